From an optimization exercise on the open Yosys and OpenROAD flow, aimed at small area, a short achievable clock period and few clock cycles; shortcuts taken in it are not production practice.
At most, simulation tests tie the RTL to the original design; equivalence was not proved.
The runs stand in the order in which they began. Some may have run side by side, so a run need not build on the results above it, and the first need not be the original design.
Not every run is shown, and edits may drop behaviour that the tests do not exercise.
Only the layout flow was run in runs 2, 4 and 6; the RTL was not checked for function there.

==> design.v <==
module frer_rec #(
    parameter NFLOWS = 4,
    parameter FW     = 2,    
    parameter HMAX   = 64    
) (
    input             clk,
    input             rst,
    input             in_valid,
    output            in_ready,
    input      [2:0]  in_op,
    input      [1:0]  in_flow,
    input             in_tagged,
    input      [15:0] in_seq,
    input      [31:0] in_now,
    input      [3:0]  in_addr,
    input      [31:0] in_data,
    output reg        out_valid,
    input             out_ready,
    output reg        out_pass,
    output reg [31:0] out_data
);
    localparam OP_FRAME  = 3'd0;
    localparam OP_SWEEP  = 3'd1;
    localparam OP_RRESET = 3'd2;
    localparam OP_PWRITE = 3'd3;
    localparam OP_READ   = 3'd4;
    localparam V_PASS      = 3'd0;
    localparam V_DUP       = 3'd1;
    localparam V_ROGUE     = 3'd2;
    localparam V_TL_PASS   = 3'd3;
    localparam V_TL_DROP   = 3'd4;
    localparam V_NO_FLOW   = 3'd5;
    localparam [31:0] SAT_POS = 32'h7FFF_FFFF;
    localparam [31:0] SAT_NEG = 32'h8000_0001;
    reg        p_valid   [0:NFLOWS-1];
    reg [6:0]  p_hlen    [0:NFLOWS-1];
    reg        p_alg     [0:NFLOWS-1];
    reg        p_tns     [0:NFLOWS-1];
    reg        p_len     [0:NFLOWS-1];
    reg [15:0] p_rms     [0:NFLOWS-1];
    reg [15:0] p_lediff  [0:NFLOWS-1];
    reg [2:0]  p_paths   [0:NFLOWS-1];
    reg [15:0] p_leper   [0:NFLOWS-1];
    reg [7:0]  p_lerst   [0:NFLOWS-1];
    reg        s_take    [0:NFLOWS-1];
    reg [15:0] s_rcv     [0:NFLOWS-1];
    reg [HMAX-1:0] s_hist [0:NFLOWS-1];
    reg [31:0] s_pass_us [0:NFLOWS-1];
    reg [31:0] s_le_acc  [0:NFLOWS-1];
    reg [31:0] s_le_t_us [0:NFLOWS-1];
    reg [7:0]  s_le_tests[0:NFLOWS-1];
    reg        s_latent  [0:NFLOWS-1];
    reg [31:0] c_passed  [0:NFLOWS-1];
    reg [31:0] c_disc    [0:NFLOWS-1];
    reg [31:0] c_ooo     [0:NFLOWS-1];
    reg [31:0] c_rogue   [0:NFLOWS-1];
    reg [31:0] c_lost    [0:NFLOWS-1];
    reg [31:0] c_tagless [0:NFLOWS-1];
    reg [31:0] c_resets  [0:NFLOWS-1];
    reg [31:0] c_lat_err [0:NFLOWS-1];
    reg [31:0] c_lat_rst [0:NFLOWS-1];
    reg [31:0] stg_w0, stg_w1, stg_w2;
    wire accept = in_valid && in_ready;
    assign in_ready = !out_valid || out_ready;
    wire        f_valid   = p_valid[in_flow];
    wire [6:0]  f_hlen    = p_hlen[in_flow];
    wire        f_alg     = p_alg[in_flow];
    wire        f_tns     = p_tns[in_flow];
    wire        f_len     = p_len[in_flow];
    wire [15:0] f_rms     = p_rms[in_flow];
    wire [15:0] f_lediff  = p_lediff[in_flow];
    wire [2:0]  f_paths   = p_paths[in_flow];
    wire [15:0] f_leper   = p_leper[in_flow];
    wire [7:0]  f_lerst   = p_lerst[in_flow];
    wire        f_take    = s_take[in_flow];
    wire [15:0] f_rcv     = s_rcv[in_flow];
    wire [HMAX-1:0] f_hist = s_hist[in_flow];
    wire [31:0] f_pass_us = s_pass_us[in_flow];
    wire [31:0] f_le_acc  = s_le_acc[in_flow];
    wire [31:0] f_le_t_us = s_le_t_us[in_flow];
    wire [7:0]  f_le_tests= s_le_tests[in_flow];
    wire        f_latent  = s_latent[in_flow];
    reg        n_take;
    reg [15:0] n_rcv;
    reg [HMAX-1:0] n_hist;
    reg [31:0] n_pass_us;
    reg [31:0] n_le_acc;
    reg [31:0] n_le_t_us;
    reg [7:0]  n_le_tests;
    reg        n_latent;
    reg        inc_passed, inc_disc, inc_ooo, inc_rogue, inc_tagless;
    reg        inc_resets, inc_lat_err, inc_lat_rst;
    reg [6:0]  add_lost;
    reg [2:0]  verdict;
    reg        pass;
    reg        flag_reset, flag_latent;
    reg        write_state;
    wire [31:0] reset_lim  = f_rms * 32'd1000;
    wire [31:0] leper_lim  = f_leper * 32'd1000;
    wire [31:0] since_pass = in_now - f_pass_us;
    wire [31:0] since_test = in_now - f_le_t_us;
    wire        timed_out  = !f_take && ($signed(since_pass) > $signed(reset_lim));
    wire        test_due   = f_len && ($signed(since_test) >= $signed(leper_lim));
    wire [31:0] abs_acc    = f_le_acc[31] ? (32'd0 - f_le_acc) : f_le_acc;
    wire        acc_over   = abs_acc > {16'd0, f_lediff};
    wire [7:0]  tests_inc  = f_le_tests + 8'd1;
    wire [15:0] delta16   = in_seq - f_rcv;
    wire signed [16:0] delta = {delta16[15], delta16};
    wire signed [16:0] hlen_s = {10'd0, f_hlen};
    wire        is_rogue  = (delta >= hlen_s) || (delta <= -hlen_s);
    wire [15:0] neg_d     = 16'd0 - delta16;
    wire [HMAX-1:0] win_mask = ({HMAX{1'b1}} >> (HMAX - f_hlen));
    wire [HMAX-1:0] keep_mask = win_mask >> delta16[6:0];
    wire [HMAX-1:0] leaving   = f_hist & win_mask & ~keep_mask;
    reg  [6:0]  leaving_ones;
    integer k;
    always @* begin
        leaving_ones = 7'd0;
        for (k = 0; k < HMAX; k = k + 1)
            leaving_ones = leaving_ones + {6'd0, leaving[k]};
    end
    always @* begin
        n_take      = f_take;
        n_rcv       = f_rcv;
        n_hist      = f_hist;
        n_pass_us   = f_pass_us;
        n_le_acc    = f_le_acc;
        n_le_t_us   = f_le_t_us;
        n_le_tests  = f_le_tests;
        n_latent    = f_latent;
        inc_passed  = 1'b0;
        inc_disc    = 1'b0;
        inc_ooo     = 1'b0;
        inc_rogue   = 1'b0;
        inc_tagless = 1'b0;
        inc_resets  = 1'b0;
        inc_lat_err = 1'b0;
        inc_lat_rst = 1'b0;
        add_lost    = 7'd0;
        verdict     = V_PASS;
        pass        = 1'b0;
        flag_reset  = 1'b0;
        flag_latent = 1'b0;
        write_state = 1'b0;
        if (in_op == OP_RRESET && f_valid) begin
            write_state = 1'b1;
            n_take      = 1'b1;
            n_hist      = {HMAX{1'b0}};
            inc_resets  = 1'b1;
        end
        if ((in_op == OP_FRAME && in_tagged && f_valid) || (in_op == OP_SWEEP && f_valid)) begin
            write_state = 1'b1;
            if (timed_out) begin
                n_take     = 1'b1;
                n_hist     = {HMAX{1'b0}};
                inc_resets = 1'b1;
                flag_reset = 1'b1;
            end
            if (test_due) begin
                if (acc_over) begin
                    inc_lat_err = 1'b1;
                    n_latent    = 1'b1;
                    flag_latent = 1'b1;
                end
                n_le_t_us  = in_now;
                n_le_tests = tests_inc;
                if (tests_inc == f_lerst) begin
                    n_le_acc    = 32'd0;
                    n_latent    = 1'b0;
                    n_le_tests  = 8'd0;
                    inc_lat_rst = 1'b1;
                end
            end
        end
        if (in_op == OP_FRAME && f_valid && !in_tagged) begin
            inc_tagless = 1'b1;
            pass        = f_tns;
            inc_passed  = f_tns;
            verdict     = f_tns ? V_TL_PASS : V_TL_DROP;
        end else if (in_op == OP_FRAME && !f_valid) begin
            verdict = V_NO_FLOW;
        end else if (in_op == OP_FRAME) begin
            if (n_take) begin
                pass      = 1'b1;
                n_take    = 1'b0;
                n_rcv     = in_seq;
                n_pass_us = in_now;
                if (!f_alg)
                    n_hist = win_mask;
            end else if (f_alg) begin
                if (in_seq == f_rcv) begin
                    verdict  = V_DUP;
                    inc_disc = 1'b1;
                end else begin
                    pass      = 1'b1;
                    inc_ooo   = (delta16 != 16'd1);
                    n_rcv     = in_seq;
                    n_pass_us = in_now;
                end
            end else begin
                if (is_rogue) begin
                    verdict   = V_ROGUE;
                    inc_rogue = 1'b1;
                end else if (delta <= 0) begin
                    if (f_hist[neg_d[5:0]]) begin
                        verdict  = V_DUP;
                        inc_disc = 1'b1;
                    end else begin
                        pass      = 1'b1;
                        n_hist    = f_hist | ({{(HMAX-1){1'b0}}, 1'b1} << neg_d[5:0]);
                        inc_ooo   = 1'b1;
                        n_pass_us = in_now;
                    end
                end else begin
                    pass      = 1'b1;
                    add_lost  = delta16[6:0] - leaving_ones;
                    n_hist    = ((f_hist << delta16[6:0]) & win_mask) | {{(HMAX-1){1'b0}}, 1'b1};
                    n_rcv     = in_seq;
                    inc_ooo   = (delta16 != 16'd1);
                    n_pass_us = in_now;
                end
            end
            inc_passed = pass;
            if (f_len && verdict != V_ROGUE) begin
                if (pass)
                    n_le_acc = sat_add(n_le_acc, {29'd0, f_paths});
                else
                    n_le_acc = sat_add(n_le_acc, 32'hFFFF_FFFF);
            end
        end
    end
    function [31:0] sat_add(input [31:0] a, input [31:0] b);
        reg [32:0] s;
        begin
            s = {a[31], a} + {b[31], b};
            if ($signed(s) > $signed({1'b0, SAT_POS}))
                sat_add = SAT_POS;
            else if ($signed(s) < $signed({1'b1, SAT_NEG}))
                sat_add = SAT_NEG;
            else
                sat_add = s[31:0];
        end
    endfunction
    wire        w_hlen_ok = (stg_w0[10:0] >= 11'd2) && (stg_w0[10:0] <= HMAX);
    wire        w_len     = stg_w0[14];
    wire        commit_ok = w_hlen_ok && (stg_w0[31:16] != 16'd0) &&
                            (!w_len || (stg_w1[18:16] != 3'd0 && stg_w2[15:0] != 16'd0 &&
                                        stg_w2[23:16] != 8'd0));
    wire        do_commit = accept && in_op == OP_PWRITE && in_addr[1:0] == 2'd3 && commit_ok;
    reg [31:0] rd_data;
    always @* begin
        case (in_addr)
            4'd0:  rd_data = c_passed[in_flow];
            4'd1:  rd_data = c_disc[in_flow];
            4'd2:  rd_data = c_ooo[in_flow];
            4'd3:  rd_data = c_rogue[in_flow];
            4'd4:  rd_data = c_lost[in_flow];
            4'd5:  rd_data = c_tagless[in_flow];
            4'd6:  rd_data = c_resets[in_flow];
            4'd7:  rd_data = c_lat_err[in_flow];
            4'd8:  rd_data = c_lat_rst[in_flow];
            4'd9:  rd_data = {f_valid, f_take, f_latent, 13'd0, f_rcv};
            4'd10: rd_data = f_le_acc;
            4'd11: rd_data = f_pass_us;
            4'd12: rd_data = f_le_t_us;
            4'd13: rd_data = {24'd0, f_le_tests};
            4'd14: rd_data = f_hist[31:0];
            default: rd_data = f_hist[63:32];
        endcase
    end
    reg [31:0] res_data;
    always @* begin
        case (in_op)
            OP_FRAME:  res_data = {27'd0, flag_latent, flag_reset, verdict};
            OP_SWEEP:  res_data = {27'd0, flag_latent, flag_reset, 3'd0};
            OP_PWRITE: res_data = {31'd0, in_addr[1:0] == 2'd3 && commit_ok};
            OP_READ:   res_data = rd_data;
            default:   res_data = 32'd0;
        endcase
    end
    always @(posedge clk) begin
        if (rst) begin
            out_valid <= 1'b0;
            out_pass  <= 1'b0;
            out_data  <= 32'd0;
        end else if (accept) begin
            out_valid <= 1'b1;
            out_pass  <= pass;
            out_data  <= res_data;
        end else if (out_ready) begin
            out_valid <= 1'b0;
        end
    end
    always @(posedge clk) begin
        if (rst) begin
            stg_w0 <= 32'd0;
            stg_w1 <= 32'd0;
            stg_w2 <= 32'd0;
        end else if (accept && in_op == OP_PWRITE) begin
            case (in_addr[1:0])
                2'd0: stg_w0 <= in_data;
                2'd1: stg_w1 <= in_data;
                2'd2: stg_w2 <= in_data;
                default: ;
            endcase
        end
    end
    integer i;
    always @(posedge clk) begin
        for (i = 0; i < NFLOWS; i = i + 1) begin
            if (rst) begin
                p_valid[i]    <= 1'b0;
                p_hlen[i]     <= 7'd0;
                p_alg[i]      <= 1'b0;
                p_tns[i]      <= 1'b0;
                p_len[i]      <= 1'b0;
                p_rms[i]      <= 16'd0;
                p_lediff[i]   <= 16'd0;
                p_paths[i]    <= 3'd0;
                p_leper[i]    <= 16'd0;
                p_lerst[i]    <= 8'd0;
                s_take[i]     <= 1'b0;
                s_rcv[i]      <= 16'd0;
                s_hist[i]     <= {HMAX{1'b0}};
                s_pass_us[i]  <= 32'd0;
                s_le_acc[i]   <= 32'd0;
                s_le_t_us[i]  <= 32'd0;
                s_le_tests[i] <= 8'd0;
                s_latent[i]   <= 1'b0;
                c_passed[i]   <= 32'd0;
                c_disc[i]     <= 32'd0;
                c_ooo[i]      <= 32'd0;
                c_rogue[i]    <= 32'd0;
                c_lost[i]     <= 32'd0;
                c_tagless[i]  <= 32'd0;
                c_resets[i]   <= 32'd0;
                c_lat_err[i]  <= 32'd0;
                c_lat_rst[i]  <= 32'd0;
            end else if (accept && in_flow == i[FW-1:0]) begin
                if (do_commit) begin
                    p_valid[i]    <= 1'b1;
                    p_hlen[i]     <= stg_w0[6:0];
                    p_alg[i]      <= stg_w0[11];
                    p_tns[i]      <= stg_w0[13];
                    p_len[i]      <= stg_w0[14];
                    p_rms[i]      <= stg_w0[31:16];
                    p_lediff[i]   <= stg_w1[15:0];
                    p_paths[i]    <= stg_w1[18:16];
                    p_leper[i]    <= stg_w2[15:0];
                    p_lerst[i]    <= stg_w2[23:16];
                    s_take[i]     <= 1'b1;
                    s_rcv[i]      <= 16'd0;
                    s_hist[i]     <= {HMAX{1'b0}};
                    s_pass_us[i]  <= 32'd0;
                    s_le_acc[i]   <= 32'd0;
                    s_le_t_us[i]  <= in_now;
                    s_le_tests[i] <= 8'd0;
                    s_latent[i]   <= 1'b0;
                    c_passed[i]   <= 32'd0;
                    c_disc[i]     <= 32'd0;
                    c_ooo[i]      <= 32'd0;
                    c_rogue[i]    <= 32'd0;
                    c_lost[i]     <= 32'd0;
                    c_tagless[i]  <= 32'd0;
                    c_resets[i]   <= 32'd0;
                    c_lat_err[i]  <= 32'd0;
                    c_lat_rst[i]  <= 32'd0;
                end else begin
                    if (write_state) begin
                        s_take[i]     <= n_take;
                        s_rcv[i]      <= n_rcv;
                        s_hist[i]     <= n_hist;
                        s_pass_us[i]  <= n_pass_us;
                        s_le_acc[i]   <= n_le_acc;
                        s_le_t_us[i]  <= n_le_t_us;
                        s_le_tests[i] <= n_le_tests;
                        s_latent[i]   <= n_latent;
                    end
                    c_passed[i]  <= c_passed[i]  + {31'd0, inc_passed};
                    c_disc[i]    <= c_disc[i]    + {31'd0, inc_disc};
                    c_ooo[i]     <= c_ooo[i]     + {31'd0, inc_ooo};
                    c_rogue[i]   <= c_rogue[i]   + {31'd0, inc_rogue};
                    c_lost[i]    <= c_lost[i]    + {25'd0, add_lost};
                    c_tagless[i] <= c_tagless[i] + {31'd0, inc_tagless};
                    c_resets[i]  <= c_resets[i]  + {31'd0, inc_resets};
                    c_lat_err[i] <= c_lat_err[i] + {31'd0, inc_lat_err};
                    c_lat_rst[i] <= c_lat_rst[i] + {31'd0, inc_lat_rst};
                end
            end
        end
    end
endmodule
==> run.sh <==
#!/bin/bash
# synth_recipe.tcl (not shown) runs the flow's synth.tcl, then flattens the netlist and writes it again
# the make line also repeats each setting of config.mk as NAME=value (left out here)
make -C /OpenROAD-flow-scripts/flow DESIGN_CONFIG=/design/flow/config.mk WORK_HOME=/design/flow/orfs CLKGATE_MAP_FILE= SYNTH_SCRIPT=/design/flow/synth_recipe.tcl finish
==> config.mk <==
export PLATFORM = sky130hd
export DESIGN_NAME = frer_rec
export DESIGN_NICKNAME = frer_rec
export VERILOG_FILES = /design/flow/design.v
export SDC_FILE = /design/flow/constraint.sdc
export NUM_CORES = 4
export LEC_CHECK = 0
export CAP_MARGIN = 20
export CORE_MARGIN = 2
export CORE_UTILIZATION = 40
export SLEW_MARGIN = 20
==> constraint.sdc <==
create_clock -name core_clock -period 15.0 [get_ports {clk}]
set_input_delay 3.0000 -clock core_clock [delete_from_list [all_inputs] [get_ports {clk}]]
set_output_delay 3.0000 -clock core_clock [all_outputs]
set_load 0.01 [all_outputs]
==> results by group, run 1 <==
Status
  • Run status: timing/DRC/antenna clean

Global route
  • Gr ovfl total: 0
  • Antenna violations before repair: 68
  • Vias in the first global route: 117000
  • Total GRT Usage: 32.2%
  • First-pass GRT wire length: 821 mm
  • Largest net degree at the start of global routing: 217

Drt
  • Metal2 WL: 245 mm
  • WL final: 571 mm
  • Met3 WL: 54.6 mm
  • Vias: 128000
  • Vias per cell: 5.94
  • ANT nets after route: 0
  • Initial drt markers: 15300
  • Metal-1 WL: 232 mm
  • Drt pass-1 iters: 6
  • Top Metal Used: met5
  • Avg WL per Cell: 26.6 um
  • DRC errors left: 0

Logic synthesis
  • Yosys synthesis warning count: 28
  • Post-Syn Instances: 16300
  • Ys async rst share: 0%
  • #FFs+latches synth: 2283
  • Synthesized Nets: 17000
  • Top-area cell type share of the netlist area: 33.9%
  • Synthesized cell area: 135000 um^2
  • Synth Flop Type: dfxtp_1
  • Synth area leader: dfxtp_1
  • Post-synth EDFFs: 0
  • Area contributors post-synth: dfxtp_1 34%, mux4_2 9.3%, nand2_1 7.4%
  • Synth cell types: 92
  • Part of the Yosys area used for sequential elements: 33.9%
  • Syn avg cell area: 8.28 um^2

Placed design
  • Setup slack after placement: -0.364 ns
  • Number of port buffers: 128
  • Placed cell area: 147000 um^2
  • Dpl hpwl: 421 mm
  • Post-Place Cells: 21000
  • Final GP Congestion: 1.05

STA
  • Slew HR: 2.72%
  • Worst-margin pin slew: 1.46 ns
  • F_max: 68.9 MHz
  • Period utilization: 96.7%
  • Post-layout worst setup margin: 0.491 ns
  • Max Clock Skew: 0.0729 ns
  • RSZ-0062 raised after global routing: false
  • Final Hold Viols: 0
  • Slew Limit Fails: 0
  • # setup viols final: 0
  • Post-route minimum period: 14.51 ns

Critical path
  • CP Class: in2reg
  • Critical path's top delay family: adder cells
  • Crit path DAT: 15.37 ns
  • Worst R2R Setup Slack: 2.45 ns
  • R2R depth: 49
  • CP required: 15.86 ns
  • Buf+Inv Stages, Crit Path: 12
  • Launching point of the worst reg2reg path: p_hlen[3][0]$_SDFFE_PP0P_
  • Largest stage delay on the critical path: 0.59 ns
  • Worst setup EP type: flip-flop
  • R2R Path End: c_lost[3][28]$_SDFFE_PP0P_
  • Slowest CP cell: fa_1
  • CP Max Fanout: 9
  • CP dominant cell by count: fa_1
  • Startpoint types: primary input

Clocking
  • Hold Buf Count CTS: 0
  • # Post-CTS Setup Buffers: 0
  • Clk root buf: clkbuf_16
  • Deepest clock path buffer count: 4
  • PostCTS Resize Cnt: 0
  • Worst-Skew Late Latency: 0.96 ns
  • Clk slew on worst S/H paths: 0.06 ns
  • H-tree depth: 5
  • CTS buffer count: 270
  • CTS Sinks: 2283
  • CTS tree: built

Final layout
  • Layout cell share with drive strength beyond 1: 13.9%
  • Reg area: 45700 um^2
  • Fin nets: 17400
  • Area used by multi-input combinational logic: 84100 um^2
  • Finished Layout Cells: 21500
  • Area grow syn2layout: 15.8%
  • Filler cell count: 32800
  • Post-route cell area: 156000 um^2

Flow run
  • Max-cap check violation count: 0

Die
  • Die height: 585 um
  • Rows: 213
  • Area of the core: 336000 um^2
  • Initial Utilization: 40.1%
  • Die area: 342000 um^2
  • Io pins: 129
  • Die X: 585 um

Worst hold path
  • HP Class: reg2reg
  • Hold_sp: s_hist[3][9]$_SDFFE_PP0P_
  • WHS Path Cells: 2
  • WHS Endpoint: s_hist[3][9]$_SDFFE_PP0P_
==> how the worst max path moves through the flow <==
stage	slack (ns)	end	from	cells after the start
2_1_floorplan	0.0003	c_lost[0][26]$_SDFFE_PP0P_	in_flow[1]	56
4_1_cts	0.54	c_lost[3][28]$_SDFFE_PP0P_	in_flow[0]	49
5_1_grt	0.03	c_lost[0][26]$_SDFFE_PP0P_	in_flow[0]	52
3_3_place_gp	-0.25	c_lost[3][30]$_SDFFE_PP0P_	in_flow[0]	47
3_5_place_dp	-0.36	c_lost[3][30]$_SDFFE_PP0P_	in_flow[0]	50
6_report	0.49	c_lost[3][28]$_SDFFE_PP0P_	in_flow[0]	50
==> logic make-up (layout without fill, tap and decap cells) <==
| family | Yosys count | after routing | share of synthesized area [%] |
|---|---|---|---|
| buffers and inverters | 1533 | 2178 | 4.33 |
| other | 0 | 32 | 0 |
| xor gates and xnor gates | 1178 | 1178 | 7.66 |
| and+or+nand+nor | 6549 | 6549 | 21.2 |
| AOI/OAI and AO/OA | 3317 | 3317 | 14.9 |
| muxes | 834 | 834 | 11.4 |
| adders and majority gates | 606 | 606 | 6.58 |
| DFF | 2283 | 2283 | 33.9 |
==> tightest hold or removal path, cell delays in order, from the launching register on <==
cell,delay (ns)
dfxtp_1,0.31
nand2_1,0.05
a21oi_1,0.05
==> registers in the layout, indices dropped and copies added (netlist names), 128 cells and up <==
name and cells:
c_resets 128, c_lat_err 128, s_pass_us 128, s_le_t_us 128
c_lost 128, c_ooo 128, c_disc 128, c_tagless 128
c_lat_rst 128, c_passed 128, s_le_acc 128, s_hist 256
c_rogue 128
==> metrics by stage <==
| stage | util, % | setup TNS, ns | hold WS (ns) |
|---|---|---|---|
| after global placement | 43.8 | -4.68 | 0.435 |
| final | 46.5 | 0 | 0.449 |
| after global routing | 46.5 | 0 | 0.462 |
| after CTS | 46.5 | 0 | 0.449 |
| after floorplan | - | 0 | 0.429 |
| after detailed placement | 43.8 | -9.89 | 0.441 |
==> synth_stat cells, types with 193 or more instances <==
cell type and instances:
inv_1 462, nand2_1 2675, nand3_1 589, ha_1 434
clkbuf_1 876, xor2_1 820, nand4_1 291, a211oi_1 284
nor2_1 1997, xnor2_1 357, o21ai_0 542, a21oi_1 1496
mux2i_1 193, a22oi_1 263, mux4_2 559, dfxtp_1 2283
and3_1 317
==> per-layer routing <==
metal / global-route usage, % / vias up
met5: 0 / -
met1: 42.5 / 62000
met3: 6.96 / 1391
li1: - / 58200
met2: 48.2 / 6117
met4: 19.1 / 28
==> cells in the final DEF, fill, tap and decap left out, types with 125 or more instances in the layout <==
| cell type | n |
|---|---|
| a21oi_1 | 1491 |
| and3_1 | 315 |
| xnor2_1 | 351 |
| o21ai_0 | 524 |
| xor2_1 | 819 |
| or3_1 | 138 |
| nor2_1 | 1965 |
| a211oi_1 | 282 |
| nand2_1 | 2663 |
| clkdlybuf4s50_1 | 125 |
| a22oi_1 | 263 |
| nand3_1 | 581 |
| mux4_2 | 559 |
| dfxtp_1 | 2283 |
| buf_4 | 1072 |
| ha_1 | 430 |
| nand4_1 | 291 |
| clkbuf_16 | 273 |
| fa_1 | 170 |
| inv_1 | 458 |
| nor3_1 | 140 |
| mux2i_1 | 193 |
==> cell type report <==
class	count	share of cell area, %
sequential	2283	29.2
clock inverter	93	0.721
clock buffer	381	4.96
inverter	467	1.13
tap	4515	3.61
antenna	32	0.0512
timing repair buffer	1237	6.46
multi-input combinational	12500	53.8
Testbench counts, summed over its fixed seeds: cycles 24,705.
Power of run 1 is not shown: the default activity estimate is doubtful for this run.
==> run 2, diff against run 1 <==
==> design.v (replaced) <==
module frer_rec (
    input             clk,
    input             rst,
    input             in_valid,
    output reg        in_ready,
    input      [2:0]  in_op,
    input      [1:0]  in_flow,
    input             in_tagged,
    input      [15:0] in_seq,
    input      [31:0] in_now,
    input      [3:0]  in_addr,
    input      [31:0] in_data,
    output reg        out_valid,
    input             out_ready,
    output reg        out_pass,
    output reg [31:0] out_data
);
    localparam OP_FRAME  = 3'd0;
    localparam OP_SWEEP  = 3'd1;
    localparam OP_RRESET = 3'd2;
    localparam OP_PWRITE = 3'd3;
    localparam OP_READ   = 3'd4;
    localparam [2:0] V_PASS    = 3'd0;
    localparam [2:0] V_DUP     = 3'd1;
    localparam [2:0] V_ROGUE   = 3'd2;
    localparam [2:0] V_TL_PASS = 3'd3;
    localparam [2:0] V_TL_DROP = 3'd4;
    localparam [2:0] V_NO_FLOW = 3'd5;
    wire accept = in_valid && in_ready;
    reg        v1;
    reg [2:0]  op1;
    reg [1:0]  fl1;
    reg        tag1;
    reg [15:0] seq1;
    reg [31:0] now1;
    reg [3:0]  addr1;
    always @(posedge clk) begin
        v1    <= accept && !rst;
        op1   <= in_op;
        fl1   <= in_flow;
        tag1  <= in_tagged;
        seq1  <= in_seq;
        now1  <= in_now;
        addr1 <= in_addr;
    end
    reg [6:0]  sg_hlen;
    reg        sg_hlen_ok;
    reg        sg_alg, sg_tns, sg_len;
    reg [15:0] sg_rms;
    reg [15:0] sg_lediff;
    reg [2:0]  sg_paths;
    reg [15:0] sg_leper;
    reg [7:0]  sg_lerst;
    wire pw = accept && in_op == OP_PWRITE;
    always @(posedge clk) begin
        if (rst || (pw && in_addr[1:0] == 2'd0)) begin
            sg_hlen    <= rst ? 7'd0 : in_data[6:0];
            sg_hlen_ok <= !rst && in_data[10:0] >= 11'd2 && in_data[10:0] <= 11'd64;
            sg_alg     <= !rst && in_data[11];
            sg_tns     <= !rst && in_data[13];
            sg_len     <= !rst && in_data[14];
            sg_rms     <= rst ? 16'd0 : in_data[31:16];
        end
        if (rst || (pw && in_addr[1:0] == 2'd1)) begin
            sg_lediff  <= rst ? 16'd0 : in_data[15:0];
            sg_paths   <= rst ? 3'd0 : in_data[18:16];
        end
        if (rst || (pw && in_addr[1:0] == 2'd2)) begin
            sg_leper   <= rst ? 16'd0 : in_data[15:0];
            sg_lerst   <= rst ? 8'd0 : in_data[23:16];
        end
    end
    wire commit_ok = sg_hlen_ok && sg_rms != 16'd0 &&
                     (!sg_len || (sg_paths != 3'd0 && sg_leper != 16'd0 && sg_lerst != 8'd0));
    reg        p_valid   [0:3];
    reg [6:0]  p_hlen    [0:3];
    reg        p_alg     [0:3];
    reg        p_tns     [0:3];
    reg        p_len     [0:3];
    reg [15:0] p_rms     [0:3];
    reg [15:0] p_lediff  [0:3];
    reg [2:0]  p_paths   [0:3];
    reg [15:0] p_leper   [0:3];
    reg [7:0]  p_lerst   [0:3];
    reg        s_take    [0:3];
    reg [15:0] s_rcv     [0:3];
    reg [63:0] s_hist    [0:3];
    reg [31:0] s_pass_us [0:3];
    reg [31:0] s_le_acc  [0:3];
    reg [31:0] s_le_t_us [0:3];
    reg [7:0]  s_le_tests[0:3];
    reg        s_latent  [0:3];
    wire        f_valid   = p_valid[fl1];
    wire [6:0]  f_hlen    = p_hlen[fl1];
    wire        f_alg     = p_alg[fl1];
    wire        f_tns     = p_tns[fl1];
    wire        f_len     = p_len[fl1];
    wire [15:0] f_rms     = p_rms[fl1];
    wire [15:0] f_lediff  = p_lediff[fl1];
    wire [2:0]  f_paths   = p_paths[fl1];
    wire [15:0] f_leper   = p_leper[fl1];
    wire [7:0]  f_lerst   = p_lerst[fl1];
    wire        f_take    = s_take[fl1];
    wire [15:0] f_rcv     = s_rcv[fl1];
    wire [63:0] f_hist    = s_hist[fl1];
    wire [31:0] f_pass_us = s_pass_us[fl1];
    wire [31:0] f_le_acc  = s_le_acc[fl1];
    wire [31:0] f_le_t_us = s_le_t_us[fl1];
    wire [7:0]  f_le_tests= s_le_tests[fl1];
    wire        f_latent  = s_latent[fl1];
    wire is_frame  = op1 == OP_FRAME;
    wire is_sweep  = op1 == OP_SWEEP;
    wire is_rreset = op1 == OP_RRESET;
    wire is_pwrite = op1 == OP_PWRITE;
    wire is_read   = op1 == OP_READ;
    wire do_commit = is_pwrite && addr1[1:0] == 2'd3 && commit_ok;
    wire do_rreset = is_rreset && f_valid;
    wire tframe    = is_frame && tag1 && f_valid;         
    wire uframe    = is_frame && !tag1 && f_valid;        
    wire do_steps  = tframe || (is_sweep && f_valid);     
    wire [25:0] reset_lim = {f_rms, 10'd0} - {6'd0, f_rms, 4'd0} - {7'd0, f_rms, 3'd0};
    wire [31:0] since_pass = now1 - f_pass_us;
    wire [31:0] pass_over  = since_pass - {6'd0, reset_lim} - 32'd1;
    wire        timed_out  = !f_take && !since_pass[31] && !pass_over[31];
    wire [25:0] le_lim     = {f_leper, 10'd0} - {6'd0, f_leper, 4'd0} - {7'd0, f_leper, 3'd0};
    wire [31:0] since_test = now1 - f_le_t_us;
    wire [31:0] test_over  = since_test - {6'd0, le_lim};
    wire        test_due   = f_len && !since_test[31] && !test_over[31];
    wire [31:0] acc_plus   = f_le_acc + {16'd0, f_lediff};
    wire        acc_over   = f_le_acc[31] ? acc_plus[31] : (f_le_acc > {16'd0, f_lediff});
    wire [7:0]  tests_inc  = f_le_tests + 8'd1;
    wire        le_wrap    = tests_inc == f_lerst;
    wire        take0      = f_take || timed_out;
    wire [15:0] delta  = seq1 - f_rcv;
    wire [15:0] ndelta = f_rcv - seq1;
    wire        d_zero = delta == 16'd0;
    wire        d_le0  = delta[15] || d_zero;
    wire        rogue  = delta[15] ? (ndelta >= {9'd0, f_hlen}) : (delta >= {9'd0, f_hlen});
    wire [63:0] win_mask;
    genvar gj;
    generate
        for (gj = 0; gj < 64; gj = gj + 1) begin : g_win
            assign win_mask[gj] = gj < f_hlen;
        end
    endgenerate
    wire        hbit   = f_hist[ndelta[5:0]];
    wire        v_dup  = d_le0 && hbit;
    wire [63:0] h_set  = f_hist | (64'd1 << ndelta[5:0]);
    wire [63:0] h_shift = ((f_hist << delta[5:0]) & win_mask) | 64'd1;
    wire [63:0] h_leave = ~f_hist & win_mask & ~(win_mask >> delta[5:0]);
    wire        f_pass  = take0 || (f_alg ? !d_zero : (!rogue && !v_dup));
    wire        f_dup   = !take0 && (f_alg ? d_zero : (!rogue && v_dup));
    wire        f_rogue = !take0 && !f_alg && rogue;
    wire        f_adv   = take0 || f_alg || !d_le0;       
    wire        f_ooo   = !take0 && (f_alg ? (!d_zero && delta != 16'd1)
                                           : (!rogue && (d_le0 ? !v_dup : delta != 16'd1)));
    wire        f_lost  = !take0 && !f_alg && !rogue && !d_le0;
    reg        n_take;
    reg [15:0] n_rcv;
    reg [63:0] n_hist;
    reg [31:0] n_pass_us;
    reg [31:0] n_le_acc;
    reg [31:0] n_le_t_us;
    reg [7:0]  n_le_tests;
    reg        n_latent;
    reg [31:0] acc1;
    reg [32:0] acc_sum;
    always @* begin
        n_take     = f_take;
        n_rcv      = f_rcv;
        n_hist     = f_hist;
        n_pass_us  = f_pass_us;
        n_le_acc   = f_le_acc;
        n_le_t_us  = f_le_t_us;
        n_le_tests = f_le_tests;
        n_latent   = f_latent;
        acc1 = f_le_acc;
        if (do_steps && test_due) begin
            if (acc_over)
                n_latent = 1'b1;
            n_le_t_us  = now1;
            n_le_tests = tests_inc;
            if (le_wrap) begin
                acc1       = 32'd0;
                n_latent   = 1'b0;
                n_le_tests = 8'd0;
            end
        end
        n_le_acc = acc1;
        acc_sum  = {acc1[31], acc1} + (f_pass ? {30'd0, f_paths} : {33{1'b1}});
        if (tframe && f_len && !f_rogue) begin
            if (!acc_sum[32] && acc_sum[31])
                n_le_acc = 32'h7FFF_FFFF;
            else if (acc_sum[32] && (!acc_sum[31] || acc_sum[30:0] == 31'd0))
                n_le_acc = 32'h8000_0001;
            else
                n_le_acc = acc_sum[31:0];
        end
        if (do_rreset || (do_steps && timed_out)) begin
            n_take = 1'b1;
            n_hist = 64'd0;
        end
        if (tframe) begin
            n_take = 1'b0;
            if (take0) begin
                if (!f_alg)
                    n_hist = win_mask;
            end else if (!f_alg && !rogue) begin
                if (d_le0) begin
                    if (!v_dup) n_hist = h_set;
                end else begin
                    n_hist = h_shift;
                end
            end
            if (f_pass) n_pass_us = now1;
            if (f_pass && f_adv) n_rcv = seq1;
        end
        if (do_commit) begin
            n_take     = 1'b1;
            n_rcv      = 16'd0;
            n_hist     = 64'd0;
            n_pass_us  = 32'd0;
            n_le_acc   = 32'd0;
            n_le_t_us  = now1;
            n_le_tests = 8'd0;
            n_latent   = 1'b0;
        end
    end
    wire       flag_r = do_steps && timed_out;
    wire       flag_l = do_steps && test_due && acc_over;
    reg  [2:0] verdict;
    always @* begin
        if (!f_valid)      verdict = V_NO_FLOW;
        else if (!tag1)    verdict = f_tns ? V_TL_PASS : V_TL_DROP;
        else if (f_rogue)  verdict = V_ROGUE;
        else if (f_dup)    verdict = V_DUP;
        else               verdict = V_PASS;
    end
    reg [31:0] rd_state;
    always @* begin
        case (addr1[2:0])
            3'd1:    rd_state = {f_valid, f_take, f_latent, 13'd0, f_rcv};
            3'd2:    rd_state = f_le_acc;
            3'd3:    rd_state = f_pass_us;
            3'd4:    rd_state = f_le_t_us;
            3'd5:    rd_state = {24'd0, f_le_tests};
            3'd6:    rd_state = f_hist[31:0];
            3'd7:    rd_state = f_hist[63:32];
            default: rd_state = 32'd0;
        endcase
    end
    reg [31:0] res2;
    always @* begin
        case (op1)
            OP_FRAME:  res2 = {27'd0, flag_l, flag_r, verdict};
            OP_SWEEP:  res2 = {27'd0, flag_l, flag_r, 3'd0};
            OP_PWRITE: res2 = {31'd0, do_commit};
            OP_READ:   res2 = rd_state;
            default:   res2 = 32'd0;
        endcase
    end
    integer i;
    always @(posedge clk) begin
        for (i = 0; i < 4; i = i + 1) begin
            if (rst || (v1 && fl1 == i)) begin
                s_take[i]     <= !rst && n_take;
                s_rcv[i]      <= rst ? 16'd0 : n_rcv;
                s_hist[i]     <= rst ? 64'd0 : n_hist;
                s_pass_us[i]  <= rst ? 32'd0 : n_pass_us;
                s_le_acc[i]   <= rst ? 32'd0 : n_le_acc;
                s_le_t_us[i]  <= rst ? 32'd0 : n_le_t_us;
                s_le_tests[i] <= rst ? 8'd0 : n_le_tests;
                s_latent[i]   <= !rst && n_latent;
            end
            if (rst || (v1 && fl1 == i && do_commit)) begin
                p_valid[i]  <= !rst;
                p_hlen[i]   <= rst ? 7'd0 : sg_hlen;
                p_alg[i]    <= !rst && sg_alg;
                p_tns[i]    <= !rst && sg_tns;
                p_len[i]    <= !rst && sg_len;
                p_rms[i]    <= rst ? 16'd0 : sg_rms;
                p_lediff[i] <= rst ? 16'd0 : sg_lediff;
                p_paths[i]  <= rst ? 3'd0 : sg_paths;
                p_leper[i]  <= rst ? 16'd0 : sg_leper;
                p_lerst[i]  <= rst ? 8'd0 : sg_lerst;
            end
        end
    end
    reg        v3;
    reg [1:0]  fl3;
    reg        cread3;        
    reg [3:0]  addr3;
    reg        pass3;
    reg [31:0] data3;
    reg        clr3;
    reg [7:0]  inc3;          
    reg        lost3;
    reg [63:0] leave3;
    always @(posedge clk) begin
        v3     <= v1 && !rst;
        fl3    <= fl1;
        cread3 <= is_read && addr1 <= 4'd8;
        addr3  <= addr1;
        pass3  <= (tframe && f_pass) || (uframe && f_tns);
        data3  <= res2;
        clr3   <= do_commit;
        inc3   <= {(tframe && f_pass) || (uframe && f_tns),
                   tframe && f_dup,
                   tframe && f_ooo,
                   tframe && f_rogue,
                   uframe,
                   do_rreset || (do_steps && timed_out),
                   do_steps && test_due && acc_over,
                   do_steps && test_due && le_wrap};
        lost3  <= tframe && f_lost;
        leave3 <= h_leave;
    end
    reg [31:0] c_passed  [0:3];
    reg [31:0] c_disc    [0:3];
    reg [31:0] c_ooo     [0:3];
    reg [31:0] c_rogue   [0:3];
    reg [31:0] c_lost    [0:3];
    reg [31:0] c_tagless [0:3];
    reg [31:0] c_resets  [0:3];
    reg [31:0] c_lat_err [0:3];
    reg [31:0] c_lat_rst [0:3];
    wire [31:0] cf_passed  = c_passed[fl3];
    wire [31:0] cf_disc    = c_disc[fl3];
    wire [31:0] cf_ooo     = c_ooo[fl3];
    wire [31:0] cf_rogue   = c_rogue[fl3];
    wire [31:0] cf_lost    = c_lost[fl3];
    wire [31:0] cf_tagless = c_tagless[fl3];
    wire [31:0] cf_resets  = c_resets[fl3];
    wire [31:0] cf_lat_err = c_lat_err[fl3];
    wire [31:0] cf_lat_rst = c_lat_rst[fl3];
    reg [6:0] leave_cnt;
    integer k;
    always @* begin
        leave_cnt = 7'd0;
        for (k = 0; k < 64; k = k + 1)
            leave_cnt = leave_cnt + {6'd0, leave3[k]};
    end
    wire        c_clr = rst || clr3;
    wire [31:0] nc_passed  = c_clr ? 32'd0 : cf_passed  + {31'd0, inc3[7]};
    wire [31:0] nc_disc    = c_clr ? 32'd0 : cf_disc    + {31'd0, inc3[6]};
    wire [31:0] nc_ooo     = c_clr ? 32'd0 : cf_ooo     + {31'd0, inc3[5]};
    wire [31:0] nc_rogue   = c_clr ? 32'd0 : cf_rogue   + {31'd0, inc3[4]};
    wire [31:0] nc_tagless = c_clr ? 32'd0 : cf_tagless + {31'd0, inc3[3]};
    wire [31:0] nc_resets  = c_clr ? 32'd0 : cf_resets  + {31'd0, inc3[2]};
    wire [31:0] nc_lat_err = c_clr ? 32'd0 : cf_lat_err + {31'd0, inc3[1]};
    wire [31:0] nc_lat_rst = c_clr ? 32'd0 : cf_lat_rst + {31'd0, inc3[0]};
    wire [31:0] nc_lost    = c_clr ? 32'd0 : cf_lost    + (lost3 ? {25'd0, leave_cnt} : 32'd0);
    integer j;
    always @(posedge clk) begin
        for (j = 0; j < 4; j = j + 1) begin
            if (rst || (v3 && fl3 == j)) begin
                c_passed[j]  <= nc_passed;
                c_disc[j]    <= nc_disc;
                c_ooo[j]     <= nc_ooo;
                c_rogue[j]   <= nc_rogue;
                c_lost[j]    <= nc_lost;
                c_tagless[j] <= nc_tagless;
                c_resets[j]  <= nc_resets;
                c_lat_err[j] <= nc_lat_err;
                c_lat_rst[j] <= nc_lat_rst;
            end
        end
    end
    reg [31:0] rd_cnt;
    always @* begin
        case (addr3)
            4'd0:    rd_cnt = cf_passed;
            4'd1:    rd_cnt = cf_disc;
            4'd2:    rd_cnt = cf_ooo;
            4'd3:    rd_cnt = cf_rogue;
            4'd4:    rd_cnt = cf_lost;
            4'd5:    rd_cnt = cf_tagless;
            4'd6:    rd_cnt = cf_resets;
            4'd7:    rd_cnt = cf_lat_err;
            default: rd_cnt = cf_lat_rst;
        endcase
    end
    wire [31:0] res3 = cread3 ? rd_cnt : data3;
    reg [32:0] q0, q1, q2;
    reg [1:0]  q_rd, q_wr;
    reg [1:0]  q_n;
    reg [2:0]  tok;                   
    wire deliver  = out_valid && out_ready;
    wire out_free = !out_valid || out_ready;
    wire q_empty  = q_n == 2'd0;
    wire q_pop    = out_free && !q_empty;
    wire q_push   = v3 && !(out_free && q_empty);
    wire [32:0] q_head = (q_rd == 2'd0) ? q0 : (q_rd == 2'd1) ? q1 : q2;
    wire [2:0] tok_n = tok + {2'd0, accept} - {2'd0, deliver};
    always @(posedge clk) begin
        if (rst) begin
            out_valid <= 1'b0;
            q_rd      <= 2'd0;
            q_wr      <= 2'd0;
            q_n       <= 2'd0;
            tok       <= 3'd0;
            in_ready  <= 1'b1;
        end else begin
            tok      <= tok_n;
            in_ready <= tok_n < 3'd4;
            if (out_free) begin
                if (!q_empty) begin
                    out_valid <= 1'b1;
                    {out_pass, out_data} <= q_head;
                end else if (v3) begin
                    out_valid <= 1'b1;
                    {out_pass, out_data} <= {pass3, res3};
                end else begin
                    out_valid <= 1'b0;
                end
            end
            if (q_push) begin
                q_wr <= (q_wr == 2'd2) ? 2'd0 : q_wr + 2'd1;
            end
            if (q_pop) begin
                q_rd <= (q_rd == 2'd2) ? 2'd0 : q_rd + 2'd1;
            end
            q_n <= q_n + {1'b0, q_push} - {1'b0, q_pop};
        end
        if (q_push && q_wr == 2'd0) q0 <= {pass3, res3};
        if (q_push && q_wr == 2'd1) q1 <= {pass3, res3};
        if (q_push && q_wr == 2'd2) q2 <= {pass3, res3};
    end
endmodule
==> run 2 against run 1 <==
- clock skew fell by 0.025 ns
- synthesized cell count is 40% lower
- final area is 6.1% lower
- critical path depth is 11 lower
- cell count down 33%
- critical path type is now reg2reg
- highest routed layer unchanged
==> results by group, run 2 <==
Clocking
  • H-tree depth: 5
  • Clk root buf: clkbuf_16
  • Hold Buf Count CTS: 0
  • # Post-CTS Setup Buffers: 0
  • CTS buffer count: 287
  • Clk slew on worst S/H paths: 0.06 ns
  • Worst-Skew Late Latency: 0.92 ns
  • Deepest clock path buffer count: 4
  • PostCTS Resize Cnt: 0
  • CTS Sinks: 2562
  • CTS tree: built

Final layout
  • Core Util, Final: 45.0%
  • Max reg flops: 256
  • Biggest register: s_hist
  • Layout cell share with drive strength beyond 1: 15.1%
  • Area grow syn2layout: 12.2%
  • Fin nets: 10400
  • Most common cell after layout, fill and taps aside: edfxtp_1
  • Post-route cell area: 147000 um^2
  • Commonest non-fill, non-tap cells in the layout: 2378 x edfxtp_1, 751 x nor2_1, 638 x mux4_2

Logic synthesis
  • Area contributors post-synth: edfxtp_1 55%, mux4_2 11%, ha_1 3.0%
  • Syn avg cell area: 13.3 um^2
  • Yosys synthesis warning count: 28
  • Most numerous cell in the Yosys netlist: edfxtp_1
  • Post-synth EDFFs: 2378
  • Top post-synthesis cells by count: 2378 x edfxtp_1, 759 x nor2_1, 638 x mux4_2
  • Top-area cell type share of the netlist area: 54.5%
  • Post-Syn Instances: 9819
  • Synthesized cell area: 131000 um^2
  • Synth cell types: 111
  • Synth area leader: edfxtp_1
  • #FFs+latches synth: 2562
  • Ys async rst share: 0%
  • Synth Flop Type: edfxtp_1
  • Synthesized Nets: 10300
  • Part of the Yosys area used for sequential elements: 57.4%

Flow run
  • Max-cap check violation count: 0

STA
  • Slew Limit Fails: 0
  • Max Clock Skew: 0.0482 ns
  • Post-layout worst setup margin: 2.48 ns
  • Period utilization: 83.5%
  • Final Hold Viols: 0
  • Worst-margin pin slew: 1.33 ns
  • Slew HR: 11.4%
  • Post-route minimum period: 12.52 ns
  • F_max: 79.9 MHz
  • # setup viols final: 0
  • RSZ-0062 raised after global routing: false
  • Post-route setup TNS: 0 ns

Critical path
  • R2R depth: 39
  • CP required: 15.62 ns
  • CP dominant cell by count: ha_1
  • Slowest CP cell: dfxtp_4
  • Largest stage delay on the critical path: 0.88 ns
  • Worst setup EP type: flip-flop
  • Worst R2R Setup Slack: 2.48 ns
  • CP Class: reg2reg
  • Crit path DAT: 13.14 ns
  • Startpoint types: flip-flop
  • CP Max Fanout: 41

Drt
  • Vias per cell: 6.26
  • Initial drt markers: 11000
  • WL final: 469 mm
  • Vias: 90600
  • Avg WL per Cell: 32.4 um
  • DRC errors left: 0
  • Drt pass-1 iters: 8
  • ANT nets after route: 0

Global route
  • Largest net degree at the start of global routing: 174
  • Antenna violations before repair: 28
  • First-pass GRT wire length: 661 mm
  • Vias in the first global route: 87800
  • Total GRT Usage: 27.6%
  • Gr ovfl total: 0

Die
  • Die area: 332000 um^2
  • Rows: 210
  • Io pins: 129
  • Die height: 576 um
  • Area of the core: 326000 um^2
  • Die X: 576 um
  • Initial Utilization: 40.1%

Placed design
  • Number of port buffers: 128
  • Setup slack after placement: 2.39 ns
  • Placed cell area: 137000 um^2
  • Final GP Congestion: 1.02
  • Dpl hpwl: 330 mm

Worst hold path
  • WHS Path Cells: 2
  • HP Class: reg2reg

Status
  • Run status: timing/DRC/antenna clean
==> run 2: cell families after synthesis <==
logic type	Yosys count	share of synthesized area (%)
mux	911	13.1
xor+xnor	365	2.44
flops	2562	57.4
simple gates	2514	9.19
buf+inv	919	2.99
fa+ha+maj	387	4.09
compound gates	2161	10.8
==> run 2: metrics by stage <==
step | hold slack (ns) | instances
floorplan | 0.329 | 9819
global placement | 0.460 | 13900
detailed placement | 0.472 | 13900
CTS | 0.481 | 14500
global route | 0.506 | 14500
finish | 0.477 | 14500
==> run 2: routing by layer <==
metal  part of all wire, %  track usage, %  up-vias
li1                      -               -    38400
met1                    40            36.7    46500
met2                    45            42.9     4729
met3                   8.7            5.75     1004
met4                   5.9            13.8       12
met5                 0.017               0        -
==> run 2: layout make-up <==
class | count | area [um^2]
well taps | 4346 | 5440
clock inverters | 157 | 1860
fillers | 29200 | 180000
multi-input cells | 6338 | 52300
repair buffers | 354 | 3130
clock buffers | 359 | 7660
diodes | 22 | 55.1
inverters | 336 | 1260
flip-flops and latches | 2562 | 75100
==> run 2: worst paths after layout <==
| path | start | end |
|---|---|---|
| min reg2reg | q_rd[1]$_SDFFE_PP0P_ | q_rd[1]$_SDFFE_PP0P_ |
| min | q_rd[1]$_SDFFE_PP0P_ | q_rd[1]$_SDFFE_PP0P_ |
| max | fl1[1]$_DFF_P_ | s_le_acc[0][14]$_DFFE_PP_ |
| max reg2reg | fl1[1]$_DFF_P_ | s_le_acc[0][14]$_DFFE_PP_ |
==> run 2: worst max-delay path, delay by kind of cell (launching register included) <==
family                     cells  cell delay (ns)
buffers and inverters          3             1.26
and+or+nand+nor                9             2.88
AOI/OAI and AO/OA             20             4.54
xor gates and xnor gates       2             0.62
DFF                            1             0.88
muxes                          1             0.68
adders and majority gates      4             1.22
Power of run 2 is not shown: the default activity estimate is doubtful for this run.
==> run 3, diff against run 2 <==
==> design.v (replaced) <==
module frer_rec (
    input             clk,
    input             rst,
    input             in_valid,
    output reg        in_ready,
    input      [2:0]  in_op,
    input      [1:0]  in_flow,
    input             in_tagged,
    input      [15:0] in_seq,
    input      [31:0] in_now,
    input      [3:0]  in_addr,
    input      [31:0] in_data,
    output reg        out_valid,
    input             out_ready,
    output reg        out_pass,
    output reg [31:0] out_data
);
    localparam OP_FRAME  = 3'd0;
    localparam OP_SWEEP  = 3'd1;
    localparam OP_RRESET = 3'd2;
    localparam OP_PWRITE = 3'd3;
    localparam OP_READ   = 3'd4;
    localparam [2:0] V_PASS    = 3'd0;
    localparam [2:0] V_DUP     = 3'd1;
    localparam [2:0] V_ROGUE   = 3'd2;
    localparam [2:0] V_TL_PASS = 3'd3;
    localparam [2:0] V_TL_DROP = 3'd4;
    localparam [2:0] V_NO_FLOW = 3'd5;
    wire accept = in_valid && in_ready;
    reg        v1;
    reg [2:0]  op1;
    reg [1:0]  fl1;
    reg        tag1;
    reg [15:0] seq1;
    reg [31:0] now1;
    reg [3:0]  addr1;
    always @(posedge clk) begin
        v1    <= accept && !rst;
        op1   <= in_op;
        fl1   <= in_flow;
        tag1  <= in_tagged;
        seq1  <= in_seq;
        now1  <= in_now;
        addr1 <= in_addr;
    end
    reg [6:0]  sg_hlen;
    reg        sg_hlen_ok;
    reg        sg_alg, sg_tns, sg_len;
    reg [15:0] sg_rms;
    reg [15:0] sg_lediff;
    reg [2:0]  sg_paths;
    reg [15:0] sg_leper;
    reg [7:0]  sg_lerst;
    wire pw = accept && in_op == OP_PWRITE;
    always @(posedge clk) begin
        if (rst || (pw && in_addr[1:0] == 2'd0)) begin
            sg_hlen    <= rst ? 7'd0 : in_data[6:0];
            sg_hlen_ok <= !rst && in_data[10:0] >= 11'd2 && in_data[10:0] <= 11'd64;
            sg_alg     <= !rst && in_data[11];
            sg_tns     <= !rst && in_data[13];
            sg_len     <= !rst && in_data[14];
            sg_rms     <= rst ? 16'd0 : in_data[31:16];
        end
        if (rst || (pw && in_addr[1:0] == 2'd1)) begin
            sg_lediff  <= rst ? 16'd0 : in_data[15:0];
            sg_paths   <= rst ? 3'd0 : in_data[18:16];
        end
        if (rst || (pw && in_addr[1:0] == 2'd2)) begin
            sg_leper   <= rst ? 16'd0 : in_data[15:0];
            sg_lerst   <= rst ? 8'd0 : in_data[23:16];
        end
    end
    reg        p_valid   [0:3];
    reg [6:0]  p_hlen    [0:3];
    reg        p_alg     [0:3];
    reg        p_tns     [0:3];
    reg        p_len     [0:3];
    reg [15:0] p_rms     [0:3];
    reg [15:0] p_lediff  [0:3];
    reg [2:0]  p_paths   [0:3];
    reg [15:0] p_leper   [0:3];
    reg [7:0]  p_lerst   [0:3];
    reg        s_take    [0:3];
    reg [15:0] s_rcv     [0:3];
    reg [63:0] s_hist    [0:3];
    reg [31:0] s_pass_us [0:3];
    reg [31:0] s_le_acc  [0:3];
    reg [31:0] s_le_t_us [0:3];
    reg [7:0]  s_le_tests[0:3];
    reg        s_latent  [0:3];
    reg        v2;
    reg [1:0]  fl2;
    reg [15:0] seq2;
    reg [31:0] now2;
    reg [2:0]  addr2;
    reg        x_tframe, x_uframe, x_sweep, x_rreset, x_commit, x_read, x_cread, x_frame;
    reg        x_valid, x_alg, x_tns, x_len;
    reg [2:0]  x_paths;
    reg [7:0]  x_lerst_m1;
    reg [15:0] x_lediff;
    reg [6:0]  x_hlen;
    reg [3:0]  x_addr;
    reg [1:0]  x_to;          
    reg [1:0]  x_td;          
    reg [1:0]  x_rogue, x_dle0, x_dzero, x_done;
    reg [5:0]  x_nd0, x_nd1;  
    reg [5:0]  x_dd0, x_dd1;  
    reg        sel_rcv, sel_pass, sel_let;
    reg        S_take;
    reg [15:0] S_rcv;
    reg [63:0] S_hist;
    reg [31:0] S_pass_us;
    reg [31:0] S_acc;
    reg [31:0] S_le_t;
    reg [7:0]  S_tests;
    reg        S_latent;
    reg        n_take;
    reg [15:0] n_rcv;
    reg [63:0] n_hist;
    reg [31:0] n_pass_us;
    reg [31:0] n_acc;
    reg [31:0] n_le_t;
    reg [7:0]  n_tests;
    reg        n_latent;
    wire       nx_rcv, nx_pass, nx_let;    
    wire        t_valid   = p_valid[fl1];
    wire [6:0]  t_hlen    = p_hlen[fl1];
    wire        t_alg     = p_alg[fl1];
    wire        t_tns     = p_tns[fl1];
    wire        t_len     = p_len[fl1];
    wire [15:0] t_rms     = p_rms[fl1];
    wire [15:0] t_lediff  = p_lediff[fl1];
    wire [2:0]  t_paths   = p_paths[fl1];
    wire [15:0] t_leper   = p_leper[fl1];
    wire [7:0]  t_lerst   = p_lerst[fl1];
    wire        t_take    = s_take[fl1];
    wire [15:0] t_rcv     = s_rcv[fl1];
    wire [63:0] t_hist    = s_hist[fl1];
    wire [31:0] t_pass_us = s_pass_us[fl1];
    wire [31:0] t_acc     = s_le_acc[fl1];
    wire [31:0] t_le_t    = s_le_t_us[fl1];
    wire [7:0]  t_tests   = s_le_tests[fl1];
    wire        t_latent  = s_latent[fl1];
    wire p_frame  = op1 == OP_FRAME;
    wire p_sweep  = op1 == OP_SWEEP;
    wire p_rreset = op1 == OP_RRESET;
    wire p_pwrite = op1 == OP_PWRITE;
    wire p_read   = op1 == OP_READ;
    wire commit_ok = sg_hlen_ok && sg_rms != 16'd0 &&
                     (!sg_len || (sg_paths != 3'd0 && sg_leper != 16'd0 && sg_lerst != 8'd0));
    wire p_commit  = p_pwrite && addr1[1:0] == 2'd3 && commit_ok;
    wire byp = v2 && fl2 == fl1;
    wire [25:0] rlim = {t_rms, 10'd0} - {6'd0, t_rms, 4'd0} - {7'd0, t_rms, 3'd0};
    wire [31:0] sp0  = now1 - t_pass_us;
    wire [31:0] sq0  = now1 - t_pass_us - {6'd0, rlim} - 32'd1;
    wire [31:0] sp1  = now1 - now2;
    wire [31:0] sq1  = now1 - now2 - {6'd0, rlim} - 32'd1;
    wire [25:0] plim = {t_leper, 10'd0} - {6'd0, t_leper, 4'd0} - {7'd0, t_leper, 3'd0};
    wire [31:0] tp0  = now1 - t_le_t;
    wire [31:0] tq0  = now1 - t_le_t - {6'd0, plim};
    wire [31:0] tq1  = now1 - now2 - {6'd0, plim};
    wire [15:0] d0  = seq1 - t_rcv;
    wire [15:0] n0  = t_rcv - seq1;
    wire [15:0] d1  = seq1 - seq2;
    wire [15:0] n1  = seq2 - seq1;
    always @(posedge clk) begin
        v2       <= v1 && !rst;
        fl2      <= fl1;
        seq2     <= seq1;
        now2     <= now1;
        addr2    <= addr1[2:0];
        x_addr   <= addr1;
        x_frame  <= p_frame;
        x_tframe <= p_frame && tag1 && t_valid;
        x_uframe <= p_frame && !tag1 && t_valid;
        x_sweep  <= p_sweep && t_valid;
        x_rreset <= p_rreset && t_valid;
        x_commit <= p_commit;
        x_read   <= p_read;
        x_cread  <= p_read && addr1 <= 4'd8;
        x_valid  <= t_valid;
        x_alg    <= t_alg;
        x_tns    <= t_tns;
        x_len    <= t_len;
        x_paths  <= t_paths;
        x_lerst_m1 <= t_lerst - 8'd1;
        x_lediff <= t_lediff;
        x_hlen   <= t_hlen;
        x_to     <= {!sp1[31] && !sq1[31], !sp0[31] && !sq0[31]};
        x_td     <= {!sp1[31] && !tq1[31], !tp0[31] && !tq0[31]};
        x_rogue  <= {d1[15] ? (n1 >= {9'd0, t_hlen}) : (d1 >= {9'd0, t_hlen}),
                     d0[15] ? (n0 >= {9'd0, t_hlen}) : (d0 >= {9'd0, t_hlen})};
        x_dzero  <= {d1 == 16'd0, d0 == 16'd0};
        x_dle0   <= {d1[15] || d1 == 16'd0, d0[15] || d0 == 16'd0};
        x_done   <= {d1 == 16'd1, d0 == 16'd1};
        x_nd0    <= n0[5:0];
        x_nd1    <= n1[5:0];
        x_dd0    <= d0[5:0];
        x_dd1    <= d1[5:0];
        sel_rcv  <= byp && nx_rcv;
        sel_pass <= byp && nx_pass;
        sel_let  <= byp && nx_let;
        S_take    <= byp ? n_take    : t_take;
        S_rcv     <= byp ? n_rcv     : t_rcv;
        S_hist    <= byp ? n_hist    : t_hist;
        S_pass_us <= byp ? n_pass_us : t_pass_us;
        S_acc     <= byp ? n_acc     : t_acc;
        S_le_t    <= byp ? n_le_t    : t_le_t;
        S_tests   <= byp ? n_tests   : t_tests;
        S_latent  <= byp ? n_latent  : t_latent;
    end
    integer i;
    always @(posedge clk) begin
        for (i = 0; i < 4; i = i + 1) begin
            if (rst || (v1 && p_commit && fl1 == i)) begin
                p_valid[i]  <= !rst;
                p_hlen[i]   <= rst ? 7'd0 : sg_hlen;
                p_alg[i]    <= !rst && sg_alg;
                p_tns[i]    <= !rst && sg_tns;
                p_len[i]    <= !rst && sg_len;
                p_rms[i]    <= rst ? 16'd0 : sg_rms;
                p_lediff[i] <= rst ? 16'd0 : sg_lediff;
                p_paths[i]  <= rst ? 3'd0 : sg_paths;
                p_leper[i]  <= rst ? 16'd0 : sg_leper;
                p_lerst[i]  <= rst ? 8'd0 : sg_lerst;
            end
        end
    end
    wire        do_steps  = x_tframe || x_sweep;
    wire        timed_out = !S_take && (sel_pass ? x_to[1] : x_to[0]);
    wire        test_due  = x_len && (sel_let ? x_td[1] : x_td[0]);
    wire        take0     = S_take || timed_out;
    wire        rogue     = sel_rcv ? x_rogue[1] : x_rogue[0];
    wire        d_zero    = sel_rcv ? x_dzero[1] : x_dzero[0];
    wire        d_le0     = sel_rcv ? x_dle0[1]  : x_dle0[0];
    wire        d_one     = sel_rcv ? x_done[1]  : x_done[0];
    wire [5:0]  nd        = sel_rcv ? x_nd1 : x_nd0;
    wire [5:0]  dd        = sel_rcv ? x_dd1 : x_dd0;
    wire [63:0] win;
    genvar gj;
    generate
        for (gj = 0; gj < 64; gj = gj + 1) begin : g_win
            assign win[gj] = gj < x_hlen;
        end
    endgenerate
    wire        hbit    = S_hist[nd];
    wire        v_dup   = d_le0 && hbit;
    wire [63:0] h_set   = S_hist | (64'd1 << nd);
    wire [63:0] h_shift = ((S_hist << dd) & win) | 64'd1;
    wire [63:0] h_leave = ~S_hist & win & ~(win >> dd);
    wire f_pass  = take0 || (x_alg ? !d_zero : (!rogue && !v_dup));
    wire f_dup   = !take0 && (x_alg ? d_zero : (!rogue && v_dup));
    wire f_rogue = !take0 && !x_alg && rogue;
    wire f_adv   = take0 || x_alg || !d_le0;
    wire f_ooo   = !take0 && (x_alg ? (!d_zero && !d_one)
                                    : (!rogue && (d_le0 ? !v_dup : !d_one)));
    wire f_lost  = !take0 && !x_alg && !rogue && !d_le0;
    wire        acc_neg  = S_acc[31];
    wire [31:0] acc_plus = S_acc + {16'd0, x_lediff};
    wire        acc_over = acc_neg ? acc_plus[31] : (S_acc > {16'd0, x_lediff});
    wire        le_test  = do_steps && test_due;
    wire        le_wrap  = le_test && S_tests == x_lerst_m1;
    wire [31:0] acc_p    = S_acc + {29'd0, x_paths};
    wire [31:0] acc_m    = S_acc - 32'd1;
    wire [31:0] sat_p    = (!acc_neg && acc_p[31]) ? 32'h7FFF_FFFF : acc_p;
    wire [31:0] sat_m    = (S_acc[31:1] == 31'h4000_0000) ? 32'h8000_0001 : acc_m;
    wire        acc_step = x_tframe && x_len && !f_rogue;
    assign nx_rcv  = x_tframe && f_pass && f_adv;
    assign nx_pass = x_tframe && f_pass;
    assign nx_let  = le_test || x_commit;
    always @* begin
        n_take    = S_take;
        n_rcv     = S_rcv;
        n_hist    = S_hist;
        n_pass_us = S_pass_us;
        n_le_t    = S_le_t;
        n_tests   = S_tests;
        n_latent  = S_latent;
        if (le_test) begin
            n_le_t  = now2;
            n_tests = S_tests + 8'd1;
            if (acc_over) n_latent = 1'b1;
        end
        if (le_wrap) begin
            n_tests  = 8'd0;
            n_latent = 1'b0;
        end
        if (acc_step)
            n_acc = f_pass ? (le_wrap ? {29'd0, x_paths} : sat_p)
                           : (le_wrap ? 32'hFFFF_FFFF : sat_m);
        else if (le_wrap)
            n_acc = 32'd0;
        else
            n_acc = S_acc;
        if (x_rreset || (do_steps && timed_out)) begin
            n_take = 1'b1;
            n_hist = 64'd0;
        end
        if (x_tframe) begin
            n_take = 1'b0;
            if (take0) begin
                if (!x_alg) n_hist = win;
            end else if (!x_alg && !rogue) begin
                if (d_le0) begin
                    if (!v_dup) n_hist = h_set;
                end else begin
                    n_hist = h_shift;
                end
            end
        end
        if (nx_pass) n_pass_us = now2;
        if (nx_rcv)  n_rcv = seq2;
        if (x_commit) begin
            n_take    = 1'b1;
            n_rcv     = 16'd0;
            n_hist    = 64'd0;
            n_pass_us = 32'd0;
            n_acc     = 32'd0;
            n_le_t    = now2;
            n_tests   = 8'd0;
            n_latent  = 1'b0;
        end
    end
    integer w;
    always @(posedge clk) begin
        for (w = 0; w < 4; w = w + 1) begin
            if (rst || (v2 && fl2 == w)) begin
                s_take[w]     <= !rst && n_take;
                s_rcv[w]      <= rst ? 16'd0 : n_rcv;
                s_hist[w]     <= rst ? 64'd0 : n_hist;
                s_pass_us[w]  <= rst ? 32'd0 : n_pass_us;
                s_le_acc[w]   <= rst ? 32'd0 : n_acc;
                s_le_t_us[w]  <= rst ? 32'd0 : n_le_t;
                s_le_tests[w] <= rst ? 8'd0 : n_tests;
                s_latent[w]   <= !rst && n_latent;
            end
        end
    end
    wire       flag_r = do_steps && timed_out;
    wire       flag_l = le_test && acc_over;
    reg  [2:0] verdict;
    always @* begin
        if (!x_valid)       verdict = V_NO_FLOW;
        else if (x_uframe)  verdict = x_tns ? V_TL_PASS : V_TL_DROP;
        else if (f_rogue)   verdict = V_ROGUE;
        else if (f_dup)     verdict = V_DUP;
        else                verdict = V_PASS;
    end
    reg [31:0] rd_state;
    always @* begin
        case (addr2)
            3'd1:    rd_state = {x_valid, S_take, S_latent, 13'd0, S_rcv};
            3'd2:    rd_state = S_acc;
            3'd3:    rd_state = S_pass_us;
            3'd4:    rd_state = S_le_t;
            3'd5:    rd_state = {24'd0, S_tests};
            3'd6:    rd_state = S_hist[31:0];
            3'd7:    rd_state = S_hist[63:32];
            default: rd_state = 32'd0;
        endcase
    end
    reg [31:0] res2;
    always @* begin
        if (x_frame)             res2 = {27'd0, flag_l, flag_r, verdict};
        else if (x_sweep)        res2 = {27'd0, flag_l, flag_r, 3'd0};
        else if (x_commit)       res2 = 32'd1;
        else if (x_read)         res2 = rd_state;
        else                     res2 = 32'd0;
    end
    reg        v3;
    reg [1:0]  fl3;
    reg        cread3;
    reg [3:0]  addr3;
    reg        pass3;
    reg [31:0] data3;
    reg        clr3;
    reg [7:0]  inc3;          
    reg [31:0] lpc3;          
    integer g, b;
    reg [3:0] pc;
    reg [31:0] lpc;
    always @* begin
        for (g = 0; g < 8; g = g + 1) begin
            pc = 4'd0;
            for (b = 0; b < 8; b = b + 1)
                pc = pc + {3'd0, h_leave[8*g+b]};
            lpc[4*g +: 4] = (x_tframe && f_lost) ? pc : 4'd0;
        end
    end
    always @(posedge clk) begin
        v3     <= v2 && !rst;
        fl3    <= fl2;
        cread3 <= x_cread;
        addr3  <= x_addr;
        pass3  <= (x_tframe && f_pass) || (x_uframe && x_tns);
        data3  <= res2;
        clr3   <= x_commit;
        inc3   <= {(x_tframe && f_pass) || (x_uframe && x_tns),
                   x_tframe && f_dup,
                   x_tframe && f_ooo,
                   x_tframe && f_rogue,
                   x_uframe,
                   x_rreset || (do_steps && timed_out),
                   le_test && acc_over,
                   le_wrap};
        lpc3   <= lpc;
    end
    reg [31:0] c_passed  [0:3];
    reg [31:0] c_disc    [0:3];
    reg [31:0] c_ooo     [0:3];
    reg [31:0] c_rogue   [0:3];
    reg [31:0] c_lost    [0:3];
    reg [31:0] c_tagless [0:3];
    reg [31:0] c_resets  [0:3];
    reg [31:0] c_lat_err [0:3];
    reg [31:0] c_lat_rst [0:3];
    wire [31:0] cf_passed  = c_passed[fl3];
    wire [31:0] cf_disc    = c_disc[fl3];
    wire [31:0] cf_ooo     = c_ooo[fl3];
    wire [31:0] cf_rogue   = c_rogue[fl3];
    wire [31:0] cf_lost    = c_lost[fl3];
    wire [31:0] cf_tagless = c_tagless[fl3];
    wire [31:0] cf_resets  = c_resets[fl3];
    wire [31:0] cf_lat_err = c_lat_err[fl3];
    wire [31:0] cf_lat_rst = c_lat_rst[fl3];
    wire [6:0] lost_add = {3'd0, lpc3[3:0]}   + {3'd0, lpc3[7:4]}   +
                          {3'd0, lpc3[11:8]}  + {3'd0, lpc3[15:12]} +
                          {3'd0, lpc3[19:16]} + {3'd0, lpc3[23:20]} +
                          {3'd0, lpc3[27:24]} + {3'd0, lpc3[31:28]};
    wire        c_clr = rst || clr3;
    wire [31:0] nc_passed  = c_clr ? 32'd0 : cf_passed  + {31'd0, inc3[7]};
    wire [31:0] nc_disc    = c_clr ? 32'd0 : cf_disc    + {31'd0, inc3[6]};
    wire [31:0] nc_ooo     = c_clr ? 32'd0 : cf_ooo     + {31'd0, inc3[5]};
    wire [31:0] nc_rogue   = c_clr ? 32'd0 : cf_rogue   + {31'd0, inc3[4]};
    wire [31:0] nc_tagless = c_clr ? 32'd0 : cf_tagless + {31'd0, inc3[3]};
    wire [31:0] nc_resets  = c_clr ? 32'd0 : cf_resets  + {31'd0, inc3[2]};
    wire [31:0] nc_lat_err = c_clr ? 32'd0 : cf_lat_err + {31'd0, inc3[1]};
    wire [31:0] nc_lat_rst = c_clr ? 32'd0 : cf_lat_rst + {31'd0, inc3[0]};
    wire [31:0] nc_lost    = c_clr ? 32'd0 : cf_lost    + {25'd0, lost_add};
    integer j;
    always @(posedge clk) begin
        for (j = 0; j < 4; j = j + 1) begin
            if (rst || (v3 && fl3 == j)) begin
                c_passed[j]  <= nc_passed;
                c_disc[j]    <= nc_disc;
                c_ooo[j]     <= nc_ooo;
                c_rogue[j]   <= nc_rogue;
                c_lost[j]    <= nc_lost;
                c_tagless[j] <= nc_tagless;
                c_resets[j]  <= nc_resets;
                c_lat_err[j] <= nc_lat_err;
                c_lat_rst[j] <= nc_lat_rst;
            end
        end
    end
    reg [31:0] rd_cnt;
    always @* begin
        case (addr3)
            4'd0:    rd_cnt = cf_passed;
            4'd1:    rd_cnt = cf_disc;
            4'd2:    rd_cnt = cf_ooo;
            4'd3:    rd_cnt = cf_rogue;
            4'd4:    rd_cnt = cf_lost;
            4'd5:    rd_cnt = cf_tagless;
            4'd6:    rd_cnt = cf_resets;
            4'd7:    rd_cnt = cf_lat_err;
            default: rd_cnt = cf_lat_rst;
        endcase
    end
    wire [32:0] res3 = {pass3, cread3 ? rd_cnt : data3};
    reg [32:0] q0, q1, q2, q3;
    reg [1:0]  q_rd, q_wr;
    reg [2:0]  q_n;
    reg [2:0]  tok;                   
    wire deliver  = out_valid && out_ready;
    wire out_free = !out_valid || out_ready;
    wire q_empty  = q_n == 3'd0;
    wire q_pop    = out_free && !q_empty;
    wire q_push   = v3 && !(out_free && q_empty);
    reg [32:0] q_head;
    always @* begin
        case (q_rd)
            2'd0: q_head = q0;
            2'd1: q_head = q1;
            2'd2: q_head = q2;
            default: q_head = q3;
        endcase
    end
    wire [2:0] tok_n = tok + {2'd0, accept} - {2'd0, deliver};
    always @(posedge clk) begin
        if (rst) begin
            out_valid <= 1'b0;
            q_rd      <= 2'd0;
            q_wr      <= 2'd0;
            q_n       <= 3'd0;
            tok       <= 3'd0;
            in_ready  <= 1'b1;
        end else begin
            tok      <= tok_n;
            in_ready <= tok_n < 3'd5;
            if (out_free) begin
                if (!q_empty) begin
                    out_valid <= 1'b1;
                    {out_pass, out_data} <= q_head;
                end else if (v3) begin
                    out_valid <= 1'b1;
                    {out_pass, out_data} <= res3;
                end else begin
                    out_valid <= 1'b0;
                end
            end
            if (q_push) q_wr <= q_wr + 2'd1;
            if (q_pop)  q_rd <= q_rd + 2'd1;
            q_n <= q_n + {2'd0, q_push} - {2'd0, q_pop};
        end
        if (q_push && q_wr == 2'd0) q0 <= res3;
        if (q_push && q_wr == 2'd1) q1 <= res3;
        if (q_push && q_wr == 2'd2) q2 <= res3;
        if (q_push && q_wr == 2'd3) q3 <= res3;
    end
endmodule
==> run 3 against run 2 <==
- sequential share of layout area decreased by 0.19 points
- synthesized area increased by 9.6%
- cell count increased by 12%
- largest cell class unchanged
- clock skew increased by 0.035 ns
- critical path type unchanged
- synthesized cell count increased by 14%
- non-clock buffer count increased by 70
- hold slack got worse by 0.14 ns
- flip-flop and latch count increased by 325
==> results by group, run 3 <==
Final layout
  • Max reg flops: 256
  • Most common cell after layout, fill and taps aside: edfxtp_1
  • Biggest register: s_hist
  • Area grow syn2layout: 12.1%
  • Layout cell share with drive strength beyond 1: 13.5%
  • Commonest non-fill, non-tap cells in the layout: 2411 x edfxtp_1, 977 x nor2_1, 825 x nand2_1
  • Fin nets: 11800
  • Finished Layout Cells: 16200
  • Filler cell count: 31800

Logic synthesis
  • Area contributors post-synth: edfxtp_1 50%, mux4_2 9.5%, dfxtp_1 6.6%
  • Syn avg cell area: 12.9 um^2
  • #FFs+latches synth: 2887
  • Yosys synthesis warning count: 28
  • Top post-synthesis cells by count: 2411 x edfxtp_1, 988 x nor2_1, 827 x nand2_1
  • Synth cell types: 107
  • Synthesized Nets: 11700
  • Top-area cell type share of the netlist area: 50.5%
  • Post-Syn Instances: 11200
  • Synth Flop Type: edfxtp_1
  • Ys async rst share: 0%
  • Most numerous cell in the Yosys netlist: edfxtp_1
  • Part of the Yosys area used for sequential elements: 57.1%
  • Synth area leader: edfxtp_1
  • Post-synth EDFFs: 2411
  • Synthesized cell area: 143000 um^2

Placed design
  • Dpl hpwl: 358 mm
  • Number of port buffers: 128
  • Post-Place Cells: 15600
  • Final GP Congestion: 1.01

Clocking
  • PostCTS Resize Cnt: 0
  • CTS Sinks: 2887
  • CTS tree: built
  • Hold Buf Count CTS: 0
  • Worst-Skew Late Latency: 0.97 ns
  • # Post-CTS Setup Buffers: 0
  • CTS buffer count: 313
  • H-tree depth: 5
  • Deepest clock path buffer count: 4
  • Clk slew on worst S/H paths: 0.10 ns
  • Clk root buf: clkbuf_16

Drt
  • Avg WL per Cell: 31.8 um
  • ANT nets after route: 0
  • WL final: 517 mm
  • Initial drt markers: 12200
  • DRC errors left: 0
  • Vias: 100000
  • Vias per cell: 6.15
  • Drt pass-1 iters: 9

STA
  • RSZ-0062 raised after global routing: false
  • Final Hold Viols: 0
  • F_max: 138 MHz
  • # setup viols final: 0
  • Worst-margin pin slew: 1.30 ns
  • Period utilization: 48.2%
  • Slew Limit Fails: 0
  • Slew HR: 13.4%
  • Post-route minimum period: 7.24 ns
  • Max Clock Skew: 0.0828 ns

Global route
  • Largest net degree at the start of global routing: 178
  • Vias in the first global route: 97200
  • Total GRT Usage: 27.7%
  • Antenna violations before repair: 42
  • First-pass GRT wire length: 728 mm
  • Gr ovfl total: 0

Die
  • Die X: 603 um
  • Die area: 363000 um^2
  • Rows: 219
  • Initial Utilization: 40.2%
  • Area of the core: 356000 um^2
  • Die height: 603 um
  • Io pins: 129

Critical path
  • CP Max Fanout: 64
  • R2R Path End: lpc3[1]$_SDFF_PN0_
  • Worst setup EP type: flip-flop
  • Critical path's top delay family: adder cells
  • CP Class: reg2reg
  • R2R depth: 21
  • Slowest CP cell: a2111oi_0
  • CP required: 15.83 ns
  • Worst R2R Setup Slack: 7.76 ns
  • Crit path DAT: 8.07 ns
  • Largest stage delay on the critical path: 0.87 ns
  • Startpoint types: flip-flop
  • Buf+Inv Stages, Crit Path: 5
  • Launching point of the worst reg2reg path: sel_rcv$_DFF_P_
  • Critical path, cell by cell: buf_4 > mux2_4 > buf_4 > mux2i_1 > mux2_2 > nand2_1 > o21ai_0 > nor2_1 > nor2_1 > a21oi_1 > nor2_1 > a2111oi_0 > fa_1 > inv_1 > fa_1 > inv_1 > fa_1 > ha_1 > inv_1 > fa_1 > nor2_1

Worst hold path
  • HP Class: reg2reg
  • Hold_sp: x_addr[3]$_DFF_P_
  • WHS Path Cells: 0
  • WHS Endpoint: addr3[3]$_DFF_P_

Status
  • Run status: timing/DRC/antenna clean

Flow run
  • Max-cap check violation count: 0
## run 3: changes by cell type in the layout (fill, tap and decap cells not counted), moves of 42 or more
cell      before  now
a21o_1        76  141
a222oi_1      15   57
buf_4        210  274
dfxtp_1      173  462
ha_1         316  417
inv_1        326  398
mux2i_1      207  281
nand2_1      621  825
nor2_1       751  977
nor3_1       110  153
o21ai_0      405  478
xnor2_1      155  205
xor2_1       209  272
## run 3: stage by stage
step / utilization (%) / setup TNS, ns / hold WS, ns / cell area (um^2) / setup WS [ns]
4_1_cts: 45.1 / 0 / 0.335 / 161000 / 7.93
3_5_place_dp: 42.2 / 0 / 0.317 / 151000 / 8.02
6_report: 45.1 / 0 / 0.333 / 161000 / 7.76
3_3_place_gp: 42.2 / 0 / 0.315 / 151000 / 7.98
2_1_floorplan: - / -775.54 / 0.310 / 143000 / -0.714
5_1_grt: 45.1 / 0 / 0.335 / 161000 / 7.47
## run 3: worst reg2reg max path: cells and delay by family (launching register included)
kind | cells | cell delay [ns]
AOI/OAI and AO/OA | 3 | 1.27
adders and majority gates | 5 | 1.96
buffers and inverters | 5 | 1.62
DFF | 1 | 0.61
muxes | 3 | 1.17
and+or+nand+nor | 5 | 0.48
## run 3: how the worst max path moves through the flow
stage / startpoint / to / slack (ns) / depth (start not counted)
floorplan: fl3[1]$_DFF_P_ / c_disc[3][0]$_DFFE_PP_ / -0.71 / 11
global placement: fl3[1]$_DFF_P_ / c_lost[0][30]$_DFFE_PP_ / 7.98 / 19
detailed placement: fl3[1]$_DFF_P_ / c_lost[0][30]$_DFFE_PP_ / 8.02 / 19
CTS: fl3[1]$_DFF_P_ / c_lost[3][30]$_DFFE_PP_ / 7.93 / 19
global route: fl3[1]$_DFF_P_ / c_lost[3][30]$_DFFE_PP_ / 7.47 / 19
finish: sel_rcv$_DFF_P_ / lpc3[1]$_SDFF_PN0_ / 7.76 / 21
## run 3: kinds of logic (layout without fill, tap and decap cells)
family          after synthesis  count (layout)  share of synthesized area (%)
simple gates               2940            2940                           9.41
flops                      2887            2887                           57.1
compound gates             2319            2319                           10.6
buf+inv                    1075            1401                           3.17
mux                         961             961                           12.1
fa+ha+maj                   493             493                           4.66
xor+xnor                    477             477                           2.91
other cells                   0              17                              0
## run 3: area by class of cell
class                           count  area (um^2)  area share (%)
Sequential cell                  2887        82000            51.0
Multi-Input combinational cell   7190        57500            35.7
Clock buffer                      426         8500            5.29
Tap cell                         4751         5940            3.70
Timing Repair Buffer              424         3730            2.32
Clock inverter                    150         1630            1.01
Inverter                          401         1510           0.936
Antenna cell                       17         42.5          0.0265
## run 3: layer usage
| metal | vias to the layer above | wire (um) | track usage, % |
|---|---|---|---|
| met3 | 1212 | 42200 | 4.78 |
| met2 | 5163 | 234000 | 43.2 |
| met4 | 10 | 33300 | 15.5 |
| li1 | 42700 | - | - |
| met5 | - | 72 | 0 |
| met1 | 50900 | 207000 | 36.8 |
Testbench counts for the RTL of run 3, summed over its fixed seeds: cycles 24,729.
Power of run 3 is not shown: the default activity estimate is doubtful for this run.
==> run 4, diff against run 3 <==
--- a/design.v
+++ b/design.v
@@ -27,6 +27,7 @@
     localparam [2:0] V_TL_DROP = 3'd4;
     localparam [2:0] V_NO_FLOW = 3'd5;
     wire accept = in_valid && in_ready;
+    reg        rst_q;
     reg        v1;
     reg [2:0]  op1;
     reg [1:0]  fl1;
@@ -34,7 +35,9 @@
     reg [15:0] seq1;
     reg [31:0] now1;
     reg [3:0]  addr1;
+    reg [31:0] data1;
     always @(posedge clk) begin
+        rst_q <= rst;
         v1    <= accept && !rst;
         op1   <= in_op;
         fl1   <= in_flow;
@@ -42,6 +45,7 @@
         seq1  <= in_seq;
         now1  <= in_now;
         addr1 <= in_addr;
+        data1 <= in_data;
     end
     reg [6:0]  sg_hlen;
     reg        sg_hlen_ok;
@@ -51,34 +55,15 @@
     reg [2:0]  sg_paths;
     reg [15:0] sg_leper;
     reg [7:0]  sg_lerst;
-    wire pw = accept && in_op == OP_PWRITE;
-    always @(posedge clk) begin
-        if (rst || (pw && in_addr[1:0] == 2'd0)) begin
-            sg_hlen    <= rst ? 7'd0 : in_data[6:0];
-            sg_hlen_ok <= !rst && in_data[10:0] >= 11'd2 && in_data[10:0] <= 11'd64;
-            sg_alg     <= !rst && in_data[11];
-            sg_tns     <= !rst && in_data[13];
-            sg_len     <= !rst && in_data[14];
-            sg_rms     <= rst ? 16'd0 : in_data[31:16];
-        end
-        if (rst || (pw && in_addr[1:0] == 2'd1)) begin
-            sg_lediff  <= rst ? 16'd0 : in_data[15:0];
-            sg_paths   <= rst ? 3'd0 : in_data[18:16];
-        end
-        if (rst || (pw && in_addr[1:0] == 2'd2)) begin
-            sg_leper   <= rst ? 16'd0 : in_data[15:0];
-            sg_lerst   <= rst ? 8'd0 : in_data[23:16];
-        end
-    end
     reg        p_valid   [0:3];
     reg [6:0]  p_hlen    [0:3];
     reg        p_alg     [0:3];
     reg        p_tns     [0:3];
     reg        p_len     [0:3];
-    reg [15:0] p_rms     [0:3];
+    reg [25:0] p_rlim    [0:3];
     reg [15:0] p_lediff  [0:3];
     reg [2:0]  p_paths   [0:3];
-    reg [15:0] p_leper   [0:3];
+    reg [25:0] p_plim    [0:3];
     reg [7:0]  p_lerst   [0:3];
     reg        s_take    [0:3];
     reg [15:0] s_rcv     [0:3];
@@ -89,6 +74,7 @@
     reg [7:0]  s_le_tests[0:3];
     reg        s_latent  [0:3];
     reg        v2;
+    reg [3:0]  sel2;          
     reg [1:0]  fl2;
     reg [15:0] seq2;
     reg [31:0] now2;
@@ -105,21 +91,17 @@
     reg [1:0]  x_rogue, x_dle0, x_dzero, x_done;
     reg [5:0]  x_nd0, x_nd1;  
     reg [5:0]  x_dd0, x_dd1;  
+    reg [5:0]  x_k0, x_k1;    
     reg        sel_rcv, sel_pass, sel_let;
+    reg [31:0] x_rdp;         
     reg        S_take;
-    reg [15:0] S_rcv;
     reg [63:0] S_hist;
-    reg [31:0] S_pass_us;
     reg [31:0] S_acc;
-    reg [31:0] S_le_t;
     reg [7:0]  S_tests;
     reg        S_latent;
     reg        n_take;
-    reg [15:0] n_rcv;
     reg [63:0] n_hist;
-    reg [31:0] n_pass_us;
     reg [31:0] n_acc;
-    reg [31:0] n_le_t;
     reg [7:0]  n_tests;
     reg        n_latent;
     wire       nx_rcv, nx_pass, nx_let;    
@@ -128,10 +110,10 @@
     wire        t_alg     = p_alg[fl1];
     wire        t_tns     = p_tns[fl1];
     wire        t_len     = p_len[fl1];
-    wire [15:0] t_rms     = p_rms[fl1];
+    wire [25:0] t_rlim    = p_rlim[fl1];
     wire [15:0] t_lediff  = p_lediff[fl1];
     wire [2:0]  t_paths   = p_paths[fl1];
-    wire [15:0] t_leper   = p_leper[fl1];
+    wire [25:0] t_plim    = p_plim[fl1];
     wire [7:0]  t_lerst   = p_lerst[fl1];
     wire        t_take    = s_take[fl1];
     wire [15:0] t_rcv     = s_rcv[fl1];
@@ -146,25 +128,74 @@
     wire p_rreset = op1 == OP_RRESET;
     wire p_pwrite = op1 == OP_PWRITE;
     wire p_read   = op1 == OP_READ;
+    always @(posedge clk) begin
+        if (rst_q || (v1 && p_pwrite && addr1[1:0] == 2'd0)) begin
+            sg_hlen    <= rst_q ? 7'd0 : data1[6:0];
+            sg_hlen_ok <= !rst_q && data1[10:0] >= 11'd2 && data1[10:0] <= 11'd64;
+            sg_alg     <= !rst_q && data1[11];
+            sg_tns     <= !rst_q && data1[13];
+            sg_len     <= !rst_q && data1[14];
+            sg_rms     <= rst_q ? 16'd0 : data1[31:16];
+        end
+        if (rst_q || (v1 && p_pwrite && addr1[1:0] == 2'd1)) begin
+            sg_lediff  <= rst_q ? 16'd0 : data1[15:0];
+            sg_paths   <= rst_q ? 3'd0 : data1[18:16];
+        end
+        if (rst_q || (v1 && p_pwrite && addr1[1:0] == 2'd2)) begin
+            sg_leper   <= rst_q ? 16'd0 : data1[15:0];
+            sg_lerst   <= rst_q ? 8'd0 : data1[23:16];
+        end
+    end
     wire commit_ok = sg_hlen_ok && sg_rms != 16'd0 &&
                      (!sg_len || (sg_paths != 3'd0 && sg_leper != 16'd0 && sg_lerst != 8'd0));
     wire p_commit  = p_pwrite && addr1[1:0] == 2'd3 && commit_ok;
+    wire [25:0] sg_rlim = {sg_rms, 10'd0} - {6'd0, sg_rms, 4'd0} - {7'd0, sg_rms, 3'd0};
+    wire [25:0] sg_plim = {sg_leper, 10'd0} - {6'd0, sg_leper, 4'd0} - {7'd0, sg_leper, 3'd0};
+    integer i;
+    always @(posedge clk) begin
+        for (i = 0; i < 4; i = i + 1) begin
+            if (rst_q || (v1 && p_commit && fl1 == i)) begin
+                p_valid[i]  <= !rst_q;
+                p_hlen[i]   <= rst_q ? 7'd0 : sg_hlen;
+                p_alg[i]    <= !rst_q && sg_alg;
+                p_tns[i]    <= !rst_q && sg_tns;
+                p_len[i]    <= !rst_q && sg_len;
+                p_rlim[i]   <= rst_q ? 26'd0 : sg_rlim;
+                p_lediff[i] <= rst_q ? 16'd0 : sg_lediff;
+                p_paths[i]  <= rst_q ? 3'd0 : sg_paths;
+                p_plim[i]   <= rst_q ? 26'd0 : sg_plim;
+                p_lerst[i]  <= rst_q ? 8'd0 : sg_lerst;
+            end
+        end
+    end
     wire byp = v2 && fl2 == fl1;
-    wire [25:0] rlim = {t_rms, 10'd0} - {6'd0, t_rms, 4'd0} - {7'd0, t_rms, 3'd0};
+    wire [31:0] nrl  = ~{6'd0, t_rlim};
+    wire [31:0] npl  = ~{6'd0, t_plim};
     wire [31:0] sp0  = now1 - t_pass_us;
-    wire [31:0] sq0  = now1 - t_pass_us - {6'd0, rlim} - 32'd1;
+    wire [31:0] sq0  = now1 + ~t_pass_us + nrl + 32'd1;
     wire [31:0] sp1  = now1 - now2;
-    wire [31:0] sq1  = now1 - now2 - {6'd0, rlim} - 32'd1;
-    wire [25:0] plim = {t_leper, 10'd0} - {6'd0, t_leper, 4'd0} - {7'd0, t_leper, 3'd0};
+    wire [31:0] sq1  = now1 + ~now2 + nrl + 32'd1;
     wire [31:0] tp0  = now1 - t_le_t;
-    wire [31:0] tq0  = now1 - t_le_t - {6'd0, plim};
-    wire [31:0] tq1  = now1 - now2 - {6'd0, plim};
+    wire [31:0] tq0  = now1 + ~t_le_t + npl + 32'd2;
+    wire [31:0] tq1  = now1 + ~now2 + npl + 32'd2;
     wire [15:0] d0  = seq1 - t_rcv;
     wire [15:0] n0  = t_rcv - seq1;
     wire [15:0] d1  = seq1 - seq2;
     wire [15:0] n1  = seq2 - seq1;
+    wire [15:0] f_rcv    = (byp && x_commit) ? 16'd0 : (byp && nx_rcv) ? seq2 : t_rcv;
+    wire [31:0] f_passus = (byp && x_commit) ? 32'd0 : (byp && nx_pass) ? now2 : t_pass_us;
+    wire [31:0] f_let    = (byp && nx_let) ? now2 : t_le_t;
+    reg  [31:0] rd_p;
+    always @* begin
+        case (addr1[2:0])
+            3'd1:    rd_p = {16'd0, f_rcv};
+            3'd3:    rd_p = f_passus;
+            default: rd_p = f_let;
+        endcase
+    end
     always @(posedge clk) begin
         v2       <= v1 && !rst;
+        sel2     <= {fl1 == 2'd3, fl1 == 2'd2, fl1 == 2'd1, fl1 == 2'd0} & {4{v1 && !rst}};
         fl2      <= fl1;
         seq2     <= seq1;
         now2     <= now1;
@@ -186,6 +217,7 @@
         x_lerst_m1 <= t_lerst - 8'd1;
         x_lediff <= t_lediff;
         x_hlen   <= t_hlen;
+        x_rdp    <= rd_p;
         x_to     <= {!sp1[31] && !sq1[31], !sp0[31] && !sq0[31]};
         x_td     <= {!sp1[31] && !tq1[31], !tp0[31] && !tq0[31]};
         x_rogue  <= {d1[15] ? (n1 >= {9'd0, t_hlen}) : (d1 >= {9'd0, t_hlen}),
@@ -197,35 +229,17 @@
         x_nd1    <= n1[5:0];
         x_dd0    <= d0[5:0];
         x_dd1    <= d1[5:0];
+        x_k0     <= t_hlen[5:0] - d0[5:0];
+        x_k1     <= t_hlen[5:0] - d1[5:0];
         sel_rcv  <= byp && nx_rcv;
         sel_pass <= byp && nx_pass;
         sel_let  <= byp && nx_let;
         S_take    <= byp ? n_take    : t_take;
-        S_rcv     <= byp ? n_rcv     : t_rcv;
         S_hist    <= byp ? n_hist    : t_hist;
-        S_pass_us <= byp ? n_pass_us : t_pass_us;
         S_acc     <= byp ? n_acc     : t_acc;
-        S_le_t    <= byp ? n_le_t    : t_le_t;
         S_tests   <= byp ? n_tests   : t_tests;
         S_latent  <= byp ? n_latent  : t_latent;
     end
-    integer i;
-    always @(posedge clk) begin
-        for (i = 0; i < 4; i = i + 1) begin
-            if (rst || (v1 && p_commit && fl1 == i)) begin
-                p_valid[i]  <= !rst;
-                p_hlen[i]   <= rst ? 7'd0 : sg_hlen;
-                p_alg[i]    <= !rst && sg_alg;
-                p_tns[i]    <= !rst && sg_tns;
-                p_len[i]    <= !rst && sg_len;
-                p_rms[i]    <= rst ? 16'd0 : sg_rms;
-                p_lediff[i] <= rst ? 16'd0 : sg_lediff;
-                p_paths[i]  <= rst ? 3'd0 : sg_paths;
-                p_leper[i]  <= rst ? 16'd0 : sg_leper;
-                p_lerst[i]  <= rst ? 8'd0 : sg_lerst;
-            end
-        end
-    end
     wire        do_steps  = x_tframe || x_sweep;
     wire        timed_out = !S_take && (sel_pass ? x_to[1] : x_to[0]);
     wire        test_due  = x_len && (sel_let ? x_td[1] : x_td[0]);
@@ -236,18 +250,23 @@
     wire        d_one     = sel_rcv ? x_done[1]  : x_done[0];
     wire [5:0]  nd        = sel_rcv ? x_nd1 : x_nd0;
     wire [5:0]  dd        = sel_rcv ? x_dd1 : x_dd0;
-    wire [63:0] win;
+    wire [5:0]  kk        = sel_rcv ? x_k1  : x_k0;
+    wire [63:0] win;          
+    wire [63:0] from_k;       
     genvar gj;
     generate
         for (gj = 0; gj < 64; gj = gj + 1) begin : g_win
-            assign win[gj] = gj < x_hlen;
+            assign win[gj]    = gj < x_hlen;
+            assign from_k[gj] = gj >= kk;
         end
     endgenerate
-    wire        hbit    = S_hist[nd];
+    wire        hbit0   = S_hist[x_nd0];
+    wire        hbit1   = S_hist[x_nd1];
+    wire        hbit    = sel_rcv ? hbit1 : hbit0;
     wire        v_dup   = d_le0 && hbit;
     wire [63:0] h_set   = S_hist | (64'd1 << nd);
     wire [63:0] h_shift = ((S_hist << dd) & win) | 64'd1;
-    wire [63:0] h_leave = ~S_hist & win & ~(win >> dd);
+    wire [63:0] h_leave = ~S_hist & win & from_k;
     wire f_pass  = take0 || (x_alg ? !d_zero : (!rogue && !v_dup));
     wire f_dup   = !take0 && (x_alg ? d_zero : (!rogue && v_dup));
     wire f_rogue = !take0 && !x_alg && rogue;
@@ -270,14 +289,10 @@
     assign nx_let  = le_test || x_commit;
     always @* begin
         n_take    = S_take;
-        n_rcv     = S_rcv;
         n_hist    = S_hist;
-        n_pass_us = S_pass_us;
-        n_le_t    = S_le_t;
         n_tests   = S_tests;
         n_latent  = S_latent;
         if (le_test) begin
-            n_le_t  = now2;
             n_tests = S_tests + 8'd1;
             if (acc_over) n_latent = 1'b1;
         end
@@ -308,15 +323,10 @@
                 end
             end
         end
-        if (nx_pass) n_pass_us = now2;
-        if (nx_rcv)  n_rcv = seq2;
         if (x_commit) begin
             n_take    = 1'b1;
-            n_rcv     = 16'd0;
             n_hist    = 64'd0;
-            n_pass_us = 32'd0;
             n_acc     = 32'd0;
-            n_le_t    = now2;
             n_tests   = 8'd0;
             n_latent  = 1'b0;
         end
@@ -324,16 +334,19 @@
     integer w;
     always @(posedge clk) begin
         for (w = 0; w < 4; w = w + 1) begin
-            if (rst || (v2 && fl2 == w)) begin
-                s_take[w]     <= !rst && n_take;
-                s_rcv[w]      <= rst ? 16'd0 : n_rcv;
-                s_hist[w]     <= rst ? 64'd0 : n_hist;
-                s_pass_us[w]  <= rst ? 32'd0 : n_pass_us;
-                s_le_acc[w]   <= rst ? 32'd0 : n_acc;
-                s_le_t_us[w]  <= rst ? 32'd0 : n_le_t;
-                s_le_tests[w] <= rst ? 8'd0 : n_tests;
-                s_latent[w]   <= !rst && n_latent;
+            if (rst_q || sel2[w]) begin
+                s_take[w]     <= !rst_q && n_take;
+                s_hist[w]     <= rst_q ? 64'd0 : n_hist;
+                s_le_acc[w]   <= rst_q ? 32'd0 : n_acc;
+                s_le_tests[w] <= rst_q ? 8'd0 : n_tests;
+                s_latent[w]   <= !rst_q && n_latent;
             end
+            if (rst_q || (sel2[w] && (nx_rcv || x_commit)))
+                s_rcv[w]     <= (rst_q || x_commit) ? 16'd0 : seq2;
+            if (rst_q || (sel2[w] && (nx_pass || x_commit)))
+                s_pass_us[w] <= (rst_q || x_commit) ? 32'd0 : now2;
+            if (rst_q || (sel2[w] && nx_let))
+                s_le_t_us[w] <= rst_q ? 32'd0 : now2;
         end
     end
     wire       flag_r = do_steps && timed_out;
@@ -349,14 +362,12 @@
     reg [31:0] rd_state;
     always @* begin
         case (addr2)
-            3'd1:    rd_state = {x_valid, S_take, S_latent, 13'd0, S_rcv};
+            3'd1:    rd_state = {x_valid, S_take, S_latent, 13'd0, x_rdp[15:0]};
             3'd2:    rd_state = S_acc;
-            3'd3:    rd_state = S_pass_us;
-            3'd4:    rd_state = S_le_t;
             3'd5:    rd_state = {24'd0, S_tests};
             3'd6:    rd_state = S_hist[31:0];
             3'd7:    rd_state = S_hist[63:32];
-            default: rd_state = 32'd0;
+            default: rd_state = x_rdp;
         endcase
     end
     reg [31:0] res2;
@@ -368,6 +379,7 @@
         else                     res2 = 32'd0;
     end
     reg        v3;
+    reg [3:0]  sel3;          
     reg [1:0]  fl3;
     reg        cread3;
     reg [3:0]  addr3;
@@ -375,6 +387,7 @@
     reg [31:0] data3;
     reg        clr3;
     reg [7:0]  inc3;          
+    reg        lost3;
     reg [31:0] lpc3;          
     integer g, b;
     reg [3:0] pc;
@@ -384,11 +397,12 @@
             pc = 4'd0;
             for (b = 0; b < 8; b = b + 1)
                 pc = pc + {3'd0, h_leave[8*g+b]};
-            lpc[4*g +: 4] = (x_tframe && f_lost) ? pc : 4'd0;
+            lpc[4*g +: 4] = pc;
         end
     end
     always @(posedge clk) begin
         v3     <= v2 && !rst;
+        sel3   <= sel2 & {4{!rst}};
         fl3    <= fl2;
         cread3 <= x_cread;
         addr3  <= x_addr;
@@ -403,6 +417,7 @@
                    x_rreset || (do_steps && timed_out),
                    le_test && acc_over,
                    le_wrap};
+        lost3  <= x_tframe && f_lost;
         lpc3   <= lpc;
     end
     reg [31:0] c_passed  [0:3];
@@ -423,11 +438,21 @@
     wire [31:0] cf_resets  = c_resets[fl3];
     wire [31:0] cf_lat_err = c_lat_err[fl3];
     wire [31:0] cf_lat_rst = c_lat_rst[fl3];
-    wire [6:0] lost_add = {3'd0, lpc3[3:0]}   + {3'd0, lpc3[7:4]}   +
+    wire [6:0] lost_sum = {3'd0, lpc3[3:0]}   + {3'd0, lpc3[7:4]}   +
                           {3'd0, lpc3[11:8]}  + {3'd0, lpc3[15:12]} +
                           {3'd0, lpc3[19:16]} + {3'd0, lpc3[23:20]} +
                           {3'd0, lpc3[27:24]} + {3'd0, lpc3[31:28]};
-    wire        c_clr = rst || clr3;
+    wire [6:0] lost_add = lost3 ? lost_sum : 7'd0;
+    integer l;
+    always @(posedge clk) begin
+        for (l = 0; l < 4; l = l + 1) begin
+            if (rst_q || (sel3[l] && clr3))
+                c_lost[l] <= 32'd0;
+            else
+                c_lost[l] <= c_lost[l] + {25'd0, sel3[l] ? lost_add : 7'd0};
+        end
+    end
+    wire        c_clr = rst_q || clr3;
     wire [31:0] nc_passed  = c_clr ? 32'd0 : cf_passed  + {31'd0, inc3[7]};
     wire [31:0] nc_disc    = c_clr ? 32'd0 : cf_disc    + {31'd0, inc3[6]};
     wire [31:0] nc_ooo     = c_clr ? 32'd0 : cf_ooo     + {31'd0, inc3[5]};
@@ -436,16 +461,14 @@
     wire [31:0] nc_resets  = c_clr ? 32'd0 : cf_resets  + {31'd0, inc3[2]};
     wire [31:0] nc_lat_err = c_clr ? 32'd0 : cf_lat_err + {31'd0, inc3[1]};
     wire [31:0] nc_lat_rst = c_clr ? 32'd0 : cf_lat_rst + {31'd0, inc3[0]};
-    wire [31:0] nc_lost    = c_clr ? 32'd0 : cf_lost    + {25'd0, lost_add};
     integer j;
     always @(posedge clk) begin
         for (j = 0; j < 4; j = j + 1) begin
-            if (rst || (v3 && fl3 == j)) begin
+            if (rst_q || sel3[j]) begin
                 c_passed[j]  <= nc_passed;
                 c_disc[j]    <= nc_disc;
                 c_ooo[j]     <= nc_ooo;
                 c_rogue[j]   <= nc_rogue;
-                c_lost[j]    <= nc_lost;
                 c_tagless[j] <= nc_tagless;
                 c_resets[j]  <= nc_resets;
                 c_lat_err[j] <= nc_lat_err;
==> flow/run.sh (new file) <==
#!/bin/bash
# Standard layout, with timing repair aiming for extra setup slack.
set -euo pipefail
MARGIN=$(cat flow/margin.txt)
sed "s/\"\\\${@:-finish}\"/SETUP_SLACK_MARGIN=$MARGIN \"\${@:-finish}\"/" standard.sh > standard_margin.sh
grep -q "SETUP_SLACK_MARGIN=$MARGIN" standard_margin.sh
bash standard_margin.sh > make_finish.log 2>&1
==> flow/margin.txt (new file) <==
10
==> standard.sh (new file) <==
#!/bin/bash
# synth_recipe.tcl (not shown) runs the flow's synth.tcl, then flattens the netlist and writes it again
# the make line also repeats each setting of config.mk as NAME=value (left out here)
make -C /OpenROAD-flow-scripts/flow DESIGN_CONFIG=/design/flow/config.mk WORK_HOME=/design/flow/orfs CLKGATE_MAP_FILE= SYNTH_SCRIPT=/design/flow/synth_recipe.tcl "${@:-finish}"
removed: run.sh
==> run 4 against run 3 <==
- still clean on timing, DRC and antenna
- non-clock buffer count rose by 74
- cell count rose by 1.7%
- die area rose by 1.6%
- final area rose by 3.2%
- global-route usage fell by 0.55 points
- maximum frequency rose by 38%
- synthesized cell count rose by 1.0%
- register-to-register slack improved by 2.0 ns
- flip-flop and latch count rose by 62
- hold slack got worse by 0.0021 ns
- via count barely moved
==> results by group, run 4 <==
Critical path
  • Startpoint types: flip-flop
  • Worst R2R Setup Slack: 9.74 ns
  • Crit path DAT: 6.12 ns
  • Launching point of the worst reg2reg path: lpc3[23]$_DFF_P_
  • CP Max Fanout: 6
  • Critical path, cell by cell: inv_2 > fa_1 > inv_2 > fa_1 > fa_1 > inv_2 > fa_1 > inv_2 > fa_2 > buf_4 > a21o_1 > a21oi_2 > nor2b_2 > and2_1 > ha_4 > o21ai_2 > a2111oi_4 > buf_6 > nand2_8 > or3_1 > a21oi_2
  • Worst setup EP type: flip-flop
  • CP required: 15.86 ns
  • R2R depth: 21
  • Largest stage delay on the critical path: 0.54 ns
  • Slowest CP cell: fa_1
  • R2R Path End: c_lost[2][30]$_SDFF_PP0_
  • CP Class: reg2reg

Worst hold path
  • HP Class: reg2reg
  • Hold_sp: x_cread$_DFF_P_
  • WHS Path Cells: 0
  • WHS Endpoint: cread3$_DFF_P_

Flow run
  • Max-cap check violation count: 0

Drt
  • ANT nets after route: 0
  • Vias per cell: 6.05
  • Vias: 99900
  • Initial drt markers: 11500
  • WL final: 515 mm
  • DRC errors left: 0
  • Drt pass-1 iters: 8
  • Avg WL per Cell: 31.2 um

Placed design
  • Number of port buffers: 128
  • Setup slack after placement: 8.98 ns
  • Final GP Congestion: 1.03
  • Dpl hpwl: 362 mm

Clocking
  • Clk slew on worst S/H paths: 0.06 ns
  • CTS buffer count: 322
  • CTS tree: built
  • Hold Buf Count CTS: 0
  • Deepest clock path buffer count: 4
  • Worst-Skew Late Latency: 0.93 ns
  • H-tree depth: 5
  • Clk root buf: clkbuf_16
  • CTS Sinks: 2949

Global route
  • First-pass GRT wire length: 729 mm
  • Gr ovfl total: 0
  • Largest net degree at the start of global routing: 146
  • Antenna violations before repair: 48
  • Total GRT Usage: 27.2%
  • Vias in the first global route: 98400

Final layout
  • Commonest non-fill, non-tap cells in the layout: 2339 x edfxtp_1, 965 x nor2_1, 674 x nand2_1
  • Most common cell after layout, fill and taps aside: edfxtp_1
  • Layout cell share with drive strength beyond 1: 15.7%
  • Max reg flops: 256
  • Area grow syn2layout: 13.7%
  • Biggest register: s_hist
  • Fin nets: 12200
  • Core Util, Final: 45.8%

Die
  • Die X: 608 um
  • Rows: 221
  • Initial Utilization: 40.2%
  • Io pins: 129
  • Area of the core: 363000 um^2
  • Die area: 369000 um^2
  • Die height: 608 um

Logic synthesis
  • Part of the Yosys area used for sequential elements: 56.5%
  • Most numerous cell in the Yosys netlist: edfxtp_1
  • Area contributors post-synth: edfxtp_1 48%, mux4_2 8.5%, dfxtp_1 8.4%
  • Ys async rst share: 0%
  • Synth Flop Type: edfxtp_1
  • Synth cell types: 107
  • Post-synth EDFFs: 2339
  • Yosys synthesis warning count: 28
  • Syn avg cell area: 12.9 um^2
  • Synthesized Nets: 12000
  • #FFs+latches synth: 2949
  • Post-Syn Instances: 11300
  • Synthesized cell area: 146000 um^2
  • Synth area leader: edfxtp_1
  • Top-area cell type share of the netlist area: 48.2%
  • Top post-synthesis cells by count: 2339 x edfxtp_1, 1010 x nor2_1, 700 x nand2_1

STA
  • Max Clock Skew: 0.0661 ns
  • Period utilization: 35.1%
  • Final Hold Viols: 0
  • Worst-margin pin slew: 1.34 ns
  • Post-layout worst setup margin: 9.74 ns
  • RSZ-0062 raised after global routing: true
  • Slew Limit Fails: 0
  • F_max: 190 MHz
  • # setup viols final: 0
  • Post-route minimum period: 5.26 ns
  • Post-route setup TNS: 0 ns
  • Slew HR: 10.1%

Status
  • Run status: timing/DRC/antenna clean
==> run 4: worst max-delay path by stage <==
stage,from,endpoint,cells after the start
3_3_place_gp,fl3[1]$_DFF_P_,c_rogue[0][29]$_DFFE_PP_,11
5_1_grt,lpc3[10]$_DFF_P_,c_lost[2][30]$_SDFF_PP0_,20
6_report,lpc3[23]$_DFF_P_,c_lost[2][30]$_SDFF_PP0_,21
2_1_floorplan,rst_q$_DFF_P_,c_disc[0][0]$_DFFE_PP_,5
3_5_place_dp,fl1[0]$_DFF_P_,x_rogue[0]$_DFF_P_,20
4_1_cts,lpc3[23]$_DFF_P_,c_lost[2][30]$_SDFF_PP0_,21
==> run 4: layout make-up <==
type / count / area (um^2)
Sequential cell: 2949 / 82500
Timing Repair Buffer: 498 / 4520
Multi-Input combinational cell: 7103 / 60000
Clock buffer: 416 / 8730
Inverter: 559 / 2110
Tap cell: 4794 / 6000
Antenna cell: 21 / 52.6
Clock inverter: 179 / 1960
Fill cell: 31900 / 197000
==> run 4: cell families (layout without fill, tap and decap cells) <==
family                     after synthesis  after routing  share of synthesized area, %
DFF                                   2949           2949                          56.5
and+or+nand+nor                       2929           2929                          9.36
xor gates and xnor gates               500            500                          3.00
adders and majority gates              669            669                          6.42
AOI/OAI and AO/OA                     2153           2153                          9.76
muxes                                  852            852                          11.4
other                                    0             21                             0
buffers and inverters                 1214           1652                          3.49
==> run 4: stage by stage <==
step                      hold slack [ns]  area, um^2  std cells
after CTS                           0.330      165000      16500
after global routing                0.334      166000      16500
after detailed placement            0.318      153000      15800
final                               0.330      166000      16500
after floorplan                     0.310      146000      11300
after global placement              0.314      153000      15800
==> run 4: metal layers <==
metal  vias to the layer above  global-route usage, %  part of all wire (%)
met1                     51400                   35.8                    40
met3                      1051                   4.77                   7.5
li1                      43000                      -                     -
met4                        24                   14.7                   6.3
met5                         -                      0                 0.029
met2                      4507                   42.8                    46
==> run 4: worst max-delay path, delay by kind of cell, from the launching register on <==
kind | cells | cell delay (ns)
compound gates | 5 | 0.93
flops | 1 | 0.32
buf+inv | 6 | 0.50
simple gates | 4 | 0.69
fa+ha+maj | 6 | 2.77
==> run 4: timing repair <==
item | CTS | global route
resized for setup | 153 | 181
gates cloned | 2 | 2
setup buffers | 44 | 28
pin swaps | 83 | 72
setup endpoints to repair | 1053 | 486
Power of run 4 is not shown: the default activity estimate is doubtful for this run.
==> run 5, diff against run 4 <==
==> design.v: back to that of run 3 <==
==> run 5 against run 4 <==
- global-route usage is 1.3 points higher
- clock skew is 0.0017 ns higher
- critical path depth is 3 higher
- cell count is 0.78% higher
- count of clock-buffer cells in the layout is 3 lower
- first-iteration DRC count is 24% higher
- maximum frequency is 1.7% lower
- hold slack worse by 0.0016 ns
- sequential share of layout area is 1.1 points lower
- final area is 1.7% higher
- setup slack worse by 0.094 ns
- non-clock buffer count is 325 higher
==> results by group, run 5 <==
Critical path
  • Launching point of the worst reg2reg path: fl1[0]$_DFF_P_
  • CP Max Fanout: 4
  • CP Class: reg2reg
  • Crit path DAT: 6.21 ns
  • R2R depth: 24
  • CP required: 15.86 ns
  • Startpoint types: flip-flop
  • Worst R2R Setup Slack: 9.65 ns
  • Worst setup EP type: flip-flop
  • Crit. Startpoint: fl1[0]$_DFF_P_
  • R2R Path End: x_td[1]$_DFF_P_

Global route
  • Gr ovfl total: 0
  • First-pass GRT wire length: 748 mm
  • Total GRT Usage: 28.5%
  • Vias in the first global route: 100000
  • Largest net degree at the start of global routing: 132
  • Antenna violations before repair: 41

STA
  • Max Clock Skew: 0.0678 ns
  • Post-route minimum period: 5.35 ns
  • Slew Limit Fails: 0
  • RSZ-0062 raised after global routing: true
  • Worst-margin pin slew: 1.34 ns
  • Final Hold Viols: 0
  • # setup viols final: 0
  • Slew HR: 9.45%
  • F_max: 187 MHz
  • Post-route setup TNS: 0 ns
  • Hold Slack: 0.329 ns
  • Period utilization: 35.7%

Logic synthesis
  • Synth Flop Type: edfxtp_1
  • Most numerous cell in the Yosys netlist: edfxtp_1
  • Synthesized cell area: 143000 um^2
  • Synth cell types: 107
  • Xor/xnor share of the synthesized area: 2.91%
  • Simple-gate area share of the yosys netlist: 9.41%
  • Main combinational cell family by area after synthesis: multiplexers
  • Synthesized Nets: 11700
  • Synth area leader: edfxtp_1
  • Top-area cell type share of the netlist area: 50.5%
  • Area contributors post-synth: edfxtp_1 50%, mux4_2 9.5%, dfxtp_1 6.6%
  • Mux cell area share after synthesis: 12.1%
  • Adder-Cell Fraction of Synth Area: 4.66%
  • #FFs+latches synth: 2887
  • Post-Syn Instances: 11200
  • Syn avg cell area: 12.9 um^2
  • Top post-synthesis cells by count: 2411 x edfxtp_1, 988 x nor2_1, 827 x nand2_1
  • Yosys synthesis warning count: 28
  • Part of the Yosys area used for sequential elements: 57.1%
  • Post-synthesis compound-gate area fraction: 10.6%
  • Post-synth EDFFs: 2411
  • Ys async rst share: 0%

Die
  • Initial Utilization: 40.2%
  • Area of the core: 356000 um^2
  • Die area: 363000 um^2
  • Die height: 603 um
  • Io pins: 129
  • Die X: 603 um
  • Rows: 219

Final layout
  • Area used by multi-input combinational logic: 60600 um^2
  • Commonest non-fill, non-tap cells in the layout: 2411 x edfxtp_1, 914 x nor2_1, 803 x nand2_1
  • Area grow syn2layout: 17.6%
  • Reg area: 82000 um^2
  • Filler cell count: 31100
  • Fin nets: 12200
  • Layout cell share with drive strength beyond 1: 20.7%
  • Most common cell after layout, fill and taps aside: edfxtp_1
  • Biggest register: s_hist
  • Max reg flops: 256

Placed design
  • Number of port buffers: 128
  • Final GP Congestion: 1.02
  • Dpl hpwl: 355 mm

Drt
  • ANT nets after route: 0
  • Initial drt markers: 14200
  • Avg WL per Cell: 32.2 um
  • Vias: 104000
  • Vias per cell: 6.23
  • Drt pass-1 iters: 12
  • DRC errors left: 0
  • WL final: 536 mm

Clocking
  • Hold Buf Count CTS: 0
  • Worst-Skew Late Latency: 0.95 ns
  • CTS buffer count: 311
  • H-tree depth: 5
  • CTS Sinks: 2887
  • CTS tree: built
  • Deepest clock path buffer count: 4
  • Clk root buf: clkbuf_16
  • Clk slew on worst S/H paths: 0.06 ns

Flow run
  • Max-cap check violation count: 0

Worst hold path
  • Hold_sp: x_addr[3]$_DFF_P_
  • WHS Path Cells: 0
  • WHS Endpoint: addr3[3]$_DFF_P_
  • HP Class: reg2reg

Status
  • Run status: timing/DRC/antenna clean
run 5: cell count changes after synthesis, sizes merged, moves of 28 or more:
cell	change
edfxtp	+72
nand2	+128
mux2i	+119
dfxtp	-134
ha	-117
fa	-63
a31oi	+28
nor3	-53
inv	-155
o21ai	+94
buf	+34
a22o	+30
run 5: worst max-delay path by stage:
| stage | cells past startpoint | slack [ns] | end |
|---|---|---|---|
| global placement | 21 | 7.82 | lpc3[1]$_SDFF_PN0_ |
| global route | 30 | 9.46 | x_to[0]$_DFF_P_ |
| finish | 24 | 9.65 | x_td[1]$_DFF_P_ |
| CTS | 25 | 9.76 | x_td[1]$_DFF_P_ |
| detailed placement | 23 | 7.79 | lpc3[1]$_SDFF_PN0_ |
| floorplan | 11 | 8.10 | c_disc[1][0]$_DFFE_PP_ |
run 5: layout make-up:
class / instances / area share [%]
Clock inverter: 159 / 0.990
Inverter: 401 / 0.898
Sequential cell: 2887 / 48.6
Tap cell: 4751 / 3.52
Timing Repair Buffer: 823 / 4.99
Clock buffer: 413 / 5.03
Multi-Input combinational cell: 7197 / 35.9
Antenna cell: 17 / 0.0252
run 5: critical path, cell delays in order (launching register included):
cell       delay [ns]
dfxtp_4          0.37
buf_12           0.14
buf_12           0.11
buf_12           0.12
mux4_2           0.58
inv_2            0.09
fa_1             0.45
ha_4             0.32
nand2_2          0.06
o21a_1           0.19
a31oi_1          0.19
a21o_1           0.20
nand4_1          0.12
a21oi_2          0.23
xnor2_2          0.13
ha_1             0.34
o2111ai_2        0.15
nor3_2           0.19
o31a_1           0.23
nor4_4           0.07
maj3_2           0.36
a21oi_2          0.14
o21ai_1          0.06
a211o_1          0.26
a31oi_1          0.15
run 5: routing by layer:
metal | GRT usage [%] | share of wire [%]
met1 | 37.5 | 39
met2 | 44.7 | 45
met3 | 5.40 | 9.2
met4 | 15.5 | 6.5
met5 | 0 | 0.013
run 5: timing repair:
| action | in CTS | in global routing |
|---|---|---|
| pin swaps | 194 | 172 |
| gates resized for setup | 669 | 286 |
| cloned | 33 | 5 |
| setup endpoints to repair | 1679 | 836 |
| setup buffers | 276 | 96 |
run 5: kinds of logic after synthesis:
family | count (synthesis)
simple gates | 2940
flops | 2887
compound gates | 2319
buf+inv | 1075
mux | 961
fa+ha+maj | 493
xor+xnor | 477
run 5: metrics by stage:
step / util (%) / instances / worst slack, ns / instance area, um^2
2_1_floorplan: - / 11200 / 8.10 / 144000
3_3_place_gp: 42.2 / 15600 / 7.82 / 150000
3_5_place_dp: 42.2 / 15600 / 7.79 / 150000
4_1_cts: 46.7 / 16500 / 9.76 / 167000
5_1_grt: 47.3 / 16600 / 9.46 / 169000
6_report: 47.3 / 16600 / 9.65 / 169000
Testbench counts for the RTL of run 5, summed over its fixed seeds: cycles 24,729.
Power of run 5 is not shown: the default activity estimate is doubtful for this run.
==> run 6, diff against run 5 <==
--- a/design.v
+++ b/design.v
@@ -27,6 +27,51 @@
     localparam [2:0] V_TL_DROP = 3'd4;
     localparam [2:0] V_NO_FLOW = 3'd5;
     wire accept = in_valid && in_ready;
+    function msb32(input [31:0] a, input [31:0] b, input [31:0] c, input cin, input cin2);
+        reg [31:0] x, y, g, p, gn, pn;
+        integer st, k;
+        begin
+            x = a ^ b ^ c;
+            y = {(a[30:0] & b[30:0]) | (a[30:0] & c[30:0]) | (b[30:0] & c[30:0]), cin};
+            g = x & y;
+            p = x ^ y;
+            g[0] = g[0] | (p[0] & cin2);
+            for (st = 1; st < 32; st = st * 2) begin
+                gn = g;
+                pn = p;
+                for (k = st; k < 32; k = k + 1) begin
+                    gn[k] = g[k] | (p[k] & g[k-st]);
+                    pn[k] = p[k] & p[k-st];
+                end
+                g = gn;
+                p = pn;
+            end
+            msb32 = x[31] ^ y[31] ^ g[30];
+        end
+    endfunction
+    function msb16(input [15:0] a, input [15:0] b, input [15:0] c, input cin, input cin2);
+        reg [15:0] x, y, g, p, gn, pn;
+        integer st, k;
+        begin
+            x = a ^ b ^ c;
+            y = {(a[14:0] & b[14:0]) | (a[14:0] & c[14:0]) | (b[14:0] & c[14:0]), cin};
+            g = x & y;
+            p = x ^ y;
+            g[0] = g[0] | (p[0] & cin2);
+            for (st = 1; st < 16; st = st * 2) begin
+                gn = g;
+                pn = p;
+                for (k = st; k < 16; k = k + 1) begin
+                    gn[k] = g[k] | (p[k] & g[k-st]);
+                    pn[k] = p[k] & p[k-st];
+                end
+                g = gn;
+                p = pn;
+            end
+            msb16 = x[15] ^ y[15] ^ g[14];
+        end
+    endfunction
+    reg        rst_q;
     reg        v1;
     reg [2:0]  op1;
     reg [1:0]  fl1;
@@ -34,7 +79,10 @@
     reg [15:0] seq1;
     reg [31:0] now1;
     reg [3:0]  addr1;
+    reg [31:0] data1;
+    reg        byp;           
     always @(posedge clk) begin
+        rst_q <= rst;
         v1    <= accept && !rst;
         op1   <= in_op;
         fl1   <= in_flow;
@@ -42,6 +90,8 @@
         seq1  <= in_seq;
         now1  <= in_now;
         addr1 <= in_addr;
+        data1 <= in_data;
+        byp   <= v1 && !rst && in_flow == fl1;
     end
     reg [6:0]  sg_hlen;
     reg        sg_hlen_ok;
@@ -51,34 +101,15 @@
     reg [2:0]  sg_paths;
     reg [15:0] sg_leper;
     reg [7:0]  sg_lerst;
-    wire pw = accept && in_op == OP_PWRITE;
-    always @(posedge clk) begin
-        if (rst || (pw && in_addr[1:0] == 2'd0)) begin
-            sg_hlen    <= rst ? 7'd0 : in_data[6:0];
-            sg_hlen_ok <= !rst && in_data[10:0] >= 11'd2 && in_data[10:0] <= 11'd64;
-            sg_alg     <= !rst && in_data[11];
-            sg_tns     <= !rst && in_data[13];
-            sg_len     <= !rst && in_data[14];
-            sg_rms     <= rst ? 16'd0 : in_data[31:16];
-        end
-        if (rst || (pw && in_addr[1:0] == 2'd1)) begin
-            sg_lediff  <= rst ? 16'd0 : in_data[15:0];
-            sg_paths   <= rst ? 3'd0 : in_data[18:16];
-        end
-        if (rst || (pw && in_addr[1:0] == 2'd2)) begin
-            sg_leper   <= rst ? 16'd0 : in_data[15:0];
-            sg_lerst   <= rst ? 8'd0 : in_data[23:16];
-        end
-    end
     reg        p_valid   [0:3];
     reg [6:0]  p_hlen    [0:3];
     reg        p_alg     [0:3];
     reg        p_tns     [0:3];
     reg        p_len     [0:3];
-    reg [15:0] p_rms     [0:3];
+    reg [25:0] p_rlim    [0:3];
     reg [15:0] p_lediff  [0:3];
     reg [2:0]  p_paths   [0:3];
-    reg [15:0] p_leper   [0:3];
+    reg [25:0] p_plim    [0:3];
     reg [7:0]  p_lerst   [0:3];
     reg        s_take    [0:3];
     reg [15:0] s_rcv     [0:3];
@@ -89,6 +120,7 @@
     reg [7:0]  s_le_tests[0:3];
     reg        s_latent  [0:3];
     reg        v2;
+    reg [3:0]  sel2;          
     reg [1:0]  fl2;
     reg [15:0] seq2;
     reg [31:0] now2;
@@ -105,21 +137,17 @@
     reg [1:0]  x_rogue, x_dle0, x_dzero, x_done;
     reg [5:0]  x_nd0, x_nd1;  
     reg [5:0]  x_dd0, x_dd1;  
+    reg [5:0]  x_k0, x_k1;    
     reg        sel_rcv, sel_pass, sel_let;
+    reg [31:0] x_rdp;         
     reg        S_take;
-    reg [15:0] S_rcv;
     reg [63:0] S_hist;
-    reg [31:0] S_pass_us;
     reg [31:0] S_acc;
-    reg [31:0] S_le_t;
     reg [7:0]  S_tests;
     reg        S_latent;
     reg        n_take;
-    reg [15:0] n_rcv;
     reg [63:0] n_hist;
-    reg [31:0] n_pass_us;
     reg [31:0] n_acc;
-    reg [31:0] n_le_t;
     reg [7:0]  n_tests;
     reg        n_latent;
     wire       nx_rcv, nx_pass, nx_let;    
@@ -128,10 +156,10 @@
     wire        t_alg     = p_alg[fl1];
     wire        t_tns     = p_tns[fl1];
     wire        t_len     = p_len[fl1];
-    wire [15:0] t_rms     = p_rms[fl1];
+    wire [25:0] t_rlim    = p_rlim[fl1];
     wire [15:0] t_lediff  = p_lediff[fl1];
     wire [2:0]  t_paths   = p_paths[fl1];
-    wire [15:0] t_leper   = p_leper[fl1];
+    wire [25:0] t_plim    = p_plim[fl1];
     wire [7:0]  t_lerst   = p_lerst[fl1];
     wire        t_take    = s_take[fl1];
     wire [15:0] t_rcv     = s_rcv[fl1];
@@ -146,25 +174,80 @@
     wire p_rreset = op1 == OP_RRESET;
     wire p_pwrite = op1 == OP_PWRITE;
     wire p_read   = op1 == OP_READ;
+    always @(posedge clk) begin
+        if (rst_q || (v1 && p_pwrite && addr1[1:0] == 2'd0)) begin
+            sg_hlen    <= rst_q ? 7'd0 : data1[6:0];
+            sg_hlen_ok <= !rst_q && data1[10:0] >= 11'd2 && data1[10:0] <= 11'd64;
+            sg_alg     <= !rst_q && data1[11];
+            sg_tns     <= !rst_q && data1[13];
+            sg_len     <= !rst_q && data1[14];
+            sg_rms     <= rst_q ? 16'd0 : data1[31:16];
+        end
+        if (rst_q || (v1 && p_pwrite && addr1[1:0] == 2'd1)) begin
+            sg_lediff  <= rst_q ? 16'd0 : data1[15:0];
+            sg_paths   <= rst_q ? 3'd0 : data1[18:16];
+        end
+        if (rst_q || (v1 && p_pwrite && addr1[1:0] == 2'd2)) begin
+            sg_leper   <= rst_q ? 16'd0 : data1[15:0];
+            sg_lerst   <= rst_q ? 8'd0 : data1[23:16];
+        end
+    end
     wire commit_ok = sg_hlen_ok && sg_rms != 16'd0 &&
                      (!sg_len || (sg_paths != 3'd0 && sg_leper != 16'd0 && sg_lerst != 8'd0));
     wire p_commit  = p_pwrite && addr1[1:0] == 2'd3 && commit_ok;
-    wire byp = v2 && fl2 == fl1;
-    wire [25:0] rlim = {t_rms, 10'd0} - {6'd0, t_rms, 4'd0} - {7'd0, t_rms, 3'd0};
-    wire [31:0] sp0  = now1 - t_pass_us;
-    wire [31:0] sq0  = now1 - t_pass_us - {6'd0, rlim} - 32'd1;
+    wire [25:0] sg_rlim = {sg_rms, 10'd0} - {6'd0, sg_rms, 4'd0} - {7'd0, sg_rms, 3'd0};
+    wire [25:0] sg_plim = {sg_leper, 10'd0} - {6'd0, sg_leper, 4'd0} - {7'd0, sg_leper, 3'd0};
+    integer i;
+    always @(posedge clk) begin
+        for (i = 0; i < 4; i = i + 1) begin
+            if (rst_q || (v1 && p_commit && fl1 == i)) begin
+                p_valid[i]  <= !rst_q;
+                p_hlen[i]   <= rst_q ? 7'd0 : sg_hlen;
+                p_alg[i]    <= !rst_q && sg_alg;
+                p_tns[i]    <= !rst_q && sg_tns;
+                p_len[i]    <= !rst_q && sg_len;
+                p_rlim[i]   <= rst_q ? 26'd0 : sg_rlim;
+                p_lediff[i] <= rst_q ? 16'd0 : sg_lediff;
+                p_paths[i]  <= rst_q ? 3'd0 : sg_paths;
+                p_plim[i]   <= rst_q ? 26'd0 : sg_plim;
+                p_lerst[i]  <= rst_q ? 8'd0 : sg_lerst;
+            end
+        end
+    end
+    wire [31:0] nrl  = ~{6'd0, t_rlim};
+    wire [31:0] npl  = ~{6'd0, t_plim};
+    wire        sp0  = msb32(now1, ~t_pass_us, 32'd0, 1'b1, 1'b0);
+    wire        sq0  = msb32(now1, ~t_pass_us, nrl, 1'b1, 1'b0);
     wire [31:0] sp1  = now1 - now2;
-    wire [31:0] sq1  = now1 - now2 - {6'd0, rlim} - 32'd1;
-    wire [25:0] plim = {t_leper, 10'd0} - {6'd0, t_leper, 4'd0} - {7'd0, t_leper, 3'd0};
-    wire [31:0] tp0  = now1 - t_le_t;
-    wire [31:0] tq0  = now1 - t_le_t - {6'd0, plim};
-    wire [31:0] tq1  = now1 - now2 - {6'd0, plim};
+    wire [31:0] sq1  = now1 + ~now2 + nrl + 32'd1;
+    wire        tp0  = msb32(now1, ~t_le_t, 32'd0, 1'b1, 1'b0);
+    wire        tq0  = msb32(now1, ~t_le_t, npl, 1'b1, 1'b1);
+    wire [31:0] tq1  = now1 + ~now2 + npl + 32'd2;
     wire [15:0] d0  = seq1 - t_rcv;
     wire [15:0] n0  = t_rcv - seq1;
     wire [15:0] d1  = seq1 - seq2;
     wire [15:0] n1  = seq2 - seq1;
+    wire [15:0] nh  = ~{9'd0, t_hlen};
+    wire [15:0] seq1_m1 = seq1 - 16'd1;
+    wire        d0_neg  = msb16(seq1, ~t_rcv, 16'd0, 1'b1, 1'b0);
+    wire        d0_ge   = !msb16(seq1, ~t_rcv, nh, 1'b1, 1'b1);
+    wire        n0_ge   = !msb16(t_rcv, ~seq1, nh, 1'b1, 1'b1);
+    wire        d0_zero = seq1 == t_rcv;
+    wire        d0_one  = seq1_m1 == t_rcv;
+    wire [15:0] f_rcv    = (byp && x_commit) ? 16'd0 : (byp && nx_rcv) ? seq2 : t_rcv;
+    wire [31:0] f_passus = (byp && x_commit) ? 32'd0 : (byp && nx_pass) ? now2 : t_pass_us;
+    wire [31:0] f_let    = (byp && nx_let) ? now2 : t_le_t;
+    reg  [31:0] rd_p;
+    always @* begin
+        case (addr1[2:0])
+            3'd1:    rd_p = {16'd0, f_rcv};
+            3'd3:    rd_p = f_passus;
+            default: rd_p = f_let;
+        endcase
+    end
     always @(posedge clk) begin
         v2       <= v1 && !rst;
+        sel2     <= {fl1 == 2'd3, fl1 == 2'd2, fl1 == 2'd1, fl1 == 2'd0} & {4{v1 && !rst}};
         fl2      <= fl1;
         seq2     <= seq1;
         now2     <= now1;
@@ -186,46 +269,29 @@
         x_lerst_m1 <= t_lerst - 8'd1;
         x_lediff <= t_lediff;
         x_hlen   <= t_hlen;
-        x_to     <= {!sp1[31] && !sq1[31], !sp0[31] && !sq0[31]};
-        x_td     <= {!sp1[31] && !tq1[31], !tp0[31] && !tq0[31]};
+        x_rdp    <= rd_p;
+        x_to     <= {!sp1[31] && !sq1[31], !sp0 && !sq0};
+        x_td     <= {!sp1[31] && !tq1[31], !tp0 && !tq0};
         x_rogue  <= {d1[15] ? (n1 >= {9'd0, t_hlen}) : (d1 >= {9'd0, t_hlen}),
-                     d0[15] ? (n0 >= {9'd0, t_hlen}) : (d0 >= {9'd0, t_hlen})};
-        x_dzero  <= {d1 == 16'd0, d0 == 16'd0};
-        x_dle0   <= {d1[15] || d1 == 16'd0, d0[15] || d0 == 16'd0};
-        x_done   <= {d1 == 16'd1, d0 == 16'd1};
+                     d0_neg ? n0_ge : d0_ge};
+        x_dzero  <= {d1 == 16'd0, d0_zero};
+        x_dle0   <= {d1[15] || d1 == 16'd0, d0_neg || d0_zero};
+        x_done   <= {d1 == 16'd1, d0_one};
         x_nd0    <= n0[5:0];
         x_nd1    <= n1[5:0];
         x_dd0    <= d0[5:0];
         x_dd1    <= d1[5:0];
+        x_k0     <= t_hlen[5:0] - d0[5:0];
+        x_k1     <= t_hlen[5:0] - d1[5:0];
         sel_rcv  <= byp && nx_rcv;
         sel_pass <= byp && nx_pass;
         sel_let  <= byp && nx_let;
         S_take    <= byp ? n_take    : t_take;
-        S_rcv     <= byp ? n_rcv     : t_rcv;
         S_hist    <= byp ? n_hist    : t_hist;
-        S_pass_us <= byp ? n_pass_us : t_pass_us;
         S_acc     <= byp ? n_acc     : t_acc;
-        S_le_t    <= byp ? n_le_t    : t_le_t;
         S_tests   <= byp ? n_tests   : t_tests;
         S_latent  <= byp ? n_latent  : t_latent;
     end
-    integer i;
-    always @(posedge clk) begin
-        for (i = 0; i < 4; i = i + 1) begin
-            if (rst || (v1 && p_commit && fl1 == i)) begin
-                p_valid[i]  <= !rst;
-                p_hlen[i]   <= rst ? 7'd0 : sg_hlen;
-                p_alg[i]    <= !rst && sg_alg;
-                p_tns[i]    <= !rst && sg_tns;
-                p_len[i]    <= !rst && sg_len;
-                p_rms[i]    <= rst ? 16'd0 : sg_rms;
-                p_lediff[i] <= rst ? 16'd0 : sg_lediff;
-                p_paths[i]  <= rst ? 3'd0 : sg_paths;
-                p_leper[i]  <= rst ? 16'd0 : sg_leper;
-                p_lerst[i]  <= rst ? 8'd0 : sg_lerst;
-            end
-        end
-    end
     wire        do_steps  = x_tframe || x_sweep;
     wire        timed_out = !S_take && (sel_pass ? x_to[1] : x_to[0]);
     wire        test_due  = x_len && (sel_let ? x_td[1] : x_td[0]);
@@ -236,18 +302,37 @@
     wire        d_one     = sel_rcv ? x_done[1]  : x_done[0];
     wire [5:0]  nd        = sel_rcv ? x_nd1 : x_nd0;
     wire [5:0]  dd        = sel_rcv ? x_dd1 : x_dd0;
-    wire [63:0] win;
-    genvar gj;
+    wire [5:0]  kk        = sel_rcv ? x_k1  : x_k0;
+    wire [63:0] win;          
+    wire [63:0] from_k;       
+    wire [8:0]  wa_lt, wa_eq;     
+    wire [7:0]  wb_lt;            
+    wire [7:0]  ka_gt, ka_eq;     
+    wire [7:0]  kb_ge;            
+    genvar gj, ga, gb;
     generate
+        for (ga = 0; ga < 9; ga = ga + 1) begin : g_wa
+            assign wa_lt[ga] = ga < x_hlen[6:3];
+            assign wa_eq[ga] = ga == x_hlen[6:3];
+        end
+        for (gb = 0; gb < 8; gb = gb + 1) begin : g_wb
+            assign wb_lt[gb] = gb < x_hlen[2:0];
+            assign kb_ge[gb] = gb >= kk[2:0];
+            assign ka_gt[gb] = gb > kk[5:3];
+            assign ka_eq[gb] = gb == kk[5:3];
+        end
         for (gj = 0; gj < 64; gj = gj + 1) begin : g_win
-            assign win[gj] = gj < x_hlen;
+            assign win[gj]    = wa_lt[gj/8] || (wa_eq[gj/8] && wb_lt[gj%8]);
+            assign from_k[gj] = ka_gt[gj/8] || (ka_eq[gj/8] && kb_ge[gj%8]);
         end
     endgenerate
-    wire        hbit    = S_hist[nd];
+    wire        hbit0   = S_hist[x_nd0];
+    wire        hbit1   = S_hist[x_nd1];
+    wire        hbit    = sel_rcv ? hbit1 : hbit0;
     wire        v_dup   = d_le0 && hbit;
     wire [63:0] h_set   = S_hist | (64'd1 << nd);
     wire [63:0] h_shift = ((S_hist << dd) & win) | 64'd1;
-    wire [63:0] h_leave = ~S_hist & win & ~(win >> dd);
+    wire [63:0] h_leave = ~S_hist & win & from_k;
     wire f_pass  = take0 || (x_alg ? !d_zero : (!rogue && !v_dup));
     wire f_dup   = !take0 && (x_alg ? d_zero : (!rogue && v_dup));
     wire f_rogue = !take0 && !x_alg && rogue;
@@ -270,14 +355,10 @@
     assign nx_let  = le_test || x_commit;
     always @* begin
         n_take    = S_take;
-        n_rcv     = S_rcv;
         n_hist    = S_hist;
-        n_pass_us = S_pass_us;
-        n_le_t    = S_le_t;
         n_tests   = S_tests;
         n_latent  = S_latent;
         if (le_test) begin
-            n_le_t  = now2;
             n_tests = S_tests + 8'd1;
             if (acc_over) n_latent = 1'b1;
         end
@@ -308,15 +389,10 @@
                 end
             end
         end
-        if (nx_pass) n_pass_us = now2;
-        if (nx_rcv)  n_rcv = seq2;
         if (x_commit) begin
             n_take    = 1'b1;
-            n_rcv     = 16'd0;
             n_hist    = 64'd0;
-            n_pass_us = 32'd0;
             n_acc     = 32'd0;
-            n_le_t    = now2;
             n_tests   = 8'd0;
             n_latent  = 1'b0;
         end
@@ -324,16 +400,19 @@
     integer w;
     always @(posedge clk) begin
         for (w = 0; w < 4; w = w + 1) begin
-            if (rst || (v2 && fl2 == w)) begin
-                s_take[w]     <= !rst && n_take;
-                s_rcv[w]      <= rst ? 16'd0 : n_rcv;
-                s_hist[w]     <= rst ? 64'd0 : n_hist;
-                s_pass_us[w]  <= rst ? 32'd0 : n_pass_us;
-                s_le_acc[w]   <= rst ? 32'd0 : n_acc;
-                s_le_t_us[w]  <= rst ? 32'd0 : n_le_t;
-                s_le_tests[w] <= rst ? 8'd0 : n_tests;
-                s_latent[w]   <= !rst && n_latent;
+            if (rst_q || sel2[w]) begin
+                s_take[w]     <= !rst_q && n_take;
+                s_hist[w]     <= rst_q ? 64'd0 : n_hist;
+                s_le_acc[w]   <= rst_q ? 32'd0 : n_acc;
+                s_le_tests[w] <= rst_q ? 8'd0 : n_tests;
+                s_latent[w]   <= !rst_q && n_latent;
             end
+            if (rst_q || (sel2[w] && (nx_rcv || x_commit)))
+                s_rcv[w]     <= (rst_q || x_commit) ? 16'd0 : seq2;
+            if (rst_q || (sel2[w] && (nx_pass || x_commit)))
+                s_pass_us[w] <= (rst_q || x_commit) ? 32'd0 : now2;
+            if (rst_q || (sel2[w] && nx_let))
+                s_le_t_us[w] <= rst_q ? 32'd0 : now2;
         end
     end
     wire       flag_r = do_steps && timed_out;
@@ -349,14 +428,12 @@
     reg [31:0] rd_state;
     always @* begin
         case (addr2)
-            3'd1:    rd_state = {x_valid, S_take, S_latent, 13'd0, S_rcv};
+            3'd1:    rd_state = {x_valid, S_take, S_latent, 13'd0, x_rdp[15:0]};
             3'd2:    rd_state = S_acc;
-            3'd3:    rd_state = S_pass_us;
-            3'd4:    rd_state = S_le_t;
             3'd5:    rd_state = {24'd0, S_tests};
             3'd6:    rd_state = S_hist[31:0];
             3'd7:    rd_state = S_hist[63:32];
-            default: rd_state = 32'd0;
+            default: rd_state = x_rdp;
         endcase
     end
     reg [31:0] res2;
@@ -368,6 +445,7 @@
         else                     res2 = 32'd0;
     end
     reg        v3;
+    reg [3:0]  sel3;          
     reg [1:0]  fl3;
     reg        cread3;
     reg [3:0]  addr3;
@@ -375,6 +453,7 @@
     reg [31:0] data3;
     reg        clr3;
     reg [7:0]  inc3;          
+    reg        lost3;
     reg [31:0] lpc3;          
     integer g, b;
     reg [3:0] pc;
@@ -384,11 +463,12 @@
             pc = 4'd0;
             for (b = 0; b < 8; b = b + 1)
                 pc = pc + {3'd0, h_leave[8*g+b]};
-            lpc[4*g +: 4] = (x_tframe && f_lost) ? pc : 4'd0;
+            lpc[4*g +: 4] = pc;
         end
     end
     always @(posedge clk) begin
         v3     <= v2 && !rst;
+        sel3   <= sel2 & {4{!rst}};
         fl3    <= fl2;
         cread3 <= x_cread;
         addr3  <= x_addr;
@@ -403,6 +483,7 @@
                    x_rreset || (do_steps && timed_out),
                    le_test && acc_over,
                    le_wrap};
+        lost3  <= x_tframe && f_lost;
         lpc3   <= lpc;
     end
     reg [31:0] c_passed  [0:3];
@@ -423,11 +504,30 @@
     wire [31:0] cf_resets  = c_resets[fl3];
     wire [31:0] cf_lat_err = c_lat_err[fl3];
     wire [31:0] cf_lat_rst = c_lat_rst[fl3];
-    wire [6:0] lost_add = {3'd0, lpc3[3:0]}   + {3'd0, lpc3[7:4]}   +
+    wire [6:0] lost_sum = {3'd0, lpc3[3:0]}   + {3'd0, lpc3[7:4]}   +
                           {3'd0, lpc3[11:8]}  + {3'd0, lpc3[15:12]} +
                           {3'd0, lpc3[19:16]} + {3'd0, lpc3[23:20]} +
                           {3'd0, lpc3[27:24]} + {3'd0, lpc3[31:28]};
-    wire        c_clr = rst || clr3;
+    wire [6:0] lost_add = lost3 ? lost_sum : 7'd0;
+    function [31:0] lost_next(input [31:0] c, input [6:0] a);
+        reg [7:0]  lo;
+        reg [24:0] hi1;
+        begin
+            lo  = {1'b0, c[6:0]} + {1'b0, a};
+            hi1 = c[31:7] + 25'd1;
+            lost_next = {lo[7] ? hi1 : c[31:7], lo[6:0]};
+        end
+    endfunction
+    integer l;
+    always @(posedge clk) begin
+        for (l = 0; l < 4; l = l + 1) begin
+            if (rst_q || (sel3[l] && clr3))
+                c_lost[l] <= 32'd0;
+            else if (sel3[l])
+                c_lost[l] <= lost_next(c_lost[l], lost_add);
+        end
+    end
+    wire        c_clr = rst_q || clr3;
     wire [31:0] nc_passed  = c_clr ? 32'd0 : cf_passed  + {31'd0, inc3[7]};
     wire [31:0] nc_disc    = c_clr ? 32'd0 : cf_disc    + {31'd0, inc3[6]};
     wire [31:0] nc_ooo     = c_clr ? 32'd0 : cf_ooo     + {31'd0, inc3[5]};
@@ -436,16 +536,14 @@
     wire [31:0] nc_resets  = c_clr ? 32'd0 : cf_resets  + {31'd0, inc3[2]};
     wire [31:0] nc_lat_err = c_clr ? 32'd0 : cf_lat_err + {31'd0, inc3[1]};
     wire [31:0] nc_lat_rst = c_clr ? 32'd0 : cf_lat_rst + {31'd0, inc3[0]};
-    wire [31:0] nc_lost    = c_clr ? 32'd0 : cf_lost    + {25'd0, lost_add};
     integer j;
     always @(posedge clk) begin
         for (j = 0; j < 4; j = j + 1) begin
-            if (rst || (v3 && fl3 == j)) begin
+            if (rst_q || sel3[j]) begin
                 c_passed[j]  <= nc_passed;
                 c_disc[j]    <= nc_disc;
                 c_ooo[j]     <= nc_ooo;
                 c_rogue[j]   <= nc_rogue;
-                c_lost[j]    <= nc_lost;
                 c_tagless[j] <= nc_tagless;
                 c_resets[j]  <= nc_resets;
                 c_lat_err[j] <= nc_lat_err;
--- a/config.mk
+++ b/config.mk
@@ -8,4 +8,6 @@
 export CAP_MARGIN = 20
 export CORE_MARGIN = 2
 export CORE_UTILIZATION = 40
+export CTS_BUF_LIST = sky130_fd_sc_hd__clkbuf_8
+export CTS_CLUSTER_SIZE = 20
 export SLEW_MARGIN = 20
==> run 6 against run 5 <==
- first-iteration DRC count fell by 24%
- critical path depth is 4 lower
- hold slack got worse by 0.0040 ns
- sequential share of layout area rose by 1.0 points
- final area fell by 1.5%
- count of clock-buffer cells in the layout grew 120
- cell count grew 1.6%
- flip-flop and latch count increased by 63
- highest routed layer unchanged
==> results by group, run 6 <==
Status
  • Run status: timing/DRC/antenna clean

Clocking
  • H-tree depth: 5
  • Deepest clock path buffer count: 4
  • CTS tree: built
  • CTS buffer count: 481
  • Worst-Skew Late Latency: 1.21 ns
  • Clk root buf: clkbuf_8
  • Clk slew on worst S/H paths: 0.06 ns
  • CTS Sinks: 2950

Critical path
  • CP Max Fanout: 7
  • CP Class: reg2reg
  • Crit path DAT: 6.24 ns
  • Startpoint types: flip-flop
  • Worst setup EP type: flip-flop
  • R2R depth: 20
  • CP required: 15.99 ns

Drt
  • Avg WL per Cell: 30.2 um
  • Drt pass-1 iters: 6
  • DRC errors left: 0
  • Initial drt markers: 10800
  • WL final: 511 mm
  • Vias: 101000
  • ANT nets after route: 0
  • Vias per cell: 5.99

STA
  • Hold Slack: 0.325 ns
  • RSZ-0062 raised after global routing: true
  • Worst-margin pin slew: 1.32 ns
  • Post-route minimum period: 5.24 ns
  • F_max: 191 MHz
  • # setup viols final: 0
  • Period utilization: 35.0%
  • Slew HR: 11.6%
  • Slew Limit Fails: 0
  • Max Clock Skew: 0.141 ns
  • Final Hold Viols: 0
  • Post-route setup TNS: 0 ns

Logic synthesis
  • Part of the Yosys area used for sequential elements: 56.1%
  • Top post-synthesis cells by count: 2339 x edfxtp_1, 918 x nor2_1, 673 x nand2_1
  • Synthesized cell area: 147000 um^2
  • Area contributors post-synth: edfxtp_1 48%, mux4_2 9.4%, dfxtp_1 8.3%
  • Synth area leader: edfxtp_1
  • Synthesized Nets: 12200
  • Syn avg cell area: 13.0 um^2
  • Ys async rst share: 0%
  • Synth Flop Type: edfxtp_1
  • Most numerous cell in the Yosys netlist: edfxtp_1
  • Synth cell types: 93
  • #FFs+latches synth: 2950
  • Post-Syn Instances: 11300
  • Post-synth EDFFs: 2339
  • Top-area cell type share of the netlist area: 47.8%
  • Yosys synthesis warning count: 28

Flow run
  • Max-cap check violation count: 0

Die
  • Io pins: 129
  • Initial Utilization: 40.2%
  • Die height: 610 um
  • Area of the core: 366000 um^2
  • Die area: 372000 um^2
  • Die X: 610 um
  • Rows: 222

Final layout
  • Layout cell share with drive strength beyond 1: 16.7%
  • Max reg flops: 256
  • Area grow syn2layout: 13.1%
  • Commonest non-fill, non-tap cells in the layout: 2339 x edfxtp_1, 888 x nor2_1, 735 x inv_1
  • Fin nets: 12500
  • Filler cell count: 32700
  • Most common cell after layout, fill and taps aside: edfxtp_1
  • Biggest register: s_hist

Placed design
  • Number of port buffers: 128
  • Dpl hpwl: 354 mm
  • Final GP Congestion: 1.05

Global route
  • Vias in the first global route: 101000
  • Largest net degree at the start of global routing: 158
  • First-pass GRT wire length: 728 mm
  • Antenna violations before repair: 34
  • Gr ovfl total: 0
  • Total GRT Usage: 26.8%

Worst hold path
  • HP Class: reg2reg
  • WHS Path Cells: 0
run 6: area by class of cell:
type                       count  area, um^2  share of cell area [%]
multi-input combinational   7117       61000                    36.7
antenna                       35        87.6                  0.0527
tap                         4816        6030                    3.63
clock inverter               371        2400                    1.44
timing repair buffer         490        4550                    2.74
clock buffer                 533        7340                    4.41
sequential                  2950       82500                    49.7
inverter                     599        2270                    1.37
run 6: layer usage:
| metal | routed length, um | global-route usage [%] | vias to the layer above |
|---|---|---|---|
| li1 | - | - | 43500 |
| met1 | 204000 | 34.5 | 51800 |
| met2 | 239000 | 43.4 | 4770 |
| met3 | 37500 | 4.71 | 1271 |
| met4 | 30600 | 13.9 | 18 |
| met5 | 129 | 0 | - |
run 6: cell families after synthesis:
family,after synthesis,share of synthesized area (%)
XOR/XNOR,518,3.09
AND/OR/NAND/NOR,2793,8.94
flip-flops,2950,56.1
multiplexers,911,11.5
buffers and inverters,1254,3.46
AO/OA/AOI/OAI,2115,9.55
adder cells (fa/ha/maj),780,7.40
run 6: path summary, 6_finish.rpt:
| path | from | end | slack, ns |
|---|---|---|---|
| worst max-delay path | lpc3[14]$_DFF_P_ | c_lost[0][26]$_SDFFE_PP0P_ | 9.76 |
| worst min-delay path | fl2[1]$_DFF_P_ | fl3[1]$_DFF_P_ | 0.32 |
| worst max register to register | lpc3[14]$_DFF_P_ | c_lost[0][26]$_SDFFE_PP0P_ | 9.76 |
| worst min register to register | fl2[1]$_DFF_P_ | fl3[1]$_DFF_P_ | 0.32 |
run 6: per-stage QoR:
| step | area, um^2 | setup WS [ns] | util, % | cells |
|---|---|---|---|---|
| 6_report | 166000 | 9.76 | 45.4 | 16900 |
| 5_1_grt | 166000 | 9.62 | 45.4 | 16900 |
| 4_1_cts | 165000 | 9.75 | 45.1 | 16800 |
| 3_5_place_dp | 154000 | 8.45 | 42.1 | 15900 |
| 3_3_place_gp | 154000 | 8.56 | 42.1 | 15900 |
| 2_1_floorplan | 147000 | 9.98 | - | 11300 |
run 6: critical path: stages (launching register included):
cell,delay (ns)
dfxtp_2,0.32
inv_2,0.04
fa_1,0.55
inv_2,0.06
fa_1,0.53
fa_1,0.44
fa_1,0.51
ha_2,0.19
fa_2,0.45
and2_4,0.20
buf_6,0.13
ha_4,0.27
inv_4,0.04
o21bai_4,0.13
a21oi_4,0.08
o21bai_4,0.20
a21oi_4,0.11
or4_4,0.53
nor3_2,0.17
xnor2_1,0.14
nor2_1,0.05
run 6: what timing repair did:
action / in CTS / in global routing
resized for setup: 214 / 153
cloned: 5 / 2
pin swaps: 91 / 75
endpoints found under the setup margin: 822 / 298
setup buffers: 46 / 29
hold buffers: 0 / 0
Power of run 6 is not shown: the default activity estimate is doubtful for this run.
==> run 7, diff against run 6 <==
--- a/design.v
+++ b/design.v
@@ -94,13 +94,13 @@
         byp   <= v1 && !rst && in_flow == fl1;
     end
     reg [6:0]  sg_hlen;
-    reg        sg_hlen_ok;
     reg        sg_alg, sg_tns, sg_len;
     reg [15:0] sg_rms;
     reg [15:0] sg_lediff;
     reg [2:0]  sg_paths;
     reg [15:0] sg_leper;
     reg [7:0]  sg_lerst;
+    reg        sg_ok0, sg_ok1, sg_ok2;    
     reg        p_valid   [0:3];
     reg [6:0]  p_hlen    [0:3];
     reg        p_alg     [0:3];
@@ -124,7 +124,6 @@
     reg [1:0]  fl2;
     reg [15:0] seq2;
     reg [31:0] now2;
-    reg [2:0]  addr2;
     reg        x_tframe, x_uframe, x_sweep, x_rreset, x_commit, x_read, x_cread, x_frame;
     reg        x_valid, x_alg, x_tns, x_len;
     reg [2:0]  x_paths;
@@ -177,23 +176,24 @@
     always @(posedge clk) begin
         if (rst_q || (v1 && p_pwrite && addr1[1:0] == 2'd0)) begin
             sg_hlen    <= rst_q ? 7'd0 : data1[6:0];
-            sg_hlen_ok <= !rst_q && data1[10:0] >= 11'd2 && data1[10:0] <= 11'd64;
             sg_alg     <= !rst_q && data1[11];
             sg_tns     <= !rst_q && data1[13];
             sg_len     <= !rst_q && data1[14];
             sg_rms     <= rst_q ? 16'd0 : data1[31:16];
+            sg_ok0     <= !rst_q && data1[10:0] >= 11'd2 && data1[10:0] <= 11'd64 && data1[31:16] != 16'd0;
         end
         if (rst_q || (v1 && p_pwrite && addr1[1:0] == 2'd1)) begin
             sg_lediff  <= rst_q ? 16'd0 : data1[15:0];
             sg_paths   <= rst_q ? 3'd0 : data1[18:16];
+            sg_ok1     <= !rst_q && data1[18:16] != 3'd0;
         end
         if (rst_q || (v1 && p_pwrite && addr1[1:0] == 2'd2)) begin
             sg_leper   <= rst_q ? 16'd0 : data1[15:0];
             sg_lerst   <= rst_q ? 8'd0 : data1[23:16];
+            sg_ok2     <= !rst_q && data1[15:0] != 16'd0 && data1[23:16] != 8'd0;
         end
     end
-    wire commit_ok = sg_hlen_ok && sg_rms != 16'd0 &&
-                     (!sg_len || (sg_paths != 3'd0 && sg_leper != 16'd0 && sg_lerst != 8'd0));
+    wire commit_ok = sg_ok0 && (!sg_len || (sg_ok1 && sg_ok2));
     wire p_commit  = p_pwrite && addr1[1:0] == 2'd3 && commit_ok;
     wire [25:0] sg_rlim = {sg_rms, 10'd0} - {6'd0, sg_rms, 4'd0} - {7'd0, sg_rms, 3'd0};
     wire [25:0] sg_plim = {sg_leper, 10'd0} - {6'd0, sg_leper, 4'd0} - {7'd0, sg_leper, 3'd0};
@@ -251,7 +251,6 @@
         fl2      <= fl1;
         seq2     <= seq1;
         now2     <= now1;
-        addr2    <= addr1[2:0];
         x_addr   <= addr1;
         x_frame  <= p_frame;
         x_tframe <= p_frame && tag1 && t_valid;
@@ -330,7 +329,6 @@
     wire        hbit1   = S_hist[x_nd1];
     wire        hbit    = sel_rcv ? hbit1 : hbit0;
     wire        v_dup   = d_le0 && hbit;
-    wire [63:0] h_set   = S_hist | (64'd1 << nd);
     wire [63:0] h_shift = ((S_hist << dd) & win) | 64'd1;
     wire [63:0] h_leave = ~S_hist & win & from_k;
     wire f_pass  = take0 || (x_alg ? !d_zero : (!rogue && !v_dup));
@@ -353,9 +351,34 @@
     assign nx_rcv  = x_tframe && f_pass && f_adv;
     assign nx_pass = x_tframe && f_pass;
     assign nx_let  = le_test || x_commit;
+    wire h_zero  = x_commit || x_rreset || (do_steps && timed_out);
+    wire h_win   = !x_commit && x_tframe && !x_alg && take0;
+    wire h_set   = !x_commit && x_tframe && !x_alg && !take0 && !rogue && d_le0 && !hbit;
+    wire h_shft  = !x_commit && x_tframe && !x_alg && !take0 && !rogue && !d_le0;
+    wire h_keep  = !h_zero && !h_win && !h_shft;       
+    wire [63:0] nd_bit = 64'd1 << nd;
+    always @* begin
+        n_hist = ({64{h_win}}  & win) |
+                 ({64{h_shft}} & h_shift) |
+                 ({64{h_keep}} & S_hist) |
+                 ({64{h_set}}  & nd_bit);
+    end
+    wire a_pass  = !x_commit && acc_step && f_pass;
+    wire a_dup   = !x_commit && acc_step && !f_pass;
+    wire a_p     = a_pass && !le_wrap;
+    wire a_m     = a_dup && !le_wrap;
+    wire a_pw    = a_pass && le_wrap;
+    wire a_mw    = a_dup && le_wrap;
+    wire a_keep  = !x_commit && !acc_step && !le_wrap;
+    always @* begin
+        n_acc = ({32{a_p}}    & sat_p) |
+                ({32{a_m}}    & sat_m) |
+                ({32{a_pw}}   & {29'd0, x_paths}) |
+                {32{a_mw}} |
+                ({32{a_keep}} & S_acc);
+    end
     always @* begin
         n_take    = S_take;
-        n_hist    = S_hist;
         n_tests   = S_tests;
         n_latent  = S_latent;
         if (le_test) begin
@@ -366,33 +389,12 @@
             n_tests  = 8'd0;
             n_latent = 1'b0;
         end
-        if (acc_step)
-            n_acc = f_pass ? (le_wrap ? {29'd0, x_paths} : sat_p)
-                           : (le_wrap ? 32'hFFFF_FFFF : sat_m);
-        else if (le_wrap)
-            n_acc = 32'd0;
-        else
-            n_acc = S_acc;
-        if (x_rreset || (do_steps && timed_out)) begin
+        if (x_rreset || (do_steps && timed_out))
             n_take = 1'b1;
-            n_hist = 64'd0;
-        end
-        if (x_tframe) begin
+        if (x_tframe)
             n_take = 1'b0;
-            if (take0) begin
-                if (!x_alg) n_hist = win;
-            end else if (!x_alg && !rogue) begin
-                if (d_le0) begin
-                    if (!v_dup) n_hist = h_set;
-                end else begin
-                    n_hist = h_shift;
-                end
-            end
-        end
         if (x_commit) begin
             n_take    = 1'b1;
-            n_hist    = 64'd0;
-            n_acc     = 32'd0;
             n_tests   = 8'd0;
             n_latent  = 1'b0;
         end
@@ -427,7 +429,7 @@
     end
     reg [31:0] rd_state;
     always @* begin
-        case (addr2)
+        case (x_addr[2:0])
             3'd1:    rd_state = {x_valid, S_take, S_latent, 13'd0, x_rdp[15:0]};
             3'd2:    rd_state = S_acc;
             3'd5:    rd_state = {24'd0, S_tests};
@@ -504,16 +506,29 @@
     wire [31:0] cf_resets  = c_resets[fl3];
     wire [31:0] cf_lat_err = c_lat_err[fl3];
     wire [31:0] cf_lat_rst = c_lat_rst[fl3];
-    wire [6:0] lost_sum = {3'd0, lpc3[3:0]}   + {3'd0, lpc3[7:4]}   +
-                          {3'd0, lpc3[11:8]}  + {3'd0, lpc3[15:12]} +
-                          {3'd0, lpc3[19:16]} + {3'd0, lpc3[23:20]} +
-                          {3'd0, lpc3[27:24]} + {3'd0, lpc3[31:28]};
-    wire [6:0] lost_add = lost3 ? lost_sum : 7'd0;
-    function [31:0] lost_next(input [31:0] c, input [6:0] a);
-        reg [7:0]  lo;
+    function [13:0] csa7(input [6:0] a, input [6:0] b, input [6:0] c);
+        begin
+            csa7[6:0]  = a ^ b ^ c;
+            csa7[13:7] = {(a[5:0] & b[5:0]) | (a[5:0] & c[5:0]) | (b[5:0] & c[5:0]), 1'b0};
+        end
+    endfunction
+    wire [6:0]  ln0 = {3'd0, lpc3[3:0]},   ln1 = {3'd0, lpc3[7:4]};
+    wire [6:0]  ln2 = {3'd0, lpc3[11:8]},  ln3 = {3'd0, lpc3[15:12]};
+    wire [6:0]  ln4 = {3'd0, lpc3[19:16]}, ln5 = {3'd0, lpc3[23:20]};
+    wire [6:0]  ln6 = {3'd0, lpc3[27:24]}, ln7 = {3'd0, lpc3[31:28]};
+    wire [13:0] lc1 = csa7(ln0, ln1, ln2);
+    wire [13:0] lc2 = csa7(ln3, ln4, ln5);
+    wire [13:0] lc3 = csa7(lc1[6:0], lc1[13:7], lc2[6:0]);
+    wire [13:0] lc4 = csa7(lc2[13:7], ln6, ln7);
+    wire [13:0] lc5 = csa7(lc3[6:0], lc3[13:7], lc4[6:0]);
+    wire [13:0] lc6 = csa7(lc5[6:0], lc5[13:7], lc4[13:7]);
+    wire [6:0]  lost_s = lost3 ? lc6[6:0]  : 7'd0;
+    wire [6:0]  lost_c = lost3 ? lc6[13:7] : 7'd0;
+    function [31:0] lost_next(input [31:0] c, input [6:0] s, input [6:0] k);
+        reg [8:0]  lo;
         reg [24:0] hi1;
         begin
-            lo  = {1'b0, c[6:0]} + {1'b0, a};
+            lo  = {2'd0, c[6:0]} + {2'd0, s} + {2'd0, k};
             hi1 = c[31:7] + 25'd1;
             lost_next = {lo[7] ? hi1 : c[31:7], lo[6:0]};
         end
@@ -524,7 +539,7 @@
             if (rst_q || (sel3[l] && clr3))
                 c_lost[l] <= 32'd0;
             else if (sel3[l])
-                c_lost[l] <= lost_next(c_lost[l], lost_add);
+                c_lost[l] <= lost_next(c_lost[l], lost_s, lost_c);
         end
     end
     wire        c_clr = rst_q || clr3;
@@ -570,11 +585,17 @@
     reg [1:0]  q_rd, q_wr;
     reg [2:0]  q_n;
     reg [2:0]  tok;                   
-    wire deliver  = out_valid && out_ready;
-    wire out_free = !out_valid || out_ready;
-    wire q_empty  = q_n == 3'd0;
-    wire q_pop    = out_free && !q_empty;
-    wire q_push   = v3 && !(out_free && q_empty);
+    wire q_empty = q_n == 3'd0;
+    wire popR    = !q_empty;
+    wire pushR   = v3 && !q_empty;
+    wire popN    = !out_valid && !q_empty;
+    wire pushN   = v3 && !(!out_valid && q_empty);
+    wire [2:0] qnR = q_n + {2'd0, pushR} - {2'd0, popR};
+    wire [2:0] qnN = q_n + {2'd0, pushN} - {2'd0, popN};
+    wire q_push  = out_ready ? pushR : pushN;
+    wire q_pop   = out_ready ? popR : popN;
+    wire out_free = out_ready || !out_valid;
+    wire out_load = !q_empty || v3;
     reg [32:0] q_head;
     always @* begin
         case (q_rd)
@@ -584,7 +605,13 @@
             default: q_head = q3;
         endcase
     end
-    wire [2:0] tok_n = tok + {2'd0, accept} - {2'd0, deliver};
+    wire [32:0] out_next = q_empty ? res3 : q_head;
+    wire [2:0] tok_p = tok + 3'd1;
+    wire [2:0] tok_m = tok - 3'd1;
+    wire       acc_r = in_valid && in_ready;
+    wire       dlv_r = out_valid && out_ready;
+    wire [2:0] tok_n = (acc_r == dlv_r) ? tok : acc_r ? tok_p : tok_m;
+    wire       rdy_n = (acc_r == dlv_r) ? (tok < 3'd5) : acc_r ? (tok_p < 3'd5) : (tok_m < 3'd5);
     always @(posedge clk) begin
         if (rst) begin
             out_valid <= 1'b0;
@@ -595,22 +622,13 @@
             in_ready  <= 1'b1;
         end else begin
             tok      <= tok_n;
-            in_ready <= tok_n < 3'd5;
-            if (out_free) begin
-                if (!q_empty) begin
-                    out_valid <= 1'b1;
-                    {out_pass, out_data} <= q_head;
-                end else if (v3) begin
-                    out_valid <= 1'b1;
-                    {out_pass, out_data} <= res3;
-                end else begin
-                    out_valid <= 1'b0;
-                end
-            end
+            in_ready <= rdy_n;
+            if (out_free) out_valid <= out_load;
             if (q_push) q_wr <= q_wr + 2'd1;
             if (q_pop)  q_rd <= q_rd + 2'd1;
-            q_n <= q_n + {2'd0, q_push} - {2'd0, q_pop};
+            q_n <= out_ready ? qnR : qnN;
         end
+        if (out_free && out_load) {out_pass, out_data} <= out_next;
         if (q_push && q_wr == 2'd0) q0 <= res3;
         if (q_push && q_wr == 2'd1) q1 <= res3;
         if (q_push && q_wr == 2'd2) q2 <= res3;
==> flow/run.sh (replaced) <==
#!/bin/bash
# The standard layout (standard.sh), with two changes passed to ORFS
# through the environment: timing repair aims for extra setup slack
# (flow/margin.txt, ns) and clock tree synthesis takes the options in
# flow/cts_args.txt. make's full output goes to make_finish.log; ORFS
# keeps each step's own log under orfs/logs.
set -euo pipefail
export SETUP_SLACK_MARGIN="$(cat flow/margin.txt)"
if [[ -s flow/cts_args.txt ]]; then
  export CTS_ARGS="$(cat flow/cts_args.txt)"
fi
bash standard.sh > make_finish.log 2>&1
==> flow/cts_args.txt (new file) <==
-sink_clustering_enable -repair_clock_nets -dont_use_dummy_load -buf_list sky130_fd_sc_hd__clkbuf_8 -sink_clustering_size 14 -sink_clustering_max_diameter 60
==> flow/margin.txt (replaced) <==
9.8
--- a/config.mk
+++ b/config.mk
@@ -8,6 +8,4 @@
 export CAP_MARGIN = 20
 export CORE_MARGIN = 2
 export CORE_UTILIZATION = 40
-export CTS_BUF_LIST = sky130_fd_sc_hd__clkbuf_8
-export CTS_CLUSTER_SIZE = 20
 export SLEW_MARGIN = 20
==> run 7 against run 6 <==
- via count shrank 9.8%
- setup slack gained 0.14 ns
- register-to-register slack gained 0.14 ns
- still clean on timing, DRC and antenna
- die area shrank 2.2%
- count of clock-buffer cells in the layout shrank 243
==> results by group, run 7 <==
Status
  • Run status: timing/DRC/antenna clean

Logic synthesis
  • Synthesized Nets: 11600
  • #FFs+latches synth: 2952
  • Top-area cell type share of the netlist area: 48.9%
  • Top post-synthesis cells by count: 2341 x edfxtp_1, 898 x nor2_1, 637 x inv_1
  • Post-synth EDFFs: 2341
  • Part of the Yosys area used for sequential elements: 57.4%
  • Area contributors post-synth: edfxtp_1 49%, mux4_2 9.7%, dfxtp_1 8.5%
  • Synthesized cell area: 144000 um^2
  • Post-Syn Instances: 10700
  • Syn avg cell area: 13.5 um^2
  • Synth Flop Type: edfxtp_1
  • Synth area leader: edfxtp_1
  • Synth cell types: 95
  • Yosys synthesis warning count: 28
  • Most numerous cell in the Yosys netlist: edfxtp_1
  • Ys async rst share: 0%

STA
  • Period utilization: 34.0%
  • # setup viols final: 0
  • Post-route setup TNS: 0 ns
  • Slew HR: 17.5%
  • Slew Limit Fails: 0
  • Max Clock Skew: 0.207 ns
  • F_max: 196 MHz
  • Final Hold Viols: 0
  • RSZ-0062 raised after global routing: true
  • Post-route minimum period: 5.10 ns
  • Worst-margin pin slew: 1.23 ns

Clocking
  • Clk slew on worst S/H paths: 0.09 ns
  • Deepest clock path buffer count: 4
  • CTS tree: built
  • Worst-Skew Late Latency: 1.13 ns
  • Hold Buf Count CTS: 0
  • Clk root buf: clkbuf_8
  • H-tree depth: 5
  • CTS buffer count: 290
  • CTS Sinks: 2952

Drt
  • Drt pass-1 iters: 9
  • Initial drt markers: 10200
  • WL final: 449 mm
  • Vias: 91400
  • DRC errors left: 0
  • Vias per cell: 5.86
  • ANT nets after route: 0
  • Avg WL per Cell: 28.7 um

Die
  • Area of the core: 358000 um^2
  • Initial Utilization: 40.1%
  • Die X: 604 um
  • Rows: 220
  • Die area: 364000 um^2
  • Io pins: 129
  • Die height: 604 um

Placed design
  • Final GP Congestion: 0.978
  • Dpl hpwl: 317 mm
  • Number of port buffers: 128

Critical path
  • CP required: 16.00 ns
  • CP Max Fanout: 7
  • CP Class: reg2reg
  • Slowest CP cell: fa_1
  • Startpoint types: flip-flop
  • Launching point of the worst reg2reg path: lpc3[14]$_DFF_P_
  • Worst setup EP type: flip-flop
  • Largest stage delay on the critical path: 0.52 ns
  • Crit path DAT: 6.11 ns
  • Critical path, cell by cell: fa_1 > fa_1 > fa_1 > inv_1 > fa_1 > nor2b_4 > fa_1 > inv_1 > fa_2 > nor2b_4 > o21ai_4 > a21boi_2 > o21a_1 > o21a_4 > buf_6 > and3_4 > nand3_4 > or3_1 > a21oi_1
  • CP dominant cell by count: fa_1
  • Crit. Startpoint: lpc3[14]$_DFF_P_

Global route
  • Largest net degree at the start of global routing: 135
  • First-pass GRT wire length: 645 mm
  • Gr ovfl total: 0
  • Total GRT Usage: 24.1%
  • Antenna violations before repair: 23
  • Vias in the first global route: 91500

Final layout
  • Commonest non-fill, non-tap cells in the layout: 2341 x edfxtp_1, 873 x nor2_1, 623 x inv_1
  • Most common cell after layout, fill and taps aside: edfxtp_1
  • Biggest register: s_hist
  • Area grow syn2layout: 8.52%
  • Max reg flops: 256
  • Fin nets: 11700
  • Layout cell share with drive strength beyond 1: 13.6%
  • Core Util, Final: 43.5%

Flow run
  • Max-cap check violation count: 0

Worst hold path
  • HP Class: reg2reg
  • Hold_sp: fl2[0]$_DFF_P_
run 7: changes by cell type after synthesis, moves of 24 or more:
cell	change
mux2_2	+31
nand2_1	-77
a21oi_1	-129
o31ai_1	-69
inv_1	+42
a211oi_1	-57
clkbuf_1	-128
a21o_1	-24
xnor2_1	-49
nor3_1	-58
o21ai_0	+25
run 7: per-layer routing:
metal  global-route usage, %  vias up  share of wire, %
li1                        -    40100                 -
met1                    33.2    46800                42
met2                    39.1     3684                47
met3                    3.61      723               6.9
met4                    7.94        6               3.7
met5                       0        -            0.0089
run 7: cells by family after synthesis:
| kind of cell | count (synthesis) | synth area share [%] |
|---|---|---|
| buf+inv | 1153 | 3.29 |
| simple gates | 2587 | 8.45 |
| fa+ha+maj | 790 | 7.73 |
| mux | 958 | 12.2 |
| xor+xnor | 488 | 2.98 |
| compound gates | 1742 | 7.98 |
| flops | 2952 | 57.4 |
run 7: stage by stage:
stage                     setup WS [ns]  hold WS, ns  instance area (um^2)  std cells
after global placement             8.98        0.311                151000      15300
after global routing               9.64        0.324                156000      15600
final                              9.90        0.329                156000      15600
after CTS                          9.74        0.329                155000      15600
after floorplan                    9.80        0.310                144000      10700
after detailed placement           8.94        0.312                151000      15300
run 7: cell type report:
| type | count | area [um^2] |
|---|---|---|
| Fill cell | 32600 | 202000 |
| Sequential cell | 2952 | 82600 |
| Multi-Input combinational cell | 6565 | 57600 |
| Tap cell | 4773 | 5970 |
| Clock buffer | 290 | 3990 |
| Timing Repair Buffer | 377 | 3520 |
| Inverter | 638 | 2410 |
| Antenna cell | 15 | 37.5 |
run 7: path summary, 6_finish.rpt:
check / endpoint / slack (ns) / cells past startpoint
max: c_lost[1][29]$_SDFFE_PP0P_ / 9.90 / 19
min: fl3[0]$_DFF_P_ / 0.33 / 0
max reg2reg: c_lost[1][29]$_SDFFE_PP0P_ / 9.90 / 19
min reg2reg: fl3[0]$_DFF_P_ / 0.33 / 0
run 7: worst max-delay path, delay by kind of cell (launching register included):
kind                     cells  cell delay (ns)
AO/OA/AOI/OAI                5             0.67
buffers and inverters        3             0.21
AND/OR/NAND/NOR              5             0.95
adder cells (fa/ha/maj)      6             2.93
flip-flops                   1             0.33
run 7: what timing repair did:
item / in CTS / in global routing
endpoints found under the setup margin: 875 / 239
gates cloned: 2 / 3
setup buffers: 13 / 26
resized for setup: 107 / 93
endpoints found under the hold margin: 0 / 0
pin swaps: 20 / 46
Testbench counts for the RTL of run 7, summed over its fixed seeds: cycles 24,729.
Power of run 7 is not shown: the default activity estimate is doubtful for this run.
==> run 8, diff against run 7 <==
==> flow/margin.txt (replaced) <==
10
==> run 8 against run 7 <==
- still clean
- register-to-register slack about the same
- core utilization up 0.18 points
- global-route usage up 0.20 points
- non-clock buffer count up 35
- setup slack worse by 0.013 ns
==> results by group, run 8 <==
Status
  • Run status: timing/DRC/antenna clean

Critical path
  • CP Class: reg2reg
  • CP Max Fanout: 5
  • Crit path DAT: 6.06 ns
  • CP required: 15.94 ns
  • Startpoint types: flip-flop
  • Worst setup EP type: flip-flop

Global route
  • Gr ovfl total: 0
  • Antenna violations before repair: 19
  • Total GRT Usage: 24.3%
  • Largest net degree at the start of global routing: 146
  • Vias in the first global route: 92200
  • First-pass GRT wire length: 651 mm

Worst hold path
  • HP Class: reg2reg

Logic synthesis
  • Synth cell types: 95
  • Synthesized Nets: 11600
  • Synthesized cell area: 144000 um^2
  • Xor/xnor share of the synthesized area: 2.98%
  • Post-Syn Instances: 10700
  • Most numerous cell in the Yosys netlist: edfxtp_1
  • Synth area leader: edfxtp_1
  • Yosys synthesis warning count: 28
  • #FFs+latches synth: 2952
  • Mux cell area share after synthesis: 12.2%
  • Top-area cell type share of the netlist area: 48.9%
  • Syn avg cell area: 13.5 um^2
  • Top post-synthesis cells by count: 2341 x edfxtp_1, 898 x nor2_1, 637 x inv_1
  • Synth Flop Type: edfxtp_1
  • Simple-gate area share of the yosys netlist: 8.45%
  • Main combinational cell family by area after synthesis: multiplexers
  • Post-synth EDFFs: 2341
  • Area contributors post-synth: edfxtp_1 49%, mux4_2 9.7%, dfxtp_1 8.5%
  • Ys async rst share: 0%
  • Part of the Yosys area used for sequential elements: 57.4%
  • Post-synthesis compound-gate area fraction: 7.98%
  • Adder-Cell Fraction of Synth Area: 7.73%

STA
  • Max Clock Skew: 0.192 ns
  • Final Hold Viols: 0
  • Slew Limit Fails: 0
  • Post-route setup TNS: 0 ns
  • Post-route minimum period: 5.12 ns
  • F_max: 195 MHz
  • RSZ-0062 raised after global routing: true
  • Period utilization: 34.1%
  • Slew HR: 13.6%
  • # setup viols final: 0
  • Worst-margin pin slew: 1.28 ns

Die
  • Rows: 220
  • Die X: 604 um
  • Die area: 364000 um^2
  • Io pins: 129
  • Area of the core: 358000 um^2
  • Initial Utilization: 40.1%
  • Die height: 604 um

Final layout
  • Commonest non-fill, non-tap cells in the layout: 2341 x edfxtp_1, 864 x nor2_1, 619 x mux4_2
  • Fin nets: 11700
  • Max reg flops: 256
  • Area used by multi-input combinational logic: 57800 um^2
  • Most common cell after layout, fill and taps aside: edfxtp_1
  • Filler cell count: 32400
  • Post-route cell area: 157000 um^2
  • Biggest register: s_hist
  • Reg area: 82600 um^2
  • Area grow syn2layout: 8.97%
  • Layout cell share with drive strength beyond 1: 14.6%

Drt
  • WL final: 452 mm
  • Drt pass-1 iters: 9
  • Initial drt markers: 9756
  • Vias per cell: 5.90
  • Vias: 92200
  • Avg WL per Cell: 28.9 um
  • DRC errors left: 0
  • ANT nets after route: 0

Clocking
  • CTS buffer count: 291
  • Deepest clock path buffer count: 4
  • Clk root buf: clkbuf_8
  • CTS tree: built
  • CTS Sinks: 2952
  • Clk slew on worst S/H paths: 0.08 ns
  • Worst-Skew Late Latency: 1.12 ns
  • H-tree depth: 5

Placed design
  • Number of port buffers: 128
  • Placed cell area: 151000 um^2
  • Final GP Congestion: 1.01
  • Dpl hpwl: 315 mm

Flow run
  • Max-cap check violation count: 0
[run 8: cell type report]
| class | count | share of cell area (%) |
|---|---|---|
| diodes | 12 | 0.0192 |
| clock buffers | 291 | 2.56 |
| inverters | 638 | 1.54 |
| multi-input cells | 6565 | 36.9 |
| flip-flops and latches | 2952 | 52.7 |
| well taps | 4773 | 3.81 |
| repair buffers | 412 | 2.46 |
[run 8: what timing repair did]
| item | CTS | global route |
|---|---|---|
| pin swaps | 70 | 60 |
| cloned | 5 | 0 |
| gates resized for setup | 224 | 114 |
| setup buffers | 40 | 28 |
| hold buffers | 0 | 0 |
| endpoints found under the setup margin | 1093 | 214 |
[run 8: worst paths after layout]
check                    from                          to  slack, ns  cells past startpoint
max          lpc3[21]$_DFF_P_  c_lost[1][26]$_SDFFE_PP0P_       9.88                     22
min            fl2[0]$_DFF_P_              fl3[0]$_DFF_P_       0.33                      0
max reg2reg  lpc3[21]$_DFF_P_  c_lost[1][26]$_SDFFE_PP0P_       9.88                     22
min reg2reg    fl2[0]$_DFF_P_              fl3[0]$_DFF_P_       0.33                      0
[run 8: metal layers]
layer	vias up	routed length, um	track usage (%)
met5	-	69	0
met2	3796	210000	39.0
met3	823	32100	3.61
met1	47400	190000	33.5
li1	40200	-	-
met4	12	18800	8.84
[run 8: logic make-up (layout without fill, tap and decap cells)]
group	count (synthesis)	count (layout)
DFF	2952	2952
and+or+nand+nor	2587	2587
AOI/OAI and AO/OA	1742	1742
buffers and inverters	1153	1341
muxes	958	958
adders and majority gates	790	790
xor gates and xnor gates	488	488
other	0	12
[run 8: critical path: stages (launching register included)]
cell	delay (ns)
dfxtp_2	0.33
fa_1	0.56
inv_2	0.05
fa_1	0.57
fa_2	0.45
fa_1	0.54
nor2b_4	0.07
buf_6	0.13
ha_4	0.26
ha_4	0.13
inv_2	0.03
fa_2	0.36
nor2b_4	0.14
o21ai_2	0.08
a21boi_2	0.17
o21a_1	0.14
o21a_2	0.14
nand4_1	0.10
buf_6	0.15
nor3_4	0.30
nand4_1	0.15
xor2_1	0.17
nor2_1	0.06
[run 8: through the flow]
stage / cells / util (%) / hold slack, ns / setup slack [ns]
after floorplan: 10700 / - / 0.310 / 9.98
after global placement: 15300 / 42.1 / 0.314 / 8.65
after detailed placement: 15300 / 42.1 / 0.312 / 8.86
after CTS: 15600 / 43.5 / 0.309 / 9.73
after global routing: 15600 / 43.7 / 0.335 / 9.62
final: 15600 / 43.7 / 0.328 / 9.88
Power of run 8 is not shown: the default activity estimate is doubtful for this run.
==> run 9, diff against run 8 <==
--- a/design.v
+++ b/design.v
@@ -218,11 +218,11 @@
     wire [31:0] npl  = ~{6'd0, t_plim};
     wire        sp0  = msb32(now1, ~t_pass_us, 32'd0, 1'b1, 1'b0);
     wire        sq0  = msb32(now1, ~t_pass_us, nrl, 1'b1, 1'b0);
-    wire [31:0] sp1  = now1 - now2;
-    wire [31:0] sq1  = now1 + ~now2 + nrl + 32'd1;
+    wire        sp1  = msb32(now1, ~now2, 32'd0, 1'b1, 1'b0);
+    wire        sq1  = msb32(now1, ~now2, nrl, 1'b1, 1'b0);
     wire        tp0  = msb32(now1, ~t_le_t, 32'd0, 1'b1, 1'b0);
     wire        tq0  = msb32(now1, ~t_le_t, npl, 1'b1, 1'b1);
-    wire [31:0] tq1  = now1 + ~now2 + npl + 32'd2;
+    wire        tq1  = msb32(now1, ~now2, npl, 1'b1, 1'b1);
     wire [15:0] d0  = seq1 - t_rcv;
     wire [15:0] n0  = t_rcv - seq1;
     wire [15:0] d1  = seq1 - seq2;
@@ -269,8 +269,8 @@
         x_lediff <= t_lediff;
         x_hlen   <= t_hlen;
         x_rdp    <= rd_p;
-        x_to     <= {!sp1[31] && !sq1[31], !sp0 && !sq0};
-        x_td     <= {!sp1[31] && !tq1[31], !tp0 && !tq0};
+        x_to     <= {!sp1 && !sq1, !sp0 && !sq0};
+        x_td     <= {!sp1 && !tq1, !tp0 && !tq0};
         x_rogue  <= {d1[15] ? (n1 >= {9'd0, t_hlen}) : (d1 >= {9'd0, t_hlen}),
                      d0_neg ? n0_ge : d0_ge};
         x_dzero  <= {d1 == 16'd0, d0_zero};
@@ -326,7 +326,8 @@
         end
     endgenerate
     wire        hbit0   = S_hist[x_nd0];
-    wire        hbit1   = S_hist[x_nd1];
+    wire [63:0] hsh1    = S_hist >> x_nd1;
+    wire        hbit1   = hsh1[0];
     wire        hbit    = sel_rcv ? hbit1 : hbit0;
     wire        v_dup   = d_le0 && hbit;
     wire [63:0] h_shift = ((S_hist << dd) & win) | 64'd1;
@@ -456,18 +457,38 @@
     reg        clr3;
     reg [7:0]  inc3;          
     reg        lost3;
-    reg [31:0] lpc3;          
-    integer g, b;
-    reg [3:0] pc;
-    reg [31:0] lpc;
-    always @* begin
-        for (g = 0; g < 8; g = g + 1) begin
-            pc = 4'd0;
-            for (b = 0; b < 8; b = b + 1)
-                pc = pc + {3'd0, h_leave[8*g+b]};
-            lpc[4*g +: 4] = pc;
+    reg [6:0]  lq1s, lq1c, lq2s, lq2c, lq6, lq7;    
+    function [3:0] pop8(input [7:0] v);
+        reg s1, c1, s2, c2, s3, c3, c4, t, c5, c6;
+        begin
+            s1 = v[0] ^ v[1] ^ v[2];
+            c1 = (v[0] & v[1]) | (v[0] & v[2]) | (v[1] & v[2]);
+            s2 = v[3] ^ v[4] ^ v[5];
+            c2 = (v[3] & v[4]) | (v[3] & v[5]) | (v[4] & v[5]);
+            s3 = v[6] ^ v[7];
+            c3 = v[6] & v[7];
+            pop8[0] = s1 ^ s2 ^ s3;
+            c4 = (s1 & s2) | (s1 & s3) | (s2 & s3);
+            t  = c1 ^ c2 ^ c3;
+            c5 = (c1 & c2) | (c1 & c3) | (c2 & c3);
+            pop8[1] = t ^ c4;
+            c6 = t & c4;
+            pop8[2] = c5 ^ c6;
+            pop8[3] = c5 & c6;
         end
-    end
+    endfunction
+    function [13:0] csa7(input [6:0] a, input [6:0] b, input [6:0] c);
+        begin
+            csa7[6:0]  = a ^ b ^ c;
+            csa7[13:7] = {(a[5:0] & b[5:0]) | (a[5:0] & c[5:0]) | (b[5:0] & c[5:0]), 1'b0};
+        end
+    endfunction
+    wire [6:0]  lp0 = {3'd0, pop8(h_leave[7:0])},   lp1 = {3'd0, pop8(h_leave[15:8])};
+    wire [6:0]  lp2 = {3'd0, pop8(h_leave[23:16])}, lp3 = {3'd0, pop8(h_leave[31:24])};
+    wire [6:0]  lp4 = {3'd0, pop8(h_leave[39:32])}, lp5 = {3'd0, pop8(h_leave[47:40])};
+    wire [6:0]  lp6 = {3'd0, pop8(h_leave[55:48])}, lp7 = {3'd0, pop8(h_leave[63:56])};
+    wire [13:0] lx1 = csa7(lp0, lp1, lp2);
+    wire [13:0] lx2 = csa7(lp3, lp4, lp5);
     always @(posedge clk) begin
         v3     <= v2 && !rst;
         sel3   <= sel2 & {4{!rst}};
@@ -486,7 +507,12 @@
                    le_test && acc_over,
                    le_wrap};
         lost3  <= x_tframe && f_lost;
-        lpc3   <= lpc;
+        lq1s   <= lx1[6:0];
+        lq1c   <= lx1[13:7];
+        lq2s   <= lx2[6:0];
+        lq2c   <= lx2[13:7];
+        lq6    <= lp6;
+        lq7    <= lp7;
     end
     reg [31:0] c_passed  [0:3];
     reg [31:0] c_disc    [0:3];
@@ -506,20 +532,8 @@
     wire [31:0] cf_resets  = c_resets[fl3];
     wire [31:0] cf_lat_err = c_lat_err[fl3];
     wire [31:0] cf_lat_rst = c_lat_rst[fl3];
-    function [13:0] csa7(input [6:0] a, input [6:0] b, input [6:0] c);
-        begin
-            csa7[6:0]  = a ^ b ^ c;
-            csa7[13:7] = {(a[5:0] & b[5:0]) | (a[5:0] & c[5:0]) | (b[5:0] & c[5:0]), 1'b0};
-        end
-    endfunction
-    wire [6:0]  ln0 = {3'd0, lpc3[3:0]},   ln1 = {3'd0, lpc3[7:4]};
-    wire [6:0]  ln2 = {3'd0, lpc3[11:8]},  ln3 = {3'd0, lpc3[15:12]};
-    wire [6:0]  ln4 = {3'd0, lpc3[19:16]}, ln5 = {3'd0, lpc3[23:20]};
-    wire [6:0]  ln6 = {3'd0, lpc3[27:24]}, ln7 = {3'd0, lpc3[31:28]};
-    wire [13:0] lc1 = csa7(ln0, ln1, ln2);
-    wire [13:0] lc2 = csa7(ln3, ln4, ln5);
-    wire [13:0] lc3 = csa7(lc1[6:0], lc1[13:7], lc2[6:0]);
-    wire [13:0] lc4 = csa7(lc2[13:7], ln6, ln7);
+    wire [13:0] lc3 = csa7(lq1s, lq1c, lq2s);
+    wire [13:0] lc4 = csa7(lq2c, lq6, lq7);
     wire [13:0] lc5 = csa7(lc3[6:0], lc3[13:7], lc4[6:0]);
     wire [13:0] lc6 = csa7(lc5[6:0], lc5[13:7], lc4[13:7]);
     wire [6:0]  lost_s = lost3 ? lc6[6:0]  : 7'd0;
@@ -629,9 +643,9 @@
             q_n <= out_ready ? qnR : qnN;
         end
         if (out_free && out_load) {out_pass, out_data} <= out_next;
-        if (q_push && q_wr == 2'd0) q0 <= res3;
-        if (q_push && q_wr == 2'd1) q1 <= res3;
-        if (q_push && q_wr == 2'd2) q2 <= res3;
-        if (q_push && q_wr == 2'd3) q3 <= res3;
+        if (v3 && q_wr == 2'd0) q0 <= res3;
+        if (v3 && q_wr == 2'd1) q1 <= res3;
+        if (v3 && q_wr == 2'd2) q2 <= res3;
+        if (v3 && q_wr == 2'd3) q3 <= res3;
     end
 endmodule
==> flow/margin.txt (replaced) <==
10.4
==> run 9 against run 8 <==
- critical path depth increased by 4
- final area increased by 0.39%
- maximum frequency increased by 4.7%
- die area increased by 0.27%
- critical path type unchanged
- synthesized cell count increased by 0.74%
==> results by group, run 9 <==
STA
  • # setup viols final: 0
  • Max Clock Skew: 0.151 ns
  • RSZ-0062 raised after global routing: true
  • Slew HR: 15.2%
  • Slew Limit Fails: 0
  • Worst-margin pin slew: 1.27 ns
  • Post-route setup TNS: 0 ns
  • F_max: 205 MHz
  • Final Hold Viols: 0
  • Post-route minimum period: 4.89 ns
  • Period utilization: 32.6%

Status
  • Run status: timing/DRC/antenna clean

Final layout
  • Layout cell share with drive strength beyond 1: 14.5%
  • Fin nets: 11900
  • Area grow syn2layout: 9.09%
  • Max reg flops: 256
  • Commonest non-fill, non-tap cells in the layout: 2341 x edfxtp_1, 966 x nor2_1, 621 x ha_1
  • Biggest register: s_hist
  • Filler cell count: 32500
  • Most common cell after layout, fill and taps aside: edfxtp_1

Clocking
  • H-tree depth: 5
  • Deepest clock path buffer count: 4
  • CTS tree: built
  • Clk slew on worst S/H paths: 0.09 ns
  • Clk root buf: clkbuf_8
  • Worst-Skew Late Latency: 1.11 ns
  • CTS buffer count: 290
  • CTS Sinks: 2944
  • Hold Buf Count CTS: 0

Die
  • Die X: 604 um
  • Rows: 220
  • Die area: 365000 um^2
  • Die height: 604 um
  • Initial Utilization: 40.2%
  • Io pins: 129
  • Area of the core: 359000 um^2

Global route
  • Gr ovfl total: 0
  • First-pass GRT wire length: 674 mm
  • Largest net degree at the start of global routing: 141
  • Total GRT Usage: 25.3%
  • Vias in the first global route: 92700
  • Antenna violations before repair: 37

Logic synthesis
  • Synthesized Nets: 11700
  • Top-area cell type share of the netlist area: 48.8%
  • Synth Flop Type: edfxtp_1
  • Post-synth EDFFs: 2341
  • Area contributors post-synth: edfxtp_1 49%, mux4_2 9.6%, dfxtp_1 8.4%
  • Top post-synthesis cells by count: 2341 x edfxtp_1, 996 x nor2_1, 632 x ha_1
  • Synth cell types: 98
  • Synthesized cell area: 144000 um^2
  • Synth area leader: edfxtp_1
  • Syn avg cell area: 13.4 um^2
  • Yosys synthesis warning count: 28
  • Post-Syn Instances: 10700
  • Part of the Yosys area used for sequential elements: 57.1%
  • #FFs+latches synth: 2944
  • Most numerous cell in the Yosys netlist: edfxtp_1
  • Ys async rst share: 0%

Placed design
  • Dpl hpwl: 329 mm
  • Final GP Congestion: 0.972
  • Number of port buffers: 128

Drt
  • WL final: 473 mm
  • Drt pass-1 iters: 6
  • Avg WL per Cell: 30.0 um
  • DRC errors left: 0
  • Vias per cell: 5.98
  • Initial drt markers: 10600
  • ANT nets after route: 0
  • Vias: 94100

Flow run
  • Max-cap check violation count: 0

Critical path
  • CP Max Fanout: 2
  • Worst R2R Setup Slack: 10.11 ns
  • Crit path DAT: 5.86 ns
  • CP Class: reg2reg
  • Startpoint types: flip-flop
  • Worst setup EP type: flip-flop
  • CP required: 15.97 ns

Worst hold path
  • HP Class: reg2reg
## run 9: what timing repair did
action | 4_1_cts | 5_1_grt
pin swaps | 41 | 35
setup endpoints to repair | 990 | 402
cloned | 2 | 5
gates resized for setup | 310 | 117
setup buffers | 63 | 29
## run 9: metrics by stage
stage               cell area, um^2  std cells  utilization (%)  hold slack [ns]  setup WS, ns
finish                       157000      15700             43.8            0.296         10.11
global route                 157000      15700             43.8            0.284          9.98
CTS                          156000      15700             43.6            0.295         10.07
detailed placement           151000      15300             42.1            0.312          9.41
global placement             151000      15300             42.1            0.310          9.41
floorplan                    144000      10700                -            0.310         10.41
## run 9: final cells by class
cell class                 instances  area, um^2  share of cell area, %
timing repair buffer             449        4210                   2.67
clock buffer                     290        3990                   2.54
multi-input combinational       6641       58300                   37.1
inverter                         629        2380                   1.51
sequential                      2944       82400                   52.4
tap                             4773        5970                   3.80
antenna                           16        40.0                 0.0255
## run 9: logic make-up (layout without fill, tap and decap cells)
| group | count (synthesis) | count (layout) | share of synthesized area [%] |
|---|---|---|---|
| and+or+nand+nor | 2664 | 2665 | 8.60 |
| adders and majority gates | 835 | 835 | 8.30 |
| xor gates and xnor gates | 465 | 465 | 2.82 |
| AOI/OAI and AO/OA | 1761 | 1761 | 7.97 |
| muxes | 915 | 915 | 11.8 |
| DFF | 2944 | 2944 | 57.1 |
| other | 0 | 16 | 0 |
| buffers and inverters | 1165 | 1368 | 3.33 |
## run 9: path summary, 6_finish.rpt
check,startpoint,endpoint,cells after the start
worst max-delay path,lq2s[2]$_DFF_P_,c_lost[1][5]$_SDFFE_PP0P_,26
worst max register to register,lq2s[2]$_DFF_P_,c_lost[1][5]$_SDFFE_PP0P_,26
worst min register to register,x_addr[3]$_DFF_P_,addr3[3]$_DFF_P_,0
worst min-delay path,x_addr[3]$_DFF_P_,addr3[3]$_DFF_P_,0
## run 9: per-layer routing
layer	vias up	track usage [%]	wire (um)
met5	-	0	108
met4	16	10.2	22100
met3	824	4.17	35700
met2	3982	40.0	217000
met1	48800	34.7	198000
li1	40500	-	-
## run 9: worst max-delay path, stage by stage (launching register included)
cell and delay, ns:
dfxtp_2 0.33, inv_2 0.04, fa_1 0.53, inv_1 0.05, fa_1 0.49, inv_2 0.04
fa_2 0.54, nor2b_4 0.05, fa_1 0.55, fa_2 0.24, a21o_1 0.14, a21oi_2 0.07
buf_4 0.13, buf_4 0.12, buf_4 0.12, buf_4 0.12, buf_4 0.12, buf_4 0.12
buf_4 0.12, buf_4 0.12, buf_4 0.12, buf_4 0.12, buf_4 0.12, buf_4 0.12
xnor2_1 0.11, mux2i_1 0.16, nor2_1 0.07
Testbench counts for the RTL of run 9, summed over its fixed seeds: cycles 24,729.
Power of run 9 is not shown: the default activity estimate is doubtful for this run.
==> run 10, diff against run 9 <==
--- a/design.v
+++ b/design.v
@@ -643,9 +643,9 @@
             q_n <= out_ready ? qnR : qnN;
         end
         if (out_free && out_load) {out_pass, out_data} <= out_next;
-        if (v3 && q_wr == 2'd0) q0 <= res3;
-        if (v3 && q_wr == 2'd1) q1 <= res3;
-        if (v3 && q_wr == 2'd2) q2 <= res3;
-        if (v3 && q_wr == 2'd3) q3 <= res3;
+        if (q_push && q_wr == 2'd0) q0 <= res3;
+        if (q_push && q_wr == 2'd1) q1 <= res3;
+        if (q_push && q_wr == 2'd2) q2 <= res3;
+        if (q_push && q_wr == 2'd3) q3 <= res3;
     end
 endmodule
==> run 10 against run 9 <==
- flip-flop and latch count unchanged
- register-to-register slack better by 0.16 ns
- synthesized cell count up 0.35%
- count of clock-buffer cells in the layout up 4
- via count up 0.62%
- clock skew up 0.0098 ns
- synthesized area up 1.1%
- final area up 0.67%
- critical path type is now reg2out
- critical endpoint is now out_data[28]
==> results by group, run 10 <==
Drt
  • Vias: 94700
  • ANT nets after route: 0
  • Drt pass-1 iters: 9
  • WL final: 480 mm
  • Initial drt markers: 9918
  • DRC errors left: 0
  • Avg WL per Cell: 30.4 um
  • Vias per cell: 5.99

Logic synthesis
  • #FFs+latches synth: 2944
  • Post-synth EDFFs: 2341
  • Syn avg cell area: 13.5 um^2
  • Post-Syn Instances: 10800
  • Ys async rst share: 0%
  • Synthesized cell area: 146000 um^2
  • Synthesized Nets: 11700
  • Area contributors post-synth: edfxtp_1 48%, mux4_2 8.8%, dfxtp_1 8.3%
  • Most numerous cell in the Yosys netlist: edfxtp_1
  • Top post-synthesis cells by count: 2341 x edfxtp_1, 924 x nor2_1, 647 x inv_1
  • Synth area leader: edfxtp_1
  • Top-area cell type share of the netlist area: 48.2%
  • Part of the Yosys area used for sequential elements: 56.5%
  • Synth Flop Type: edfxtp_1
  • Synth cell types: 102
  • Yosys synthesis warning count: 28

Critical path
  • Startpoint types: flip-flop
  • Critical path's top delay family: flip-flops
  • R2R Path End: c_lost[2][31]$_SDFFE_PP0P_
  • Buf+Inv Stages, Crit Path: 1
  • CP required: 12.00 ns
  • Launching point of the worst reg2reg path: lq1s[3]$_DFF_P_
  • Worst R2R Setup Slack: 10.27 ns
  • Crit. Startpoint: out_data[28]$_DFFE_PP_
  • Largest stage delay on the critical path: 0.48 ns
  • Worst setup EP type: output pin
  • Critical path, cell by cell: buf_2
  • Slowest CP cell: edfxtp_1
  • Worst path depth: 1
  • CP Max Fanout: 1
  • Crit path DAT: 1.75 ns
  • R2R depth: 18
  • CP Class: reg2out

Die
  • Area of the core: 363000 um^2
  • Io pins: 129
  • Rows: 221
  • Die X: 608 um
  • Die height: 608 um
  • Die area: 369000 um^2
  • Initial Utilization: 40.2%

STA
  • Final Hold Viols: 0
  • Slew Limit Fails: 0
  • Slew HR: 13.0%
  • Post-route setup TNS: 0 ns
  • F_max: 211 MHz
  • Post-route minimum period: 4.75 ns
  • Max Clock Skew: 0.161 ns
  • # setup viols final: 0
  • Period utilization: 31.6%
  • Worst-margin pin slew: 1.30 ns
  • RSZ-0062 raised after global routing: true

Worst hold path
  • WHS Path Cells: 0
  • HP Class: reg2reg
  • Hold_sp: fl2[0]$_DFF_P_
  • WHS Endpoint: fl3[0]$_DFF_P_

Global route
  • Largest net degree at the start of global routing: 143
  • First-pass GRT wire length: 685 mm
  • Gr ovfl total: 0
  • Vias in the first global route: 94900
  • Total GRT Usage: 25.4%
  • Antenna violations before repair: 30

Clocking
  • Deepest clock path buffer count: 4
  • H-tree depth: 5
  • Hold Buf Count CTS: 0
  • CTS buffer count: 294
  • CTS Sinks: 2944
  • Clk slew on worst S/H paths: 0.09 ns
  • Worst-Skew Late Latency: 1.10 ns
  • CTS tree: built
  • Clk root buf: clkbuf_8

Final layout
  • Filler cell count: 32700
  • Biggest register: s_hist
  • Layout cell share with drive strength beyond 1: 14.3%
  • Reg area: 82400 um^2
  • Fin nets: 11900
  • Most common cell after layout, fill and taps aside: edfxtp_1
  • Area grow syn2layout: 8.63%
  • Commonest non-fill, non-tap cells in the layout: 2341 x edfxtp_1, 890 x nor2_1, 631 x inv_1
  • Max reg flops: 256
  • Area used by multi-input combinational logic: 59100 um^2

Placed design
  • Dpl hpwl: 337 mm
  • Final GP Congestion: 0.999
  • Number of port buffers: 128

Status
  • Run status: timing/DRC/antenna clean

Flow run
  • Max-cap check violation count: 0
## run 10: worst max-delay path by stage
stage / endpoint / slack, ns
floorplan: out_data[0]$_DFFE_PP_ / 10.36
global placement: x_td[0]$_DFF_P_ / 8.49
detailed placement: x_td[0]$_DFF_P_ / 8.65
CTS: out_data[16] / 10.14
global route: c_lost[2][31]$_SDFFE_PP0P_ / 10.11
finish: out_data[28] / 10.25
## run 10: per-layer routing
| layer | vias up | routed length (um) | track usage (%) |
|---|---|---|---|
| met5 | - | 253 | 0.379 |
| met4 | 10 | 27300 | 12.4 |
| met2 | 4104 | 229000 | 41.8 |
| li1 | 40800 | - | - |
| met3 | 1009 | 33300 | 3.75 |
| met1 | 48800 | 191000 | 32.8 |
## run 10: cells by family after synthesis
family | after synthesis | share of synthesized area (%)
AO/OA/AOI/OAI | 1699 | 7.66
XOR/XNOR | 461 | 2.77
multiplexers | 925 | 12.4
flip-flops | 2944 | 56.5
adder cells (fa/ha/maj) | 834 | 8.20
buffers and inverters | 1206 | 3.63
AND/OR/NAND/NOR | 2718 | 8.86
## run 10: metrics by stage
stage	area (um^2)	hold slack (ns)	cells	setup slack (ns)	util, %
floorplan	146000	0.310	10800	10.36	-
global placement	153000	0.313	15400	8.49	42.1
detailed placement	153000	0.317	15400	8.65	42.1
CTS	157000	0.304	15700	10.14	43.4
global route	158000	0.302	15800	10.11	43.7
finish	158000	0.302	15800	10.25	43.7
## run 10: layout make-up
class / instances / area share, %
Inverter: 650 / 1.56
Antenna cell: 23 / 0.0363
Sequential cell: 2944 / 52.1
Multi-Input combinational cell: 6637 / 37.3
Timing Repair Buffer: 451 / 2.67
Tap cell: 4794 / 3.79
Clock buffer: 294 / 2.56
## run 10: what timing repair did
item	in CTS	in global routing
setup endpoints to repair	964	283
pin swaps	13	48
resized for setup	283	122
setup buffers	29	41
cloned	5	2
Testbench counts for the RTL of run 10, summed over its fixed seeds: cycles 24,729.
Power of run 10 is not shown: the default activity estimate is doubtful for this run.
==> run 11, diff against run 10 <==
--- a/design.v
+++ b/design.v
@@ -643,9 +643,9 @@
             q_n <= out_ready ? qnR : qnN;
         end
         if (out_free && out_load) {out_pass, out_data} <= out_next;
-        if (q_push && q_wr == 2'd0) q0 <= res3;
-        if (q_push && q_wr == 2'd1) q1 <= res3;
-        if (q_push && q_wr == 2'd2) q2 <= res3;
-        if (q_push && q_wr == 2'd3) q3 <= res3;
+        if (v3 && q_wr == 2'd0) q0 <= res3;
+        if (v3 && q_wr == 2'd1) q1 <= res3;
+        if (v3 && q_wr == 2'd2) q2 <= res3;
+        if (v3 && q_wr == 2'd3) q3 <= res3;
     end
 endmodule
==> flow/margin.txt (replaced) <==
10.6
==> run 11 against run 10 <==
- critical path depth up 20
- flip-flop and latch count unchanged
- setup slack worse by 0.073 ns
- non-clock buffer count up 46
- die area down 1.1%
- global-route usage up 0.19 points
==> results by group, run 11 <==
Final layout
  • Most common cell after layout, fill and taps aside: edfxtp_1
  • Post-route cell area: 159000 um^2
  • Area grow syn2layout: 10.1%
  • Layout cell share with drive strength beyond 1: 15.5%
  • Max reg flops: 256
  • Fin nets: 11900
  • Commonest non-fill, non-tap cells in the layout: 2341 x edfxtp_1, 959 x nor2_1, 623 x ha_1
  • Biggest register: s_hist
  • Finished Layout Cells: 15800

Die
  • Die area: 365000 um^2
  • Initial Utilization: 40.2%
  • Io pins: 129
  • Die X: 604 um
  • Die height: 604 um
  • Rows: 220
  • Area of the core: 359000 um^2

Placed design
  • Placed cell area: 151000 um^2
  • Dpl hpwl: 332 mm
  • Post-Place Cells: 15300
  • Final GP Congestion: 0.989
  • Number of port buffers: 128

STA
  • Slew Limit Fails: 0
  • Period utilization: 32.1%
  • F_max: 208 MHz
  • Slew HR: 15.8%
  • Max Clock Skew: 0.166 ns
  • RSZ-0062 raised after global routing: true
  • Final Hold Viols: 0
  • Post-route setup TNS: 0 ns
  • # setup viols final: 0
  • Worst-margin pin slew: 1.26 ns
  • Post-route minimum period: 4.82 ns
  • Hold Slack: 0.316 ns

Clocking
  • Worst-Skew Late Latency: 1.10 ns
  • H-tree depth: 5
  • Clk root buf: clkbuf_8
  • Deepest clock path buffer count: 4
  • CTS Sinks: 2944
  • CTS buffer count: 294
  • CTS tree: built
  • Clk slew on worst S/H paths: 0.09 ns

Drt
  • Top Metal Used: met5
  • DRC errors left: 0
  • Vias: 94300
  • Initial drt markers: 10300
  • Metal2 WL: 222 mm
  • Vias per cell: 5.96
  • Drt pass-1 iters: 6
  • Avg WL per Cell: 30.3 um
  • WL final: 479 mm
  • Met3 WL: 39.5 mm
  • ANT nets after route: 0
  • Metal-1 WL: 193 mm

Global route
  • Largest net degree at the start of global routing: 127
  • Total GRT Usage: 25.6%
  • Vias in the first global route: 93700
  • Antenna violations before repair: 36
  • Gr ovfl total: 0
  • First-pass GRT wire length: 679 mm

Logic synthesis
  • #FFs+latches synth: 2944
  • Synthesized Nets: 11700
  • Most numerous cell in the Yosys netlist: edfxtp_1
  • Synth area leader: edfxtp_1
  • Post-synth EDFFs: 2341
  • Yosys synthesis warning count: 28
  • Synth cell types: 98
  • Synth Flop Type: edfxtp_1
  • Post-Syn Instances: 10700
  • Part of the Yosys area used for sequential elements: 57.1%
  • Area contributors post-synth: edfxtp_1 49%, mux4_2 9.6%, dfxtp_1 8.4%
  • Syn avg cell area: 13.4 um^2
  • Top-area cell type share of the netlist area: 48.8%
  • Synthesized cell area: 144000 um^2
  • Ys async rst share: 0%
  • Top post-synthesis cells by count: 2341 x edfxtp_1, 996 x nor2_1, 632 x ha_1

Critical path
  • Worst R2R Setup Slack: 10.18 ns
  • Slowest CP cell: fa_2
  • Largest stage delay on the critical path: 0.56 ns
  • CP required: 15.96 ns
  • Startpoint types: flip-flop
  • Worst setup EP type: flip-flop
  • Critical path, cell by cell: inv_2 > fa_1 > inv_2 > fa_1 > inv_2 > fa_2 > nor2b_4 > buf_6 > fa_2 > fa_2 > a21o_1 > a21oi_2 > nor2b_1 > o21a_1 > o21a_4 > nand4_1 > nor3_2 > nand4_1 > buf_6 > or3_4 > a21oi_2
  • CP Max Fanout: 6
  • Crit path DAT: 5.78 ns
  • CP Class: reg2reg

Status
  • Run status: timing/DRC/antenna clean

Flow run
  • Max-cap check violation count: 0

Worst hold path
  • HP Class: reg2reg
-- run 11: final cells by class --
type                    count  area (um^2)
diodes                     46          115
flip-flops and latches   2944        82400
multi-input cells        6643        58700
well taps                4773         5970
fillers                 32200       200000
repair buffers            497         5060
inverters                 629         2380
clock buffers             294         4050
-- run 11: logic make-up after synthesis --
logic type | count (synthesis) | share of synthesized area, %
AO/OA/AOI/OAI | 1761 | 7.97
XOR/XNOR | 465 | 2.82
adder cells (fa/ha/maj) | 835 | 8.30
buffers and inverters | 1165 | 3.33
flip-flops | 2944 | 57.1
multiplexers | 915 | 11.8
AND/OR/NAND/NOR | 2664 | 8.60
-- run 11: worst paths after layout --
path                                       from                          to  cells past startpoint
worst max register to register  lq1s[2]$_DFF_P_  c_lost[1][28]$_SDFFE_PP0P_                     21
worst min-delay path             fl2[0]$_DFF_P_              fl3[0]$_DFF_P_                      0
worst min register to register   fl2[0]$_DFF_P_              fl3[0]$_DFF_P_                      0
worst max-delay path            lq1s[2]$_DFF_P_  c_lost[1][28]$_SDFFE_PP0P_                     21
-- run 11: metrics by stage --
stage                     util [%]  setup WS, ns
after floorplan                  -         10.48
after global placement        42.2          8.73
after detailed placement      42.2          8.77
after CTS                     43.8         10.13
after global routing          44.2         10.00
final                         44.2         10.18
-- run 11: worst max-delay path: cells and delay by family (launching register included) --
| family | cells | cell delay [ns] |
|---|---|---|
| fa+ha+maj | 5 | 2.36 |
| simple gates | 6 | 1.08 |
| compound gates | 5 | 0.66 |
| buf+inv | 5 | 0.38 |
| flops | 1 | 0.33 |
-- run 11: what timing repair did --
item                                     CTS  global route
hold buffers                               0             0
setup buffers                             64            63
hold endpoints to repair                   0             0
gates cloned                              11             9
endpoints found under the setup margin  1646           469
resized for setup                        384           143
pin swaps                                 68            78
-- run 11: layer usage --
metal	vias up	GRT usage, %
met5	-	0
met1	48600	34.0
li1	40600	-
met3	894	4.69
met4	18	11.9
met2	4232	40.7
Testbench counts for the RTL of run 11, summed over its fixed seeds: cycles 24,729.
Power of run 11 is not shown: the default activity estimate is doubtful for this run.

-- separate check: timing with driven ports --
The results above use ideal ports. As a check the final layouts listed here were re-extracted and re-timed, cells and wires unchanged.
Step 1: set_driving_cell puts a clkbuf_16 on clk and a buf_2 on each other input, an assumption about the parent block.
Step 2 times the ports against the registers' clock, not the clock port: input delays grow and output delays shrink by t, the midpoint of the rising clock arrivals with the driver on.
a / b / c = ideal ports / drivers / drivers and shift; a / b = the first two.
| run | t, ns | setup slack, ns | worst hold slack (ns) | worst setup path after step 2 |
|---|---|---|---|---|
| run 1 | 1.030 | 0.491 / 0.469 / -0.560 | 0.449 / 0.449 / 0.449 | input to register |
| run 2 | 1.000 | 2.481 / 2.481 / 2.481 | 0.477 / 0.477 / 0.477 | register to register |
| run 3 | 1.027 | 7.763 / 7.763 / 7.763 | 0.333 / 0.333 / 0.333 | register to register |
| run 4 | 1.014 | 9.742 / 9.742 / 9.318 | 0.330 / 0.330 / 0.330 | input to register |
| run 5 | 1.021 | 9.648 / 9.648 / 9.022 | 0.329 / 0.329 / 0.329 | input to register |
| run 6 | 1.243 | 9.756 / 9.756 / 9.359 | 0.325 / 0.325 / 0.325 | input to register |
| run 7 | 1.121 | 9.896 / 9.818 / 9.663 | 0.329 / 0.329 / 0.329 | input to register |
| run 8 | 1.128 | 9.883 / 9.883 / 9.691 | 0.328 / 0.328 / 0.328 | input to register |
| run 9 | 1.143 | 10.111 / 10.051 / 10.111 | 0.296 / 0.296 / 0.296 | register to register |
| run 10 | 1.149 | 10.254 / 10.139 / 9.518 | 0.302 / 0.302 / 0.302 | input to register |
| run 11 | 1.130 | 10.181 / 10.108 / 10.102 | 0.316 / 0.316 / 0.316 | input to register |
With both steps, setup timing fails in run 1, where it was met with ideal ports. For run 1, which loses most, drivers alone change the setup slack by -0.022 ns; drivers and shift together by -1.051 ns.
